This design comes from an exercise in tuning for small area, a short achievable clock period and few clock cycles per item on the open sky130 flow, not from production work.
The RTL was checked by simulation tests, not by an equivalence proof against the original design.
Runs are listed by start time; runs that overlapped did not see each other's results, and the first one shown may already differ from the original design.
Not every run is shown, and edits may drop behaviour that the tests do not exercise.

`flow/config.mk`:
```
export PLATFORM = sky130hd
export DESIGN_NAME = pev_point
export DESIGN_NICKNAME = pev_point
export VERILOG_FILES = /design/flow/design.v
export SDC_FILE = /design/flow/constraint.sdc
export NUM_CORES = 4
export LEC_CHECK = 0
export ABC_AREA = 1
export ABC_CLOCK_PERIOD_IN_PS = 50000
export CAP_MARGIN = 20
export CORE_MARGIN = 2
export CORE_UTILIZATION = 40
export SLEW_MARGIN = 20
```
`flow/constraint.sdc`:
```
create_clock -name core_clock -period 125.0 [get_ports {clk}]
set_input_delay 25.0000 -clock core_clock [delete_from_list [all_inputs] [get_ports {clk}]]
set_output_delay 25.0000 -clock core_clock [all_outputs]
set_load 0.01 [all_outputs]
```
`flow/design.v`:
```
module pev_fmul (
    input  wire [31:0] a,
    input  wire [31:0] b,
    output wire [31:0] y,
    output wire        ovf        
);
    wire [7:0]  ea = a[30:23], eb = b[30:23];
    wire        a_zero = (ea == 8'd0), b_zero = (eb == 8'd0);
    wire        s      = a[31] ^ b[31];
    wire [47:0] p      = {1'b1, a[22:0]} * {1'b1, b[22:0]};
    wire        top    = p[47];
    wire [23:0] mant   = top ? p[47:24] : p[46:23];
    wire        g      = top ? p[23] : p[22];
    wire        st     = (p[21:0] != 22'd0) | (top & p[22]);
    wire        rup    = g & (st | mant[0]);
    wire [24:0] mr     = {1'b0, mant} + {24'd0, rup};
    wire [9:0]  e1     = {2'b00, ea} + {2'b00, eb} + {9'd0, top} + {9'd0, mr[24]} - 10'd127;
    wire        zero   = a_zero | b_zero | e1[9] | (e1 == 10'd0);
    assign ovf = !zero && (e1[8] || e1[7:0] == 8'hFF);
    assign y   = zero ? {s, 31'd0} : {s, e1[7:0], mr[22:0]};
endmodule
module pev_fadd (
    input  wire [31:0] a,
    input  wire [31:0] b,
    output wire [31:0] y,
    output wire        ovf
);
    wire        a_zero = (a[30:23] == 8'd0), b_zero = (b[30:23] == 8'd0);
    wire        swap = (b[30:0] > a[30:0]);
    wire [30:0] l    = swap ? b[30:0] : a[30:0];
    wire [30:0] m    = swap ? a[30:0] : b[30:0];
    wire        ls   = swap ? b[31] : a[31];
    wire        sub  = a[31] ^ b[31];
    wire [7:0]  d    = l[30:23] - m[30:23];
    wire        m_nz = (m[30:23] != 8'd0);
    wire [26:0] lm = {1'b1, l[22:0], 3'b000};
    wire [26:0] mm = {m_nz, m[22:0] & {23{m_nz}}, 3'b000};
    wire        big     = (d >= 8'd27);
    wire [26:0] mm_sh   = big ? 27'd0 : (mm >> d[4:0]);
    wire [26:0] lost    = mm & ~({27{1'b1}} << d[4:0]);
    wire        stk     = big ? m_nz : (lost != 27'd0);
    wire [26:0] ms      = {mm_sh[26:1], mm_sh[0] | stk};
    wire [27:0] r       = sub ? ({1'b0, lm} - {1'b0, ms}) : ({1'b0, lm} + {1'b0, ms});
    wire [26:0] v0 = r[26:0];
    wire        z16 = (v0[26:11] == 16'd0);
    wire [26:0] v1 = z16 ? {v0[10:0], 16'd0} : v0;
    wire        z8  = (v1[26:19] == 8'd0);
    wire [26:0] v2 = z8 ? {v1[18:0], 8'd0} : v1;
    wire        z4  = (v2[26:23] == 4'd0);
    wire [26:0] v3 = z4 ? {v2[22:0], 4'd0} : v2;
    wire        z2  = (v3[26:25] == 2'd0);
    wire [26:0] v4 = z2 ? {v3[24:0], 2'd0} : v3;
    wire        z1  = !v4[26];
    wire [26:0] v5 = z1 ? {v4[25:0], 1'b0} : v4;
    wire [4:0]  lz = {z16, z8, z4, z2, z1};
    wire [26:0] rn = r[27] ? {r[27:2], r[1] | r[0]} : v5;
    wire [9:0]  e0 = r[27] ? ({2'b00, l[30:23]} + 10'd1) : ({2'b00, l[30:23]} - {5'd0, lz});
    wire [23:0] mant = rn[26:3];
    wire        rup  = rn[2] & (rn[1] | rn[0] | mant[0]);
    wire [24:0] mr   = {1'b0, mant} + {24'd0, rup};
    wire [9:0]  e1   = e0 + {9'd0, mr[24]};
    wire        rzero = !r[27] && !v5[26];              
    wire        flush = e1[9] || (e1 == 10'd0);
    assign ovf = !(a_zero && b_zero) && !rzero && !flush && (e1[8] || e1[7:0] == 8'hFF);
    assign y = (a_zero && b_zero) ? {a[31] & b[31], 31'd0} :
               rzero              ? 32'd0 :
               flush              ? {ls, 31'd0} :
                                    {ls, e1[7:0], mr[22:0]};
endmodule
module pev_i2f (
    input  wire [31:0] x,
    output wire [31:0] y
);
    wire        s   = x[31];
    wire [31:0] mag = s ? (32'd0 - x) : x;
    wire        z16 = (mag[31:16] == 16'd0);
    wire [31:0] v1  = z16 ? {mag[15:0], 16'd0} : mag;
    wire        z8  = (v1[31:24] == 8'd0);
    wire [31:0] v2  = z8 ? {v1[23:0], 8'd0} : v1;
    wire        z4  = (v2[31:28] == 4'd0);
    wire [31:0] v3  = z4 ? {v2[27:0], 4'd0} : v2;
    wire        z2  = (v3[31:30] == 2'd0);
    wire [31:0] v4  = z2 ? {v3[29:0], 2'd0} : v3;
    wire        z1  = !v4[31];
    wire [31:0] n   = z1 ? {v4[30:0], 1'b0} : v4;
    wire [4:0]  lz  = {z16, z8, z4, z2, z1};
    wire [23:0] mant = n[31:8];
    wire        rup  = n[7] & ((n[6:0] != 7'd0) | mant[0]);
    wire [24:0] mr   = {1'b0, mant} + {24'd0, rup};
    wire [7:0]  e    = 8'd158 - {3'd0, lz} + {7'd0, mr[24]};
    assign y = (x == 32'd0) ? 32'd0 : {s, e, mr[22:0]};
endmodule
module pev_key (
    input  wire [31:0] v,
    output wire [31:0] k
);
    wire z = (v[30:23] == 8'd0);
    assign k = z ? 32'h8000_0000 : (v[31] ? ~v : {1'b1, v[30:0]});
endmodule
module pev_point (
    input  wire        clk,
    input  wire        rst,
    input  wire        in_valid,
    output wire        in_ready,
    input  wire [31:0] x,           
    input  wire [31:0] gain,
    input  wire [31:0] offset,
    input  wire        filt_en,
    input  wire        restart,
    input  wire [31:0] alpha,
    input  wire [31:0] y_prev,
    input  wire [31:0] lim_hh,
    input  wire [31:0] lim_h,
    input  wire [31:0] lim_l,
    input  wire [31:0] lim_ll,
    input  wire [31:0] clr_hh,
    input  wire [31:0] clr_h,
    input  wire [31:0] clr_l,
    input  wire [31:0] clr_ll,
    input  wire [3:0]  lim_en,      
    input  wire [3:0]  cond_prev,   
    output reg         out_valid,
    output reg  [31:0] y_out,
    output reg  [3:0]  cond_out,
    output reg         bad_range
);
    assign in_ready = 1'b1;
    function automatic is_special(input [31:0] v);
        is_special = (v[30:23] == 8'hFF);
    endfunction
    function automatic is_nan(input [31:0] v);
        is_nan = (v[30:23] == 8'hFF) && (v[22:0] != 23'd0);
    endfunction
    reg         v1;
    reg  [31:0] x1, gain1, off1, alpha1, yp1;
    reg         filt1;
    reg  [31:0] t_hh1, t_h1, t_l1, t_ll1;
    reg  [3:0]  en1, cp1;
    always @(posedge clk) begin
        if (rst) v1 <= 1'b0;
        else     v1 <= in_valid;
        x1     <= x;
        gain1  <= gain;
        off1   <= offset;
        alpha1 <= alpha;
        yp1    <= y_prev;
        filt1  <= filt_en & ~restart;
        t_hh1  <= cond_prev[3] ? clr_hh : lim_hh;
        t_h1   <= cond_prev[2] ? clr_h  : lim_h;
        t_l1   <= cond_prev[1] ? clr_l  : lim_l;
        t_ll1  <= cond_prev[0] ? clr_ll : lim_ll;
        en1    <= lim_en;
        cp1    <= cond_prev;
    end
    wire [31:0] xf, m;
    wire        m_ovf;
    pev_i2f  u_i2f  (.x(x1), .y(xf));
    pev_fmul u_gain (.a(gain1), .b(xf), .y(m), .ovf(m_ovf));
    wire [31:0] k_hh, k_h, k_l, k_ll;
    pev_key u_khh (.v(t_hh1), .k(k_hh));
    pev_key u_kh  (.v(t_h1),  .k(k_h));
    pev_key u_kl  (.v(t_l1),  .k(k_l));
    pev_key u_kll (.v(t_ll1), .k(k_ll));
    wire f1_hh = en1[3] & is_nan(t_hh1) & cp1[3];    
    wire f0_hh = ~en1[3] | (is_nan(t_hh1) & ~cp1[3]);  
    wire f1_h  = en1[2] & is_nan(t_h1) & cp1[2];
    wire f0_h  = ~en1[2] | (is_nan(t_h1) & ~cp1[2]);
    wire f1_l  = en1[1] & is_nan(t_l1) & cp1[1];
    wire f0_l  = ~en1[1] | (is_nan(t_l1) & ~cp1[1]);
    wire f1_ll = en1[0] & is_nan(t_ll1) & cp1[0];
    wire f0_ll = ~en1[0] | (is_nan(t_ll1) & ~cp1[0]);
    reg         v2;
    reg  [31:0] m2, off2, alpha2, yp2;
    reg         filt2, bad2;
    reg  [31:0] k_hh2, k_h2, k_l2, k_ll2;
    reg  [3:0]  cp2;
    always @(posedge clk) begin
        if (rst) v2 <= 1'b0;
        else     v2 <= v1;
        m2     <= m;
        off2   <= off1;
        alpha2 <= alpha1;
        yp2    <= yp1;
        filt2  <= filt1;
        bad2   <= is_special(gain1) | m_ovf | is_special(off1) |
                  (filt1 & (is_special(yp1) | is_special(alpha1)));
        k_hh2  <= f0_hh ? 32'hFFFF_FFFF : (f1_hh ? 32'h0000_0000 : k_hh);
        k_h2   <= f0_h  ? 32'hFFFF_FFFF : (f1_h  ? 32'h0000_0000 : k_h);
        k_l2   <= f0_l  ? 32'h0000_0000 : (f1_l  ? 32'hFFFF_FFFF : k_l);
        k_ll2  <= f0_ll ? 32'h0000_0000 : (f1_ll ? 32'hFFFF_FFFF : k_ll);
        cp2    <= cp1;
    end
    wire [31:0] s, d;
    wire        s_ovf, d_ovf;
    pev_fadd u_off  (.a(m2), .b(off2), .y(s), .ovf(s_ovf));
    pev_fadd u_diff (.a(s), .b({~yp2[31], yp2[30:0]}), .y(d), .ovf(d_ovf));
    reg         v3;
    reg  [31:0] sd3, alpha3, yp3;
    reg         filt3, bad3;
    reg  [31:0] k_hh3, k_h3, k_l3, k_ll3;
    reg  [3:0]  cp3;
    always @(posedge clk) begin
        if (rst) v3 <= 1'b0;
        else     v3 <= v2;
        sd3    <= filt2 ? d : s;
        alpha3 <= alpha2;
        yp3    <= yp2;
        filt3  <= filt2;
        bad3   <= bad2 | s_ovf | (filt2 & d_ovf);
        k_hh3  <= k_hh2;
        k_h3   <= k_h2;
        k_l3   <= k_l2;
        k_ll3  <= k_ll2;
        cp3    <= cp2;
    end
    wire [31:0] e, yf;
    wire        e_ovf, yf_ovf;
    pev_fmul u_alph (.a(alpha3), .b(sd3), .y(e), .ovf(e_ovf));
    pev_fadd u_acc  (.a(yp3), .b(e), .y(yf), .ovf(yf_ovf));
    wire [31:0] y   = filt3 ? yf : sd3;
    wire        bad = bad3 | (filt3 & (e_ovf | yf_ovf));
    wire [31:0] ky;
    pev_key u_ky (.v(y), .k(ky));
    wire n_hh = ky >= k_hh3;
    wire n_h  = ky >= k_h3;
    wire n_l  = ky <= k_l3;
    wire n_ll = ky <= k_ll3;
    always @(posedge clk) begin
        if (rst) out_valid <= 1'b0;
        else     out_valid <= v3;
        bad_range <= bad;
        y_out     <= bad ? yp3 : y;
        cond_out  <= bad ? cp3 : {n_hh, n_h, n_l, n_ll};
    end
endmodule
```
`flow/run.sh`:
```
#!/bin/bash
# synth_recipe.tcl (not shown) runs the flow's synth.tcl, then flattens the netlist and writes it again
# the make line also repeats each setting of config.mk as NAME=value (left out here)
make -C /OpenROAD-flow-scripts/flow DESIGN_CONFIG=/design/flow/config.mk WORK_HOME=/design/flow/orfs CLKGATE_MAP_FILE= SYNTH_SCRIPT=/design/flow/synth_recipe.tcl finish
```
==> flow_metrics.py, run 1 <==
metrics = {
    "clock_network": {
        "post-cts-setup-buffers": 0,
        "cts_resized": 0,
        "cts.sinks": 830,
        "cts_hold_buffers": 0,
        "clkLatencyLatePin_ns": 0.77,
        "clk_pin_slew_ns": 0.07,
        "clock-root-buffer": "clkbuf_16",
        "clockBufferDepth": 3,
        "htreeDepth": 3,
        "cts_tree": "done",
        "cts_buffers": 88,
    },
    "timing": {
        "min_period_over_period_pct": 26.70,
        "rsz0062_at_grt": "no",
        "max_freq_mhz": 29.97,
        "layout_min_cycle_time_ns": 33.37,
        "setup_ws_ns": 91.63,
        "hold_violations": 0,
        "relSlewSlack_pct": 13.08,
        "drv_slew": 0,
        "fin_tns_setup_ns": 0,
        "finalSetupViolCount": 0,
        "hold_ws_ns": 0.2933,
        "finClkSkew_ns": 0.07176,
        "worst_pin_slew_ns": 1.290,
    },
    "floorplanning": {
        "core_sq_um": 243000,
        "chipWidth_um": 498.2,
        "std_cell_rows": 181,
        "die-area_sq_um": 248200,
        "io_pins": 468,
        "fp.dieH_um": 498.2,
        "start_util_pct": 40.20,
    },
    "yosys": {
        "syn_inst": 13770,
        "synth-edff-count": 0,
        "synthTopCellsByArea": "fa_1 (20%), dfxtp_1 (17%), nand2_1 (13%), inv_1 (10%), ha_1 (9.9%)",
        "synthesis.nets": 15950,
        "yosys_register_bits": 830,
        "synth_top_area_cell": "fa_1",
        "syn_avg_cell_area_sq_um": 7.093,
        "ys_top_cells_by_count": "nand2_1 (3,367), inv_1 (2,608), fa_1 (974)",
        "ys_seq_area_share_pct": 17.01,
        "synthDistinctLibCells": 94,
        "synthArstFlopShare_pct": 0,
        "synth_most_common_cell": "nand2_1",
        "synth_top_area_share_pct": 19.96,
        "yosysWarnings": 1,
        "netlist_area_sq_um": 97690,
        "ys.flop_type": "dfxtp_1",
    },
    "flow_run": {
        "max-cap-violations": 0,
    },
    "status": {
        "outcome": "finished clean",
    },
    "grt": {
        "grt_overflow_total": 0,
        "antenna_found_initial": 11,
        "track_usage_pct": 25.55,
        "grt_pass1_wl_um": 497300,
        "grt_pass1_vias": 85630,
        "grt_max_degree": 99,
    },
    "setup_path": {
        "cpMostUsedCell": "nand2_1",
        "worst_path_max_delay_cell": "dfxtp_1",
        "setup.worst_path.end_class": "flip-flop",
        "path_max_fanout": 30,
        "critPathKind": "reg -> reg",
        "cpPeakStageDelay_ns": 1.00,
        "cp.arrival_ns": 33.98,
        "crit_path_start_kind": "flip-flop",
        "required_ns": 125.61,
    },
    "drt": {
        "drtIter0Drc": 7480,
        "firstDrtPassIters": 7,
        "detail-route-antenna-nets": 0,
        "drc": 0,
        "routed_wl_um": 321200,
        "dr_total_vias": 87990,
        "via_per_inst": 5.116,
        "routedWlPerCell_um": 18.68,
    },
    "finish": {
        "areaGrowthSynthToFinish_pct": 10.40,
        "fin_util_pct": 44.38,
        "final_nets": 16100,
        "drive_gt1_share_pct": 6.361,
    },
    "placed_design": {
        "hpwl_um": 262000,
        "dpl_worst_slack_ns": 92.29,
        "gp_congestion": 1.000,
        "io_buffer_count": 466,
    },
    "hold_path": {
        "hold_path.class": "reg -> reg",
    },
}
## path summary, 6_finish.rpt
check / startpoint / end / slack (ns) / cells past startpoint
max reg2reg: alpha3[3] / cond_out[2] / 91.63 / 180
min reg2reg: k_l2[26] / k_l3[26] / 0.29 / 0
max: alpha3[3] / cond_out[2] / 91.63 / 180
min: k_l2[26] / k_l3[26] / 0.29 / 0
## through the flow
step | instance area [sq um] | cells
after floorplan | 97690 | 13770
after CTS | 107800 | 17190
final | 107800 | 17200
after global placement | 104700 | 17030
after detailed placement | 104700 | 17030
after global routing | 107800 | 17190
## layout make-up
type / count / area, sq um
Timing Repair Buffer: 594 / 5623
Tap cell: 3202 / 4006
Inverter: 2658 / 10010
Multi-Input combinational cell: 9750 / 68420
Fill cell: 25130 / 135200
Antenna cell: 6 / 15.01
Sequential cell: 830 / 16620
Clock buffer: 113 / 2446
Clock inverter: 46 / 701.9
## placed cells by master, fill, tap and decap left out, types with 27 or more instances in the layout
| cell | synthesis | routed |
|---|---|---|
| fa_1 | 974 | 974 |
| nand3_1 | 763 | 763 |
| inv_2 | 29 | 31 |
| xor2_1 | 166 | 164 |
| nand2_2 | 150 | 150 |
| nor3_1 | 103 | 103 |
| nand2_4 | 26 | 27 |
| mux2_2 | 128 | 128 |
| clkdlybuf4s50_1 | 0 | 466 |
| dfxtp_1 | 830 | 828 |
| inv_1 | 2608 | 2606 |
| o211ai_1 | 34 | 34 |
| o21bai_1 | 38 | 38 |
| buf_4 | 20 | 126 |
| xnor2_1 | 125 | 124 |
| or2_2 | 59 | 59 |
| clkbuf_16 | 0 | 88 |
| o21ai_1 | 75 | 83 |
| a21oi_1 | 541 | 539 |
| a31oi_1 | 60 | 60 |
| nand4_1 | 152 | 152 |
| o21ai_0 | 707 | 697 |
| o31ai_1 | 51 | 51 |
| nor2_2 | 56 | 57 |
| nor2_1 | 971 | 970 |
| ha_1 | 776 | 776 |
| nand3_2 | 70 | 70 |
| nor4_1 | 68 | 67 |
| nand2_1 | 3367 | 3366 |
## kinds of logic after synthesis
group	share of synthesized area, %
AO/OA/AOI/OAI	9.729
XOR/XNOR	2.665
multiplexers	1.598
flip-flops	17.01
other	0.003839
AND/OR/NAND/NOR	26.07
adder cells (fa/ha/maj)	29.90
buffers and inverters	13.02
## routing by layer
layer  vias to the layer above  global-route usage, %  share of wire [%]
li1                      43060                      -                  -
met1                     41490                  34.38                 44
met2                      2876                  40.95                 45
met3                       563                  3.570                6.6
met4                         6                  10.78                4.9
met5                         -                      0             0.0087
## critical path, delay by kind of cell (launching register included)
family	cells	cell delay, ns
simple gates	96	13.98
compound gates	40	7.19
fa+ha+maj	17	5.82
buf+inv	23	3.89
xor+xnor	4	1.24
flops	1	1.00
Testbench counts, summed over its fixed seeds: cycles 32,032, items 32,000.
Power of run 1 is left out: the tool's default activity adds up to more than one toggle a clock period on the data nets, which glitch-free logic cannot reach.
==> inputs of run 2 (changes only) <==
==> flow/design.v (replaced) <==
module pev_fmul (
    input  wire [31:0] a,
    input  wire [31:0] b,
    output wire [31:0] y,
    output wire        ovf        
);
    wire [7:0]  ea = a[30:23], eb = b[30:23];
    wire        a_zero = (ea == 8'd0), b_zero = (eb == 8'd0);
    wire        s      = a[31] ^ b[31];
    wire [47:0] px, py;
    pev_mul24_csa u_csa (.a({1'b1, a[22:0]}), .b({1'b1, b[22:0]}), .x(px), .y(py));
    wire [47:0] p      = px + py;
    wire        top    = p[47];
    wire [23:0] mant   = top ? p[47:24] : p[46:23];
    wire        g      = top ? p[23] : p[22];
    wire        st     = (p[21:0] != 22'd0) | (top & p[22]);
    wire        rup    = g & (st | mant[0]);
    wire [24:0] mr     = {1'b0, mant} + {24'd0, rup};
    wire [9:0]  e1     = {2'b00, ea} + {2'b00, eb} + {9'd0, top} + {9'd0, mr[24]} - 10'd127;
    wire        zero   = a_zero | b_zero | e1[9] | (e1 == 10'd0);
    assign ovf = !zero && (e1[8] || e1[7:0] == 8'hFF);
    assign y   = zero ? {s, 31'd0} : {s, e1[7:0], mr[22:0]};
endmodule
module pev_i2f (
    input  wire [31:0] x,
    output wire [31:0] y
);
    wire        s   = x[31];
    wire [31:0] mag = s ? (32'd0 - x) : x;
    wire        z16 = (mag[31:16] == 16'd0);
    wire [31:0] v1  = z16 ? {mag[15:0], 16'd0} : mag;
    wire        z8  = (v1[31:24] == 8'd0);
    wire [31:0] v2  = z8 ? {v1[23:0], 8'd0} : v1;
    wire        z4  = (v2[31:28] == 4'd0);
    wire [31:0] v3  = z4 ? {v2[27:0], 4'd0} : v2;
    wire        z2  = (v3[31:30] == 2'd0);
    wire [31:0] v4  = z2 ? {v3[29:0], 2'd0} : v3;
    wire        z1  = !v4[31];
    wire [31:0] n   = z1 ? {v4[30:0], 1'b0} : v4;
    wire [4:0]  lz  = {z16, z8, z4, z2, z1};
    wire [23:0] mant = n[31:8];
    wire        rup  = n[7] & ((n[6:0] != 7'd0) | mant[0]);
    wire [24:0] mr   = {1'b0, mant} + {24'd0, rup};
    wire [7:0]  e    = 8'd158 - {3'd0, lz} + {7'd0, mr[24]};
    assign y = (x == 32'd0) ? 32'd0 : {s, e, mr[22:0]};
endmodule
module pev_key (
    input  wire [31:0] v,
    output wire [31:0] k
);
    wire z = (v[30:23] == 8'd0);
    assign k = z ? 32'h8000_0000 : (v[31] ? ~v : {1'b1, v[30:0]});
endmodule
module pev_rca #(parameter W = 8) (input [W-1:0] a, input [W-1:0] b, input ci, output [W-1:0] s, output co);
  wire [W:0] c; assign c[0] = ci;
  genvar i;
  generate for (i = 0; i < W; i = i + 1) begin : g
    assign s[i] = a[i] ^ b[i] ^ c[i];
    assign c[i+1] = (a[i] & b[i]) | (a[i] & c[i]) | (b[i] & c[i]);
  end endgenerate
  assign co = c[W];
endmodule
module pev_inc #(parameter W = 8) (input [W-1:0] a, input ci, output [W-1:0] s, output co);
  wire [W:0] c; assign c[0] = ci;
  genvar i;
  generate for (i = 0; i < W; i = i + 1) begin : g
    assign s[i] = a[i] ^ c[i];
    assign c[i+1] = a[i] & c[i];
  end endgenerate
  assign co = c[W];
endmodule
module pev_fadd #(parameter FAST = 0) (
    input  wire [31:0] a,
    input  wire [31:0] b,
    output wire [31:0] y,
    output wire        ovf
);
    wire [30:0] l;
    wire [26:0] ms;
    wire        ls, sub, zz, zs;
    pev_fadd_al u_al (.a(a), .b(b), .l(l), .ls(ls), .ms(ms), .sub(sub), .zz(zz), .zs(zs));
    pev_fadd_nr #(.FAST(FAST)) u_nr (.l(l), .ls(ls), .ms(ms), .sub(sub), .zz(zz), .zs(zs),
                                     .y(y), .ovf(ovf));
endmodule
module pev_fadd_al (
    input  wire [31:0] a,
    input  wire [31:0] b,
    output wire [30:0] l,         
    output wire        ls,        
    output wire [26:0] ms,        
    output wire        sub,       
    output wire        zz,        
    output wire        zs         
);
    wire        a_zero = (a[30:23] == 8'd0), b_zero = (b[30:23] == 8'd0);
    wire        swap = (b[30:0] > a[30:0]);
    wire [30:0] m    = swap ? a[30:0] : b[30:0];
    assign l   = swap ? b[30:0] : a[30:0];
    assign ls  = swap ? b[31] : a[31];
    assign sub = a[31] ^ b[31];
    assign zz  = a_zero & b_zero;
    assign zs  = a[31] & b[31];
    wire [7:0]  d;
    wire        d_co;
    pev_rca #(8) u_d (.a(l[30:23]), .b(~m[30:23]), .ci(1'b1), .s(d), .co(d_co));
    wire        m_nz = (m[30:23] != 8'd0);
    wire [26:0] mm = {m_nz, m[22:0] & {23{m_nz}}, 3'b000};
    wire        big = (d[7:5] != 3'd0) || (d[4:0] >= 5'd27);
    wire [26:0] a0 = mm;
    wire [26:0] a1 = d[0] ? {1'b0,  a0[26:1]}  : a0;  wire s1 = d[0] & a0[0];
    wire [26:0] a2 = d[1] ? {2'b0,  a1[26:2]}  : a1;  wire s2 = d[1] & (a1[1:0] != 0);
    wire [26:0] a3 = d[2] ? {4'b0,  a2[26:4]}  : a2;  wire s3 = d[2] & (a2[3:0] != 0);
    wire [26:0] a4 = d[3] ? {8'b0,  a3[26:8]}  : a3;  wire s4 = d[3] & (a3[7:0] != 0);
    wire [26:0] a5 = d[4] ? {16'b0, a4[26:16]} : a4;  wire s5 = d[4] & (a4[15:0] != 0);
    wire        stk = big ? m_nz : (s1 | s2 | s3 | s4 | s5);
    assign ms = big ? {26'd0, m_nz} : {a5[26:1], a5[0] | stk};
endmodule
module pev_fadd_nr #(parameter FAST = 0) (
    input  wire [30:0] l,
    input  wire        ls,
    input  wire [26:0] ms,
    input  wire        sub,
    input  wire        zz,
    input  wire        zs,
    output wire [31:0] y,
    output wire        ovf
);
    wire [26:0] lm = {1'b1, l[22:0], 3'b000};
    wire [26:0] rs;
    wire        rco;
    generate if (FAST) begin : gf
        assign {rco, rs} = {1'b0, lm} + {1'b0, ms ^ {27{sub}}} + {27'd0, sub};
    end else begin : gr
        pev_rca #(27) u_r (.a(lm), .b(ms ^ {27{sub}}), .ci(sub), .s(rs), .co(rco));
    end endgenerate
    wire [27:0] r = {rco & ~sub, rs};
    wire [26:0] v0 = r[26:0];
    wire        z16 = (v0[26:11] == 16'd0);
    wire [26:0] v1 = z16 ? {v0[10:0], 16'd0} : v0;
    wire        z8  = (v1[26:19] == 8'd0);
    wire [26:0] v2 = z8 ? {v1[18:0], 8'd0} : v1;
    wire        z4  = (v2[26:23] == 4'd0);
    wire [26:0] v3 = z4 ? {v2[22:0], 4'd0} : v2;
    wire        z2  = (v3[26:25] == 2'd0);
    wire [26:0] v4 = z2 ? {v3[24:0], 2'd0} : v3;
    wire        z1  = !v4[26];
    wire [26:0] v5 = z1 ? {v4[25:0], 1'b0} : v4;
    wire [4:0]  lz = {z16, z8, z4, z2, z1};
    wire [26:0] rn = r[27] ? {r[27:2], r[1] | r[0]} : v5;
    wire [9:0]  e0 = r[27] ? ({2'b00, l[30:23]} + 10'd1) : ({2'b00, l[30:23]} - {5'd0, lz});
    wire [23:0] mant = rn[26:3];
    wire        rup  = rn[2] & (rn[1] | rn[0] | mant[0]);
    wire [23:0] mr;
    wire        mco;
    pev_inc #(24) u_inc (.a(mant), .ci(rup), .s(mr), .co(mco));
    wire [9:0]  e1   = e0 + {9'd0, mco};
    wire        rzero = !r[27] && !v5[26];
    wire        flush = e1[9] || (e1 == 10'd0);
    assign ovf = !zz && !rzero && !flush && (e1[8] || e1[7:0] == 8'hFF);
    assign y = zz    ? {zs, 31'd0} :
               rzero ? 32'd0 :
               flush ? {ls, 31'd0} :
                       {ls, e1[7:0], mr[22:0]};
endmodule
module pev_mul24_csa (
    input  wire [23:0] a,
    input  wire [23:0] b,
    output wire [47:0] x,
    output wire [47:0] y
);
    wire one1 = b[0] ^ 1'b0;
    wire two2 = (b[1] & ~b[0] & ~1'b0) | (~b[1] & b[0] & 1'b0);
    wire pp3 = ((one1 & a[0])) ^ b[1];
    wire pp4 = ((one1 & a[1]) | (two2 & a[0])) ^ b[1];
    wire pp5 = ((one1 & a[2]) | (two2 & a[1])) ^ b[1];
    wire pp6 = ((one1 & a[3]) | (two2 & a[2])) ^ b[1];
    wire pp7 = ((one1 & a[4]) | (two2 & a[3])) ^ b[1];
    wire pp8 = ((one1 & a[5]) | (two2 & a[4])) ^ b[1];
    wire pp9 = ((one1 & a[6]) | (two2 & a[5])) ^ b[1];
    wire pp10 = ((one1 & a[7]) | (two2 & a[6])) ^ b[1];
    wire pp11 = ((one1 & a[8]) | (two2 & a[7])) ^ b[1];
    wire pp12 = ((one1 & a[9]) | (two2 & a[8])) ^ b[1];
    wire pp13 = ((one1 & a[10]) | (two2 & a[9])) ^ b[1];
    wire pp14 = ((one1 & a[11]) | (two2 & a[10])) ^ b[1];
    wire pp15 = ((one1 & a[12]) | (two2 & a[11])) ^ b[1];
    wire pp16 = ((one1 & a[13]) | (two2 & a[12])) ^ b[1];
    wire pp17 = ((one1 & a[14]) | (two2 & a[13])) ^ b[1];
    wire pp18 = ((one1 & a[15]) | (two2 & a[14])) ^ b[1];
    wire pp19 = ((one1 & a[16]) | (two2 & a[15])) ^ b[1];
    wire pp20 = ((one1 & a[17]) | (two2 & a[16])) ^ b[1];
    wire pp21 = ((one1 & a[18]) | (two2 & a[17])) ^ b[1];
    wire pp22 = ((one1 & a[19]) | (two2 & a[18])) ^ b[1];
    wire pp23 = ((one1 & a[20]) | (two2 & a[19])) ^ b[1];
    wire pp24 = ((one1 & a[21]) | (two2 & a[20])) ^ b[1];
    wire pp25 = ((one1 & a[22]) | (two2 & a[21])) ^ b[1];
    wire pp26 = ((one1 & a[23]) | (two2 & a[22])) ^ b[1];
    wire pp27 = ((two2 & a[23])) ^ b[1];
    wire ns28 = ~b[1];
    wire one29 = b[2] ^ b[1];
    wire two30 = (b[3] & ~b[2] & ~b[1]) | (~b[3] & b[2] & b[1]);
    wire pp31 = ((one29 & a[0])) ^ b[3];
    wire pp32 = ((one29 & a[1]) | (two30 & a[0])) ^ b[3];
    wire pp33 = ((one29 & a[2]) | (two30 & a[1])) ^ b[3];
    wire pp34 = ((one29 & a[3]) | (two30 & a[2])) ^ b[3];
    wire pp35 = ((one29 & a[4]) | (two30 & a[3])) ^ b[3];
    wire pp36 = ((one29 & a[5]) | (two30 & a[4])) ^ b[3];
    wire pp37 = ((one29 & a[6]) | (two30 & a[5])) ^ b[3];
    wire pp38 = ((one29 & a[7]) | (two30 & a[6])) ^ b[3];
    wire pp39 = ((one29 & a[8]) | (two30 & a[7])) ^ b[3];
    wire pp40 = ((one29 & a[9]) | (two30 & a[8])) ^ b[3];
    wire pp41 = ((one29 & a[10]) | (two30 & a[9])) ^ b[3];
    wire pp42 = ((one29 & a[11]) | (two30 & a[10])) ^ b[3];
    wire pp43 = ((one29 & a[12]) | (two30 & a[11])) ^ b[3];
    wire pp44 = ((one29 & a[13]) | (two30 & a[12])) ^ b[3];
    wire pp45 = ((one29 & a[14]) | (two30 & a[13])) ^ b[3];
    wire pp46 = ((one29 & a[15]) | (two30 & a[14])) ^ b[3];
    wire pp47 = ((one29 & a[16]) | (two30 & a[15])) ^ b[3];
    wire pp48 = ((one29 & a[17]) | (two30 & a[16])) ^ b[3];
    wire pp49 = ((one29 & a[18]) | (two30 & a[17])) ^ b[3];
    wire pp50 = ((one29 & a[19]) | (two30 & a[18])) ^ b[3];
    wire pp51 = ((one29 & a[20]) | (two30 & a[19])) ^ b[3];
    wire pp52 = ((one29 & a[21]) | (two30 & a[20])) ^ b[3];
    wire pp53 = ((one29 & a[22]) | (two30 & a[21])) ^ b[3];
    wire pp54 = ((one29 & a[23]) | (two30 & a[22])) ^ b[3];
    wire pp55 = ((two30 & a[23])) ^ b[3];
    wire ns56 = ~b[3];
    wire one57 = b[4] ^ b[3];
    wire two58 = (b[5] & ~b[4] & ~b[3]) | (~b[5] & b[4] & b[3]);
    wire pp59 = ((one57 & a[0])) ^ b[5];
    wire pp60 = ((one57 & a[1]) | (two58 & a[0])) ^ b[5];
    wire pp61 = ((one57 & a[2]) | (two58 & a[1])) ^ b[5];
    wire pp62 = ((one57 & a[3]) | (two58 & a[2])) ^ b[5];
    wire pp63 = ((one57 & a[4]) | (two58 & a[3])) ^ b[5];
    wire pp64 = ((one57 & a[5]) | (two58 & a[4])) ^ b[5];
    wire pp65 = ((one57 & a[6]) | (two58 & a[5])) ^ b[5];
    wire pp66 = ((one57 & a[7]) | (two58 & a[6])) ^ b[5];
    wire pp67 = ((one57 & a[8]) | (two58 & a[7])) ^ b[5];
    wire pp68 = ((one57 & a[9]) | (two58 & a[8])) ^ b[5];
    wire pp69 = ((one57 & a[10]) | (two58 & a[9])) ^ b[5];
    wire pp70 = ((one57 & a[11]) | (two58 & a[10])) ^ b[5];
    wire pp71 = ((one57 & a[12]) | (two58 & a[11])) ^ b[5];
    wire pp72 = ((one57 & a[13]) | (two58 & a[12])) ^ b[5];
    wire pp73 = ((one57 & a[14]) | (two58 & a[13])) ^ b[5];
    wire pp74 = ((one57 & a[15]) | (two58 & a[14])) ^ b[5];
    wire pp75 = ((one57 & a[16]) | (two58 & a[15])) ^ b[5];
    wire pp76 = ((one57 & a[17]) | (two58 & a[16])) ^ b[5];
    wire pp77 = ((one57 & a[18]) | (two58 & a[17])) ^ b[5];
    wire pp78 = ((one57 & a[19]) | (two58 & a[18])) ^ b[5];
    wire pp79 = ((one57 & a[20]) | (two58 & a[19])) ^ b[5];
    wire pp80 = ((one57 & a[21]) | (two58 & a[20])) ^ b[5];
    wire pp81 = ((one57 & a[22]) | (two58 & a[21])) ^ b[5];
    wire pp82 = ((one57 & a[23]) | (two58 & a[22])) ^ b[5];
    wire pp83 = ((two58 & a[23])) ^ b[5];
    wire ns84 = ~b[5];
    wire one85 = b[6] ^ b[5];
    wire two86 = (b[7] & ~b[6] & ~b[5]) | (~b[7] & b[6] & b[5]);
    wire pp87 = ((one85 & a[0])) ^ b[7];
    wire pp88 = ((one85 & a[1]) | (two86 & a[0])) ^ b[7];
    wire pp89 = ((one85 & a[2]) | (two86 & a[1])) ^ b[7];
    wire pp90 = ((one85 & a[3]) | (two86 & a[2])) ^ b[7];
    wire pp91 = ((one85 & a[4]) | (two86 & a[3])) ^ b[7];
    wire pp92 = ((one85 & a[5]) | (two86 & a[4])) ^ b[7];
    wire pp93 = ((one85 & a[6]) | (two86 & a[5])) ^ b[7];
    wire pp94 = ((one85 & a[7]) | (two86 & a[6])) ^ b[7];
    wire pp95 = ((one85 & a[8]) | (two86 & a[7])) ^ b[7];
    wire pp96 = ((one85 & a[9]) | (two86 & a[8])) ^ b[7];
    wire pp97 = ((one85 & a[10]) | (two86 & a[9])) ^ b[7];
    wire pp98 = ((one85 & a[11]) | (two86 & a[10])) ^ b[7];
    wire pp99 = ((one85 & a[12]) | (two86 & a[11])) ^ b[7];
    wire pp100 = ((one85 & a[13]) | (two86 & a[12])) ^ b[7];
    wire pp101 = ((one85 & a[14]) | (two86 & a[13])) ^ b[7];
    wire pp102 = ((one85 & a[15]) | (two86 & a[14])) ^ b[7];
    wire pp103 = ((one85 & a[16]) | (two86 & a[15])) ^ b[7];
    wire pp104 = ((one85 & a[17]) | (two86 & a[16])) ^ b[7];
    wire pp105 = ((one85 & a[18]) | (two86 & a[17])) ^ b[7];
    wire pp106 = ((one85 & a[19]) | (two86 & a[18])) ^ b[7];
    wire pp107 = ((one85 & a[20]) | (two86 & a[19])) ^ b[7];
    wire pp108 = ((one85 & a[21]) | (two86 & a[20])) ^ b[7];
    wire pp109 = ((one85 & a[22]) | (two86 & a[21])) ^ b[7];
    wire pp110 = ((one85 & a[23]) | (two86 & a[22])) ^ b[7];
    wire pp111 = ((two86 & a[23])) ^ b[7];
    wire ns112 = ~b[7];
    wire one113 = b[8] ^ b[7];
    wire two114 = (b[9] & ~b[8] & ~b[7]) | (~b[9] & b[8] & b[7]);
    wire pp115 = ((one113 & a[0])) ^ b[9];
    wire pp116 = ((one113 & a[1]) | (two114 & a[0])) ^ b[9];
    wire pp117 = ((one113 & a[2]) | (two114 & a[1])) ^ b[9];
    wire pp118 = ((one113 & a[3]) | (two114 & a[2])) ^ b[9];
    wire pp119 = ((one113 & a[4]) | (two114 & a[3])) ^ b[9];
    wire pp120 = ((one113 & a[5]) | (two114 & a[4])) ^ b[9];
    wire pp121 = ((one113 & a[6]) | (two114 & a[5])) ^ b[9];
    wire pp122 = ((one113 & a[7]) | (two114 & a[6])) ^ b[9];
    wire pp123 = ((one113 & a[8]) | (two114 & a[7])) ^ b[9];
    wire pp124 = ((one113 & a[9]) | (two114 & a[8])) ^ b[9];
    wire pp125 = ((one113 & a[10]) | (two114 & a[9])) ^ b[9];
    wire pp126 = ((one113 & a[11]) | (two114 & a[10])) ^ b[9];
    wire pp127 = ((one113 & a[12]) | (two114 & a[11])) ^ b[9];
    wire pp128 = ((one113 & a[13]) | (two114 & a[12])) ^ b[9];
    wire pp129 = ((one113 & a[14]) | (two114 & a[13])) ^ b[9];
    wire pp130 = ((one113 & a[15]) | (two114 & a[14])) ^ b[9];
    wire pp131 = ((one113 & a[16]) | (two114 & a[15])) ^ b[9];
    wire pp132 = ((one113 & a[17]) | (two114 & a[16])) ^ b[9];
    wire pp133 = ((one113 & a[18]) | (two114 & a[17])) ^ b[9];
    wire pp134 = ((one113 & a[19]) | (two114 & a[18])) ^ b[9];
    wire pp135 = ((one113 & a[20]) | (two114 & a[19])) ^ b[9];
    wire pp136 = ((one113 & a[21]) | (two114 & a[20])) ^ b[9];
    wire pp137 = ((one113 & a[22]) | (two114 & a[21])) ^ b[9];
    wire pp138 = ((one113 & a[23]) | (two114 & a[22])) ^ b[9];
    wire pp139 = ((two114 & a[23])) ^ b[9];
    wire ns140 = ~b[9];
    wire one141 = b[10] ^ b[9];
    wire two142 = (b[11] & ~b[10] & ~b[9]) | (~b[11] & b[10] & b[9]);
    wire pp143 = ((one141 & a[0])) ^ b[11];
    wire pp144 = ((one141 & a[1]) | (two142 & a[0])) ^ b[11];
    wire pp145 = ((one141 & a[2]) | (two142 & a[1])) ^ b[11];
    wire pp146 = ((one141 & a[3]) | (two142 & a[2])) ^ b[11];
    wire pp147 = ((one141 & a[4]) | (two142 & a[3])) ^ b[11];
    wire pp148 = ((one141 & a[5]) | (two142 & a[4])) ^ b[11];
    wire pp149 = ((one141 & a[6]) | (two142 & a[5])) ^ b[11];
    wire pp150 = ((one141 & a[7]) | (two142 & a[6])) ^ b[11];
    wire pp151 = ((one141 & a[8]) | (two142 & a[7])) ^ b[11];
    wire pp152 = ((one141 & a[9]) | (two142 & a[8])) ^ b[11];
    wire pp153 = ((one141 & a[10]) | (two142 & a[9])) ^ b[11];
    wire pp154 = ((one141 & a[11]) | (two142 & a[10])) ^ b[11];
    wire pp155 = ((one141 & a[12]) | (two142 & a[11])) ^ b[11];
    wire pp156 = ((one141 & a[13]) | (two142 & a[12])) ^ b[11];
    wire pp157 = ((one141 & a[14]) | (two142 & a[13])) ^ b[11];
    wire pp158 = ((one141 & a[15]) | (two142 & a[14])) ^ b[11];
    wire pp159 = ((one141 & a[16]) | (two142 & a[15])) ^ b[11];
    wire pp160 = ((one141 & a[17]) | (two142 & a[16])) ^ b[11];
    wire pp161 = ((one141 & a[18]) | (two142 & a[17])) ^ b[11];
    wire pp162 = ((one141 & a[19]) | (two142 & a[18])) ^ b[11];
    wire pp163 = ((one141 & a[20]) | (two142 & a[19])) ^ b[11];
    wire pp164 = ((one141 & a[21]) | (two142 & a[20])) ^ b[11];
    wire pp165 = ((one141 & a[22]) | (two142 & a[21])) ^ b[11];
    wire pp166 = ((one141 & a[23]) | (two142 & a[22])) ^ b[11];
    wire pp167 = ((two142 & a[23])) ^ b[11];
    wire ns168 = ~b[11];
    wire one169 = b[12] ^ b[11];
    wire two170 = (b[13] & ~b[12] & ~b[11]) | (~b[13] & b[12] & b[11]);
    wire pp171 = ((one169 & a[0])) ^ b[13];
    wire pp172 = ((one169 & a[1]) | (two170 & a[0])) ^ b[13];
    wire pp173 = ((one169 & a[2]) | (two170 & a[1])) ^ b[13];
    wire pp174 = ((one169 & a[3]) | (two170 & a[2])) ^ b[13];
    wire pp175 = ((one169 & a[4]) | (two170 & a[3])) ^ b[13];
    wire pp176 = ((one169 & a[5]) | (two170 & a[4])) ^ b[13];
    wire pp177 = ((one169 & a[6]) | (two170 & a[5])) ^ b[13];
    wire pp178 = ((one169 & a[7]) | (two170 & a[6])) ^ b[13];
    wire pp179 = ((one169 & a[8]) | (two170 & a[7])) ^ b[13];
    wire pp180 = ((one169 & a[9]) | (two170 & a[8])) ^ b[13];
    wire pp181 = ((one169 & a[10]) | (two170 & a[9])) ^ b[13];
    wire pp182 = ((one169 & a[11]) | (two170 & a[10])) ^ b[13];
    wire pp183 = ((one169 & a[12]) | (two170 & a[11])) ^ b[13];
    wire pp184 = ((one169 & a[13]) | (two170 & a[12])) ^ b[13];
    wire pp185 = ((one169 & a[14]) | (two170 & a[13])) ^ b[13];
    wire pp186 = ((one169 & a[15]) | (two170 & a[14])) ^ b[13];
    wire pp187 = ((one169 & a[16]) | (two170 & a[15])) ^ b[13];
    wire pp188 = ((one169 & a[17]) | (two170 & a[16])) ^ b[13];
    wire pp189 = ((one169 & a[18]) | (two170 & a[17])) ^ b[13];
    wire pp190 = ((one169 & a[19]) | (two170 & a[18])) ^ b[13];
    wire pp191 = ((one169 & a[20]) | (two170 & a[19])) ^ b[13];
    wire pp192 = ((one169 & a[21]) | (two170 & a[20])) ^ b[13];
    wire pp193 = ((one169 & a[22]) | (two170 & a[21])) ^ b[13];
    wire pp194 = ((one169 & a[23]) | (two170 & a[22])) ^ b[13];
    wire pp195 = ((two170 & a[23])) ^ b[13];
    wire ns196 = ~b[13];
    wire one197 = b[14] ^ b[13];
    wire two198 = (b[15] & ~b[14] & ~b[13]) | (~b[15] & b[14] & b[13]);
    wire pp199 = ((one197 & a[0])) ^ b[15];
    wire pp200 = ((one197 & a[1]) | (two198 & a[0])) ^ b[15];
    wire pp201 = ((one197 & a[2]) | (two198 & a[1])) ^ b[15];
    wire pp202 = ((one197 & a[3]) | (two198 & a[2])) ^ b[15];
    wire pp203 = ((one197 & a[4]) | (two198 & a[3])) ^ b[15];
    wire pp204 = ((one197 & a[5]) | (two198 & a[4])) ^ b[15];
    wire pp205 = ((one197 & a[6]) | (two198 & a[5])) ^ b[15];
    wire pp206 = ((one197 & a[7]) | (two198 & a[6])) ^ b[15];
    wire pp207 = ((one197 & a[8]) | (two198 & a[7])) ^ b[15];
    wire pp208 = ((one197 & a[9]) | (two198 & a[8])) ^ b[15];
    wire pp209 = ((one197 & a[10]) | (two198 & a[9])) ^ b[15];
    wire pp210 = ((one197 & a[11]) | (two198 & a[10])) ^ b[15];
    wire pp211 = ((one197 & a[12]) | (two198 & a[11])) ^ b[15];
    wire pp212 = ((one197 & a[13]) | (two198 & a[12])) ^ b[15];
    wire pp213 = ((one197 & a[14]) | (two198 & a[13])) ^ b[15];
    wire pp214 = ((one197 & a[15]) | (two198 & a[14])) ^ b[15];
    wire pp215 = ((one197 & a[16]) | (two198 & a[15])) ^ b[15];
    wire pp216 = ((one197 & a[17]) | (two198 & a[16])) ^ b[15];
    wire pp217 = ((one197 & a[18]) | (two198 & a[17])) ^ b[15];
    wire pp218 = ((one197 & a[19]) | (two198 & a[18])) ^ b[15];
    wire pp219 = ((one197 & a[20]) | (two198 & a[19])) ^ b[15];
    wire pp220 = ((one197 & a[21]) | (two198 & a[20])) ^ b[15];
    wire pp221 = ((one197 & a[22]) | (two198 & a[21])) ^ b[15];
    wire pp222 = ((one197 & a[23]) | (two198 & a[22])) ^ b[15];
    wire pp223 = ((two198 & a[23])) ^ b[15];
    wire ns224 = ~b[15];
    wire one225 = b[16] ^ b[15];
    wire two226 = (b[17] & ~b[16] & ~b[15]) | (~b[17] & b[16] & b[15]);
    wire pp227 = ((one225 & a[0])) ^ b[17];
    wire pp228 = ((one225 & a[1]) | (two226 & a[0])) ^ b[17];
    wire pp229 = ((one225 & a[2]) | (two226 & a[1])) ^ b[17];
    wire pp230 = ((one225 & a[3]) | (two226 & a[2])) ^ b[17];
    wire pp231 = ((one225 & a[4]) | (two226 & a[3])) ^ b[17];
    wire pp232 = ((one225 & a[5]) | (two226 & a[4])) ^ b[17];
    wire pp233 = ((one225 & a[6]) | (two226 & a[5])) ^ b[17];
    wire pp234 = ((one225 & a[7]) | (two226 & a[6])) ^ b[17];
    wire pp235 = ((one225 & a[8]) | (two226 & a[7])) ^ b[17];
    wire pp236 = ((one225 & a[9]) | (two226 & a[8])) ^ b[17];
    wire pp237 = ((one225 & a[10]) | (two226 & a[9])) ^ b[17];
    wire pp238 = ((one225 & a[11]) | (two226 & a[10])) ^ b[17];
    wire pp239 = ((one225 & a[12]) | (two226 & a[11])) ^ b[17];
    wire pp240 = ((one225 & a[13]) | (two226 & a[12])) ^ b[17];
    wire pp241 = ((one225 & a[14]) | (two226 & a[13])) ^ b[17];
    wire pp242 = ((one225 & a[15]) | (two226 & a[14])) ^ b[17];
    wire pp243 = ((one225 & a[16]) | (two226 & a[15])) ^ b[17];
    wire pp244 = ((one225 & a[17]) | (two226 & a[16])) ^ b[17];
    wire pp245 = ((one225 & a[18]) | (two226 & a[17])) ^ b[17];
    wire pp246 = ((one225 & a[19]) | (two226 & a[18])) ^ b[17];
    wire pp247 = ((one225 & a[20]) | (two226 & a[19])) ^ b[17];
    wire pp248 = ((one225 & a[21]) | (two226 & a[20])) ^ b[17];
    wire pp249 = ((one225 & a[22]) | (two226 & a[21])) ^ b[17];
    wire pp250 = ((one225 & a[23]) | (two226 & a[22])) ^ b[17];
    wire pp251 = ((two226 & a[23])) ^ b[17];
    wire ns252 = ~b[17];
    wire one253 = b[18] ^ b[17];
    wire two254 = (b[19] & ~b[18] & ~b[17]) | (~b[19] & b[18] & b[17]);
    wire pp255 = ((one253 & a[0])) ^ b[19];
    wire pp256 = ((one253 & a[1]) | (two254 & a[0])) ^ b[19];
    wire pp257 = ((one253 & a[2]) | (two254 & a[1])) ^ b[19];
    wire pp258 = ((one253 & a[3]) | (two254 & a[2])) ^ b[19];
    wire pp259 = ((one253 & a[4]) | (two254 & a[3])) ^ b[19];
    wire pp260 = ((one253 & a[5]) | (two254 & a[4])) ^ b[19];
    wire pp261 = ((one253 & a[6]) | (two254 & a[5])) ^ b[19];
    wire pp262 = ((one253 & a[7]) | (two254 & a[6])) ^ b[19];
    wire pp263 = ((one253 & a[8]) | (two254 & a[7])) ^ b[19];
    wire pp264 = ((one253 & a[9]) | (two254 & a[8])) ^ b[19];
    wire pp265 = ((one253 & a[10]) | (two254 & a[9])) ^ b[19];
    wire pp266 = ((one253 & a[11]) | (two254 & a[10])) ^ b[19];
    wire pp267 = ((one253 & a[12]) | (two254 & a[11])) ^ b[19];
    wire pp268 = ((one253 & a[13]) | (two254 & a[12])) ^ b[19];
    wire pp269 = ((one253 & a[14]) | (two254 & a[13])) ^ b[19];
    wire pp270 = ((one253 & a[15]) | (two254 & a[14])) ^ b[19];
    wire pp271 = ((one253 & a[16]) | (two254 & a[15])) ^ b[19];
    wire pp272 = ((one253 & a[17]) | (two254 & a[16])) ^ b[19];
    wire pp273 = ((one253 & a[18]) | (two254 & a[17])) ^ b[19];
    wire pp274 = ((one253 & a[19]) | (two254 & a[18])) ^ b[19];
    wire pp275 = ((one253 & a[20]) | (two254 & a[19])) ^ b[19];
    wire pp276 = ((one253 & a[21]) | (two254 & a[20])) ^ b[19];
    wire pp277 = ((one253 & a[22]) | (two254 & a[21])) ^ b[19];
    wire pp278 = ((one253 & a[23]) | (two254 & a[22])) ^ b[19];
    wire pp279 = ((two254 & a[23])) ^ b[19];
    wire ns280 = ~b[19];
    wire one281 = b[20] ^ b[19];
    wire two282 = (b[21] & ~b[20] & ~b[19]) | (~b[21] & b[20] & b[19]);
    wire pp283 = ((one281 & a[0])) ^ b[21];
    wire pp284 = ((one281 & a[1]) | (two282 & a[0])) ^ b[21];
    wire pp285 = ((one281 & a[2]) | (two282 & a[1])) ^ b[21];
    wire pp286 = ((one281 & a[3]) | (two282 & a[2])) ^ b[21];
    wire pp287 = ((one281 & a[4]) | (two282 & a[3])) ^ b[21];
    wire pp288 = ((one281 & a[5]) | (two282 & a[4])) ^ b[21];
    wire pp289 = ((one281 & a[6]) | (two282 & a[5])) ^ b[21];
    wire pp290 = ((one281 & a[7]) | (two282 & a[6])) ^ b[21];
    wire pp291 = ((one281 & a[8]) | (two282 & a[7])) ^ b[21];
    wire pp292 = ((one281 & a[9]) | (two282 & a[8])) ^ b[21];
    wire pp293 = ((one281 & a[10]) | (two282 & a[9])) ^ b[21];
    wire pp294 = ((one281 & a[11]) | (two282 & a[10])) ^ b[21];
    wire pp295 = ((one281 & a[12]) | (two282 & a[11])) ^ b[21];
    wire pp296 = ((one281 & a[13]) | (two282 & a[12])) ^ b[21];
    wire pp297 = ((one281 & a[14]) | (two282 & a[13])) ^ b[21];
    wire pp298 = ((one281 & a[15]) | (two282 & a[14])) ^ b[21];
    wire pp299 = ((one281 & a[16]) | (two282 & a[15])) ^ b[21];
    wire pp300 = ((one281 & a[17]) | (two282 & a[16])) ^ b[21];
    wire pp301 = ((one281 & a[18]) | (two282 & a[17])) ^ b[21];
    wire pp302 = ((one281 & a[19]) | (two282 & a[18])) ^ b[21];
    wire pp303 = ((one281 & a[20]) | (two282 & a[19])) ^ b[21];
    wire pp304 = ((one281 & a[21]) | (two282 & a[20])) ^ b[21];
    wire pp305 = ((one281 & a[22]) | (two282 & a[21])) ^ b[21];
    wire pp306 = ((one281 & a[23]) | (two282 & a[22])) ^ b[21];
    wire pp307 = ((two282 & a[23])) ^ b[21];
    wire ns308 = ~b[21];
    wire one309 = b[22] ^ b[21];
    wire two310 = (b[23] & ~b[22] & ~b[21]) | (~b[23] & b[22] & b[21]);
    wire pp311 = ((one309 & a[0])) ^ b[23];
    wire pp312 = ((one309 & a[1]) | (two310 & a[0])) ^ b[23];
    wire pp313 = ((one309 & a[2]) | (two310 & a[1])) ^ b[23];
    wire pp314 = ((one309 & a[3]) | (two310 & a[2])) ^ b[23];
    wire pp315 = ((one309 & a[4]) | (two310 & a[3])) ^ b[23];
    wire pp316 = ((one309 & a[5]) | (two310 & a[4])) ^ b[23];
    wire pp317 = ((one309 & a[6]) | (two310 & a[5])) ^ b[23];
    wire pp318 = ((one309 & a[7]) | (two310 & a[6])) ^ b[23];
    wire pp319 = ((one309 & a[8]) | (two310 & a[7])) ^ b[23];
    wire pp320 = ((one309 & a[9]) | (two310 & a[8])) ^ b[23];
    wire pp321 = ((one309 & a[10]) | (two310 & a[9])) ^ b[23];
    wire pp322 = ((one309 & a[11]) | (two310 & a[10])) ^ b[23];
    wire pp323 = ((one309 & a[12]) | (two310 & a[11])) ^ b[23];
    wire pp324 = ((one309 & a[13]) | (two310 & a[12])) ^ b[23];
    wire pp325 = ((one309 & a[14]) | (two310 & a[13])) ^ b[23];
    wire pp326 = ((one309 & a[15]) | (two310 & a[14])) ^ b[23];
    wire pp327 = ((one309 & a[16]) | (two310 & a[15])) ^ b[23];
    wire pp328 = ((one309 & a[17]) | (two310 & a[16])) ^ b[23];
    wire pp329 = ((one309 & a[18]) | (two310 & a[17])) ^ b[23];
    wire pp330 = ((one309 & a[19]) | (two310 & a[18])) ^ b[23];
    wire pp331 = ((one309 & a[20]) | (two310 & a[19])) ^ b[23];
    wire pp332 = ((one309 & a[21]) | (two310 & a[20])) ^ b[23];
    wire pp333 = ((one309 & a[22]) | (two310 & a[21])) ^ b[23];
    wire pp334 = ((one309 & a[23]) | (two310 & a[22])) ^ b[23];
    wire pp335 = ((two310 & a[23])) ^ b[23];
    wire ns336 = ~b[23];
    wire w337 = a[0] & b[23];
    wire w338 = a[1] & b[23];
    wire w339 = a[2] & b[23];
    wire w340 = a[3] & b[23];
    wire w341 = a[4] & b[23];
    wire w342 = a[5] & b[23];
    wire w343 = a[6] & b[23];
    wire w344 = a[7] & b[23];
    wire w345 = a[8] & b[23];
    wire w346 = a[9] & b[23];
    wire w347 = a[10] & b[23];
    wire w348 = a[11] & b[23];
    wire w349 = a[12] & b[23];
    wire w350 = a[13] & b[23];
    wire w351 = a[14] & b[23];
    wire w352 = a[15] & b[23];
    wire w353 = a[16] & b[23];
    wire w354 = a[17] & b[23];
    wire w355 = a[18] & b[23];
    wire w356 = a[19] & b[23];
    wire w357 = a[20] & b[23];
    wire w358 = a[21] & b[23];
    wire w359 = a[22] & b[23];
    wire w360 = a[23] & b[23];
    wire nc361 = ~w338;
    wire nc362 = ~w338;
    wire nc363 = ~w341;
    wire nc364 = ~w343;
    wire nc365 = ~w345;
    wire nc366 = ~w347;
    wire nc367 = ~w349;
    wire nc368 = ~w351;
    wire nc369 = ~w353;
    wire nc370 = ~w355;
    wire nc371 = ~w357;
    wire nc372 = ~w359;
    wire s373 = pp19 ^ pp45;
    wire c374 = pp19 & pp45;
    wire s375 = pp20 ^ pp46;
    wire c376 = pp20 & pp46;
    wire s377 = pp21 ^ pp47 ^ pp73;
    wire c378 = (pp21 & pp47) | (pp21 & pp73) | (pp47 & pp73);
    wire s379 = pp99 ^ pp125;
    wire c380 = pp99 & pp125;
    wire s381 = pp22 ^ pp48 ^ pp74;
    wire c382 = (pp22 & pp48) | (pp22 & pp74) | (pp48 & pp74);
    wire s383 = pp100 ^ pp126;
    wire c384 = pp100 & pp126;
    wire s385 = pp23 ^ pp49 ^ pp75;
    wire c386 = (pp23 & pp49) | (pp23 & pp75) | (pp49 & pp75);
    wire s387 = pp101 ^ pp127 ^ pp153;
    wire c388 = (pp101 & pp127) | (pp101 & pp153) | (pp127 & pp153);
    wire s389 = pp179 ^ pp205;
    wire c390 = pp179 & pp205;
    wire s391 = pp24 ^ pp50 ^ pp76;
    wire c392 = (pp24 & pp50) | (pp24 & pp76) | (pp50 & pp76);
    wire s393 = pp102 ^ pp128 ^ pp154;
    wire c394 = (pp102 & pp128) | (pp102 & pp154) | (pp128 & pp154);
    wire s395 = pp180 ^ pp206;
    wire c396 = pp180 & pp206;
    wire s397 = pp25 ^ pp51 ^ pp77;
    wire c398 = (pp25 & pp51) | (pp25 & pp77) | (pp51 & pp77);
    wire s399 = pp103 ^ pp129 ^ pp155;
    wire c400 = (pp103 & pp129) | (pp103 & pp155) | (pp129 & pp155);
    wire s401 = pp181 ^ pp207 ^ pp233;
    wire c402 = (pp181 & pp207) | (pp181 & pp233) | (pp207 & pp233);
    wire s403 = pp259 ^ pp285;
    wire c404 = pp259 & pp285;
    wire s405 = pp26 ^ pp52 ^ pp78;
    wire c406 = (pp26 & pp52) | (pp26 & pp78) | (pp52 & pp78);
    wire s407 = pp104 ^ pp130 ^ pp156;
    wire c408 = (pp104 & pp130) | (pp104 & pp156) | (pp130 & pp156);
    wire s409 = pp182 ^ pp208 ^ pp234;
    wire c410 = (pp182 & pp208) | (pp182 & pp234) | (pp208 & pp234);
    wire s411 = pp260 ^ pp286;
    wire c412 = pp260 & pp286;
    wire s413 = pp27 ^ pp53 ^ pp79;
    wire c414 = (pp27 & pp53) | (pp27 & pp79) | (pp53 & pp79);
    wire s415 = pp105 ^ pp131 ^ pp157;
    wire c416 = (pp105 & pp131) | (pp105 & pp157) | (pp131 & pp157);
    wire s417 = pp183 ^ pp209 ^ pp235;
    wire c418 = (pp183 & pp209) | (pp183 & pp235) | (pp209 & pp235);
    wire s419 = pp261 ^ pp287 ^ pp313;
    wire c420 = (pp261 & pp287) | (pp261 & pp313) | (pp287 & pp313);
    wire s421 = ns28 ^ pp54 ^ pp80;
    wire c422 = (ns28 & pp54) | (ns28 & pp80) | (pp54 & pp80);
    wire s423 = pp106 ^ pp132 ^ pp158;
    wire c424 = (pp106 & pp132) | (pp106 & pp158) | (pp132 & pp158);
    wire s425 = pp184 ^ pp210 ^ pp236;
    wire c426 = (pp184 & pp210) | (pp184 & pp236) | (pp210 & pp236);
    wire s427 = pp262 ^ pp288 ^ pp314;
    wire c428 = (pp262 & pp288) | (pp262 & pp314) | (pp288 & pp314);
    wire s429 = pp55 ^ pp81 ^ pp107;
    wire c430 = (pp55 & pp81) | (pp55 & pp107) | (pp81 & pp107);
    wire s431 = pp133 ^ pp159 ^ pp185;
    wire c432 = (pp133 & pp159) | (pp133 & pp185) | (pp159 & pp185);
    wire s433 = pp211 ^ pp237 ^ pp263;
    wire c434 = (pp211 & pp237) | (pp211 & pp263) | (pp237 & pp263);
    wire s435 = pp289 ^ pp315 ^ w339;
    wire c436 = (pp289 & pp315) | (pp289 & w339) | (pp315 & w339);
    wire s437 = ns56 ^ pp82 ^ pp108;
    wire c438 = (ns56 & pp82) | (ns56 & pp108) | (pp82 & pp108);
    wire s439 = pp134 ^ pp160 ^ pp186;
    wire c440 = (pp134 & pp160) | (pp134 & pp186) | (pp160 & pp186);
    wire s441 = pp212 ^ pp238 ^ pp264;
    wire c442 = (pp212 & pp238) | (pp212 & pp264) | (pp238 & pp264);
    wire s443 = pp290 ^ pp316 ^ w340;
    wire c444 = (pp290 & pp316) | (pp290 & w340) | (pp316 & w340);
    wire s445 = pp83 ^ pp109 ^ pp135;
    wire c446 = (pp83 & pp109) | (pp83 & pp135) | (pp109 & pp135);
    wire s447 = pp161 ^ pp187 ^ pp213;
    wire c448 = (pp161 & pp187) | (pp161 & pp213) | (pp187 & pp213);
    wire s449 = pp239 ^ pp265 ^ pp291;
    wire c450 = (pp239 & pp265) | (pp239 & pp291) | (pp265 & pp291);
    wire s451 = ns84 ^ pp110 ^ pp136;
    wire c452 = (ns84 & pp110) | (ns84 & pp136) | (pp110 & pp136);
    wire s453 = pp162 ^ pp188 ^ pp214;
    wire c454 = (pp162 & pp188) | (pp162 & pp214) | (pp188 & pp214);
    wire s455 = pp240 ^ pp266 ^ pp292;
    wire c456 = (pp240 & pp266) | (pp240 & pp292) | (pp266 & pp292);
    wire s457 = pp111 ^ pp137 ^ pp163;
    wire c458 = (pp111 & pp137) | (pp111 & pp163) | (pp137 & pp163);
    wire s459 = pp189 ^ pp215 ^ pp241;
    wire c460 = (pp189 & pp215) | (pp189 & pp241) | (pp215 & pp241);
    wire s461 = ns112 ^ pp138 ^ pp164;
    wire c462 = (ns112 & pp138) | (ns112 & pp164) | (pp138 & pp164);
    wire s463 = pp190 ^ pp216 ^ pp242;
    wire c464 = (pp190 & pp216) | (pp190 & pp242) | (pp216 & pp242);
    wire s465 = pp139 ^ pp165 ^ pp191;
    wire c466 = (pp139 & pp165) | (pp139 & pp191) | (pp165 & pp191);
    wire s467 = ns140 ^ pp166 ^ pp192;
    wire c468 = (ns140 & pp166) | (ns140 & pp192) | (pp166 & pp192);
    wire s469 = pp13 ^ pp39;
    wire c470 = pp13 & pp39;
    wire s471 = pp14 ^ pp40;
    wire c472 = pp14 & pp40;
    wire s473 = pp15 ^ pp41 ^ pp67;
    wire c474 = (pp15 & pp41) | (pp15 & pp67) | (pp41 & pp67);
    wire s475 = pp93 ^ pp119;
    wire c476 = pp93 & pp119;
    wire s477 = pp16 ^ pp42 ^ pp68;
    wire c478 = (pp16 & pp42) | (pp16 & pp68) | (pp42 & pp68);
    wire s479 = pp94 ^ pp120;
    wire c480 = pp94 & pp120;
    wire s481 = pp17 ^ pp43 ^ pp69;
    wire c482 = (pp17 & pp43) | (pp17 & pp69) | (pp43 & pp69);
    wire s483 = pp95 ^ pp121 ^ pp147;
    wire c484 = (pp95 & pp121) | (pp95 & pp147) | (pp121 & pp147);
    wire s485 = pp173 ^ pp199;
    wire c486 = pp173 & pp199;
    wire s487 = pp18 ^ pp44 ^ pp70;
    wire c488 = (pp18 & pp44) | (pp18 & pp70) | (pp44 & pp70);
    wire s489 = pp96 ^ pp122 ^ pp148;
    wire c490 = (pp96 & pp122) | (pp96 & pp148) | (pp122 & pp148);
    wire s491 = pp174 ^ pp200;
    wire c492 = pp174 & pp200;
    wire s493 = s373 ^ pp71 ^ pp97;
    wire c494 = (s373 & pp71) | (s373 & pp97) | (pp71 & pp97);
    wire s495 = pp123 ^ pp149 ^ pp175;
    wire c496 = (pp123 & pp149) | (pp123 & pp175) | (pp149 & pp175);
    wire s497 = pp201 ^ pp227 ^ b[17];
    wire c498 = (pp201 & pp227) | (pp201 & b[17]) | (pp227 & b[17]);
    wire s499 = s375 ^ pp72 ^ pp98;
    wire c500 = (s375 & pp72) | (s375 & pp98) | (pp72 & pp98);
    wire s501 = pp124 ^ pp150 ^ pp176;
    wire c502 = (pp124 & pp150) | (pp124 & pp176) | (pp150 & pp176);
    wire s503 = pp202 ^ pp228 ^ c374;
    wire c504 = (pp202 & pp228) | (pp202 & c374) | (pp228 & c374);
    wire s505 = s377 ^ s379 ^ pp151;
    wire c506 = (s377 & s379) | (s377 & pp151) | (s379 & pp151);
    wire s507 = pp177 ^ pp203 ^ pp229;
    wire c508 = (pp177 & pp203) | (pp177 & pp229) | (pp203 & pp229);
    wire s509 = pp255 ^ b[19] ^ c376;
    wire c510 = (pp255 & b[19]) | (pp255 & c376) | (b[19] & c376);
    wire s511 = s381 ^ s383 ^ pp152;
    wire c512 = (s381 & s383) | (s381 & pp152) | (s383 & pp152);
    wire s513 = pp178 ^ pp204 ^ pp230;
    wire c514 = (pp178 & pp204) | (pp178 & pp230) | (pp204 & pp230);
    wire s515 = pp256 ^ c378 ^ c380;
    wire c516 = (pp256 & c378) | (pp256 & c380) | (c378 & c380);
    wire s517 = s385 ^ s387 ^ s389;
    wire c518 = (s385 & s387) | (s385 & s389) | (s387 & s389);
    wire s519 = pp231 ^ pp257 ^ pp283;
    wire c520 = (pp231 & pp257) | (pp231 & pp283) | (pp257 & pp283);
    wire s521 = b[21] ^ c382 ^ c384;
    wire c522 = (b[21] & c382) | (b[21] & c384) | (c382 & c384);
    wire s523 = s391 ^ s393 ^ s395;
    wire c524 = (s391 & s393) | (s391 & s395) | (s393 & s395);
    wire s525 = pp232 ^ pp258 ^ pp284;
    wire c526 = (pp232 & pp258) | (pp232 & pp284) | (pp258 & pp284);
    wire s527 = c386 ^ c388 ^ c390;
    wire c528 = (c386 & c388) | (c386 & c390) | (c388 & c390);
    wire s529 = s397 ^ s399 ^ s401;
    wire c530 = (s397 & s399) | (s397 & s401) | (s399 & s401);
    wire s531 = s403 ^ pp311 ^ b[23];
    wire c532 = (s403 & pp311) | (s403 & b[23]) | (pp311 & b[23]);
    wire s533 = c392 ^ c394 ^ c396;
    wire c534 = (c392 & c394) | (c392 & c396) | (c394 & c396);
    wire s535 = s405 ^ s407 ^ s409;
    wire c536 = (s405 & s407) | (s405 & s409) | (s407 & s409);
    wire s537 = s411 ^ pp312 ^ c398;
    wire c538 = (s411 & pp312) | (s411 & c398) | (pp312 & c398);
    wire s539 = c400 ^ c402 ^ c404;
    wire c540 = (c400 & c402) | (c400 & c404) | (c402 & c404);
    wire s541 = s413 ^ s415 ^ s417;
    wire c542 = (s413 & s415) | (s413 & s417) | (s415 & s417);
    wire s543 = s419 ^ w337 ^ c406;
    wire c544 = (s419 & w337) | (s419 & c406) | (w337 & c406);
    wire s545 = c408 ^ c410 ^ c412;
    wire c546 = (c408 & c410) | (c408 & c412) | (c410 & c412);
    wire s547 = s421 ^ s423 ^ s425;
    wire c548 = (s421 & s423) | (s421 & s425) | (s423 & s425);
    wire s549 = s427 ^ nc361 ^ c414;
    wire c550 = (s427 & nc361) | (s427 & c414) | (nc361 & c414);
    wire s551 = c416 ^ c418 ^ c420;
    wire c552 = (c416 & c418) | (c416 & c420) | (c418 & c420);
    wire s553 = s429 ^ s431 ^ s433;
    wire c554 = (s429 & s431) | (s429 & s433) | (s431 & s433);
    wire s555 = s435 ^ nc362 ^ c422;
    wire c556 = (s435 & nc362) | (s435 & c422) | (nc362 & c422);
    wire s557 = c424 ^ c426 ^ c428;
    wire c558 = (c424 & c426) | (c424 & c428) | (c426 & c428);
    wire s559 = s437 ^ s439 ^ s441;
    wire c560 = (s437 & s439) | (s437 & s441) | (s439 & s441);
    wire s561 = s443 ^ w338 ^ c430;
    wire c562 = (s443 & w338) | (s443 & c430) | (w338 & c430);
    wire s563 = c432 ^ c434 ^ c436;
    wire c564 = (c432 & c434) | (c432 & c436) | (c434 & c436);
    wire s565 = s445 ^ s447 ^ s449;
    wire c566 = (s445 & s447) | (s445 & s449) | (s447 & s449);
    wire s567 = pp317 ^ nc363 ^ c438;
    wire c568 = (pp317 & nc363) | (pp317 & c438) | (nc363 & c438);
    wire s569 = c440 ^ c442 ^ c444;
    wire c570 = (c440 & c442) | (c440 & c444) | (c442 & c444);
    wire s571 = s451 ^ s453 ^ s455;
    wire c572 = (s451 & s453) | (s451 & s455) | (s453 & s455);
    wire s573 = pp318 ^ w342 ^ w341;
    wire c574 = (pp318 & w342) | (pp318 & w341) | (w342 & w341);
    wire s575 = c446 ^ c448 ^ c450;
    wire c576 = (c446 & c448) | (c446 & c450) | (c448 & c450);
    wire s577 = s457 ^ s459 ^ pp267;
    wire c578 = (s457 & s459) | (s457 & pp267) | (s459 & pp267);
    wire s579 = pp293 ^ pp319 ^ nc364;
    wire c580 = (pp293 & pp319) | (pp293 & nc364) | (pp319 & nc364);
    wire s581 = c452 ^ c454 ^ c456;
    wire c582 = (c452 & c454) | (c452 & c456) | (c454 & c456);
    wire s583 = s461 ^ s463 ^ pp268;
    wire c584 = (s461 & s463) | (s461 & pp268) | (s463 & pp268);
    wire s585 = pp294 ^ pp320 ^ w344;
    wire c586 = (pp294 & pp320) | (pp294 & w344) | (pp320 & w344);
    wire s587 = w343 ^ c458 ^ c460;
    wire c588 = (w343 & c458) | (w343 & c460) | (c458 & c460);
    wire s589 = s465 ^ pp217 ^ pp243;
    wire c590 = (s465 & pp217) | (s465 & pp243) | (pp217 & pp243);
    wire s591 = pp269 ^ pp295 ^ pp321;
    wire c592 = (pp269 & pp295) | (pp269 & pp321) | (pp295 & pp321);
    wire s593 = nc365 ^ c462 ^ c464;
    wire c594 = (nc365 & c462) | (nc365 & c464) | (c462 & c464);
    wire s595 = s467 ^ pp218 ^ pp244;
    wire c596 = (s467 & pp218) | (s467 & pp244) | (pp218 & pp244);
    wire s597 = pp270 ^ pp296 ^ pp322;
    wire c598 = (pp270 & pp296) | (pp270 & pp322) | (pp296 & pp322);
    wire s599 = w346 ^ w345 ^ c466;
    wire c600 = (w346 & w345) | (w346 & c466) | (w345 & c466);
    wire s601 = pp167 ^ pp193 ^ pp219;
    wire c602 = (pp167 & pp193) | (pp167 & pp219) | (pp193 & pp219);
    wire s603 = pp245 ^ pp271 ^ pp297;
    wire c604 = (pp245 & pp271) | (pp245 & pp297) | (pp271 & pp297);
    wire s605 = pp323 ^ nc366 ^ c468;
    wire c606 = (pp323 & nc366) | (pp323 & c468) | (nc366 & c468);
    wire s607 = ns168 ^ pp194 ^ pp220;
    wire c608 = (ns168 & pp194) | (ns168 & pp220) | (pp194 & pp220);
    wire s609 = pp246 ^ pp272 ^ pp298;
    wire c610 = (pp246 & pp272) | (pp246 & pp298) | (pp272 & pp298);
    wire s611 = pp324 ^ w348 ^ w347;
    wire c612 = (pp324 & w348) | (pp324 & w347) | (w348 & w347);
    wire s613 = pp195 ^ pp221 ^ pp247;
    wire c614 = (pp195 & pp221) | (pp195 & pp247) | (pp221 & pp247);
    wire s615 = pp273 ^ pp299 ^ pp325;
    wire c616 = (pp273 & pp299) | (pp273 & pp325) | (pp299 & pp325);
    wire s617 = ns196 ^ pp222 ^ pp248;
    wire c618 = (ns196 & pp222) | (ns196 & pp248) | (pp222 & pp248);
    wire s619 = pp274 ^ pp300 ^ pp326;
    wire c620 = (pp274 & pp300) | (pp274 & pp326) | (pp300 & pp326);
    wire s621 = pp223 ^ pp249 ^ pp275;
    wire c622 = (pp223 & pp249) | (pp223 & pp275) | (pp249 & pp275);
    wire s623 = ns224 ^ pp250 ^ pp276;
    wire c624 = (ns224 & pp250) | (ns224 & pp276) | (pp250 & pp276);
    wire s625 = pp9 ^ pp35;
    wire c626 = pp9 & pp35;
    wire s627 = pp10 ^ pp36;
    wire c628 = pp10 & pp36;
    wire s629 = pp11 ^ pp37 ^ pp63;
    wire c630 = (pp11 & pp37) | (pp11 & pp63) | (pp37 & pp63);
    wire s631 = pp89 ^ pp115;
    wire c632 = pp89 & pp115;
    wire s633 = pp12 ^ pp38 ^ pp64;
    wire c634 = (pp12 & pp38) | (pp12 & pp64) | (pp38 & pp64);
    wire s635 = pp90 ^ pp116;
    wire c636 = pp90 & pp116;
    wire s637 = s469 ^ pp65 ^ pp91;
    wire c638 = (s469 & pp65) | (s469 & pp91) | (pp65 & pp91);
    wire s639 = pp117 ^ pp143 ^ b[11];
    wire c640 = (pp117 & pp143) | (pp117 & b[11]) | (pp143 & b[11]);
    wire s641 = s471 ^ pp66 ^ pp92;
    wire c642 = (s471 & pp66) | (s471 & pp92) | (pp66 & pp92);
    wire s643 = pp118 ^ pp144 ^ c470;
    wire c644 = (pp118 & pp144) | (pp118 & c470) | (pp144 & c470);
    wire s645 = s473 ^ s475 ^ pp145;
    wire c646 = (s473 & s475) | (s473 & pp145) | (s475 & pp145);
    wire s647 = pp171 ^ b[13] ^ c472;
    wire c648 = (pp171 & b[13]) | (pp171 & c472) | (b[13] & c472);
    wire s649 = s477 ^ s479 ^ pp146;
    wire c650 = (s477 & s479) | (s477 & pp146) | (s479 & pp146);
    wire s651 = pp172 ^ c474 ^ c476;
    wire c652 = (pp172 & c474) | (pp172 & c476) | (c474 & c476);
    wire s653 = s481 ^ s483 ^ s485;
    wire c654 = (s481 & s483) | (s481 & s485) | (s483 & s485);
    wire s655 = b[15] ^ c478 ^ c480;
    wire c656 = (b[15] & c478) | (b[15] & c480) | (c478 & c480);
    wire s657 = s487 ^ s489 ^ s491;
    wire c658 = (s487 & s489) | (s487 & s491) | (s489 & s491);
    wire s659 = c482 ^ c484 ^ c486;
    wire c660 = (c482 & c484) | (c482 & c486) | (c484 & c486);
    wire s661 = s493 ^ s495 ^ s497;
    wire c662 = (s493 & s495) | (s493 & s497) | (s495 & s497);
    wire s663 = c488 ^ c490 ^ c492;
    wire c664 = (c488 & c490) | (c488 & c492) | (c490 & c492);
    wire s665 = s499 ^ s501 ^ s503;
    wire c666 = (s499 & s501) | (s499 & s503) | (s501 & s503);
    wire s667 = c494 ^ c496 ^ c498;
    wire c668 = (c494 & c496) | (c494 & c498) | (c496 & c498);
    wire s669 = s505 ^ s507 ^ s509;
    wire c670 = (s505 & s507) | (s505 & s509) | (s507 & s509);
    wire s671 = c500 ^ c502 ^ c504;
    wire c672 = (c500 & c502) | (c500 & c504) | (c502 & c504);
    wire s673 = s511 ^ s513 ^ s515;
    wire c674 = (s511 & s513) | (s511 & s515) | (s513 & s515);
    wire s675 = c506 ^ c508 ^ c510;
    wire c676 = (c506 & c508) | (c506 & c510) | (c508 & c510);
    wire s677 = s517 ^ s519 ^ s521;
    wire c678 = (s517 & s519) | (s517 & s521) | (s519 & s521);
    wire s679 = c512 ^ c514 ^ c516;
    wire c680 = (c512 & c514) | (c512 & c516) | (c514 & c516);
    wire s681 = s523 ^ s525 ^ s527;
    wire c682 = (s523 & s525) | (s523 & s527) | (s525 & s527);
    wire s683 = c518 ^ c520 ^ c522;
    wire c684 = (c518 & c520) | (c518 & c522) | (c520 & c522);
    wire s685 = s529 ^ s531 ^ s533;
    wire c686 = (s529 & s531) | (s529 & s533) | (s531 & s533);
    wire s687 = c524 ^ c526 ^ c528;
    wire c688 = (c524 & c526) | (c524 & c528) | (c526 & c528);
    wire s689 = s535 ^ s537 ^ s539;
    wire c690 = (s535 & s537) | (s535 & s539) | (s537 & s539);
    wire s691 = c530 ^ c532 ^ c534;
    wire c692 = (c530 & c532) | (c530 & c534) | (c532 & c534);
    wire s693 = s541 ^ s543 ^ s545;
    wire c694 = (s541 & s543) | (s541 & s545) | (s543 & s545);
    wire s695 = c536 ^ c538 ^ c540;
    wire c696 = (c536 & c538) | (c536 & c540) | (c538 & c540);
    wire s697 = s547 ^ s549 ^ s551;
    wire c698 = (s547 & s549) | (s547 & s551) | (s549 & s551);
    wire s699 = c542 ^ c544 ^ c546;
    wire c700 = (c542 & c544) | (c542 & c546) | (c544 & c546);
    wire s701 = s553 ^ s555 ^ s557;
    wire c702 = (s553 & s555) | (s553 & s557) | (s555 & s557);
    wire s703 = c548 ^ c550 ^ c552;
    wire c704 = (c548 & c550) | (c548 & c552) | (c550 & c552);
    wire s705 = s559 ^ s561 ^ s563;
    wire c706 = (s559 & s561) | (s559 & s563) | (s561 & s563);
    wire s707 = c554 ^ c556 ^ c558;
    wire c708 = (c554 & c556) | (c554 & c558) | (c556 & c558);
    wire s709 = s565 ^ s567 ^ s569;
    wire c710 = (s565 & s567) | (s565 & s569) | (s567 & s569);
    wire s711 = c560 ^ c562 ^ c564;
    wire c712 = (c560 & c562) | (c560 & c564) | (c562 & c564);
    wire s713 = s571 ^ s573 ^ s575;
    wire c714 = (s571 & s573) | (s571 & s575) | (s573 & s575);
    wire s715 = c566 ^ c568 ^ c570;
    wire c716 = (c566 & c568) | (c566 & c570) | (c568 & c570);
    wire s717 = s577 ^ s579 ^ s581;
    wire c718 = (s577 & s579) | (s577 & s581) | (s579 & s581);
    wire s719 = c572 ^ c574 ^ c576;
    wire c720 = (c572 & c574) | (c572 & c576) | (c574 & c576);
    wire s721 = s583 ^ s585 ^ s587;
    wire c722 = (s583 & s585) | (s583 & s587) | (s585 & s587);
    wire s723 = c578 ^ c580 ^ c582;
    wire c724 = (c578 & c580) | (c578 & c582) | (c580 & c582);
    wire s725 = s589 ^ s591 ^ s593;
    wire c726 = (s589 & s591) | (s589 & s593) | (s591 & s593);
    wire s727 = c584 ^ c586 ^ c588;
    wire c728 = (c584 & c586) | (c584 & c588) | (c586 & c588);
    wire s729 = s595 ^ s597 ^ s599;
    wire c730 = (s595 & s597) | (s595 & s599) | (s597 & s599);
    wire s731 = c590 ^ c592 ^ c594;
    wire c732 = (c590 & c592) | (c590 & c594) | (c592 & c594);
    wire s733 = s601 ^ s603 ^ s605;
    wire c734 = (s601 & s603) | (s601 & s605) | (s603 & s605);
    wire s735 = c596 ^ c598 ^ c600;
    wire c736 = (c596 & c598) | (c596 & c600) | (c598 & c600);
    wire s737 = s607 ^ s609 ^ s611;
    wire c738 = (s607 & s609) | (s607 & s611) | (s609 & s611);
    wire s739 = c602 ^ c604 ^ c606;
    wire c740 = (c602 & c604) | (c602 & c606) | (c604 & c606);
    wire s741 = s613 ^ s615 ^ nc367;
    wire c742 = (s613 & s615) | (s613 & nc367) | (s615 & nc367);
    wire s743 = c608 ^ c610 ^ c612;
    wire c744 = (c608 & c610) | (c608 & c612) | (c610 & c612);
    wire s745 = s617 ^ s619 ^ w350;
    wire c746 = (s617 & s619) | (s617 & w350) | (s619 & w350);
    wire s747 = w349 ^ c614 ^ c616;
    wire c748 = (w349 & c614) | (w349 & c616) | (c614 & c616);
    wire s749 = s621 ^ pp301 ^ pp327;
    wire c750 = (s621 & pp301) | (s621 & pp327) | (pp301 & pp327);
    wire s751 = nc368 ^ c618 ^ c620;
    wire c752 = (nc368 & c618) | (nc368 & c620) | (c618 & c620);
    wire s753 = s623 ^ pp302 ^ pp328;
    wire c754 = (s623 & pp302) | (s623 & pp328) | (pp302 & pp328);
    wire s755 = w352 ^ w351 ^ c622;
    wire c756 = (w352 & w351) | (w352 & c622) | (w351 & c622);
    wire s757 = pp251 ^ pp277 ^ pp303;
    wire c758 = (pp251 & pp277) | (pp251 & pp303) | (pp277 & pp303);
    wire s759 = pp329 ^ nc369 ^ c624;
    wire c760 = (pp329 & nc369) | (pp329 & c624) | (nc369 & c624);
    wire s761 = ns252 ^ pp278 ^ pp304;
    wire c762 = (ns252 & pp278) | (ns252 & pp304) | (pp278 & pp304);
    wire s763 = pp330 ^ w354 ^ w353;
    wire c764 = (pp330 & w354) | (pp330 & w353) | (w354 & w353);
    wire s765 = pp279 ^ pp305 ^ pp331;
    wire c766 = (pp279 & pp305) | (pp279 & pp331) | (pp305 & pp331);
    wire s767 = ns280 ^ pp306 ^ pp332;
    wire c768 = (ns280 & pp306) | (ns280 & pp332) | (pp306 & pp332);
    wire s769 = pp7 ^ pp33;
    wire c770 = pp7 & pp33;
    wire s771 = pp8 ^ pp34;
    wire c772 = pp8 & pp34;
    wire s773 = s625 ^ pp61 ^ pp87;
    wire c774 = (s625 & pp61) | (s625 & pp87) | (pp61 & pp87);
    wire s775 = s627 ^ pp62 ^ pp88;
    wire c776 = (s627 & pp62) | (s627 & pp88) | (pp62 & pp88);
    wire s777 = s629 ^ s631 ^ b[9];
    wire c778 = (s629 & s631) | (s629 & b[9]) | (s631 & b[9]);
    wire s779 = s633 ^ s635 ^ c630;
    wire c780 = (s633 & s635) | (s633 & c630) | (s635 & c630);
    wire s781 = s637 ^ s639 ^ c634;
    wire c782 = (s637 & s639) | (s637 & c634) | (s639 & c634);
    wire s783 = s641 ^ s643 ^ c638;
    wire c784 = (s641 & s643) | (s641 & c638) | (s643 & c638);
    wire s785 = s645 ^ s647 ^ c642;
    wire c786 = (s645 & s647) | (s645 & c642) | (s647 & c642);
    wire s787 = s649 ^ s651 ^ c646;
    wire c788 = (s649 & s651) | (s649 & c646) | (s651 & c646);
    wire s789 = s653 ^ s655 ^ c650;
    wire c790 = (s653 & s655) | (s653 & c650) | (s655 & c650);
    wire s791 = s657 ^ s659 ^ c654;
    wire c792 = (s657 & s659) | (s657 & c654) | (s659 & c654);
    wire s793 = s661 ^ s663 ^ c658;
    wire c794 = (s661 & s663) | (s661 & c658) | (s663 & c658);
    wire s795 = s665 ^ s667 ^ c662;
    wire c796 = (s665 & s667) | (s665 & c662) | (s667 & c662);
    wire s797 = s669 ^ s671 ^ c666;
    wire c798 = (s669 & s671) | (s669 & c666) | (s671 & c666);
    wire s799 = s673 ^ s675 ^ c670;
    wire c800 = (s673 & s675) | (s673 & c670) | (s675 & c670);
    wire s801 = s677 ^ s679 ^ c674;
    wire c802 = (s677 & s679) | (s677 & c674) | (s679 & c674);
    wire s803 = s681 ^ s683 ^ c678;
    wire c804 = (s681 & s683) | (s681 & c678) | (s683 & c678);
    wire s805 = s685 ^ s687 ^ c682;
    wire c806 = (s685 & s687) | (s685 & c682) | (s687 & c682);
    wire s807 = s689 ^ s691 ^ c686;
    wire c808 = (s689 & s691) | (s689 & c686) | (s691 & c686);
    wire s809 = s693 ^ s695 ^ c690;
    wire c810 = (s693 & s695) | (s693 & c690) | (s695 & c690);
    wire s811 = s697 ^ s699 ^ c694;
    wire c812 = (s697 & s699) | (s697 & c694) | (s699 & c694);
    wire s813 = s701 ^ s703 ^ c698;
    wire c814 = (s701 & s703) | (s701 & c698) | (s703 & c698);
    wire s815 = s705 ^ s707 ^ c702;
    wire c816 = (s705 & s707) | (s705 & c702) | (s707 & c702);
    wire s817 = s709 ^ s711 ^ c706;
    wire c818 = (s709 & s711) | (s709 & c706) | (s711 & c706);
    wire s819 = s713 ^ s715 ^ c710;
    wire c820 = (s713 & s715) | (s713 & c710) | (s715 & c710);
    wire s821 = s717 ^ s719 ^ c714;
    wire c822 = (s717 & s719) | (s717 & c714) | (s719 & c714);
    wire s823 = s721 ^ s723 ^ c718;
    wire c824 = (s721 & s723) | (s721 & c718) | (s723 & c718);
    wire s825 = s725 ^ s727 ^ c722;
    wire c826 = (s725 & s727) | (s725 & c722) | (s727 & c722);
    wire s827 = s729 ^ s731 ^ c726;
    wire c828 = (s729 & s731) | (s729 & c726) | (s731 & c726);
    wire s829 = s733 ^ s735 ^ c730;
    wire c830 = (s733 & s735) | (s733 & c730) | (s735 & c730);
    wire s831 = s737 ^ s739 ^ c734;
    wire c832 = (s737 & s739) | (s737 & c734) | (s739 & c734);
    wire s833 = s741 ^ s743 ^ c738;
    wire c834 = (s741 & s743) | (s741 & c738) | (s743 & c738);
    wire s835 = s745 ^ s747 ^ c742;
    wire c836 = (s745 & s747) | (s745 & c742) | (s747 & c742);
    wire s837 = s749 ^ s751 ^ c746;
    wire c838 = (s749 & s751) | (s749 & c746) | (s751 & c746);
    wire s839 = s753 ^ s755 ^ c750;
    wire c840 = (s753 & s755) | (s753 & c750) | (s755 & c750);
    wire s841 = s757 ^ s759 ^ c754;
    wire c842 = (s757 & s759) | (s757 & c754) | (s759 & c754);
    wire s843 = s761 ^ s763 ^ c758;
    wire c844 = (s761 & s763) | (s761 & c758) | (s763 & c758);
    wire s845 = s765 ^ nc370 ^ c762;
    wire c846 = (s765 & nc370) | (s765 & c762) | (nc370 & c762);
    wire s847 = s767 ^ w356 ^ w355;
    wire c848 = (s767 & w356) | (s767 & w355) | (w356 & w355);
    wire s849 = pp307 ^ pp333 ^ nc371;
    wire c850 = (pp307 & pp333) | (pp307 & nc371) | (pp333 & nc371);
    wire s851 = ns308 ^ pp334 ^ w358;
    wire c852 = (ns308 & pp334) | (ns308 & w358) | (pp334 & w358);
    wire s853 = pp5 ^ pp31;
    wire c854 = pp5 & pp31;
    wire s855 = pp6 ^ pp32;
    wire c856 = pp6 & pp32;
    wire s857 = s769 ^ pp59 ^ b[5];
    wire c858 = (s769 & pp59) | (s769 & b[5]) | (pp59 & b[5]);
    wire s859 = s771 ^ pp60 ^ c770;
    wire c860 = (s771 & pp60) | (s771 & c770) | (pp60 & c770);
    wire s861 = s773 ^ b[7] ^ c772;
    wire c862 = (s773 & b[7]) | (s773 & c772) | (b[7] & c772);
    wire s863 = s775 ^ c626 ^ c774;
    wire c864 = (s775 & c626) | (s775 & c774) | (c626 & c774);
    wire s865 = s777 ^ c628 ^ c776;
    wire c866 = (s777 & c628) | (s777 & c776) | (c628 & c776);
    wire s867 = s779 ^ c632 ^ c778;
    wire c868 = (s779 & c632) | (s779 & c778) | (c632 & c778);
    wire s869 = s781 ^ c636 ^ c780;
    wire c870 = (s781 & c636) | (s781 & c780) | (c636 & c780);
    wire s871 = s783 ^ c640 ^ c782;
    wire c872 = (s783 & c640) | (s783 & c782) | (c640 & c782);
    wire s873 = s785 ^ c644 ^ c784;
    wire c874 = (s785 & c644) | (s785 & c784) | (c644 & c784);
    wire s875 = s787 ^ c648 ^ c786;
    wire c876 = (s787 & c648) | (s787 & c786) | (c648 & c786);
    wire s877 = s789 ^ c652 ^ c788;
    wire c878 = (s789 & c652) | (s789 & c788) | (c652 & c788);
    wire s879 = s791 ^ c656 ^ c790;
    wire c880 = (s791 & c656) | (s791 & c790) | (c656 & c790);
    wire s881 = s793 ^ c660 ^ c792;
    wire c882 = (s793 & c660) | (s793 & c792) | (c660 & c792);
    wire s883 = s795 ^ c664 ^ c794;
    wire c884 = (s795 & c664) | (s795 & c794) | (c664 & c794);
    wire s885 = s797 ^ c668 ^ c796;
    wire c886 = (s797 & c668) | (s797 & c796) | (c668 & c796);
    wire s887 = s799 ^ c672 ^ c798;
    wire c888 = (s799 & c672) | (s799 & c798) | (c672 & c798);
    wire s889 = s801 ^ c676 ^ c800;
    wire c890 = (s801 & c676) | (s801 & c800) | (c676 & c800);
    wire s891 = s803 ^ c680 ^ c802;
    wire c892 = (s803 & c680) | (s803 & c802) | (c680 & c802);
    wire s893 = s805 ^ c684 ^ c804;
    wire c894 = (s805 & c684) | (s805 & c804) | (c684 & c804);
    wire s895 = s807 ^ c688 ^ c806;
    wire c896 = (s807 & c688) | (s807 & c806) | (c688 & c806);
    wire s897 = s809 ^ c692 ^ c808;
    wire c898 = (s809 & c692) | (s809 & c808) | (c692 & c808);
    wire s899 = s811 ^ c696 ^ c810;
    wire c900 = (s811 & c696) | (s811 & c810) | (c696 & c810);
    wire s901 = s813 ^ c700 ^ c812;
    wire c902 = (s813 & c700) | (s813 & c812) | (c700 & c812);
    wire s903 = s815 ^ c704 ^ c814;
    wire c904 = (s815 & c704) | (s815 & c814) | (c704 & c814);
    wire s905 = s817 ^ c708 ^ c816;
    wire c906 = (s817 & c708) | (s817 & c816) | (c708 & c816);
    wire s907 = s819 ^ c712 ^ c818;
    wire c908 = (s819 & c712) | (s819 & c818) | (c712 & c818);
    wire s909 = s821 ^ c716 ^ c820;
    wire c910 = (s821 & c716) | (s821 & c820) | (c716 & c820);
    wire s911 = s823 ^ c720 ^ c822;
    wire c912 = (s823 & c720) | (s823 & c822) | (c720 & c822);
    wire s913 = s825 ^ c724 ^ c824;
    wire c914 = (s825 & c724) | (s825 & c824) | (c724 & c824);
    wire s915 = s827 ^ c728 ^ c826;
    wire c916 = (s827 & c728) | (s827 & c826) | (c728 & c826);
    wire s917 = s829 ^ c732 ^ c828;
    wire c918 = (s829 & c732) | (s829 & c828) | (c732 & c828);
    wire s919 = s831 ^ c736 ^ c830;
    wire c920 = (s831 & c736) | (s831 & c830) | (c736 & c830);
    wire s921 = s833 ^ c740 ^ c832;
    wire c922 = (s833 & c740) | (s833 & c832) | (c740 & c832);
    wire s923 = s835 ^ c744 ^ c834;
    wire c924 = (s835 & c744) | (s835 & c834) | (c744 & c834);
    wire s925 = s837 ^ c748 ^ c836;
    wire c926 = (s837 & c748) | (s837 & c836) | (c748 & c836);
    wire s927 = s839 ^ c752 ^ c838;
    wire c928 = (s839 & c752) | (s839 & c838) | (c752 & c838);
    wire s929 = s841 ^ c756 ^ c840;
    wire c930 = (s841 & c756) | (s841 & c840) | (c756 & c840);
    wire s931 = s843 ^ c760 ^ c842;
    wire c932 = (s843 & c760) | (s843 & c842) | (c760 & c842);
    wire s933 = s845 ^ c764 ^ c844;
    wire c934 = (s845 & c764) | (s845 & c844) | (c764 & c844);
    wire s935 = s847 ^ c766 ^ c846;
    wire c936 = (s847 & c766) | (s847 & c846) | (c766 & c846);
    wire s937 = s849 ^ c768 ^ c848;
    wire c938 = (s849 & c768) | (s849 & c848) | (c768 & c848);
    wire s939 = s851 ^ w357 ^ c850;
    wire c940 = (s851 & w357) | (s851 & c850) | (w357 & c850);
    wire s941 = pp335 ^ nc372 ^ c852;
    wire c942 = (pp335 & nc372) | (pp335 & c852) | (nc372 & c852);
    wire s943 = ns336 ^ w360 ^ w359;
    wire c944 = (ns336 & w360) | (ns336 & w359) | (w360 & w359);
    assign x = {s943, s941, s939, s937, s935, s933, s931, s929, s927, s925, s923, s921, s919, s917, s915, s913, s911, s909, s907, s905, s903, s901, s899, s897, s895, s893, s891, s889, s887, s885, s883, s881, s879, s877, s875, s873, s871, s869, s867, s865, s863, s861, s859, s857, s855, s853, pp4, pp3};
    assign y = {c942, c940, c938, c936, c934, c932, c930, c928, c926, c924, c922, c920, c918, c916, c914, c912, c910, c908, c906, c904, c902, c900, c898, c896, c894, c892, c890, c888, c886, c884, c882, c880, c878, c876, c874, c872, c870, c868, c866, c864, c862, c860, c858, c856, c854, b[3], 1'b0, b[1]};
endmodule
module pev_point (
    input  wire        clk,
    input  wire        rst,
    input  wire        in_valid,
    output wire        in_ready,
    input  wire [31:0] x,           
    input  wire [31:0] gain,
    input  wire [31:0] offset,
    input  wire        filt_en,
    input  wire        restart,
    input  wire [31:0] alpha,
    input  wire [31:0] y_prev,
    input  wire [31:0] lim_hh,
    input  wire [31:0] lim_h,
    input  wire [31:0] lim_l,
    input  wire [31:0] lim_ll,
    input  wire [31:0] clr_hh,
    input  wire [31:0] clr_h,
    input  wire [31:0] clr_l,
    input  wire [31:0] clr_ll,
    input  wire [3:0]  lim_en,      
    input  wire [3:0]  cond_prev,   
    output reg         out_valid,
    output reg  [31:0] y_out,
    output reg  [3:0]  cond_out,
    output reg         bad_range
);
    assign in_ready = 1'b1;
    function automatic is_special(input [31:0] v);
        is_special = (v[30:23] == 8'hFF);
    endfunction
    function automatic is_nan(input [31:0] v);
        is_nan = (v[30:23] == 8'hFF) && (v[22:0] != 23'd0);
    endfunction
    reg         v1;
    reg  [31:0] x1, gain1, off1, alpha1, yp1;
    reg         filt1;
    reg  [31:0] t_hh1, t_h1, t_l1, t_ll1;
    reg  [3:0]  en1, cp1;
    always @(posedge clk) begin
        if (rst) v1 <= 1'b0;
        else     v1 <= in_valid;
        x1     <= x;
        gain1  <= gain;
        off1   <= offset;
        alpha1 <= alpha;
        yp1    <= y_prev;
        filt1  <= filt_en & ~restart;
        t_hh1  <= cond_prev[3] ? clr_hh : lim_hh;
        t_h1   <= cond_prev[2] ? clr_h  : lim_h;
        t_l1   <= cond_prev[1] ? clr_l  : lim_l;
        t_ll1  <= cond_prev[0] ? clr_ll : lim_ll;
        en1    <= lim_en;
        cp1    <= cond_prev;
    end
    wire [31:0] xf, m;
    wire        m_ovf;
    pev_i2f  u_i2f  (.x(x1), .y(xf));
    pev_fmul u_gain (.a(gain1), .b(xf), .y(m), .ovf(m_ovf));
    wire [30:0] s_l;
    wire [26:0] s_ms;
    wire        s_ls, s_sub, s_zz, s_zs;
    pev_fadd_al u_off_al (.a(m), .b(off1), .l(s_l), .ls(s_ls), .ms(s_ms), .sub(s_sub),
                          .zz(s_zz), .zs(s_zs));
    wire [31:0] k_hh, k_h, k_l, k_ll;
    pev_key u_khh (.v(t_hh1), .k(k_hh));
    pev_key u_kh  (.v(t_h1),  .k(k_h));
    pev_key u_kl  (.v(t_l1),  .k(k_l));
    pev_key u_kll (.v(t_ll1), .k(k_ll));
    wire f1_hh = en1[3] & is_nan(t_hh1) & cp1[3];      
    wire f0_hh = ~en1[3] | (is_nan(t_hh1) & ~cp1[3]);  
    wire f1_h  = en1[2] & is_nan(t_h1) & cp1[2];
    wire f0_h  = ~en1[2] | (is_nan(t_h1) & ~cp1[2]);
    wire f1_l  = en1[1] & is_nan(t_l1) & cp1[1];
    wire f0_l  = ~en1[1] | (is_nan(t_l1) & ~cp1[1]);
    wire f1_ll = en1[0] & is_nan(t_ll1) & cp1[0];
    wire f0_ll = ~en1[0] | (is_nan(t_ll1) & ~cp1[0]);
    reg         v2;
    reg  [30:0] s_l2;
    reg  [26:0] s_ms2;
    reg         s_ls2, s_sub2, s_zz2, s_zs2;
    reg  [31:0] alpha2, yp2;
    reg         filt2, bad2;
    reg  [31:0] k_hh2, k_h2, k_l2, k_ll2;
    reg  [3:0]  cp2;
    always @(posedge clk) begin
        if (rst) v2 <= 1'b0;
        else     v2 <= v1;
        s_l2   <= s_l;
        s_ms2  <= s_ms;
        s_ls2  <= s_ls;
        s_sub2 <= s_sub;
        s_zz2  <= s_zz;
        s_zs2  <= s_zs;
        alpha2 <= filt1 ? alpha1 : 32'h3F80_0000;
        yp2    <= yp1;
        filt2  <= filt1;
        bad2   <= is_special(gain1) | m_ovf | is_special(off1) |
                  (filt1 & (is_special(yp1) | is_special(alpha1)));
        k_hh2  <= f0_hh ? 32'hFFFF_FFFF : (f1_hh ? 32'h0000_0000 : k_hh);
        k_h2   <= f0_h  ? 32'hFFFF_FFFF : (f1_h  ? 32'h0000_0000 : k_h);
        k_l2   <= f0_l  ? 32'h0000_0000 : (f1_l  ? 32'hFFFF_FFFF : k_l);
        k_ll2  <= f0_ll ? 32'h0000_0000 : (f1_ll ? 32'hFFFF_FFFF : k_ll);
        cp2    <= cp1;
    end
    wire [31:0] s;
    wire        s_ovf;
    pev_fadd_nr #(.FAST(1)) u_off_nr (.l(s_l2), .ls(s_ls2), .ms(s_ms2), .sub(s_sub2),
                                      .zz(s_zz2), .zs(s_zs2), .y(s), .ovf(s_ovf));
    wire [31:0] nyp = filt2 ? {~yp2[31], yp2[30:0]} : 32'h8000_0000;
    wire [30:0] d_l;
    wire [26:0] d_ms;
    wire        d_ls, d_sub, d_zz, d_zs;
    pev_fadd_al u_diff_al (.a(s), .b(nyp), .l(d_l), .ls(d_ls), .ms(d_ms), .sub(d_sub),
                           .zz(d_zz), .zs(d_zs));
    reg         v3;
    reg  [30:0] d_l3;
    reg  [26:0] d_ms3;
    reg         d_ls3, d_sub3, d_zz3, d_zs3;
    reg  [31:0] alpha3, yp3;
    reg         filt3, bad3;
    reg  [31:0] k_hh3, k_h3, k_l3, k_ll3;
    reg  [3:0]  cp3;
    always @(posedge clk) begin
        if (rst) v3 <= 1'b0;
        else     v3 <= v2;
        d_l3   <= d_l;
        d_ms3  <= d_ms;
        d_ls3  <= d_ls;
        d_sub3 <= d_sub;
        d_zz3  <= d_zz;
        d_zs3  <= d_zs;
        alpha3 <= alpha2;
        yp3    <= yp2;
        filt3  <= filt2;
        bad3   <= bad2 | s_ovf;
        k_hh3  <= k_hh2;
        k_h3   <= k_h2;
        k_l3   <= k_l2;
        k_ll3  <= k_ll2;
        cp3    <= cp2;
    end
    wire [31:0] d, e;
    wire        d_ovf, e_ovf;
    pev_fadd_nr #(.FAST(1)) u_diff_nr (.l(d_l3), .ls(d_ls3), .ms(d_ms3), .sub(d_sub3),
                                       .zz(d_zz3), .zs(d_zs3), .y(d), .ovf(d_ovf));
    pev_fmul u_alph (.a(alpha3), .b(d), .y(e), .ovf(e_ovf));
    reg         v4;
    reg  [31:0] e4, yp4;
    reg         filt4, bad4;
    reg  [31:0] k_hh4, k_h4, k_l4, k_ll4;
    reg  [3:0]  cp4;
    always @(posedge clk) begin
        if (rst) v4 <= 1'b0;
        else     v4 <= v3;
        e4     <= e;
        yp4    <= yp3;
        filt4  <= filt3;
        bad4   <= bad3 | (filt3 & (d_ovf | e_ovf));
        k_hh4  <= k_hh3;
        k_h4   <= k_h3;
        k_l4   <= k_l3;
        k_ll4  <= k_ll3;
        cp4    <= cp3;
    end
    wire [31:0] y;
    wire        y_ovf;
    pev_fadd #(.FAST(1)) u_acc (.a(filt4 ? yp4 : 32'h8000_0000), .b(e4), .y(y), .ovf(y_ovf));
    wire        bad = bad4 | (filt4 & y_ovf);
    wire [31:0] ky;
    pev_key u_ky (.v(y), .k(ky));
    wire n_hh = ky >= k_hh4;
    wire n_h  = ky >= k_h4;
    wire n_l  = ky <= k_l4;
    wire n_ll = ky <= k_ll4;
    always @(posedge clk) begin
        if (rst) out_valid <= 1'b0;
        else     out_valid <= v4;
        bad_range <= bad;
        y_out     <= bad ? yp4 : y;
        cond_out  <= bad ? cp4 : {n_hh, n_h, n_l, n_ll};
    end
endmodule
==> flow_metrics.py, run 2 <==
metrics = {
    "timing": {
        "fin_tns_setup_ns": 0,
        "hold_violations": 0,
        "drv_slew": 0,
        "relSlewSlack_pct": 18.70,
        "setup_ws_ns": 98.36,
        "finClkSkew_ns": 0.02694,
        "finalSetupViolCount": 0,
        "rsz0062_at_grt": "no",
        "layout_min_cycle_time_ns": 26.64,
        "min_period_over_period_pct": 21.31,
        "max_freq_mhz": 37.54,
        "worst_pin_slew_ns": 1.216,
    },
    "grt": {
        "grt_pass1_vias": 81380,
        "grt_max_degree": 93,
        "grt_overflow_total": 0,
        "track_usage_pct": 28.17,
        "antenna_found_initial": 11,
        "grt_pass1_wl_um": 488400,
    },
    "setup_path": {
        "r2r_slack_ns": 98.85,
        "critPathKind": "reg -> out",
        "crit_path_start_kind": "flip-flop",
        "path_cells": "clkdlybuf4s50_1",
        "critical_path.endpoint": "cond_out[0]",
        "path_buf_inv": 1,
        "rr_endpoint": "s_ms2[16]",
        "reg2reg_from": "x1[0]",
        "r2r_cells": 126,
        "cp.arrival_ns": 1.64,
        "cpPeakStageDelay_ns": 0.57,
        "cpLargestDelayFamily": "buffers and inverters",
        "setup.worst_path.end_class": "output pin",
        "path_max_fanout": 1,
        "required_ns": 100.00,
        "crit_start": "cond_out[0]",
        "cp.depth": 1,
        "worst_path_max_delay_cell": "clkdlybuf4s50_1",
    },
    "yosys": {
        "synth-edff-count": 0,
        "netlist_area_sq_um": 88720,
        "synthDistinctLibCells": 87,
        "synthArstFlopShare_pct": 0,
        "ys.flop_type": "dfxtp_1",
        "synth_top_area_cell": "dfxtp_1",
        "synthTopCellsByArea": "dfxtp_1 (24%), fa_1 (12%), nand2_1 (11%), xor2_1 (8.1%), ha_1 (7.9%)",
        "ys_top_cells_by_count": "nand2_1 (2,546), inv_1 (1,561), dfxtp_1 (1,057)",
        "yosys_register_bits": 1057,
        "ys_seq_area_share_pct": 23.85,
        "synthesis.nets": 13580,
        "synth_top_area_share_pct": 23.85,
        "syn_inst": 12070,
        "synth_most_common_cell": "nand2_1",
        "yosysWarnings": 1,
        "syn_avg_cell_area_sq_um": 7.353,
    },
    "finish": {
        "multi_input_area_sq_um": 59010,
        "drive_gt1_share_pct": 6.751,
        "seq_area_sq_um": 21170,
        "layout_common_cells": "nand2_1 (2,543), inv_1 (1,560), dfxtp_1 (1,053)",
        "layout_commonest_cell": "nand2_1",
        "areaGrowthSynthToFinish_pct": 12.43,
        "final_cell_area_sq_um": 99740,
        "final_nets": 13760,
        "fin_util_pct": 45.31,
        "fillers": 22240,
    },
    "placed_design": {
        "dpl_worst_slack_ns": 98.66,
        "placed_cell_area_sq_um": 95860,
        "gp_congestion": 0.9725,
        "io_buffer_count": 466,
        "hpwl_um": 253000,
    },
    "drt": {
        "firstDrtPassIters": 8,
        "drc": 0,
        "detail-route-antenna-nets": 0,
        "drtIter0Drc": 7463,
        "dr_total_vias": 83120,
        "routedWlPerCell_um": 21.30,
        "via_per_inst": 5.432,
        "routed_wl_um": 325900,
    },
    "floorplanning": {
        "die-area_sq_um": 225600,
        "std_cell_rows": 172,
        "fp.dieH_um": 475.0,
        "core_sq_um": 220200,
        "start_util_pct": 40.30,
        "chipWidth_um": 475.0,
        "io_pins": 468,
    },
    "clock_network": {
        "clk_pin_slew_ns": 0.06,
        "clockBufferDepth": 3,
        "post-cts-setup-buffers": 0,
        "cts_resized": 0,
        "cts.sinks": 1057,
        "clock-root-buffer": "clkbuf_16",
        "cts_buffers": 110,
        "clkLatencyLatePin_ns": 0.76,
        "cts_hold_buffers": 0,
        "htreeDepth": 3,
        "cts_tree": "done",
    },
    "flow_run": {
        "max-cap-violations": 0,
    },
    "hold_path": {
        "hold_path.class": "reg -> reg",
    },
    "status": {
        "outcome": "finished clean",
    },
}
==> run 2: cell types whose count changed in the layout (fill, tap and decap cells not counted), sizes merged, moves of 28 or more <==
cell / delta
a21oi: -85
buf: +32
clkinv: +28
dfxtp: +227
fa: -455
ha: -215
inv: -1012
nand2: -917
nor2: -227
o211ai: +30
o21ai: -93
o22ai: +505
o31ai: -47
xor2: +654
==> run 2: layout make-up <==
type | instances | share of cell area [%]
inverter | 1649 | 6.208
sequential | 1057 | 21.22
multi-input combinational | 8807 | 59.16
clock buffer | 135 | 3.016
clock inverter | 69 | 0.8141
timing repair buffer | 622 | 5.858
antenna | 6 | 0.01505
tap | 2958 | 3.711
==> run 2: worst min-delay path by stage <==
stage              start         to  slack (ns)  depth (start not counted)
2_1_floorplan  alpha2[0]  alpha3[0]        0.31                          0
3_5_place_dp     yp1[16]    yp2[16]        0.31                          0
5_1_grt         k_l3[14]   k_l4[14]        0.30                          0
6_report        k_l3[14]   k_l4[14]        0.31                          0
4_1_cts         k_l3[14]   k_l4[14]        0.29                          0
3_3_place_gp     yp3[15]    yp4[15]        0.31                          0
==> run 2: stage by stage <==
step	hold slack (ns)	std cells
global route	0.2975	15300
finish	0.3109	15300
floorplan	0.3096	12070
detailed placement	0.3121	15090
CTS	0.2892	15290
global placement	0.3106	15090
==> run 2: worst register-to-register path: cells and delay by family, from the launching register on <==
family / cells / cell delay, ns
compound gates: 29 / 6.07
simple gates: 57 / 9.57
buf+inv: 26 / 5.04
xor+xnor: 3 / 0.60
flops: 1 / 0.33
fa+ha+maj: 11 / 4.41
==> run 2: layer usage <==
metal | vias up | GRT usage (%) | part of all wire (%)
met5 | - | 0 | 0.0071
met1 | 39280 | 36.49 | 42
met2 | 3506 | 45.82 | 45
met4 | 4 | 13.31 | 5.3
met3 | 738 | 4.319 | 7.5
li1 | 39590 | - | -
==> run 2: cell families after synthesis <==
| kind of cell | Yosys count | synth area share (%) |
|---|---|---|
| buffers and inverters | 2202 | 9.755 |
| AO/OA/AOI/OAI | 1977 | 12.91 |
| other | 1 | 0.004227 |
| flip-flops | 1057 | 23.85 |
| multiplexers | 145 | 1.816 |
| AND/OR/NAND/NOR | 4661 | 22.65 |
| XOR/XNOR | 941 | 9.374 |
| adder cells (fa/ha/maj) | 1082 | 19.65 |
Testbench counts for the RTL of run 2, summed over its fixed seeds: cycles 32,040, items 32,000.
Power of run 2 is left out for the same reason.
==> inputs of run 3 (changes only) <==
==> flow/flow/run.sh (new file) <==
#!/bin/bash
# The standard layout (standard.sh, unchanged synthesis and steps), with
# the timing repair steps asked to keep a setup margin. The design is still
# built and signed off at the design's clock and constraints; the margin
# only makes repair_timing work toward the shorter period that the pipeline
# reaches, instead of stopping at the 125 ns the clock allows.
set -euo pipefail
bash standard.sh SETUP_SLACK_MARGIN=97 finish > standard.log 2>&1
==> flow/standard.sh (new file) <==
#!/bin/bash
# synth_recipe.tcl (not shown) runs the flow's synth.tcl, then flattens the netlist and writes it again
# the make line also repeats each setting of config.mk as NAME=value (left out here)
make -C /OpenROAD-flow-scripts/flow DESIGN_CONFIG=/design/flow/config.mk WORK_HOME=/design/flow/orfs CLKGATE_MAP_FILE= SYNTH_SCRIPT=/design/flow/synth_recipe.tcl "${@:-finish}"
--- a/flow/config.mk
+++ b/flow/config.mk
@@ -9,5 +9,5 @@
 export ABC_CLOCK_PERIOD_IN_PS = 50000
 export CAP_MARGIN = 20
 export CORE_MARGIN = 2
-export CORE_UTILIZATION = 40
+export CORE_UTILIZATION = 50
 export SLEW_MARGIN = 20
removed: flow/run.sh
==> flow_metrics.py, run 3 <==
metrics = {
    "status": {
        "outcome": "finished clean",
    },
    "floorplanning": {
        "fp.dieH_um": 425.2,
        "die-area_sq_um": 180800,
        "chipWidth_um": 425.2,
        "core_sq_um": 176300,
        "io_pins": 468,
        "std_cell_rows": 154,
        "start_util_pct": 50.32,
    },
    "setup_path": {
        "r2r_cells": 121,
        "cp.arrival_ns": 1.63,
        "rr_endpoint": "s_ms2[15]",
        "path_buf_inv": 1,
        "setup.worst_path.end_class": "output pin",
        "cp.depth": 1,
        "critPathKind": "reg -> out",
        "crit_path_start_kind": "flip-flop",
        "path_max_fanout": 1,
        "r2r_slack_ns": 99.56,
        "cpLargestDelayFamily": "buffers and inverters",
        "worst_path_max_delay_cell": "clkdlybuf4s50_1",
        "path_cells": "clkdlybuf4s50_1",
        "cpPeakStageDelay_ns": 0.53,
        "required_ns": 100.00,
        "reg2reg_from": "x1[0]",
    },
    "yosys": {
        "ys.flop_type": "dfxtp_1",
        "synthesis.nets": 13580,
        "synthDistinctLibCells": 87,
        "netlist_area_sq_um": 88720,
        "synth_most_common_cell": "nand2_1",
        "synth_top_area_cell": "dfxtp_1",
        "yosysWarnings": 1,
        "synthArstFlopShare_pct": 0,
        "synth-edff-count": 0,
        "synth_top_area_share_pct": 23.85,
        "syn_avg_cell_area_sq_um": 7.353,
        "yosys_register_bits": 1057,
        "ys_seq_area_share_pct": 23.85,
        "ys_top_cells_by_count": "nand2_1 (2,546), inv_1 (1,561), dfxtp_1 (1,057)",
        "synthTopCellsByArea": "dfxtp_1 (24%), fa_1 (12%), nand2_1 (11%), xor2_1 (8.1%), ha_1 (7.9%)",
        "syn_inst": 12070,
    },
    "finish": {
        "multi_input_area_sq_um": 59020,
        "fillers": 17080,
        "seq_area_sq_um": 21160,
        "fin_util_pct": 56.20,
        "drive_gt1_share_pct": 6.700,
        "final_nets": 13750,
        "layout_common_cells": "nand2_1 (2,544), inv_1 (1,556), dfxtp_1 (1,054)",
        "layout_commonest_cell": "nand2_1",
        "areaGrowthSynthToFinish_pct": 11.69,
    },
    "clock_network": {
        "clockBufferDepth": 3,
        "cts_hold_buffers": 0,
        "clkLatencyLatePin_ns": 0.78,
        "cts_tree": "done",
        "clock-root-buffer": "clkbuf_16",
        "post-cts-setup-buffers": 0,
        "clk_pin_slew_ns": 0.06,
        "htreeDepth": 3,
        "cts.sinks": 1057,
        "cts_resized": 0,
        "cts_buffers": 110,
    },
    "drt": {
        "dr_total_vias": 82970,
        "detail-route-antenna-nets": 0,
        "routed_wl_um": 314400,
        "firstDrtPassIters": 7,
        "routedWlPerCell_um": 21.43,
        "via_per_inst": 5.656,
        "drtIter0Drc": 7578,
        "drc": 0,
    },
    "hold_path": {
        "min_path_cells": 0,
        "min_from": "yp3[30]",
        "hold_path.class": "reg -> reg",
        "holdPathEnd": "yp4[30]",
    },
    "timing": {
        "rsz0062_at_grt": "no",
        "finClkSkew_ns": 0.06597,
        "finalSetupViolCount": 0,
        "relSlewSlack_pct": 10.82,
        "hold_violations": 0,
        "drv_slew": 0,
        "min_period_over_period_pct": 21.30,
        "max_freq_mhz": 37.55,
        "layout_min_cycle_time_ns": 26.63,
        "hold_ws_ns": 0.2894,
        "worst_pin_slew_ns": 1.336,
        "fin_tns_setup_ns": 0,
    },
    "placed_design": {
        "hpwl_um": 242800,
        "io_buffer_count": 466,
        "gp_congestion": 0.9967,
    },
    "flow_run": {
        "max-cap-violations": 0,
    },
    "grt": {
        "grt_max_degree": 88,
        "grt_pass1_wl_um": 478000,
        "grt_pass1_vias": 81270,
        "grt_overflow_total": 0,
        "track_usage_pct": 34.14,
        "antenna_found_initial": 4,
    },
}
==> run 3: cell count changes in the layout (fill, tap and decap cells not counted), sizes merged <==
cell,delta
buf,-13
inv,-9
clkinv,-8
clkbuf,+7
bufinv,+5
clkinvlp,+5
diode,-3
clkdlybuf4s50,+2
==> run 3: worst register-to-register path, delay by kind of cell, from the launching register on <==
kind                       cells  cell delay (ns)
adders and majority gates     12             4.69
DFF                            1             0.33
AOI/OAI and AO/OA             26             5.00
xor gates and xnor gates       4             0.89
buffers and inverters         25             4.54
and+or+nand+nor               54             9.85
==> run 3: logic make-up after synthesis <==
group                      after synthesis  share of synthesized area (%)
AOI/OAI and AO/OA                     1977                          12.91
xor gates and xnor gates               941                          9.374
adders and majority gates             1082                          19.65
buffers and inverters                 2202                          9.755
DFF                                   1057                          23.85
muxes                                  145                          1.816
other                                    1                       0.004227
and+or+nand+nor                       4661                          22.65
==> run 3: worst max path at each step <==
stage,slack [ns],endpoint,startpoint
global placement,98.59,t_h1[9],cond_prev[2]
global route,97.12,s_ms2[15],x1[0]
detailed placement,98.58,t_h1[8],cond_prev[2]
finish,98.37,cond_out[3],cond_out[3]
CTS,98.32,out_valid,out_valid
floorplan,99.01,t_h1[10],cond_prev[2]
==> run 3: layout make-up <==
cell class / instances / area share [%]
flip-flops and latches: 1057 / 21.36
diodes: 3 / 0.007576
inverters: 1649 / 6.253
well taps: 2340 / 2.955
multi-input cells: 8807 / 59.56
repair buffers: 611 / 5.820
clock inverters: 62 / 0.9672
clock buffers: 142 / 3.081
==> run 3: per-stage QoR <==
stage,setup slack [ns],cells,cell area [sq um]
global route,97.12,14670,99090
CTS,98.32,14670,99050
global placement,98.59,14460,95010
floorplan,99.01,12070,88720
detailed placement,98.58,14460,95030
finish,98.37,14670,99090
==> run 3: metal layers <==
layer,track usage [%],vias to the layer above,share of wire [%]
met5,0,-,0
met4,18.37,0,6.4
met3,5.531,854,7.8
met2,56.33,3600,46
met1,42.67,38980,40
li1,-,39540,-
Power of run 3 is left out for the same reason.
==> inputs of run 4 (changes only) <==
--- a/flow/design.v
+++ b/flow/design.v
@@ -4,29 +4,121 @@
     output wire [31:0] y,
     output wire        ovf        
 );
+    wire [25:0] p;
+    wire [9:0]  es;
+    wire        nz_lo, zin, s;
+    pev_fmul_p u_p (.a(a), .b(b), .p(p), .nz_lo(nz_lo), .es(es), .zin(zin), .s(s));
+    pev_fmul_r u_r (.p(p), .nz_lo(nz_lo), .es(es), .zin(zin), .s(s), .y(y), .ovf(ovf));
+endmodule
+module pev_fmul_p (
+    input  wire [31:0] a,
+    input  wire [31:0] b,
+    output wire [25:0] p,         
+    output wire        nz_lo,     
+    output wire [9:0]  es,        
+    output wire        zin,       
+    output wire        s          
+);
     wire [7:0]  ea = a[30:23], eb = b[30:23];
-    wire        a_zero = (ea == 8'd0), b_zero = (eb == 8'd0);
-    wire        s      = a[31] ^ b[31];
+    assign zin = (ea == 8'd0) | (eb == 8'd0);
+    assign s   = a[31] ^ b[31];
+    assign es  = {2'b00, ea} + {2'b00, eb} - 10'd127;
     wire [47:0] px, py;
     pev_mul24_csa u_csa (.a({1'b1, a[22:0]}), .b({1'b1, b[22:0]}), .x(px), .y(py));
-    wire [47:0] p      = px + py;
-    wire        top    = p[47];
-    wire [23:0] mant   = top ? p[47:24] : p[46:23];
-    wire        g      = top ? p[23] : p[22];
-    wire        st     = (p[21:0] != 22'd0) | (top & p[22]);
+    wire        c22, z_lo;
+    pev_carry #(22) u_c22 (.a(px[21:0]), .b(py[21:0]), .co(c22));
+    pev_sumzero #(22) u_z (.a(px[21:0]), .b(py[21:0]), .z(z_lo));
+    assign nz_lo = !z_lo;
+    assign p     = px[47:22] + py[47:22] + {25'd0, c22};
+endmodule
+module pev_fmul_r (
+    input  wire [25:0] p,
+    input  wire        nz_lo,
+    input  wire [9:0]  es,
+    input  wire        zin,
+    input  wire        s,
+    output wire [31:0] y,
+    output wire        ovf
+);
+    wire        top    = p[25];
+    wire [23:0] mant   = top ? p[25:2] : p[24:1];
+    wire        g      = top ? p[1] : p[0];
+    wire        st     = nz_lo | (top & p[0]);
     wire        rup    = g & (st | mant[0]);
-    wire [24:0] mr     = {1'b0, mant} + {24'd0, rup};
-    wire [9:0]  e1     = {2'b00, ea} + {2'b00, eb} + {9'd0, top} + {9'd0, mr[24]} - 10'd127;
-    wire        zero   = a_zero | b_zero | e1[9] | (e1 == 10'd0);
+    wire [23:0] mr;
+    wire        mco;
+    pev_incp #(24) u_inc (.a(mant), .ci(rup), .s(mr), .co(mco));
+    wire [9:0]  e1     = es + {9'd0, top} + {9'd0, mco};
+    wire        zero   = zin | e1[9] | (e1 == 10'd0);
     assign ovf = !zero && (e1[8] || e1[7:0] == 8'hFF);
     assign y   = zero ? {s, 31'd0} : {s, e1[7:0], mr[22:0]};
 endmodule
+module pev_carry #(parameter W = 22) (
+    input  wire [W-1:0] a,
+    input  wire [W-1:0] b,
+    output wire         co
+);
+    localparam L = 5;            
+    wire [W-1:0] g [0:L];        
+    wire [W-1:0] p [0:L];
+    assign g[0] = a & b;
+    assign p[0] = a ^ b;
+    genvar l, i;
+    generate
+        for (l = 0; l < L; l = l + 1) begin : lv
+            for (i = 0; i < W; i = i + 1) begin : b
+                if (((i >> l) & 1) == 1) begin : m
+                    assign g[l+1][i] = g[l][i] | (p[l][i] & g[l][((i >> l) << l) - 1]);
+                    assign p[l+1][i] = p[l][i] & p[l][((i >> l) << l) - 1];
+                end else begin : k
+                    assign g[l+1][i] = g[l][i];
+                    assign p[l+1][i] = p[l][i];
+                end
+            end
+        end
+    endgenerate
+    assign co = g[L][W-1];
+endmodule
+module pev_sumzero #(parameter W = 22) (
+    input  wire [W-1:0] a,
+    input  wire [W-1:0] b,
+    output wire         z
+);
+    wire [W-1:0] t = (a ^ b) ^ {a[W-2:0] | b[W-2:0], 1'b0};
+    assign z = (t == {W{1'b0}});
+endmodule
+module pev_incp #(parameter W = 24) (
+    input  wire [W-1:0] a,
+    input  wire         ci,
+    output wire [W-1:0] s,
+    output wire         co
+);
+    localparam L = 5;            
+    wire [W-1:0] pf [0:L];       
+    assign pf[0] = a;
+    genvar l, i;
+    generate
+        for (l = 0; l < L; l = l + 1) begin : lv
+            for (i = 0; i < W; i = i + 1) begin : b
+                if (((i >> l) & 1) == 1)
+                    assign pf[l+1][i] = pf[l][i] & pf[l][((i >> l) << l) - 1];
+                else
+                    assign pf[l+1][i] = pf[l][i];
+            end
+        end
+    endgenerate
+    wire [W:0] c = {pf[L] & {W{ci}}, ci};
+    assign s  = a ^ c[W-1:0];
+    assign co = c[W];
+endmodule
 module pev_i2f (
     input  wire [31:0] x,
     output wire [31:0] y
 );
     wire        s   = x[31];
-    wire [31:0] mag = s ? (32'd0 - x) : x;
+    wire [31:0] mag;
+    wire        mag_co;
+    pev_incp #(32) u_neg (.a(x ^ {32{s}}), .ci(s), .s(mag), .co(mag_co));
     wire        z16 = (mag[31:16] == 16'd0);
     wire [31:0] v1  = z16 ? {mag[15:0], 16'd0} : mag;
     wire        z8  = (v1[31:24] == 8'd0);
@@ -40,8 +132,10 @@
     wire [4:0]  lz  = {z16, z8, z4, z2, z1};
     wire [23:0] mant = n[31:8];
     wire        rup  = n[7] & ((n[6:0] != 7'd0) | mant[0]);
-    wire [24:0] mr   = {1'b0, mant} + {24'd0, rup};
-    wire [7:0]  e    = 8'd158 - {3'd0, lz} + {7'd0, mr[24]};
+    wire [23:0] mr;
+    wire        mco;
+    pev_incp #(24) u_inc (.a(mant), .ci(rup), .s(mr), .co(mco));
+    wire [7:0]  e    = 8'd158 - {3'd0, lz} + {7'd0, mco};
     assign y = (x == 32'd0) ? 32'd0 : {s, e, mr[22:0]};
 endmodule
 module pev_key (
@@ -60,15 +154,6 @@
   end endgenerate
   assign co = c[W];
 endmodule
-module pev_inc #(parameter W = 8) (input [W-1:0] a, input ci, output [W-1:0] s, output co);
-  wire [W:0] c; assign c[0] = ci;
-  genvar i;
-  generate for (i = 0; i < W; i = i + 1) begin : g
-    assign s[i] = a[i] ^ c[i];
-    assign c[i+1] = a[i] & c[i];
-  end endgenerate
-  assign co = c[W];
-endmodule
 module pev_fadd #(parameter FAST = 0) (
     input  wire [31:0] a,
     input  wire [31:0] b,
@@ -92,6 +177,25 @@
     output wire        zz,        
     output wire        zs         
 );
+    wire [23:0] mf;
+    wire [4:0]  d;
+    wire        big;
+    pev_fadd_sw u_sw (.a(a), .b(b), .l(l), .ls(ls), .mf(mf), .d(d), .big(big), .sub(sub),
+                      .zz(zz), .zs(zs));
+    pev_fadd_sh u_sh (.mf(mf), .d(d), .big(big), .ms(ms));
+endmodule
+module pev_fadd_sw (
+    input  wire [31:0] a,
+    input  wire [31:0] b,
+    output wire [30:0] l,         
+    output wire        ls,        
+    output wire [23:0] mf,        
+    output wire [4:0]  d,         
+    output wire        big,       
+    output wire        sub,
+    output wire        zz,
+    output wire        zs
+);
     wire        a_zero = (a[30:23] == 8'd0), b_zero = (b[30:23] == 8'd0);
     wire        swap = (b[30:0] > a[30:0]);
     wire [30:0] m    = swap ? a[30:0] : b[30:0];
@@ -100,20 +204,28 @@
     assign sub = a[31] ^ b[31];
     assign zz  = a_zero & b_zero;
     assign zs  = a[31] & b[31];
-    wire [7:0]  d;
+    wire [7:0]  dd;
     wire        d_co;
-    pev_rca #(8) u_d (.a(l[30:23]), .b(~m[30:23]), .ci(1'b1), .s(d), .co(d_co));
+    pev_rca #(8) u_d (.a(l[30:23]), .b(~m[30:23]), .ci(1'b1), .s(dd), .co(d_co));
     wire        m_nz = (m[30:23] != 8'd0);
-    wire [26:0] mm = {m_nz, m[22:0] & {23{m_nz}}, 3'b000};
-    wire        big = (d[7:5] != 3'd0) || (d[4:0] >= 5'd27);
-    wire [26:0] a0 = mm;
+    assign mf  = {m_nz, m[22:0] & {23{m_nz}}};
+    assign d   = dd[4:0];
+    assign big = (dd[7:5] != 3'd0) || (dd[4:0] >= 5'd27);
+endmodule
+module pev_fadd_sh (
+    input  wire [23:0] mf,
+    input  wire [4:0]  d,
+    input  wire        big,
+    output wire [26:0] ms
+);
+    wire [26:0] a0 = {mf, 3'b000};
     wire [26:0] a1 = d[0] ? {1'b0,  a0[26:1]}  : a0;  wire s1 = d[0] & a0[0];
     wire [26:0] a2 = d[1] ? {2'b0,  a1[26:2]}  : a1;  wire s2 = d[1] & (a1[1:0] != 0);
     wire [26:0] a3 = d[2] ? {4'b0,  a2[26:4]}  : a2;  wire s3 = d[2] & (a2[3:0] != 0);
     wire [26:0] a4 = d[3] ? {8'b0,  a3[26:8]}  : a3;  wire s4 = d[3] & (a3[7:0] != 0);
     wire [26:0] a5 = d[4] ? {16'b0, a4[26:16]} : a4;  wire s5 = d[4] & (a4[15:0] != 0);
-    wire        stk = big ? m_nz : (s1 | s2 | s3 | s4 | s5);
-    assign ms = big ? {26'd0, m_nz} : {a5[26:1], a5[0] | stk};
+    wire        stk = big ? mf[23] : (s1 | s2 | s3 | s4 | s5);
+    assign ms = big ? {26'd0, mf[23]} : {a5[26:1], a5[0] | stk};
 endmodule
 module pev_fadd_nr #(parameter FAST = 0) (
     input  wire [30:0] l,
@@ -152,7 +264,7 @@
     wire        rup  = rn[2] & (rn[1] | rn[0] | mant[0]);
     wire [23:0] mr;
     wire        mco;
-    pev_inc #(24) u_inc (.a(mant), .ci(rup), .s(mr), .co(mco));
+    pev_incp #(24) u_inc (.a(mant), .ci(rup), .s(mr), .co(mco));
     wire [9:0]  e1   = e0 + {9'd0, mco};
     wire        rzero = !r[27] && !v5[26];
     wire        flush = e1[9] || (e1 == 10'd0);
@@ -1170,15 +1282,13 @@
         en1    <= lim_en;
         cp1    <= cond_prev;
     end
-    wire [31:0] xf, m;
-    wire        m_ovf;
+    wire [31:0] xf;
     pev_i2f  u_i2f  (.x(x1), .y(xf));
-    pev_fmul u_gain (.a(gain1), .b(xf), .y(m), .ovf(m_ovf));
-    wire [30:0] s_l;
-    wire [26:0] s_ms;
-    wire        s_ls, s_sub, s_zz, s_zs;
-    pev_fadd_al u_off_al (.a(m), .b(off1), .l(s_l), .ls(s_ls), .ms(s_ms), .sub(s_sub),
-                          .zz(s_zz), .zs(s_zs));
+    wire [25:0] m_p;
+    wire [9:0]  m_es;
+    wire        m_nz, m_zin, m_s;
+    pev_fmul_p u_gain_p (.a(gain1), .b(xf), .p(m_p), .nz_lo(m_nz), .es(m_es), .zin(m_zin),
+                         .s(m_s));
     wire [31:0] k_hh, k_h, k_l, k_ll;
     pev_key u_khh (.v(t_hh1), .k(k_hh));
     pev_key u_kh  (.v(t_h1),  .k(k_h));
@@ -1193,9 +1303,10 @@
     wire f1_ll = en1[0] & is_nan(t_ll1) & cp1[0];
     wire f0_ll = ~en1[0] | (is_nan(t_ll1) & ~cp1[0]);
     reg         v2;
-    reg  [30:0] s_l2;
-    reg  [26:0] s_ms2;
-    reg         s_ls2, s_sub2, s_zz2, s_zs2;
+    reg  [25:0] m_p2;
+    reg  [9:0]  m_es2;
+    reg         m_nz2, m_zin2, m_s2;
+    reg  [31:0] off2;
     reg  [31:0] alpha2, yp2;
     reg         filt2, bad2;
     reg  [31:0] k_hh2, k_h2, k_l2, k_ll2;
@@ -1203,16 +1314,16 @@
     always @(posedge clk) begin
         if (rst) v2 <= 1'b0;
         else     v2 <= v1;
-        s_l2   <= s_l;
-        s_ms2  <= s_ms;
-        s_ls2  <= s_ls;
-        s_sub2 <= s_sub;
-        s_zz2  <= s_zz;
-        s_zs2  <= s_zs;
+        m_p2   <= m_p;
+        m_es2  <= m_es;
+        m_nz2  <= m_nz;
+        m_zin2 <= m_zin;
+        m_s2   <= m_s;
+        off2   <= off1;
         alpha2 <= filt1 ? alpha1 : 32'h3F80_0000;
         yp2    <= yp1;
         filt2  <= filt1;
-        bad2   <= is_special(gain1) | m_ovf | is_special(off1) |
+        bad2   <= is_special(gain1) | is_special(off1) |
                   (filt1 & (is_special(yp1) | is_special(alpha1)));
         k_hh2  <= f0_hh ? 32'hFFFF_FFFF : (f1_hh ? 32'h0000_0000 : k_hh);
         k_h2   <= f0_h  ? 32'hFFFF_FFFF : (f1_h  ? 32'h0000_0000 : k_h);
@@ -1220,10 +1331,13 @@
         k_ll2  <= f0_ll ? 32'h0000_0000 : (f1_ll ? 32'hFFFF_FFFF : k_ll);
         cp2    <= cp1;
     end
+    wire [31:0] m;
+    wire        m_ovf;
+    pev_fmul_r u_gain_r (.p(m_p2), .nz_lo(m_nz2), .es(m_es2), .zin(m_zin2), .s(m_s2),
+                         .y(m), .ovf(m_ovf));
     wire [31:0] s;
     wire        s_ovf;
-    pev_fadd_nr #(.FAST(1)) u_off_nr (.l(s_l2), .ls(s_ls2), .ms(s_ms2), .sub(s_sub2),
-                                      .zz(s_zz2), .zs(s_zs2), .y(s), .ovf(s_ovf));
+    pev_fadd #(.FAST(1)) u_off (.a(m), .b(off2), .y(s), .ovf(s_ovf));
     wire [31:0] nyp = filt2 ? {~yp2[31], yp2[30:0]} : 32'h8000_0000;
     wire [30:0] d_l;
     wire [26:0] d_ms;
@@ -1250,40 +1364,55 @@
         alpha3 <= alpha2;
         yp3    <= yp2;
         filt3  <= filt2;
-        bad3   <= bad2 | s_ovf;
+        bad3   <= bad2 | m_ovf | s_ovf;
         k_hh3  <= k_hh2;
         k_h3   <= k_h2;
         k_l3   <= k_l2;
         k_ll3  <= k_ll2;
         cp3    <= cp2;
     end
-    wire [31:0] d, e;
-    wire        d_ovf, e_ovf;
+    wire [31:0] d;
+    wire        d_ovf;
     pev_fadd_nr #(.FAST(1)) u_diff_nr (.l(d_l3), .ls(d_ls3), .ms(d_ms3), .sub(d_sub3),
                                        .zz(d_zz3), .zs(d_zs3), .y(d), .ovf(d_ovf));
-    pev_fmul u_alph (.a(alpha3), .b(d), .y(e), .ovf(e_ovf));
+    wire [25:0] e_p;
+    wire [9:0]  e_es;
+    wire        e_nz, e_zin, e_s;
+    pev_fmul_p u_alph_p (.a(alpha3), .b(d), .p(e_p), .nz_lo(e_nz), .es(e_es), .zin(e_zin),
+                         .s(e_s));
     reg         v4;
-    reg  [31:0] e4, yp4;
+    reg  [25:0] e_p4;
+    reg  [9:0]  e_es4;
+    reg         e_nz4, e_zin4, e_s4;
+    reg  [31:0] yp4;
     reg         filt4, bad4;
     reg  [31:0] k_hh4, k_h4, k_l4, k_ll4;
     reg  [3:0]  cp4;
     always @(posedge clk) begin
         if (rst) v4 <= 1'b0;
         else     v4 <= v3;
-        e4     <= e;
+        e_p4   <= e_p;
+        e_es4  <= e_es;
+        e_nz4  <= e_nz;
+        e_zin4 <= e_zin;
+        e_s4   <= e_s;
         yp4    <= yp3;
         filt4  <= filt3;
-        bad4   <= bad3 | (filt3 & (d_ovf | e_ovf));
+        bad4   <= bad3 | (filt3 & d_ovf);
         k_hh4  <= k_hh3;
         k_h4   <= k_h3;
         k_l4   <= k_l3;
         k_ll4  <= k_ll3;
         cp4    <= cp3;
     end
+    wire [31:0] e;
+    wire        e_ovf;
+    pev_fmul_r u_alph_r (.p(e_p4), .nz_lo(e_nz4), .es(e_es4), .zin(e_zin4), .s(e_s4),
+                         .y(e), .ovf(e_ovf));
     wire [31:0] y;
     wire        y_ovf;
-    pev_fadd #(.FAST(1)) u_acc (.a(filt4 ? yp4 : 32'h8000_0000), .b(e4), .y(y), .ovf(y_ovf));
-    wire        bad = bad4 | (filt4 & y_ovf);
+    pev_fadd #(.FAST(1)) u_acc (.a(filt4 ? yp4 : 32'h8000_0000), .b(e), .y(y), .ovf(y_ovf));
+    wire        bad = bad4 | (filt4 & (e_ovf | y_ovf));
     wire [31:0] ky;
     pev_key u_ky (.v(y), .k(ky));
     wire n_hh = ky >= k_hh4;
==> flow/flow/run.sh (replaced) <==
#!/bin/bash
# The standard layout (standard.sh: the standard synthesis and ORFS
# steps, unchanged), except that the port buffers that global placement adds
# on every input and output are the smallest buffer, buf_1, instead of the
# delay buffer ORFS picks: each port still gets its own buffer.
set -euo pipefail
bash standard.sh "BUFFER_PORTS_ARGS=-buffer_cell sky130_fd_sc_hd__buf_1" finish > standard.log 2>&1
--- a/flow/config.mk
+++ b/flow/config.mk
@@ -9,5 +9,5 @@
 export ABC_CLOCK_PERIOD_IN_PS = 50000
 export CAP_MARGIN = 20
 export CORE_MARGIN = 2
-export CORE_UTILIZATION = 50
+export CORE_UTILIZATION = 55
 export SLEW_MARGIN = 20
==> flow_metrics.py, run 4 <==
metrics = {
    "grt": {
        "grt_pass1_vias": 78310,
        "track_usage_pct": 34.64,
        "grt_max_degree": 69,
        "antenna_found_initial": 10,
        "grt_pass1_wl_um": 445200,
        "grt_overflow_total": 0,
    },
    "yosys": {
        "yosysWarnings": 4,
        "ys.flop_type": "dfxtp_1",
        "ys_seq_area_share_pct": 24.17,
        "netlist_area_sq_um": 88880,
        "synth_comb_area_leader": "simple AND/OR/NAND/NOR gates",
        "yosys_register_bits": 1073,
        "synth_most_common_cell": "nand2_1",
        "ys_top_cells_by_count": "nand2_1 (2,215), inv_1 (1,676), dfxtp_1 (1,073)",
        "syn_avg_cell_area_sq_um": 7.518,
        "muxShareOfSynthArea_pct": 1.982,
        "syn_inst": 11820,
        "synth_fa_ha_area_share_pct": 19.22,
        "synthDistinctLibCells": 94,
        "synthArstFlopShare_pct": 0,
        "synth-edff-count": 0,
        "synth_compound_area_share_pct": 13.55,
        "synth_xor_area_share_pct": 9.036,
        "synth_top_area_cell": "dfxtp_1",
        "synthesis.nets": 13300,
        "synth-simple-area-share_pct": 21.00,
        "synth_top_area_share_pct": 24.17,
        "synthTopCellsByArea": "dfxtp_1 (24%), fa_1 (12%), nand2_1 (9.4%), ha_1 (7.4%), xor2_1 (7.4%)",
    },
    "clock_network": {
        "clock-root-buffer": "clkbuf_16",
        "cts_tree": "done",
        "htreeDepth": 3,
        "clk_pin_slew_ns": 0.08,
        "cts.sinks": 1073,
        "cts_hold_buffers": 0,
        "clockBufferDepth": 3,
        "post-cts-setup-buffers": 0,
        "clkLatencyLatePin_ns": 0.80,
        "cts_buffers": 107,
        "cts_resized": 0,
    },
    "timing": {
        "layout_min_cycle_time_ns": 26.40,
        "drv_slew": 0,
        "hold_violations": 0,
        "rsz0062_at_grt": "no",
        "worst_pin_slew_ns": 1.364,
        "min_period_over_period_pct": 21.12,
        "fin_tns_setup_ns": 0,
        "relSlewSlack_pct": 8.127,
        "finalSetupViolCount": 0,
        "max_freq_mhz": 37.89,
        "finClkSkew_ns": 0.06528,
    },
    "drt": {
        "routedWlPerCell_um": 20.51,
        "routed_wl_um": 292000,
        "drc": 0,
        "via_per_inst": 5.702,
        "drtIter0Drc": 7981,
        "dr_total_vias": 81180,
        "detail-route-antenna-nets": 0,
        "firstDrtPassIters": 8,
    },
    "floorplanning": {
        "die-area_sq_um": 164800,
        "fp.dieH_um": 406.0,
        "std_cell_rows": 147,
        "core_sq_um": 160600,
        "io_pins": 468,
        "chipWidth_um": 406.0,
        "start_util_pct": 55.35,
    },
    "placed_design": {
        "gp_congestion": 1.028,
        "io_buffer_count": 466,
        "hpwl_um": 226100,
    },
    "setup_path": {
        "crit_path_start_kind": "flip-flop",
        "path_buf_inv": 1,
        "cp.arrival_ns": 1.40,
        "cpPeakStageDelay_ns": 0.43,
        "critPathKind": "reg -> out",
        "path_max_fanout": 1,
        "required_ns": 100.00,
        "cpLargestDelayFamily": "flip-flops",
        "setup.worst_path.end_class": "output pin",
        "worst_path_max_delay_cell": "dfxtp_1",
        "path_cells": "buf_1",
    },
    "finish": {
        "diodes": 0,
        "fillers": 14920,
        "fin_util_pct": 59.35,
        "layout_common_cells": "nand2_1 (2,214), inv_1 (1,675), dfxtp_1 (1,072)",
        "drive_gt1_share_pct": 7.411,
        "areaGrowthSynthToFinish_pct": 7.223,
        "final_nets": 13470,
        "layout_commonest_cell": "nand2_1",
    },
    "status": {
        "outcome": "finished clean",
    },
    "hold_path": {
        "hold_path.class": "reg -> reg",
    },
    "flow_run": {
        "max-cap-violations": 0,
    },
}
-- run 4: cell count changes after synthesis, sizes merged, moves of 30 or more --
| cell | previous run | this run |
|---|---|---|
| a21oi | 467 | 437 |
| buf | 210 | 249 |
| clkbuf | 342 | 308 |
| ha | 561 | 528 |
| inv | 1622 | 1764 |
| nand2 | 2627 | 2290 |
| nand3 | 817 | 694 |
| nor2 | 817 | 737 |
| o211ai | 64 | 19 |
| o21ai | 709 | 805 |
| or2 | 52 | 85 |
| xnor2 | 119 | 159 |
| xor2 | 822 | 752 |
-- run 4: area by class of cell --
| type | count | area [sq um] | area share, % |
|---|---|---|---|
| clock buffer | 142 | 2979 | 3.126 |
| clock inverter | 58 | 774.5 | 0.8127 |
| inverter | 1787 | 6818 | 7.154 |
| multi-input combinational | 8405 | 57690 | 60.53 |
| sequential | 1073 | 21480 | 22.54 |
| tap | 2160 | 2703 | 2.836 |
| timing repair buffer | 612 | 2854 | 2.995 |
-- run 4: stage by stage --
| step | worst slack, ns | hold WS, ns | instances | area [sq um] |
|---|---|---|---|---|
| 2_1_floorplan | 99.01 | 0.3096 | 11820 | 88880 |
| 3_3_place_gp | 98.90 | 0.3102 | 14040 | 91490 |
| 3_5_place_dp | 98.85 | 0.3121 | 14040 | 91510 |
| 4_1_cts | 98.57 | 0.2961 | 14240 | 95270 |
| 5_1_grt | 96.38 | 0.2978 | 14240 | 95300 |
| 6_report | 98.60 | 0.2943 | 14240 | 95300 |
-- run 4: final timing paths --
check	to	slack [ns]	start	cells after the start
max	cond_out[0]	98.60	cond_out[0]	1
min	yp4[11]	0.29	yp3[11]	0
max reg2reg	d_ms3[25]	98.85	m_p2[25]	126
min reg2reg	yp4[11]	0.29	yp3[11]	0
-- run 4: cell families (layout without fill, tap and decap cells) --
| kind of cell | Yosys count | in the layout |
|---|---|---|
| other | 1 | 1 |
| flip-flops | 1073 | 1073 |
| buffers and inverters | 2344 | 2599 |
| AND/OR/NAND/NOR | 4224 | 4224 |
| AO/OA/AOI/OAI | 2057 | 2057 |
| multiplexers | 160 | 160 |
| adder cells (fa/ha/maj) | 1052 | 1052 |
| XOR/XNOR | 911 | 911 |
-- run 4: routing by layer --
metal	vias to the layer above	global-route usage (%)	wire length, um
met2	3904	52.24	122900
met4	8	12.09	10760
met1	37900	48.17	127200
li1	38640	-	-
met5	-	0.2081	70
met3	730	8.417	31100
Testbench counts for the RTL of run 4, summed over its fixed seeds: cycles 32,040, items 32,000.
Power of run 4 is left out for the same reason.
==> inputs of run 5 (changes only) <==
--- a/flow/design.v
+++ b/flow/design.v
@@ -10,7 +10,7 @@
     pev_fmul_p u_p (.a(a), .b(b), .p(p), .nz_lo(nz_lo), .es(es), .zin(zin), .s(s));
     pev_fmul_r u_r (.p(p), .nz_lo(nz_lo), .es(es), .zin(zin), .s(s), .y(y), .ovf(ovf));
 endmodule
-module pev_fmul_p (
+module pev_fmul_p #(parameter SK = 0) (
     input  wire [31:0] a,
     input  wire [31:0] b,
     output wire [25:0] p,         
@@ -29,7 +29,12 @@
     pev_carry #(22) u_c22 (.a(px[21:0]), .b(py[21:0]), .co(c22));
     pev_sumzero #(22) u_z (.a(px[21:0]), .b(py[21:0]), .z(z_lo));
     assign nz_lo = !z_lo;
-    assign p     = px[47:22] + py[47:22] + {25'd0, c22};
+    generate if (SK) begin : gs
+        wire p_co;
+        pev_adds #(26) u_hi (.a(px[47:22]), .b(py[47:22]), .ci(c22), .s(p), .co(p_co));
+    end else begin : gf
+        assign p = px[47:22] + py[47:22] + {25'd0, c22};
+    end endgenerate
 endmodule
 module pev_fmul_r (
     input  wire [25:0] p,
@@ -62,7 +67,7 @@
     wire [W-1:0] g [0:L];        
     wire [W-1:0] p [0:L];
     assign g[0] = a & b;
-    assign p[0] = a ^ b;
+    assign p[0] = a | b;
     genvar l, i;
     generate
         for (l = 0; l < L; l = l + 1) begin : lv
@@ -79,6 +84,61 @@
     endgenerate
     assign co = g[L][W-1];
 endmodule
+module pev_adds #(parameter W = 27) (
+    input  wire [W-1:0] a,
+    input  wire [W-1:0] b,
+    input  wire         ci,
+    output wire [W-1:0] s,
+    output wire         co
+);
+    localparam L = 5;            
+    wire [W:0] g [0:L];          
+    wire [W:0] p [0:L];
+    assign g[0] = {a & b, ci};
+    assign p[0] = {a ^ b, 1'b0};
+    genvar l, i;
+    generate
+        for (l = 0; l < L; l = l + 1) begin : lv
+            for (i = 0; i <= W; i = i + 1) begin : bt
+                if (((i >> l) & 1) == 1) begin : m
+                    assign g[l+1][i] = g[l][i] | (p[l][i] & g[l][((i >> l) << l) - 1]);
+                    assign p[l+1][i] = p[l][i] & p[l][((i >> l) << l) - 1];
+                end else begin : k
+                    assign g[l+1][i] = g[l][i];
+                    assign p[l+1][i] = p[l][i];
+                end
+            end
+        end
+    endgenerate
+    assign s  = p[0][W:1] ^ g[L][W-1:0];      
+    assign co = g[L][W];
+endmodule
+module pev_gt #(parameter W = 32) (
+    input  wire [W-1:0] a,
+    input  wire [W-1:0] b,
+    output wire         gt
+);
+    localparam L = 5;            
+    wire [W-1:0] g [0:L];
+    wire [W-1:0] p [0:L];
+    assign g[0] = a & ~b;
+    assign p[0] = a | ~b;
+    genvar l, i;
+    generate
+        for (l = 0; l < L; l = l + 1) begin : lv
+            for (i = 0; i < W; i = i + 1) begin : bt
+                if (((i >> l) & 1) == 1) begin : m
+                    assign g[l+1][i] = g[l][i] | (p[l][i] & g[l][((i >> l) << l) - 1]);
+                    assign p[l+1][i] = p[l][i] & p[l][((i >> l) << l) - 1];
+                end else begin : k
+                    assign g[l+1][i] = g[l][i];
+                    assign p[l+1][i] = p[l][i];
+                end
+            end
+        end
+    endgenerate
+    assign gt = g[L][W-1];
+endmodule
 module pev_sumzero #(parameter W = 22) (
     input  wire [W-1:0] a,
     input  wire [W-1:0] b,
@@ -197,7 +257,8 @@
     output wire        zs
 );
     wire        a_zero = (a[30:23] == 8'd0), b_zero = (b[30:23] == 8'd0);
-    wire        swap = (b[30:0] > a[30:0]);
+    wire        swap;
+    pev_gt #(31) u_cmp (.a(b[30:0]), .b(a[30:0]), .gt(swap));
     wire [30:0] m    = swap ? a[30:0] : b[30:0];
     assign l   = swap ? b[30:0] : a[30:0];
     assign ls  = swap ? b[31] : a[31];
@@ -240,7 +301,9 @@
     wire [26:0] lm = {1'b1, l[22:0], 3'b000};
     wire [26:0] rs;
     wire        rco;
-    generate if (FAST) begin : gf
+    generate if (FAST == 2) begin : gs
+        pev_adds #(27) u_r (.a(lm), .b(ms ^ {27{sub}}), .ci(sub), .s(rs), .co(rco));
+    end else if (FAST == 1) begin : gf
         assign {rco, rs} = {1'b0, lm} + {1'b0, ms ^ {27{sub}}} + {27'd0, sub};
     end else begin : gr
         pev_rca #(27) u_r (.a(lm), .b(ms ^ {27{sub}}), .ci(sub), .s(rs), .co(rco));
@@ -1287,7 +1350,7 @@
     wire [25:0] m_p;
     wire [9:0]  m_es;
     wire        m_nz, m_zin, m_s;
-    pev_fmul_p u_gain_p (.a(gain1), .b(xf), .p(m_p), .nz_lo(m_nz), .es(m_es), .zin(m_zin),
+    pev_fmul_p #(.SK(1)) u_gain_p (.a(gain1), .b(xf), .p(m_p), .nz_lo(m_nz), .es(m_es), .zin(m_zin),
                          .s(m_s));
     wire [31:0] k_hh, k_h, k_l, k_ll;
     pev_key u_khh (.v(t_hh1), .k(k_hh));
@@ -1411,14 +1474,19 @@
                          .y(e), .ovf(e_ovf));
     wire [31:0] y;
     wire        y_ovf;
-    pev_fadd #(.FAST(1)) u_acc (.a(filt4 ? yp4 : 32'h8000_0000), .b(e), .y(y), .ovf(y_ovf));
+    pev_fadd #(.FAST(2)) u_acc (.a(filt4 ? yp4 : 32'h8000_0000), .b(e), .y(y), .ovf(y_ovf));
     wire        bad = bad4 | (filt4 & (e_ovf | y_ovf));
     wire [31:0] ky;
     pev_key u_ky (.v(y), .k(ky));
-    wire n_hh = ky >= k_hh4;
-    wire n_h  = ky >= k_h4;
-    wire n_l  = ky <= k_l4;
-    wire n_ll = ky <= k_ll4;
+    wire g_hh, g_h, g_l, g_ll;
+    pev_gt #(32) u_chh (.a(k_hh4), .b(ky), .gt(g_hh));    
+    pev_gt #(32) u_ch  (.a(k_h4),  .b(ky), .gt(g_h));
+    pev_gt #(32) u_cl  (.a(ky), .b(k_l4),  .gt(g_l));     
+    pev_gt #(32) u_cll (.a(ky), .b(k_ll4), .gt(g_ll));
+    wire n_hh = ~g_hh;                                     
+    wire n_h  = ~g_h;
+    wire n_l  = ~g_l;                                      
+    wire n_ll = ~g_ll;
     always @(posedge clk) begin
         if (rst) out_valid <= 1'b0;
         else     out_valid <= v4;
--- a/flow/config.mk
+++ b/flow/config.mk
@@ -9,5 +9,6 @@
 export ABC_CLOCK_PERIOD_IN_PS = 50000
 export CAP_MARGIN = 20
 export CORE_MARGIN = 2
-export CORE_UTILIZATION = 55
-export SLEW_MARGIN = 20
+export CORE_UTILIZATION = 65
+export CTS_BUF_LIST = sky130_fd_sc_hd__clkbuf_8
+export SLEW_MARGIN = 70
==> flow_metrics.py, run 5 <==
metrics = {
    "drt": {
        "routed_wl_um": 286300,
        "drtIter0Drc": 10030,
        "firstDrtPassIters": 10,
        "wirelength_met1_um": 108400,
        "drc": 0,
        "highest_layer": "met5",
        "detail-route-antenna-nets": 0,
        "routedWlPerCell_um": 20.23,
        "dr_total_vias": 84770,
        "wl_met2_um": 129400,
        "via_per_inst": 5.990,
        "met3WireLength_um": 29660,
    },
    "clock_network": {
        "post-cts-setup-buffers": 0,
        "cts.sinks": 1073,
        "cts_hold_buffers": 0,
        "cts_tree": "done",
        "htreeDepth": 4,
        "clk_pin_slew_ns": 0.06,
        "clock-root-buffer": "clkbuf_8",
        "cts_resized": 0,
        "clockBufferDepth": 3,
        "clkLatencyLatePin_ns": 0.96,
        "cts_buffers": 165,
    },
    "grt": {
        "grt_overflow_total": 0,
        "grt_max_degree": 81,
        "grt_pass1_vias": 82220,
        "grt_pass1_wl_um": 440400,
        "track_usage_pct": 40.63,
        "antenna_found_initial": 8,
    },
    "floorplanning": {
        "chipWidth_um": 369.5,
        "fp.dieH_um": 369.5,
        "core_sq_um": 133000,
        "std_cell_rows": 134,
        "io_pins": 468,
        "start_util_pct": 65.32,
        "die-area_sq_um": 136600,
    },
    "timing": {
        "fin_tns_setup_ns": 0,
        "min_period_over_period_pct": 21.15,
        "drv_slew": 0,
        "max_freq_mhz": 37.83,
        "layout_min_cycle_time_ns": 26.44,
        "finalSetupViolCount": 0,
        "rsz0062_at_grt": "no",
        "finClkSkew_ns": 0.07706,
        "worst_pin_slew_ns": 0.4948,
        "relSlewSlack_pct": 66.67,
        "hold_violations": 0,
    },
    "finish": {
        "multi_input_area_sq_um": 57090,
        "layout_common_cells": "nand2_1 (2,546), inv_1 (1,671), dfxtp_1 (1,069)",
        "fillers": 10600,
        "final_nets": 13550,
        "drive_gt1_share_pct": 8.302,
        "final_cell_area_sq_um": 94340,
        "seq_area_sq_um": 21500,
        "layout_commonest_cell": "nand2_1",
        "areaGrowthSynthToFinish_pct": 8.622,
        "fin_cells": 14150,
        "fin_util_pct": 70.95,
    },
    "setup_path": {
        "cp.arrival_ns": 1.44,
        "critPathKind": "reg -> out",
        "setup.worst_path.end_class": "output pin",
        "required_ns": 100.00,
        "path_max_fanout": 1,
        "worst_path_max_delay_cell": "dfxtp_1",
        "reg2reg_from": "d_sub3",
        "path_cells": "buf_1",
        "crit_start": "cond_out[0]",
        "cpPeakStageDelay_ns": 0.34,
        "cpLargestDelayFamily": "flip-flops",
        "crit_path_start_kind": "flip-flop",
        "path_buf_inv": 1,
    },
    "yosys": {
        "synth_top_area_share_pct": 24.73,
        "yosysWarnings": 8,
        "synthesis.nets": 13330,
        "synth_most_common_cell": "nand2_1",
        "synth_top_area_cell": "dfxtp_1",
        "yosys_register_bits": 1073,
        "synthTopCellsByArea": "dfxtp_1 (25%), fa_1 (12%), nand2_1 (11%), xor2_1 (7.2%), inv_1 (7.1%)",
        "syn_inst": 12030,
        "syn_avg_cell_area_sq_um": 7.220,
        "netlist_area_sq_um": 86850,
        "ys.flop_type": "dfxtp_1",
        "ys_seq_area_share_pct": 24.73,
        "ys_top_cells_by_count": "nand2_1 (2,569), inv_1 (1,646), dfxtp_1 (1,073)",
        "synthArstFlopShare_pct": 0,
        "synth-edff-count": 0,
        "synthDistinctLibCells": 81,
    },
    "placed_design": {
        "placedCellCount": 13840,
        "gp_congestion": 1.003,
        "placed_cell_area_sq_um": 90320,
        "io_buffer_count": 466,
        "hpwl_um": 213200,
    },
    "flow_run": {
        "max-cap-violations": 0,
    },
    "hold_path": {
        "hold_path.class": "reg -> reg",
        "min_from": "alpha2[18]",
    },
    "status": {
        "outcome": "finished clean",
    },
}
## run 5: worst paths after layout
path	slack (ns)	end	cells past startpoint
worst min-delay path	0.29	alpha3[18]	0
worst max register to register	102.22	e_p4[24]	126
worst min register to register	0.29	alpha3[18]	0
worst max-delay path	98.56	cond_out[0]	1
## run 5: cells by family (layout without fill, tap and decap cells)
kind of cell / count (synthesis) / in the layout / share of synthesized area (%)
AO/OA/AOI/OAI: 1902 / 1902 / 12.54
XOR/XNOR: 887 / 887 / 8.984
adder cells (fa/ha/maj): 867 / 867 / 17.15
buffers and inverters: 2338 / 2692 / 10.78
flip-flops: 1073 / 1073 / 24.73
multiplexers: 160 / 160 / 2.028
other: 1 / 2 / 0.004318
AND/OR/NAND/NOR: 4801 / 4801 / 23.78
## run 5: per-stage QoR
stage	setup WS, ns	hold slack, ns
after global placement	98.87	0.3101
after floorplan	99.01	0.3096
after CTS	98.51	0.2913
after detailed placement	99.00	0.3121
final	98.56	0.2863
after global routing	98.51	0.2954
## run 5: layout make-up
type                       instances  area share, %
timing repair buffer             631          3.340
inverter                        1765          7.191
tap                             1768          2.345
antenna                            1       0.002653
multi-input combinational       8618          60.51
sequential                      1073          22.79
clock buffer                     199          2.903
clock inverter                    97         0.9204
## run 5: layer usage
layer | GRT usage (%) | up-vias
met2 | 65.90 | 4910
met4 | 22.05 | 6
li1 | - | 39270
met3 | 9.134 | 1348
met1 | 50.21 | 39230
met5 | 0 | -
Testbench counts for the RTL of run 5, summed over its fixed seeds: cycles 32,040, items 32,000.
Power of run 5 is left out for the same reason.
==> inputs of run 6 (changes only) <==
--- a/flow/design.v
+++ b/flow/design.v
@@ -45,18 +45,40 @@
     output wire [31:0] y,
     output wire        ovf
 );
-    wire        top    = p[25];
+    wire [23:0] mr;
+    wire        top, mco;
+    pev_fmul_rm u_rm (.p(p), .nz_lo(nz_lo), .mr(mr), .top(top), .mco(mco));
+    pev_fmul_re u_re (.mr(mr[22:0]), .top(top), .mco(mco), .es(es), .zin(zin), .s(s),
+                      .y(y), .ovf(ovf));
+endmodule
+module pev_fmul_rm (
+    input  wire [25:0] p,
+    input  wire        nz_lo,
+    output wire [23:0] mr,        
+    output wire        top,       
+    output wire        mco        
+);
+    assign top = p[25];
     wire [23:0] mant   = top ? p[25:2] : p[24:1];
     wire        g      = top ? p[1] : p[0];
     wire        st     = nz_lo | (top & p[0]);
     wire        rup    = g & (st | mant[0]);
-    wire [23:0] mr;
-    wire        mco;
     pev_incp #(24) u_inc (.a(mant), .ci(rup), .s(mr), .co(mco));
+endmodule
+module pev_fmul_re (
+    input  wire [22:0] mr,
+    input  wire        top,
+    input  wire        mco,
+    input  wire [9:0]  es,
+    input  wire        zin,
+    input  wire        s,
+    output wire [31:0] y,
+    output wire        ovf
+);
     wire [9:0]  e1     = es + {9'd0, top} + {9'd0, mco};
     wire        zero   = zin | e1[9] | (e1 == 10'd0);
     assign ovf = !zero && (e1[8] || e1[7:0] == 8'hFF);
-    assign y   = zero ? {s, 31'd0} : {s, e1[7:0], mr[22:0]};
+    assign y   = zero ? {s, 31'd0} : {s, e1[7:0], mr};
 endmodule
 module pev_carry #(parameter W = 22) (
     input  wire [W-1:0] a,
@@ -1350,8 +1372,11 @@
     wire [25:0] m_p;
     wire [9:0]  m_es;
     wire        m_nz, m_zin, m_s;
-    pev_fmul_p #(.SK(1)) u_gain_p (.a(gain1), .b(xf), .p(m_p), .nz_lo(m_nz), .es(m_es), .zin(m_zin),
+    pev_fmul_p u_gain_p (.a(gain1), .b(xf), .p(m_p), .nz_lo(m_nz), .es(m_es), .zin(m_zin),
                          .s(m_s));
+    wire [23:0] m_mr;
+    wire        m_top, m_mco;
+    pev_fmul_rm u_gain_rm (.p(m_p), .nz_lo(m_nz), .mr(m_mr), .top(m_top), .mco(m_mco));
     wire [31:0] k_hh, k_h, k_l, k_ll;
     pev_key u_khh (.v(t_hh1), .k(k_hh));
     pev_key u_kh  (.v(t_h1),  .k(k_h));
@@ -1366,9 +1391,9 @@
     wire f1_ll = en1[0] & is_nan(t_ll1) & cp1[0];
     wire f0_ll = ~en1[0] | (is_nan(t_ll1) & ~cp1[0]);
     reg         v2;
-    reg  [25:0] m_p2;
+    reg  [22:0] m_mr2;
     reg  [9:0]  m_es2;
-    reg         m_nz2, m_zin2, m_s2;
+    reg         m_top2, m_mco2, m_zin2, m_s2;
     reg  [31:0] off2;
     reg  [31:0] alpha2, yp2;
     reg         filt2, bad2;
@@ -1377,9 +1402,10 @@
     always @(posedge clk) begin
         if (rst) v2 <= 1'b0;
         else     v2 <= v1;
-        m_p2   <= m_p;
+        m_mr2  <= m_mr[22:0];
         m_es2  <= m_es;
-        m_nz2  <= m_nz;
+        m_top2 <= m_top;
+        m_mco2 <= m_mco;
         m_zin2 <= m_zin;
         m_s2   <= m_s;
         off2   <= off1;
@@ -1396,8 +1422,8 @@
     end
     wire [31:0] m;
     wire        m_ovf;
-    pev_fmul_r u_gain_r (.p(m_p2), .nz_lo(m_nz2), .es(m_es2), .zin(m_zin2), .s(m_s2),
-                         .y(m), .ovf(m_ovf));
+    pev_fmul_re u_gain_re (.mr(m_mr2), .top(m_top2), .mco(m_mco2), .es(m_es2), .zin(m_zin2),
+                           .s(m_s2), .y(m), .ovf(m_ovf));
     wire [31:0] s;
     wire        s_ovf;
     pev_fadd #(.FAST(1)) u_off (.a(m), .b(off2), .y(s), .ovf(s_ovf));
--- a/flow/config.mk
+++ b/flow/config.mk
@@ -9,6 +9,6 @@
 export ABC_CLOCK_PERIOD_IN_PS = 50000
 export CAP_MARGIN = 20
 export CORE_MARGIN = 2
-export CORE_UTILIZATION = 65
+export CORE_UTILIZATION = 55
 export CTS_BUF_LIST = sky130_fd_sc_hd__clkbuf_8
 export SLEW_MARGIN = 70
==> flow_metrics.py, run 6 <==
metrics = {
    "status": {
        "outcome": "finished clean",
    },
    "finish": {
        "layout_commonest_cell": "nand2_1",
        "final_nets": 13370,
        "drive_gt1_share_pct": 9.025,
        "fillers": 14550,
        "areaGrowthSynthToFinish_pct": 9.393,
        "layout_common_cells": "nand2_1 (2,491), inv_1 (1,531), dfxtp_1 (1,062)",
    },
    "setup_path": {
        "cpLargestDelayFamily": "flip-flops",
        "worst_path_max_delay_cell": "dfxtp_1",
        "r2r_cells": 138,
        "path_max_fanout": 1,
        "path_cells": "buf_1",
        "crit_path_start_kind": "flip-flop",
        "rr_endpoint": "m_mr2[22]",
        "reg2reg_from": "x1[31]",
        "cp.arrival_ns": 1.42,
        "r2r_slack_ns": 101.59,
        "required_ns": 100.00,
        "setup.worst_path.end_class": "output pin",
        "cpPeakStageDelay_ns": 0.31,
        "path_buf_inv": 1,
        "critPathKind": "reg -> out",
    },
    "clock_network": {
        "clkLatencyLatePin_ns": 0.96,
        "clock-root-buffer": "clkbuf_8",
        "clockBufferDepth": 3,
        "cts_tree": "done",
        "cts_resized": 0,
        "clk_pin_slew_ns": 0.06,
        "post-cts-setup-buffers": 0,
        "cts_buffers": 171,
        "cts.sinks": 1071,
        "cts_hold_buffers": 0,
        "htreeDepth": 4,
    },
    "floorplanning": {
        "fp.dieH_um": 400.0,
        "die-area_sq_um": 160000,
        "core_sq_um": 156000,
        "chipWidth_um": 400.0,
        "start_util_pct": 55.27,
        "io_pins": 468,
        "std_cell_rows": 145,
    },
    "yosys": {
        "yosys_register_bits": 1071,
        "netlist_area_sq_um": 86230,
        "ys_seq_area_share_pct": 24.86,
        "synth_top_area_cell": "dfxtp_1",
        "synthTopCellsByArea": "dfxtp_1 (25%), fa_1 (12%), nand2_1 (11%), xor2_1 (7.7%), inv_1 (6.6%)",
        "synthDistinctLibCells": 85,
        "syn_inst": 11850,
        "syn_avg_cell_area_sq_um": 7.277,
        "yosysWarnings": 7,
        "synthesis.nets": 13150,
        "ys_top_cells_by_count": "nand2_1 (2,502), inv_1 (1,517), dfxtp_1 (1,071)",
        "synth-edff-count": 0,
        "synthArstFlopShare_pct": 0,
        "synth_most_common_cell": "nand2_1",
        "ys.flop_type": "dfxtp_1",
        "synth_top_area_share_pct": 24.86,
    },
    "hold_path": {
        "min_path_cells": 0,
        "min_from": "k_l3[31]",
        "hold_path.class": "reg -> reg",
        "holdPathEnd": "k_l4[31]",
    },
    "drt": {
        "wirelength_met1_um": 119000,
        "wl_met2_um": 121800,
        "met3WireLength_um": 22850,
        "firstDrtPassIters": 7,
        "drc": 0,
        "highest_layer": "met5",
        "detail-route-antenna-nets": 0,
        "drtIter0Drc": 7869,
        "routedWlPerCell_um": 19.36,
        "dr_total_vias": 80580,
        "routed_wl_um": 276600,
        "via_per_inst": 5.641,
    },
    "placed_design": {
        "gp_congestion": 0.9970,
        "hpwl_um": 215200,
        "io_buffer_count": 466,
    },
    "timing": {
        "relSlewSlack_pct": 64.39,
        "min_period_over_period_pct": 21.14,
        "finalSetupViolCount": 0,
        "worst_pin_slew_ns": 0.5293,
        "hold_violations": 0,
        "layout_min_cycle_time_ns": 26.42,
        "fin_tns_setup_ns": 0,
        "rsz0062_at_grt": "no",
        "finClkSkew_ns": 0.07562,
        "max_freq_mhz": 37.85,
        "drv_slew": 0,
    },
    "grt": {
        "track_usage_pct": 33.81,
        "grt_pass1_vias": 76870,
        "grt_pass1_wl_um": 425300,
        "antenna_found_initial": 7,
        "grt_max_degree": 60,
        "grt_overflow_total": 0,
    },
    "flow_run": {
        "max-cap-violations": 0,
    },
}
## run 6: cell types whose count changed in the layout (fill, tap and decap cells not counted), moves of 13 or more
cell | previous run | this run
o31ai_1 | 37 | 9
nand3_1 | 802 | 734
nor2_1 | 787 | 765
inv_1 | 1671 | 1531
xor2_1 | 688 | 741
or2_2 | 79 | 93
mux2i_1 | 32 | 18
o21ai_1 | 155 | 191
xnor2_1 | 165 | 152
nand2_1 | 2546 | 2491
o21ai_2 | 23 | 44
inv_2 | 64 | 77
nand4_1 | 208 | 192
## run 6: area by class of cell
class                           instances  area (sq um)  area share [%]
Antenna cell                            5         12.51         0.01326
Clock buffer                          202          2780           2.947
Clock inverter                        113          1052           1.115
Inverter                             1642          6317           6.697
Multi-Input combinational cell       8570         56990           60.41
Sequential cell                      1071         21460           22.75
Tap cell                             2058          2575           2.730
Timing Repair Buffer                  624          3152           3.341
## run 6: worst max path at each step
stage / startpoint / end / slack [ns] / depth (start not counted)
final: cond_out[0] / cond_out[0] / 98.58 / 1
after CTS: bad_range / bad_range / 98.48 / 1
after floorplan: cond_prev[2] / t_h1[10] / 99.01 / 3
after global placement: cond_prev[1] / t_l1[26] / 98.87 / 2
after global routing: y_out[17] / y_out[17] / 98.48 / 1
after detailed placement: cond_prev[3] / t_hh1[14] / 99.04 / 3
## run 6: cells by family (layout without fill, tap and decap cells)
| group | after synthesis | count (layout) | synth area share, % |
|---|---|---|---|
| adder cells (fa/ha/maj) | 866 | 866 | 17.23 |
| other | 1 | 6 | 0.004349 |
| buffers and inverters | 2210 | 2581 | 10.13 |
| AND/OR/NAND/NOR | 4712 | 4712 | 23.82 |
| multiplexers | 148 | 148 | 1.905 |
| AO/OA/AOI/OAI | 1926 | 1926 | 12.71 |
| XOR/XNOR | 917 | 917 | 9.344 |
| flip-flops | 1071 | 1071 | 24.86 |
## run 6: stage by stage
| step | area, sq um | cells | hold WS, ns | worst slack [ns] | utilization [%] |
|---|---|---|---|---|---|
| 6_report | 94330 | 14290 | 0.2909 | 98.58 | 60.46 |
| 4_1_cts | 94000 | 14280 | 0.2711 | 98.48 | 60.25 |
| 3_3_place_gp | 88920 | 13920 | 0.3099 | 98.87 | 56.99 |
| 5_1_grt | 94330 | 14280 | 0.2668 | 98.48 | 60.46 |
| 2_1_floorplan | 86230 | 11850 | 0.3096 | 99.01 | - |
| 3_5_place_dp | 90170 | 13960 | 0.3121 | 99.04 | 57.79 |
## run 6: layer usage
layer	vias to the layer above	global-route usage, %
li1	38810	-
met1	37600	45.24
met2	3515	53.06
met3	653	6.212
met4	2	15.34
met5	-	0
Testbench counts for the RTL of run 6, summed over its fixed seeds: cycles 32,040, items 32,000.
Power of run 6 is left out for the same reason.
==> inputs of run 7 (changes only) <==
--- a/flow/design.v
+++ b/flow/design.v
@@ -1426,7 +1426,7 @@
                            .s(m_s2), .y(m), .ovf(m_ovf));
     wire [31:0] s;
     wire        s_ovf;
-    pev_fadd #(.FAST(1)) u_off (.a(m), .b(off2), .y(s), .ovf(s_ovf));
+    pev_fadd #(.FAST(2)) u_off (.a(m), .b(off2), .y(s), .ovf(s_ovf));
     wire [31:0] nyp = filt2 ? {~yp2[31], yp2[30:0]} : 32'h8000_0000;
     wire [30:0] d_l;
     wire [26:0] d_ms;
@@ -1462,12 +1462,12 @@
     end
     wire [31:0] d;
     wire        d_ovf;
-    pev_fadd_nr #(.FAST(1)) u_diff_nr (.l(d_l3), .ls(d_ls3), .ms(d_ms3), .sub(d_sub3),
+    pev_fadd_nr #(.FAST(2)) u_diff_nr (.l(d_l3), .ls(d_ls3), .ms(d_ms3), .sub(d_sub3),
                                        .zz(d_zz3), .zs(d_zs3), .y(d), .ovf(d_ovf));
     wire [25:0] e_p;
     wire [9:0]  e_es;
     wire        e_nz, e_zin, e_s;
-    pev_fmul_p u_alph_p (.a(alpha3), .b(d), .p(e_p), .nz_lo(e_nz), .es(e_es), .zin(e_zin),
+    pev_fmul_p #(.SK(1)) u_alph_p (.a(alpha3), .b(d), .p(e_p), .nz_lo(e_nz), .es(e_es), .zin(e_zin),
                          .s(e_s));
     reg         v4;
     reg  [25:0] e_p4;
==> flow_metrics.py, run 7 <==
metrics = {
    "clock_network": {
        "cts_hold_buffers": 0,
        "htreeDepth": 4,
        "clk_pin_slew_ns": 0.06,
        "clock-root-buffer": "clkbuf_8",
        "clkLatencyLatePin_ns": 0.95,
        "cts.sinks": 1071,
        "cts_tree": "done",
        "clockBufferDepth": 3,
        "post-cts-setup-buffers": 0,
        "cts_buffers": 168,
        "cts_resized": 0,
    },
    "setup_path": {
        "worst_path_max_delay_cell": "dfxtp_1",
        "cpPeakStageDelay_ns": 0.32,
        "r2r_slack_ns": 101.39,
        "crit_path_start_kind": "flip-flop",
        "path_buf_inv": 1,
        "path_max_fanout": 1,
        "setup.worst_path.end_class": "output pin",
        "required_ns": 100.00,
        "path_cells": "buf_1",
        "critPathKind": "reg -> out",
        "cpLargestDelayFamily": "flip-flops",
        "cp.arrival_ns": 1.41,
    },
    "floorplanning": {
        "fp.dieH_um": 399.2,
        "core_sq_um": 155700,
        "chipWidth_um": 399.2,
        "start_util_pct": 55.18,
        "std_cell_rows": 145,
        "die-area_sq_um": 159400,
        "io_pins": 468,
    },
    "yosys": {
        "synthDistinctLibCells": 90,
        "yosysWarnings": 8,
        "synth_most_common_cell": "nand2_1",
        "yosys_register_bits": 1071,
        "syn_inst": 11720,
        "synthesis.nets": 13020,
        "synth_top_area_cell": "dfxtp_1",
        "synth-edff-count": 0,
        "ys_seq_area_share_pct": 24.96,
        "synthTopCellsByArea": "dfxtp_1 (25%), fa_1 (13%), nand2_1 (11%), xor2_1 (7.7%), inv_1 (6.9%)",
        "synth_top_area_share_pct": 24.96,
        "netlist_area_sq_um": 85900,
        "ys_top_cells_by_count": "nand2_1 (2,466), inv_1 (1,579), dfxtp_1 (1,071)",
        "ys.flop_type": "dfxtp_1",
        "synthArstFlopShare_pct": 0,
        "syn_avg_cell_area_sq_um": 7.329,
    },
    "flow_run": {
        "max-cap-violations": 0,
    },
    "finish": {
        "layout_commonest_cell": "nand2_1",
        "fin_cells": 14140,
        "layout_common_cells": "nand2_1 (2,453), inv_1 (1,580), dfxtp_1 (1,057)",
        "drive_gt1_share_pct": 9.300,
        "fin_util_pct": 60.34,
        "final_cell_area_sq_um": 93930,
        "areaGrowthSynthToFinish_pct": 9.347,
        "final_nets": 13250,
    },
    "placed_design": {
        "placedCellCount": 13820,
        "placed_cell_area_sq_um": 89750,
        "io_buffer_count": 466,
        "gp_congestion": 0.9532,
        "hpwl_um": 211000,
    },
    "grt": {
        "track_usage_pct": 34.20,
        "grt_overflow_total": 0,
        "grt_pass1_wl_um": 427500,
        "grt_pass1_vias": 76570,
        "grt_max_degree": 82,
        "antenna_found_initial": 28,
    },
    "hold_path": {
        "hold_path.class": "reg -> reg",
    },
    "drt": {
        "via_per_inst": 5.623,
        "firstDrtPassIters": 7,
        "routedWlPerCell_um": 19.53,
        "drc": 0,
        "dr_total_vias": 79510,
        "drtIter0Drc": 7401,
        "detail-route-antenna-nets": 0,
        "routed_wl_um": 276100,
    },
    "timing": {
        "max_freq_mhz": 37.86,
        "fin_tns_setup_ns": 0,
        "layout_min_cycle_time_ns": 26.41,
        "drv_slew": 0,
        "finClkSkew_ns": 0.08147,
        "hold_violations": 0,
        "min_period_over_period_pct": 21.13,
        "finalSetupViolCount": 0,
        "rsz0062_at_grt": "no",
    },
    "status": {
        "outcome": "finished clean",
    },
}
-- run 7: cell types whose count changed after synthesis, sizes merged, moves of 17 or more --
cell    change
a21oi      -35
buf        +18
clkbuf     -17
inv        +52
nand2      -28
nand3      +50
nor2       -38
o21ai      -71
-- run 7: area by class of cell --
class	instances	area, sq um
well taps	2058	2575
clock inverters	88	920.9
repair buffers	622	3156
flip-flops and latches	1071	21460
multi-input cells	8394	56350
fillers	14630	61730
diodes	8	20.02
clock buffers	213	2932
inverters	1687	6510
-- run 7: path summary, 6_finish.rpt --
path | end | from | cells past startpoint
worst min-delay path | k_h3[10] | k_h2[10] | 0
worst max register to register | cond_out[1] | e_p4[25] | 124
worst min register to register | k_h3[10] | k_h2[10] | 0
worst max-delay path | y_out[11] | y_out[11] | 1
-- run 7: metrics by stage --
stage	setup WS [ns]	hold slack (ns)
after floorplan	99.01	0.3096
after global placement	98.75	0.3098
after detailed placement	99.05	0.3121
after CTS	98.49	0.2867
after global routing	98.49	0.2991
final	98.59	0.2860
-- run 7: per-layer routing --
metal / share of wire, % / vias up / track usage (%)
met5: 0.026 / - / 0
met4: 4.8 / 12 / 15.46
met3: 9.2 / 712 / 6.719
met2: 44 / 3619 / 53.30
met1: 42 / 36950 / 45.85
li1: - / 38220 / -
-- run 7: cells by family after synthesis --
family	synth area share, %
adders and majority gates	17.49
and+or+nand+nor	23.91
AOI/OAI and AO/OA	11.82
DFF	24.96
other	0.004365
xor gates and xnor gates	9.217
buffers and inverters	10.53
muxes	2.062
Testbench counts for the RTL of run 7, summed over its fixed seeds: cycles 32,040, items 32,000.
Power of run 7 is left out for the same reason.
==> inputs of run 8 (changes only) <==
--- a/flow/config.mk
+++ b/flow/config.mk
@@ -11,4 +11,4 @@
 export CORE_MARGIN = 2
 export CORE_UTILIZATION = 55
 export CTS_BUF_LIST = sky130_fd_sc_hd__clkbuf_8
-export SLEW_MARGIN = 70
+export SLEW_MARGIN = 45
==> flow_metrics.py, run 8 <==
metrics = {
    "clock_network": {
        "clk_pin_slew_ns": 0.06,
        "cts_buffers": 170,
        "cts.sinks": 1071,
        "cts_tree": "done",
        "cts_hold_buffers": 0,
        "clkLatencyLatePin_ns": 0.94,
        "post-cts-setup-buffers": 0,
        "htreeDepth": 4,
        "clock-root-buffer": "clkbuf_8",
        "cts_resized": 0,
        "clockBufferDepth": 3,
    },
    "drt": {
        "firstDrtPassIters": 10,
        "routedWlPerCell_um": 19.57,
        "via_per_inst": 5.642,
        "routed_wl_um": 276200,
        "dr_total_vias": 79630,
        "drtIter0Drc": 7497,
        "detail-route-antenna-nets": 0,
        "drc": 0,
    },
    "grt": {
        "track_usage_pct": 34.11,
        "grt_pass1_vias": 76050,
        "grt_pass1_wl_um": 425500,
        "grt_max_degree": 82,
        "antenna_found_initial": 25,
        "grt_overflow_total": 0,
    },
    "timing": {
        "hold_violations": 0,
        "rsz0062_at_grt": "no",
        "finClkSkew_ns": 0.06657,
        "fin_tns_setup_ns": 0,
        "relSlewSlack_pct": 37.54,
        "drv_slew": 0,
        "max_freq_mhz": 37.85,
        "layout_min_cycle_time_ns": 26.42,
        "finalSetupViolCount": 0,
        "worst_pin_slew_ns": 0.9271,
        "min_period_over_period_pct": 21.13,
    },
    "yosys": {
        "synth-edff-count": 0,
        "ys.flop_type": "dfxtp_1",
        "synth_top_area_cell": "dfxtp_1",
        "synthDistinctLibCells": 90,
        "yosys_register_bits": 1071,
        "ys_top_cells_by_count": "nand2_1 (2,466), inv_1 (1,579), dfxtp_1 (1,071)",
        "yosysWarnings": 8,
        "synthArstFlopShare_pct": 0,
        "syn_avg_cell_area_sq_um": 7.329,
        "netlist_area_sq_um": 85900,
        "synthesis.nets": 13020,
        "syn_inst": 11720,
        "synth_top_area_share_pct": 24.96,
        "synthTopCellsByArea": "dfxtp_1 (25%), fa_1 (13%), nand2_1 (11%), xor2_1 (7.7%), inv_1 (6.9%)",
        "ys_seq_area_share_pct": 24.96,
        "synth_most_common_cell": "nand2_1",
    },
    "setup_path": {
        "cp.arrival_ns": 1.42,
        "cpPeakStageDelay_ns": 0.31,
        "crit_path_start_kind": "flip-flop",
        "path_buf_inv": 1,
        "critPathKind": "reg -> out",
        "setup.worst_path.end_class": "output pin",
        "cpLargestDelayFamily": "flip-flops",
        "path_max_fanout": 1,
        "crit_start": "y_out[15]",
        "required_ns": 100.00,
        "path_cells": "buf_1",
        "worst_path_max_delay_cell": "dfxtp_1",
        "reg2reg_from": "e_p4[25]",
    },
    "finish": {
        "layout_common_cells": "nand2_1 (2,458), inv_1 (1,607), dfxtp_1 (1,069)",
        "drive_gt1_share_pct": 7.869,
        "final_nets": 13220,
        "areaGrowthSynthToFinish_pct": 7.628,
        "fillers": 14810,
        "fin_cells": 14110,
        "final_cell_area_sq_um": 92450,
        "layout_commonest_cell": "nand2_1",
    },
    "placed_design": {
        "placed_cell_area_sq_um": 88590,
        "placedCellCount": 13800,
        "io_buffer_count": 466,
        "hpwl_um": 209700,
        "gp_congestion": 0.9532,
    },
    "flow_run": {
        "max-cap-violations": 0,
    },
    "floorplanning": {
        "die-area_sq_um": 159400,
        "std_cell_rows": 145,
        "io_pins": 468,
        "start_util_pct": 55.18,
        "fp.dieH_um": 399.2,
        "chipWidth_um": 399.2,
        "core_sq_um": 155700,
    },
    "hold_path": {
        "hold_path.class": "reg -> reg",
        "min_from": "k_h2[10]",
    },
    "status": {
        "outcome": "finished clean",
    },
}
run 8: metrics by stage:
step	setup WS, ns	utilization, %	hold WS, ns
after floorplan	99.01	-	0.3096
after global placement	98.75	56.83	0.3098
after detailed placement	98.97	56.91	0.3121
after CTS	98.49	59.33	0.2449
after global routing	96.68	59.38	0.2575
final	98.58	59.39	0.2572
run 8: cell type report:
cell class	instances	area [sq um]	share of cell area, %
Sequential cell	1071	21450	23.20
Inverter	1687	6344	6.861
Antenna cell	8	20.02	0.02165
Timing Repair Buffer	593	2745	2.969
Multi-Input combinational cell	8394	55560	60.10
Clock inverter	98	937.1	1.014
Tap cell	2058	2575	2.785
Clock buffer	205	2821	3.052
run 8: layer usage:
layer	GRT usage [%]	up-vias	part of all wire, %
li1	-	38120	-
met1	46.00	37120	42
met2	52.63	3685	43
met3	6.593	698	9.2
met4	16.04	12	4.9
met5	0	-	0.028
run 8: worst register-to-register path: cells and delay by family, from the launching register on:
kind            cells  cell delay (ns)
simple gates       70            14.52
buf+inv            18             4.10
compound gates     17             3.26
fa+ha+maj           9             2.93
xor+xnor            2             0.44
flops               1             0.30
run 8: logic make-up (layout without fill, tap and decap cells):
group | count (synthesis) | after routing | synth area share, %
compound gates | 1782 | 1782 | 11.82
xor+xnor | 901 | 901 | 9.217
fa+ha+maj | 874 | 874 | 17.49
buf+inv | 2256 | 2583 | 10.53
flops | 1071 | 1071 | 24.96
mux | 161 | 161 | 2.062
other cells | 1 | 9 | 0.004365
simple gates | 4675 | 4675 | 23.91
run 8: worst paths after layout:
| check | to | slack (ns) | cells after the start |
|---|---|---|---|
| setup reg to reg | cond_out[1] | 99.23 | 116 |
| hold reg to reg | k_h3[10] | 0.26 | 0 |
| setup / recovery | y_out[15] | 98.58 | 1 |
| hold / removal | k_h3[10] | 0.26 | 0 |
Power of run 8 is left out for the same reason.
==> inputs of run 9 (changes only) <==
--- a/flow/config.mk
+++ b/flow/config.mk
@@ -11,4 +11,4 @@
 export CORE_MARGIN = 2
 export CORE_UTILIZATION = 55
 export CTS_BUF_LIST = sky130_fd_sc_hd__clkbuf_8
-export SLEW_MARGIN = 45
+export SLEW_MARGIN = 60
==> flow_metrics.py, run 9 <==
metrics = {
    "grt": {
        "grt_max_degree": 82,
        "grt_overflow_total": 0,
        "antenna_found_initial": 19,
        "grt_pass1_vias": 76480,
        "grt_pass1_wl_um": 426700,
        "track_usage_pct": 34.18,
    },
    "floorplanning": {
        "start_util_pct": 55.18,
        "std_cell_rows": 145,
        "core_sq_um": 155700,
        "fp.dieH_um": 399.2,
        "chipWidth_um": 399.2,
        "io_pins": 468,
        "die-area_sq_um": 159400,
    },
    "timing": {
        "finalSetupViolCount": 0,
        "worst_pin_slew_ns": 0.7003,
        "finClkSkew_ns": 0.08463,
        "hold_violations": 0,
        "max_freq_mhz": 37.84,
        "min_period_over_period_pct": 21.14,
        "fin_tns_setup_ns": 0,
        "relSlewSlack_pct": 52.82,
        "drv_slew": 0,
        "layout_min_cycle_time_ns": 26.43,
        "rsz0062_at_grt": "no",
    },
    "yosys": {
        "ys_seq_area_share_pct": 24.96,
        "synth_most_common_cell": "nand2_1",
        "ys_top_cells_by_count": "nand2_1 (2,466), inv_1 (1,579), dfxtp_1 (1,071)",
        "ys.flop_type": "dfxtp_1",
        "yosysWarnings": 8,
        "synthTopCellsByArea": "dfxtp_1 (25%), fa_1 (13%), nand2_1 (11%), xor2_1 (7.7%), inv_1 (6.9%)",
        "syn_avg_cell_area_sq_um": 7.329,
        "synthArstFlopShare_pct": 0,
        "syn_inst": 11720,
        "yosys_register_bits": 1071,
        "synth_top_area_share_pct": 24.96,
        "synth_top_area_cell": "dfxtp_1",
        "netlist_area_sq_um": 85900,
        "synth-edff-count": 0,
        "synthDistinctLibCells": 90,
        "synthesis.nets": 13020,
    },
    "clock_network": {
        "cts_tree": "done",
        "clock-root-buffer": "clkbuf_8",
        "htreeDepth": 4,
        "cts.sinks": 1071,
        "clk_pin_slew_ns": 0.06,
        "clkLatencyLatePin_ns": 0.96,
        "clockBufferDepth": 3,
        "cts_buffers": 168,
        "post-cts-setup-buffers": 0,
        "cts_hold_buffers": 0,
        "cts_resized": 0,
    },
    "drt": {
        "via_per_inst": 5.630,
        "drc": 0,
        "drtIter0Drc": 7225,
        "routedWlPerCell_um": 19.57,
        "dr_total_vias": 79520,
        "routed_wl_um": 276400,
        "detail-route-antenna-nets": 0,
        "firstDrtPassIters": 8,
    },
    "setup_path": {
        "path_cells": "buf_1",
        "r2r_slack_ns": 100.70,
        "reg2reg_from": "x1[31]",
        "required_ns": 100.00,
        "path_buf_inv": 1,
        "cpPeakStageDelay_ns": 0.33,
        "cp.arrival_ns": 1.43,
        "cp.depth": 1,
        "worst_path_max_delay_cell": "dfxtp_1",
        "path_max_fanout": 1,
        "rr_endpoint": "m_mco2",
        "critPathKind": "reg -> out",
        "r2r_cells": 150,
        "crit_path_start_kind": "flip-flop",
        "cpLargestDelayFamily": "flip-flops",
        "setup.worst_path.end_class": "output pin",
    },
    "finish": {
        "final_nets": 13220,
        "layout_common_cells": "nand2_1 (2,455), inv_1 (1,594), dfxtp_1 (1,064)",
        "layout_commonest_cell": "nand2_1",
        "drive_gt1_share_pct": 8.371,
        "areaGrowthSynthToFinish_pct": 8.056,
        "final_cell_area_sq_um": 92820,
        "fin_cells": 14120,
    },
    "placed_design": {
        "placed_cell_area_sq_um": 88950,
        "hpwl_um": 210300,
        "gp_congestion": 0.9532,
        "placedCellCount": 13810,
        "io_buffer_count": 466,
    },
    "hold_path": {
        "min_from": "k_ll2[18]",
        "holdPathEnd": "k_ll3[18]",
        "hold_path.class": "reg -> reg",
        "min_path_cells": 0,
    },
    "flow_run": {
        "max-cap-violations": 0,
    },
    "status": {
        "outcome": "finished clean",
    },
}
[run 9: cell types whose count changed in the layout (fill, tap and decap cells not counted), moves of 9 or more]
cell	before	now
clkinv_2	23	47
o21ai_2	10	19
inv_4	2	24
inv_1	1607	1594
o21ai_1	101	122
inv_2	97	74
o21ai_0	631	601
[run 9: layout make-up]
| class | instances | area [sq um] |
|---|---|---|
| Sequential cell | 1071 | 21450 |
| Multi-Input combinational cell | 8394 | 55790 |
| Tap cell | 2058 | 2575 |
| Timing Repair Buffer | 598 | 2813 |
| Antenna cell | 12 | 30.03 |
| Clock inverter | 105 | 993.5 |
| Inverter | 1687 | 6425 |
| Clock buffer | 199 | 2739 |
| Fill cell | 14790 | 62840 |
[run 9: logic make-up (layout without fill, tap and decap cells)]
family | after synthesis | after routing | share of synthesized area (%)
AOI/OAI and AO/OA | 1782 | 1782 | 11.82
and+or+nand+nor | 4675 | 4675 | 23.91
buffers and inverters | 2256 | 2589 | 10.53
muxes | 161 | 161 | 2.062
other | 1 | 13 | 0.004365
DFF | 1071 | 1071 | 24.96
xor gates and xnor gates | 901 | 901 | 9.217
adders and majority gates | 874 | 874 | 17.49
[run 9: routing by layer]
| layer | up-vias | share of wire [%] | global-route usage [%] |
|---|---|---|---|
| li1 | 38150 | - | - |
| met1 | 36970 | 42 | 45.54 |
| met2 | 3655 | 43 | 52.64 |
| met3 | 748 | 9.2 | 7.184 |
| met4 | 8 | 5.2 | 16.79 |
| met5 | - | 0.016 | 0 |
[run 9: per-stage QoR]
| stage | util, % | setup slack, ns | hold slack (ns) |
|---|---|---|---|
| 2_1_floorplan | - | 99.01 | 0.3096 |
| 3_3_place_gp | 56.83 | 98.75 | 0.3098 |
| 3_5_place_dp | 57.14 | 98.99 | 0.3121 |
| 4_1_cts | 59.54 | 98.48 | 0.2667 |
| 5_1_grt | 59.62 | 97.69 | 0.2783 |
| 6_report | 59.63 | 98.57 | 0.2765 |
[run 9: how the worst max path moves through the flow]
stage                      start        end
floorplan           cond_prev[2]   t_h1[10]
global placement    cond_prev[0]  t_ll1[19]
detailed placement  cond_prev[0]  t_ll1[11]
CTS                    y_out[28]  y_out[28]
global route              x1[31]     m_mco2
finish                 y_out[28]  y_out[28]
Power of run 9 is left out for the same reason.
==> inputs of run 10 (changes only) <==
--- a/flow/config.mk
+++ b/flow/config.mk
@@ -11,4 +11,4 @@
 export CORE_MARGIN = 2
 export CORE_UTILIZATION = 55
 export CTS_BUF_LIST = sky130_fd_sc_hd__clkbuf_8
-export SLEW_MARGIN = 60
+export SLEW_MARGIN = 35
==> flow_metrics.py, run 10 <==
metrics = {
    "status": {
        "outcome": "finished clean",
    },
    "setup_path": {
        "cp.arrival_ns": 1.40,
        "crit_path_start_kind": "flip-flop",
        "required_ns": 100.00,
        "critPathKind": "reg -> out",
        "worst_path_max_delay_cell": "dfxtp_1",
        "path_max_fanout": 1,
        "setup.worst_path.end_class": "output pin",
        "path_cells": "buf_1",
        "cpPeakStageDelay_ns": 0.31,
        "cpLargestDelayFamily": "flip-flops",
        "path_buf_inv": 1,
    },
    "grt": {
        "grt_max_degree": 86,
        "grt_pass1_vias": 76110,
        "track_usage_pct": 34.02,
        "grt_overflow_total": 0,
        "grt_pass1_wl_um": 425200,
        "antenna_found_initial": 23,
    },
    "yosys": {
        "synthArstFlopShare_pct": 0,
        "synthTopCellsByArea": "dfxtp_1 (25%), fa_1 (13%), nand2_1 (11%), xor2_1 (7.7%), inv_1 (6.9%)",
        "synthDistinctLibCells": 90,
        "synth_top_area_share_pct": 24.96,
        "ys_seq_area_share_pct": 24.96,
        "yosys_register_bits": 1071,
        "ys.flop_type": "dfxtp_1",
        "synth_top_area_cell": "dfxtp_1",
        "synth-edff-count": 0,
        "syn_avg_cell_area_sq_um": 7.329,
        "yosysWarnings": 8,
        "netlist_area_sq_um": 85900,
        "synth_most_common_cell": "nand2_1",
        "syn_inst": 11720,
        "synthesis.nets": 13020,
        "ys_top_cells_by_count": "nand2_1 (2,466), inv_1 (1,579), dfxtp_1 (1,071)",
    },
    "finish": {
        "layout_common_cells": "nand2_1 (2,462), inv_1 (1,625), dfxtp_1 (1,069)",
        "areaGrowthSynthToFinish_pct": 7.578,
        "final_nets": 13210,
        "layout_commonest_cell": "nand2_1",
        "drive_gt1_share_pct": 7.642,
    },
    "timing": {
        "fin_tns_setup_ns": 0,
        "finClkSkew_ns": 0.06898,
        "drv_slew": 0,
        "hold_violations": 0,
        "finalSetupViolCount": 0,
        "min_period_over_period_pct": 21.12,
        "layout_min_cycle_time_ns": 26.40,
        "relSlewSlack_pct": 32.15,
        "max_freq_mhz": 37.88,
        "rsz0062_at_grt": "no",
        "worst_pin_slew_ns": 1.007,
    },
    "drt": {
        "highest_layer": "met5",
        "via_per_inst": 5.618,
        "dr_total_vias": 79320,
        "drtIter0Drc": 7210,
        "detail-route-antenna-nets": 0,
        "routed_wl_um": 275300,
        "firstDrtPassIters": 8,
        "drc": 0,
        "met3WireLength_um": 24640,
        "routedWlPerCell_um": 19.50,
        "wl_met2_um": 119600,
        "wirelength_met1_um": 117700,
    },
    "placed_design": {
        "gp_congestion": 0.9532,
        "io_buffer_count": 466,
        "hpwl_um": 209600,
    },
    "clock_network": {
        "htreeDepth": 4,
        "clkLatencyLatePin_ns": 0.95,
        "post-cts-setup-buffers": 0,
        "clk_pin_slew_ns": 0.06,
        "clockBufferDepth": 3,
        "cts_buffers": 168,
        "cts.sinks": 1071,
        "cts_hold_buffers": 0,
        "clock-root-buffer": "clkbuf_8",
        "cts_tree": "done",
        "cts_resized": 0,
    },
    "flow_run": {
        "max-cap-violations": 0,
    },
    "floorplanning": {
        "chipWidth_um": 399.2,
        "start_util_pct": 55.18,
        "io_pins": 468,
        "std_cell_rows": 145,
        "core_sq_um": 155700,
        "fp.dieH_um": 399.2,
        "die-area_sq_um": 159400,
    },
    "hold_path": {
        "hold_path.class": "reg -> reg",
    },
}
[run 10: cell counts after synthesis]
No cell type changed its count.
[run 10: cells by family after synthesis]
kind of cell | after synthesis | synth area share, %
AO/OA/AOI/OAI | 1782 | 11.82
XOR/XNOR | 901 | 9.217
other | 1 | 0.004365
flip-flops | 1071 | 24.96
multiplexers | 161 | 2.062
adder cells (fa/ha/maj) | 874 | 17.49
buffers and inverters | 2256 | 10.53
AND/OR/NAND/NOR | 4675 | 23.91
[run 10: metal layers]
layer / track usage [%] / vias to the layer above
met4: 15.51 / 12
met1: 45.75 / 36800
met3: 6.613 / 712
li1: - / 38150
met5: 0 / -
met2: 52.83 / 3648
[run 10: worst paths after layout]
path         startpoint     endpoint  slack [ns]  depth (start not counted)
max            y_out[1]     y_out[1]       98.60                          1
max reg2reg    e_p4[25]  cond_out[3]       99.13                        118
min reg2reg   k_ll3[19]    k_ll4[19]        0.29                          0
min           k_ll3[19]    k_ll4[19]        0.29                          0
[run 10: cell type report]
| class | count | area, sq um |
|---|---|---|
| multi-input combinational | 8394 | 55490 |
| fill | 14760 | 63250 |
| clock inverter | 98 | 922.1 |
| sequential | 1071 | 21450 |
| tap | 2058 | 2575 |
| clock buffer | 214 | 2945 |
| timing repair buffer | 588 | 2668 |
| antenna | 9 | 22.52 |
| inverter | 1687 | 6344 |
[run 10: per-stage QoR]
| stage | setup slack, ns | utilization (%) | area [sq um] | hold slack, ns | instances |
|---|---|---|---|---|---|
| 3_3_place_gp | 98.75 | 56.83 | 88460 | 0.3098 | 13800 |
| 2_1_floorplan | 99.01 | - | 85900 | 0.3096 | 11720 |
| 5_1_grt | 96.49 | 59.36 | 92390 | 0.3021 | 14110 |
| 4_1_cts | 98.49 | 59.34 | 92370 | 0.2928 | 14110 |
| 6_report | 98.60 | 59.37 | 92410 | 0.2862 | 14120 |
| 3_5_place_dp | 98.69 | 56.85 | 88500 | 0.3121 | 13800 |
Power of run 10 is left out for the same reason.

## re-timing with driven ports
In the flow no input, the clock included, has a driving cell. The finished layouts below were timed again as built, in two steps.
Step 1 sets driving cells, clkbuf_16 on the clock port and buf_2 on the other inputs (assumed; they add their load-dependent delay and slew).
Step 2 moves the port delays by t, midway between the first and last clock arrival at a register: inputs arrive t later, outputs are due t later. That takes back most of the time a late clock gives input paths.
a / b / c = ideal ports / drivers / drivers and shift; a / b = the first two.
run | t, ns | slack for setup (ns) | hold slack, ns | worst register clock-pin slew, ns | worst slew at a driven data input, ns
run 1 | 0.822 | 91.629 / 91.629 / 91.629 | 0.293 / 0.293 / 0.293 | 0.09 / 0.09 | 0.08
run 2 | 0.846 | 98.360 / 98.264 / 98.642 | 0.311 / 0.311 / 0.311 | 0.08 / 0.08 | 0.08
run 3 | 0.841 | 98.369 / 98.282 / 98.581 | 0.289 / 0.289 / 0.289 | 0.07 / 0.07 | 0.06
run 4 | 0.859 | 98.605 / 98.514 / 98.832 | 0.294 / 0.294 / 0.294 | 0.08 / 0.08 | 0.07
run 5 | 0.991 | 98.564 / 98.491 / 99.000 | 0.286 / 0.286 / 0.286 | 0.07 / 0.07 | 0.12
run 6 | 1.023 | 98.580 / 98.487 / 99.019 | 0.291 / 0.291 / 0.291 | 0.08 / 0.08 | 0.06
run 7 | 0.998 | 98.588 / 98.500 / 99.036 | 0.286 / 0.286 / 0.286 | 0.07 / 0.07 | 0.08
run 8 | 0.997 | 98.583 / 98.497 / 98.966 | 0.257 / 0.257 / 0.257 | 0.07 / 0.07 | 0.07
run 9 | 1.009 | 98.570 / 98.482 / 98.969 | 0.276 / 0.276 / 0.276 | 0.07 / 0.07 | 0.08
run 10 | 1.001 | 98.600 / 98.508 / 98.752 | 0.286 / 0.286 / 0.286 | 0.07 / 0.07 | 0.08
After both steps every run listed still meets setup and hold.
